What follows belongs to an exercise in optimizing a design on an open flow for small area and a short achievable clock period; a production flow would make more cautious choices.
RTL that was checked went through simulation tests only; none was proved equivalent to the original.
Order is by start time. A run may have started before the one above it ended, and the first run may already hold edits.
The series may have gaps, and a smaller design here may also do less where the tests do not look.
Function not checked in runs 2, 3, 6 to 13 and 15: the RTL went through the layout flow alone.
Power figures rest on the tool's default switching activity, not on a simulated workload.

==> design.v <==
module bsm_casement_dec (
    input  wire [288:0] word,
    output reg  [255:0] data,    
    output wire [15:0]  st,      
    output wire [15:0]  sm,      
    output wire         ss,      
    output reg  [2:0]   cls      
);
    localparam [288:0] POISON = {1'b1, 16'hFFFF, 16'hFFFF, 256'd0};
    wire [255:0] d = word[255:0];
    reg [15:0] t;
    reg [15:0] m;
    reg        s;
    integer    r, c;
    always @* begin
        for (r = 0; r < 16; r = r + 1)
            t[r] = ^d[16*r +: 16];
        for (c = 0; c < 16; c = c + 1) begin
            m[c] = 1'b0;
            for (r = 0; r < 16; r = r + 1)
                m[c] = m[c] ^ d[16*r + c];
        end
        s = ^d;
    end
    assign st = t ^ word[271:256];
    assign sm = m ^ word[287:272];
    assign ss = s ^ word[288];
    reg [4:0] nt;
    reg [4:0] nm;
    integer   i;
    always @* begin
        nt = 5'd0;
        nm = 5'd0;
        for (i = 0; i < 16; i = i + 1) begin
            nt = nt + {4'd0, st[i]};
            nm = nm + {4'd0, sm[i]};
        end
    end
    wire poison    = (word == POISON);
    wire no_error  = (nt == 5'd0) && (nm == 5'd0) && !ss;
    wire data_err  = (nt == 5'd1) && (nm == 5'd1) &&  ss;
    wire check_err = ((nt == 5'd1) && (nm == 5'd0) && !ss) ||
                     ((nt == 5'd0) && (nm == 5'd1) && !ss) ||
                     ((nt == 5'd0) && (nm == 5'd0) &&  ss);
    integer k;
    always @* begin
        data = d;
        if (poison)
            cls = 3'd6;
        else if (no_error)
            cls = 3'd0;
        else if (data_err) begin
            cls = 3'd1;
            for (k = 0; k < 256; k = k + 1)
                data[k] = d[k] ^ (st[k >> 4] & sm[k & 15]);
        end else if (check_err)
            cls = 3'd2;
        else
            cls = 3'd3;
    end
endmodule
module bsm_burst_check (
    input  wire         clk,
    input  wire         rst,           
    input  wire         in_valid,
    input  wire [639:0] in_burst,      
    input  wire [47:0]  in_addr,       
    input  wire [13:0]  in_gen,        
    output reg          out_valid,
    output reg  [511:0] out_data,      
    output reg  [2:0]   out_cls0,      
    output reg  [2:0]   out_cls1,      
    output reg  [31:0]  out_synd0,     
    output reg  [31:0]  out_synd1,     
    output reg  [1:0]   out_ss,        
    output reg  [1:0]   out_poison,    
    output reg          out_addr_mis,  
    output reg          out_gen_mis,   
    output reg          out_wb,        
    output reg  [15:0]  ce_cnt,        
    output reg  [15:0]  ue_cnt         
);
    reg         s0_valid;
    reg [639:0] s0_burst;
    reg [47:0]  s0_addr;
    reg [13:0]  s0_gen;
    always @(posedge clk) begin
        if (rst)
            s0_valid <= 1'b0;
        else
            s0_valid <= in_valid;
        s0_burst <= in_burst;
        s0_addr  <= in_addr;
        s0_gen   <= in_gen;
    end
    wire [255:0] data0, data1;
    wire [15:0]  st0, sm0, st1, sm1;
    wire         ss0, ss1;
    wire [2:0]   cls0, cls1;
    bsm_casement_dec u_dec0 (
        .word (s0_burst[288:0]),
        .data (data0), .st (st0), .sm (sm0), .ss (ss0), .cls (cls0)
    );
    bsm_casement_dec u_dec1 (
        .word (s0_burst[577:289]),
        .data (data1), .st (st1), .sm (sm1), .ss (ss1), .cls (cls1)
    );
    wire addr_mis = (s0_burst[625:578] != s0_addr);
    wire gen_mis  = (s0_burst[639:626] != s0_gen);
    wire lintel_ok = !addr_mis && !gen_mis;
    wire ce0 = (cls0 == 3'd1) || (cls0 == 3'd2);
    wire ce1 = (cls1 == 3'd1) || (cls1 == 3'd2);
    wire ue0 = (cls0 == 3'd3);
    wire ue1 = (cls1 == 3'd3);
    wire [1:0] ce_inc = lintel_ok ? ({1'b0, ce0} + {1'b0, ce1}) : 2'd0;
    wire [1:0] ue_inc = lintel_ok ? ({1'b0, ue0} + {1'b0, ue1}) : 2'd0;
    wire [16:0] ce_sum = {1'b0, ce_cnt} + {15'd0, ce_inc};
    wire [16:0] ue_sum = {1'b0, ue_cnt} + {15'd0, ue_inc};
    always @(posedge clk) begin
        if (rst) begin
            out_valid <= 1'b0;
            ce_cnt    <= 16'd0;
            ue_cnt    <= 16'd0;
        end else begin
            out_valid <= s0_valid;
            if (s0_valid) begin
                ce_cnt <= ce_sum[16] ? 16'hFFFF : ce_sum[15:0];
                ue_cnt <= ue_sum[16] ? 16'hFFFF : ue_sum[15:0];
            end
        end
        out_data     <= {data1, data0};
        out_cls0     <= cls0;
        out_cls1     <= cls1;
        out_synd0    <= {sm0, st0};
        out_synd1    <= {sm1, st1};
        out_ss       <= {ss1, ss0};
        out_poison   <= {(cls1 == 3'd3) || (cls1 == 3'd6),
                         (cls0 == 3'd3) || (cls0 == 3'd6)};
        out_addr_mis <= addr_mis;
        out_gen_mis  <= gen_mis;
        out_wb       <= lintel_ok && (ce0 || ce1);
    end
endmodule
==> run.sh <==
#!/bin/bash
# synth_recipe.tcl (not shown) runs the flow's synth.tcl, then flattens the netlist and writes it again
# the make line also repeats each setting of config.mk as NAME=value (left out here)
make -C /OpenROAD-flow-scripts/flow DESIGN_CONFIG=/design/flow/config.mk WORK_HOME=/design/flow/orfs CLKGATE_MAP_FILE= SYNTH_SCRIPT=/design/flow/synth_recipe.tcl finish
==> config.mk <==
export PLATFORM = sky130hd
export DESIGN_NAME = bsm_burst_check
export DESIGN_NICKNAME = bsm_burst_check
export VERILOG_FILES = /design/flow/design.v
export SDC_FILE = /design/flow/constraint.sdc
export NUM_CORES = 4
export LEC_CHECK = 0
export CAP_MARGIN = 20
export CORE_AREA = 5 5 395 395
export DIE_AREA = 0 0 400 400
export SLEW_MARGIN = 20
==> constraint.sdc <==
create_clock -name core_clock -period 10.0 [get_ports {clk}]
set_input_delay 2.0000 -clock core_clock [delete_from_list [all_inputs] [get_ports {clk}]]
set_output_delay 2.0000 -clock core_clock [all_outputs]
set_load 0.01 [all_outputs]
==> impl_metrics.py, run 1 <==
metrics = {
    "outcome": {
        "status": "timing/DRC/antenna clean",
    },
    "floorplanning": {
        "die-area_um2": 160000,
        "io-pin-count": 1327,
        "core_region_area_um2": 152000,
        "core.rowCount": 143,
        "die_w_um": 400,
        "start_util": 0.329,
        "die_h_um": 400,
    },
    "worst_setup_path": {
        "max_stage_delay_ns": 0.92,
        "critical_path_arrival_ns": 9.25,
        "timing.reg2reg.setup_slack_ns": 1.38,
        "setup.worst_path.end": "out_data[370]$_DFF_P_",
        "critPathTopFamily": "adder cells",
        "critical_path_required_ns": 10.62,
        "criticalPathCategory": "reg -> reg",
        "worstSetupStartpointType": "register",
        "cp-startpoint": "s0_burst[310]$_DFF_P_",
        "worst-path-stages": 25,
        "worst_r2r_path_depth": 25,
        "worstReg2RegStart": "s0_burst[310]$_DFF_P_",
        "worst-path-buf-inv": 6,
        "timing.critical_path.mode_cell": "fa_1",
        "critical_path.max_fanout": 17,
        "worst_r2r_endpoint": "out_data[370]$_DFF_P_",
        "endpoint_kind": "register",
        "worst_path_max_delay_cell": "nor2_1",
    },
    "yosys": {
        "synth_seq_cells": 1325,
        "synthesis.nets": 5652,
        "synthDominantCellAreaShare": 0.531,
        "syn-cell-area_um2": 49900,
        "synth.distinct_cells": 36,
        "synth_area_leaders": "dfxtp_1 (53%), xnor2_1 (22%), ha_1 (7.1%)",
        "netlist_instances": 4622,
        "synthesis.yosys.warnings": 2,
        "cell_accounting_for_the_most_synthesized_area": "dfxtp_1",
        "syn_avg_cell_area_um2": 10.8,
        "ys_seq_area_frac": 0.531,
    },
    "routing": {
        "detailedRoute.firstPassIterationCount": 6,
        "dr_total_vias": 38600,
        "drt-vias-per-instance": 4.66,
        "initialDrtViolationCount": 4336,
        "avgRoutedWirePerCell_um": 33.6,
        "route.final.wire_length_mm": 278,
        "drt_drc_violations_left": 0,
        "number_of_nets_with_antenna_violations_after_detailed_routing": 0,
    },
    "sta": {
        "timing.max_slew.rel_slack": 0.166,
        "unrepaired_setup_endpoints_after_global_routing": "false",
        "clock.fmax_mhz": 116,
        "worstMarginPinSlew_ns": 1.24,
        "setup_violations": 0,
        "hold_ws_ns": 0.458,
        "hold_violations": 0,
        "timing.final.crit_share": 0.862,
        "fin_worst_skew_ns": 0.0393,
        "final.setup.worst_slack_ns": 1.38,
        "finalSetupTns_ns": 0,
        "final-max-slew-violation-count": 0,
        "finalCriticalPeriod_ns": 8.62,
    },
    "cts": {
        "post-cts-setup-buffers": 0,
        "htree_num_levels": 4,
        "cts_tree": "built",
        "cts_root_buf": "clkbuf_16",
        "tritoncts.num_buffers": 150,
        "cts.repair.resized": 0,
        "postCtsHoldBufs": 0,
        "clkLatencyLatePin_ns": 0.79,
        "cts-root-to-sink-buffers": 3,
        "cts_sinks": 1325,
        "clkTransAtPathRegs_ns": 0.06,
    },
    "global_routing": {
        "grt-ovfl-total": 0,
        "grtUsageTotal": 0.335,
        "gr-usage-met3": 0.100,
        "grt_max_degree": 35,
        "globalRouteMet1Util": 0.432,
        "number_of_global_route_vias_before_repair": 38100,
        "grtUsageMet2": 0.522,
        "grt-busiest-layer": "met2",
        "grt_pass1_wl_mm": 354,
        "grt_antenna_before_repair": 103,
    },
    "job": {
        "timing.max_cap.violations": 0,
    },
    "place": {
        "pre_cts_ws_ns": 1.51,
        "globalplace.congestion": 1.02,
        "buffer_ports.inserted": 1326,
        "post-dp-hpwl_mm": 237,
    },
    "hold_path": {
        "holdCritPathClass": "reg -> reg",
    },
    "cells_and_area": {
        "nFillCells": 14200,
        "most-common-layout-cells": "clkdlybuf4s50_1 (1,326), dfxtp_1 (1,325), xnor2_1 (1,244)",
        "syn2layout_area_growth_pct": 42.6,
        "final_common_cell": "clkdlybuf4s50_1",
        "layout.nets": 7118,
        "layout-drive-gt1-share": 0.0594,
    },
}
[final cells by class]
cell class                      count  area (µm²)  share of cell area
Antenna cell                       54         135             0.00190
Timing Repair Buffer             1419       14000               0.197
Clock inverter                     53         613             0.00861
Sequential cell                  1325       26500               0.373
Multi-Input combinational cell   2590       20700               0.291
Clock buffer                      209        4370              0.0614
Inverter                          602        2260              0.0318
Tap cell                         2030        2540              0.0357
[state kept, by name, indices dropped and copies added (netlist names), 2 cells and up]
name	flops
s0_addr	48
out_data	512
s0_gen	14
out_poison	2
out_cls1	3
out_synd0	32
ue_cnt	16
s0_burst	640
out_ss	2
out_cls0	3
ce_cnt	16
out_synd1	32
[worst reg2reg max path: cells and delay by family, from the launching register on]
| family | cells | cell delay, ns |
|---|---|---|
| buffers and inverters | 6 | 1.10 |
| XOR/XNOR | 5 | 1.74 |
| adder cells (fa/ha/maj) | 8 | 3.43 |
| AND/OR/NAND/NOR | 5 | 1.55 |
| AO/OA/AOI/OAI | 1 | 0.17 |
| flip-flops | 1 | 0.45 |
[layer usage]
layer	share of wire	routed length, µm
met5	0.00056	155
met4	0.046	12900
met3	0.11	29600
met2	0.45	124000
met1	0.40	111000
[worst min path at each step]
stage | startpoint | endpoint | slack [ns] | depth (start not counted)
6_report | s0_burst[218]$_DFF_P_ | out_data[218]$_DFF_P_ | 0.46 | 1
5_1_grt | s0_burst[215]$_DFF_P_ | out_data[215]$_DFF_P_ | 0.46 | 1
4_1_cts | s0_burst[215]$_DFF_P_ | out_data[215]$_DFF_P_ | 0.46 | 1
3_5_place_dp | s0_burst[193]$_DFF_P_ | out_data[193]$_DFF_P_ | 0.45 | 1
3_3_place_gp | s0_burst[319]$_DFF_P_ | out_data[286]$_DFF_P_ | 0.45 | 1
2_1_floorplan | s0_burst[219]$_DFF_P_ | out_data[219]$_DFF_P_ | 0.43 | 1
[synth_stat cells, drive strengths merged]
library cell and count:
a211oi 2, a21oi 36, and2 6, and3 5
and3b 1, and4 2, buf 36, clkbuf 69
dfxtp 1325, fa 42, ha 283, inv 602
nand2 531, nand3 29, nand3b 3, nand4 101
nand4b 1, nor2 65, nor2b 31, nor3 12
nor4 26, nor4b 1, o21a 1, o21ai 10
o22ai 2, xnor2 1248, xnor3 2, xor2 150
[cells by family after synthesis]
kind of cell	count (synthesis)	synth area share
compound gates	51	0.00531
xor+xnor	1400	0.246
fa+ha+maj	325	0.0878
buf+inv	707	0.0555
flops	1325	0.531
simple gates	814	0.0739
[metrics by stage]
stage           util  cells  area [µm²]
2_1_floorplan      -   4622       49900
3_3_place_gp   0.436   7966       66000
3_5_place_dp   0.436   7966       66000
4_1_cts        0.469   8228       71000
5_1_grt        0.469   8254       71100
6_report       0.470   8282       71200
Power of run 1 is not shown: default switching activity piles up to over one toggle a cycle in this logic, so the estimate is an artifact.
==> run 2, diff against run 1 <==
==> design.v (replaced) <==
module bsm_casement_syn (
    input  wire [288:0] word,
    output wire [15:0]  st,      
    output wire [15:0]  sm,      
    output wire         ss,      
    output wire         dz       
);
    wire [255:0] d = word[255:0];
    reg [15:0] t;
    reg [15:0] m;
    integer    r, c;
    always @* begin
        for (r = 0; r < 16; r = r + 1)
            t[r] = ^d[16*r +: 16];
        for (c = 0; c < 16; c = c + 1) begin
            m[c] = 1'b0;
            for (r = 0; r < 16; r = r + 1)
                m[c] = m[c] ^ d[16*r + c];
        end
    end
    assign st = t ^ word[271:256];
    assign sm = m ^ word[287:272];
    assign ss = (^t) ^ word[288];
    assign dz = ~|d;
endmodule
module bsm_onehot16 (
    input  wire [15:0] x,
    output wire        z,
    output wire        o
);
    wire [3:0] z4, o4;
    genvar g;
    generate
        for (g = 0; g < 4; g = g + 1) begin : grp
            wire a = x[4*g], b = x[4*g+1], c = x[4*g+2], e = x[4*g+3];
            assign z4[g] = ~(a | b | c | e);
            assign o4[g] = ((a ^ b) & ~(c | e)) | ((c ^ e) & ~(a | b));
        end
    endgenerate
    assign z = &z4;
    assign o = (o4[0] & z4[1] & z4[2] & z4[3]) |
               (z4[0] & o4[1] & z4[2] & z4[3]) |
               (z4[0] & z4[1] & o4[2] & z4[3]) |
               (z4[0] & z4[1] & z4[2] & o4[3]);
endmodule
module bsm_casement_dec (
    input  wire [255:0] d,       
    input  wire [15:0]  st,
    input  wire [15:0]  sm,
    input  wire         ss,
    input  wire         dz,
    output wire [255:0] data,    
    output wire [2:0]   cls,     
    output wire         ce,      
    output wire         ue,      
    output wire         poison   
);
    wire zt, ot, zm, om;
    bsm_onehot16 u_t (.x(st), .z(zt), .o(ot));
    bsm_onehot16 u_m (.x(sm), .z(zm), .o(om));
    wire psn       = dz & (&st) & (&sm) & ss;
    wire no_error  = zt & zm & ~ss;
    wire data_err  = ot & om & ss;
    wire check_err = (ot & zm & ~ss) | (zt & om & ~ss) | (zt & zm & ss);
    wire unc       = ~(psn | no_error | data_err | check_err);
    assign cls    = {psn, psn | check_err | unc, data_err | unc};
    assign ce     = data_err | check_err;
    assign ue     = unc;
    assign poison = psn | unc;
    wire [15:0] er = st & {16{ot & ss}};
    wire [15:0] ec = sm & {16{om}};
    genvar k;
    generate
        for (k = 0; k < 256; k = k + 1) begin : fix
            assign data[k] = d[k] ^ (er[k >> 4] & ec[k & 15]);
        end
    endgenerate
endmodule
module bsm_burst_check (
    input  wire         clk,
    input  wire         rst,           
    input  wire         in_valid,
    input  wire [639:0] in_burst,      
    input  wire [47:0]  in_addr,       
    input  wire [13:0]  in_gen,        
    output wire         out_valid,
    output wire [511:0] out_data,      
    output wire [2:0]   out_cls0,      
    output wire [2:0]   out_cls1,      
    output wire [31:0]  out_synd0,     
    output wire [31:0]  out_synd1,     
    output wire [1:0]   out_ss,        
    output wire [1:0]   out_poison,    
    output wire         out_addr_mis,  
    output wire         out_gen_mis,   
    output wire         out_wb,        
    output wire [15:0]  ce_cnt,        
    output wire [15:0]  ue_cnt         
);
    wire [15:0] st0_d, sm0_d, st1_d, sm1_d;
    wire        ss0_d, ss1_d, dz0_d, dz1_d;
    bsm_casement_syn u_syn0 (
        .word (in_burst[288:0]),
        .st (st0_d), .sm (sm0_d), .ss (ss0_d), .dz (dz0_d)
    );
    bsm_casement_syn u_syn1 (
        .word (in_burst[577:289]),
        .st (st1_d), .sm (sm1_d), .ss (ss1_d), .dz (dz1_d)
    );
    reg         r_valid;
    reg [255:0] r_d0, r_d1;
    reg [15:0]  r_st0, r_sm0, r_st1, r_sm1;
    reg         r_ss0, r_ss1, r_dz0, r_dz1;
    reg         r_addr_mis, r_gen_mis;
    reg [15:0]  r_ce, r_ue;      
    always @(posedge clk) begin
        if (rst) begin
            r_valid <= 1'b0;
            r_ce    <= 16'd0;
            r_ue    <= 16'd0;
        end else begin
            r_valid <= in_valid;
            r_ce    <= ce_cnt;
            r_ue    <= ue_cnt;
        end
        r_d0       <= in_burst[255:0];
        r_d1       <= in_burst[544:289];
        r_st0      <= st0_d;
        r_sm0      <= sm0_d;
        r_ss0      <= ss0_d;
        r_dz0      <= dz0_d;
        r_st1      <= st1_d;
        r_sm1      <= sm1_d;
        r_ss1      <= ss1_d;
        r_dz1      <= dz1_d;
        r_addr_mis <= (in_burst[625:578] != in_addr);
        r_gen_mis  <= (in_burst[639:626] != in_gen);
    end
    wire [255:0] data0, data1;
    wire         ce0, ue0, p0, ce1, ue1, p1;
    bsm_casement_dec u_dec0 (
        .d (r_d0), .st (r_st0), .sm (r_sm0), .ss (r_ss0), .dz (r_dz0),
        .data (data0), .cls (out_cls0), .ce (ce0), .ue (ue0), .poison (p0)
    );
    bsm_casement_dec u_dec1 (
        .d (r_d1), .st (r_st1), .sm (r_sm1), .ss (r_ss1), .dz (r_dz1),
        .data (data1), .cls (out_cls1), .ce (ce1), .ue (ue1), .poison (p1)
    );
    wire lintel_ok = ~r_addr_mis & ~r_gen_mis;
    assign out_valid    = r_valid;
    assign out_data     = {data1, data0};
    assign out_synd0    = {r_sm0, r_st0};
    assign out_synd1    = {r_sm1, r_st1};
    assign out_ss       = {r_ss1, r_ss0};
    assign out_poison   = {p1, p0};
    assign out_addr_mis = r_addr_mis;
    assign out_gen_mis  = r_gen_mis;
    assign out_wb       = lintel_ok & (ce0 | ce1);
    wire cnt = r_valid & lintel_ok;
    wire [1:0] ce_inc = {cnt & ce0 & ce1, cnt & (ce0 ^ ce1)};
    wire [1:0] ue_inc = {cnt & ue0 & ue1, cnt & (ue0 ^ ue1)};
    wire [15:0] ce_p1 = (&r_ce)        ? 16'hFFFF : r_ce + 16'd1;
    wire [15:0] ce_p2 = (&r_ce[15:1])  ? 16'hFFFF : r_ce + 16'd2;
    wire [15:0] ue_p1 = (&r_ue)        ? 16'hFFFF : r_ue + 16'd1;
    wire [15:0] ue_p2 = (&r_ue[15:1])  ? 16'hFFFF : r_ue + 16'd2;
    assign ce_cnt = ce_inc[1] ? ce_p2 : ce_inc[0] ? ce_p1 : r_ce;
    assign ue_cnt = ue_inc[1] ? ue_p2 : ue_inc[0] ? ue_p1 : r_ue;
endmodule
==> run 2 against run 1 <==
- still clean on timing, DRC and antenna
- sequential share of layout area down 15 points
- clock skew about the same
- synthesized area down 27%
- setup slack better by 0.51 ns
==> impl_metrics.py, run 2 <==
metrics = {
    "cells_and_area": {
        "reg_top3": "r_d0 x256, r_d1 x256",
        "finalCoreUtilization": 0.367,
        "finalNonFillerCells": 7576,
        "sequential_cell_area_um2": 12300,
        "syn2layout_area_growth_pct": 51.9,
        "final_common_cell": "clkdlybuf4s50_1",
        "layout.nets": 6482,
        "most-common-layout-cells": "clkdlybuf4s50_1 (1,326), xnor2_1 (1,016), dfxtp_1 (615)",
        "multiInputGateArea_um2": 21900,
        "layout.cell_area.non_filler_um2": 55500,
        "nFillCells": 15500,
        "layout-drive-gt1-share": 0.0415,
    },
    "routing": {
        "drt_drc_violations_left": 0,
        "number_of_nets_with_antenna_violations_after_detailed_routing": 0,
        "drt-vias-per-instance": 4.59,
        "route.final.wire_length_mm": 236,
        "dr_total_vias": 34800,
        "initialDrtViolationCount": 3646,
        "avgRoutedWirePerCell_um": 31.2,
        "detailedRoute.firstPassIterationCount": 6,
    },
    "sta": {
        "unrepaired_setup_endpoints_after_global_routing": "false",
        "final-max-slew-violation-count": 0,
        "timing.final.crit_share": 0.811,
        "fin_worst_skew_ns": 0.0392,
        "finalCriticalPeriod_ns": 8.11,
        "hold_violations": 0,
        "clock.fmax_mhz": 123,
        "timing.max_slew.rel_slack": 0.137,
        "finalSetupTns_ns": 0,
        "worstMarginPinSlew_ns": 1.29,
        "final.setup.worst_slack_ns": 1.89,
        "setup_violations": 0,
    },
    "floorplanning": {
        "io-pin-count": 1327,
        "start_util": 0.241,
        "die_w_um": 400,
        "die_h_um": 400,
        "core_region_area_um2": 152000,
        "die-area_um2": 160000,
        "core.rowCount": 143,
    },
    "yosys": {
        "cell_accounting_for_the_most_synthesized_area": "dfxtp_1",
        "netlist_instances": 4084,
        "syn_avg_cell_area_um2": 8.95,
        "synth.top_cells.by_count": "xnor2_1 (1,016), dfxtp_1 (615), inv_1 (593)",
        "async_flop_share": 0,
        "synth_seq_cells": 615,
        "synth.distinct_cells": 76,
        "synth-main-ff-cell": "dfxtp_1",
        "count_leader_synth": "xnor2_1",
        "synthDominantCellAreaShare": 0.337,
        "synth_edf_count": 0,
        "synthesis.yosys.warnings": 2,
        "synth_area_leaders": "dfxtp_1 (34%), xnor2_1 (24%), ha_1 (11%)",
        "syn-cell-area_um2": 36600,
        "synthesis.nets": 5114,
        "ys_seq_area_frac": 0.337,
    },
    "outcome": {
        "status": "timing/DRC/antenna clean",
    },
    "worst_setup_path": {
        "critical_path.max_fanout": 15,
        "worst-path-buf-inv": 3,
        "timing.reg2reg.setup_slack_ns": 4.95,
        "timing.critical_path.mode_cell": "a22oi_1",
        "worstSetupStartpointType": "register",
        "critical_path_required_ns": 8.00,
        "max_stage_delay_ns": 0.61,
        "critical_path_arrival_ns": 6.11,
        "endpoint_kind": "output port",
        "critPathTopFamily": "compound AO/OA/AOI/OAI gates",
        "worst_path_max_delay_cell": "a22oi_1",
        "critical_path.cell_chain": "inv_1 -> ha_1 -> a22o_1 -> a22oi_1 -> o22ai_2 -> a22oi_1 -> o21a_1 -> ha_1 -> and3_1 -> nand4_1 -> inv_1 -> o31a_1 -> o21ai_0 -> a22oi_1 -> clkdlybuf4s50_1",
        "criticalPathCategory": "reg -> out",
    },
    "cts": {
        "htree_num_levels": 3,
        "cts_root_buf": "clkbuf_16",
        "postCtsHoldBufs": 0,
        "cts_sinks": 615,
        "clkTransAtPathRegs_ns": 0.06,
        "tritoncts.num_buffers": 82,
        "clkLatencyLatePin_ns": 0.70,
        "post-cts-setup-buffers": 0,
        "cts.repair.resized": 0,
        "cts_tree": "built",
        "cts-root-to-sink-buffers": 3,
    },
    "place": {
        "dpl-instance-area_um2": 52500,
        "pre_cts_ws_ns": 2.75,
        "dp.cells": 7398,
        "post-dp-hpwl_mm": 203,
        "buffer_ports.inserted": 1326,
        "globalplace.congestion": 1.00,
    },
    "global_routing": {
        "grt_max_degree": 37,
        "grt_pass1_wl_mm": 301,
        "grtUsageTotal": 0.279,
        "number_of_global_route_vias_before_repair": 33900,
        "grt_antenna_before_repair": 62,
        "grt-ovfl-total": 0,
    },
    "power_and_ir_drop": {
        "static-leakage-power_uw": 0.0228,
        "pwr_density_cell_nw_per_um2": 187,
        "worst_ir_drop_on_vdd_mv": 0.142,
    },
    "hold_path": {
        "holdCritPathClass": "reg -> reg",
    },
    "job": {
        "timing.max_cap.violations": 0,
    },
}
==> run 2: layout make-up <==
cell class / count / area share
Inverter: 593 / 0.0401
Clock inverter: 44 / 0.0118
Timing Repair Buffer: 1365 / 0.244
Sequential cell: 615 / 0.222
Tap cell: 2030 / 0.0457
Antenna cell: 26 / 0.00117
Multi-Input combinational cell: 2795 / 0.394
Clock buffer: 108 / 0.0414
==> run 2: final timing paths <==
kind	startpoint	cells past startpoint	to
worst max-delay path	r_sm1[6]$_DFF_P_	15	ce_cnt[8]
worst min-delay path	r_ce[12]$_SDFF_PP0_	2	r_ce[12]$_SDFF_PP0_
worst max register to register	r_sm1[6]$_DFF_P_	14	r_ce[10]$_SDFF_PP0_
worst min register to register	r_ce[12]$_SDFF_PP0_	2	r_ce[12]$_SDFF_PP0_
==> run 2: worst reg2reg max path: cells and delay by family, from the launching register on <==
kind,cells,cell delay (ns)
adder cells (fa/ha/maj),2,0.55
AO/OA/AOI/OAI,8,3.20
AND/OR/NAND/NOR,2,0.57
flip-flops,1,0.40
buffers and inverters,2,0.21
==> run 2: stage by stage <==
| stage | total power (µW) | hold slack [ns] |
|---|---|---|
| floorplan | 4970 | 0.465 |
| global placement | 7000 | 0.507 |
| detailed placement | 7000 | 0.504 |
| CTS | 10300 | 0.517 |
| global route | 10700 | 0.526 |
| finish | 10400 | 0.518 |
==> run 2: logic make-up (layout without fill, tap and decap cells) <==
| family | after synthesis | count (layout) | synth area share |
|---|---|---|---|
| adders and majority gates | 325 | 325 | 0.111 |
| xor gates and xnor gates | 1368 | 1368 | 0.331 |
| DFF | 615 | 615 | 0.337 |
| muxes | 4 | 4 | 0.00116 |
| buffers and inverters | 674 | 2110 | 0.0701 |
| other | 0 | 26 | 0 |
| and+or+nand+nor | 927 | 927 | 0.115 |
| AOI/OAI and AO/OA | 171 | 171 | 0.0353 |
==> run 2: power breakdown <==
group / internal (µW) / switching, µW / total, µW / leakage (µW)
Combinational: 1870 / 2210 / 4080 / 0.0162
Sequential: 2730 / 255 / 2990 / 0.00518
Clock: 1960 / 1350 / 3300 / 0.00145
==> run 2: metal layers <==
metal / GRT usage / up-vias / wire, µm
li1: - / 15500 / -
met1: 0.386 / 17000 / 103000
met2: 0.405 / 1927 / 97900
met3: 0.102 / 317 / 28000
met4: 0.0812 / 24 / 6920
met5: 0 / - / 148
==> run 3, diff against run 2 <==
--- a/config.mk
+++ b/config.mk
@@ -6,6 +6,6 @@
 export NUM_CORES = 4
 export LEC_CHECK = 0
 export CAP_MARGIN = 20
-export CORE_AREA = 5 5 395 395
-export DIE_AREA = 0 0 400 400
+export CORE_AREA = 5 5 295 295
+export DIE_AREA = 0 0 300 300
 export SLEW_MARGIN = 20
==> run 3 against run 2 <==
- the flow now stops in I/O pin placement
- synthesized cell count unchanged
- synthesized area unchanged
==> impl_metrics.py, run 3 <==
metrics = {
    "floorplanning": {
        "core.rowCount": 106,
        "start_util": 0.438,
        "die_w_um": 300,
        "die_h_um": 300,
    },
    "outcome": {
        "status": "aborted with a tool error",
        "error_line": "[ERROR PPL-0024] Number of IO pins (1327) exceeds maximum number of available positions (1082). Increase the die perimeter from 1200.00um to 1804.72um.",
        "failing_step": "I/O pin placement",
    },
    "yosys": {
        "syn_avg_cell_area_um2": 8.95,
        "netlist_instances": 4084,
        "ys_seq_area_frac": 0.337,
        "synth.top_cells.by_count": "xnor2_1 (1,016), dfxtp_1 (615), inv_1 (593)",
        "synth-main-ff-cell": "dfxtp_1",
        "synthesis.yosys.warnings": 2,
        "syn-cell-area_um2": 36600,
        "count_leader_synth": "xnor2_1",
        "cell_accounting_for_the_most_synthesized_area": "dfxtp_1",
        "synthDominantCellAreaShare": 0.337,
        "synth_seq_cells": 615,
        "synth_area_leaders": "dfxtp_1 (34%), xnor2_1 (24%), ha_1 (11%)",
        "synth_edf_count": 0,
        "synthesis.nets": 5114,
        "async_flop_share": 0,
        "synth.distinct_cells": 76,
    },
}
-- run 3: cell counts after synthesis --
No cell type changed its count.
-- run 3: kinds of logic after synthesis --
group,Yosys count,share of synthesized area
buffers and inverters,674,0.0701
AOI/OAI and AO/OA,171,0.0353
adders and majority gates,325,0.111
and+or+nand+nor,927,0.115
xor gates and xnor gates,1368,0.331
muxes,4,0.00116
DFF,615,0.337
==> run 4, diff against run 3 <==
==> design.v (replaced) <==
module bsm_casement_syn (
    input  wire [288:0] word,
    output wire [15:0]  st,      
    output wire [15:0]  sm,      
    output wire         ss,      
    output wire [2:0]   cls,     
    output wire         fix,     
    output wire         ce,      
    output wire         ue,      
    output wire         poison   
);
    wire [255:0] d = word[255:0];
    wire [15:0]  tb = word[271:256];
    wire [15:0]  mb = word[287:272];
    wire         sb = word[288];
    reg [15:0] t;
    reg [15:0] m;
    integer    r, c;
    always @* begin
        for (r = 0; r < 16; r = r + 1)
            t[r] = ^d[16*r +: 16];
        for (c = 0; c < 16; c = c + 1) begin
            m[c] = 1'b0;
            for (r = 0; r < 16; r = r + 1)
                m[c] = m[c] ^ d[16*r + c];
        end
    end
    assign st = t ^ tb;
    assign sm = m ^ mb;
    assign ss = (^t) ^ sb;
    wire q = (^tb) ^ sb;
    wire zt, ot, zm, om;
    bsm_onehot16 u_t (.x(st), .z(zt), .o(ot));
    bsm_onehot16 u_m (.x(sm), .z(zm), .o(om));
    wire psn       = ~(|d) & (&tb) & (&mb) & sb;
    wire no_error  = zt & zm & ~q;
    wire data_err  = ot & om & ~q;
    wire check_err = (ot & zm & q) | (zt & om & ~q) | (zt & zm & q);
    wire unc       = ~(psn | no_error | data_err | check_err);
    assign cls    = {psn, psn | check_err | unc, data_err | unc};
    assign fix    = data_err;
    assign ce     = data_err | check_err;
    assign ue     = unc;
    assign poison = psn | unc;
endmodule
module bsm_onehot16 (
    input  wire [15:0] x,
    output wire        z,
    output wire        o
);
    wire [3:0] z4, o4;
    genvar g;
    generate
        for (g = 0; g < 4; g = g + 1) begin : grp
            wire a = x[4*g], b = x[4*g+1], c = x[4*g+2], e = x[4*g+3];
            assign z4[g] = ~(a | b | c | e);
            assign o4[g] = ((a ^ b) & ~(c | e)) | ((c ^ e) & ~(a | b));
        end
    endgenerate
    assign z = &z4;
    assign o = (o4[0] & z4[1] & z4[2] & z4[3]) |
               (z4[0] & o4[1] & z4[2] & z4[3]) |
               (z4[0] & z4[1] & o4[2] & z4[3]) |
               (z4[0] & z4[1] & z4[2] & o4[3]);
endmodule
module bsm_casement_fix (
    input  wire [255:0] d,
    input  wire [15:0]  st,
    input  wire [15:0]  sm,
    input  wire         fix,
    output wire [255:0] data
);
    wire [15:0] er = st & {16{fix}};
    genvar k;
    generate
        for (k = 0; k < 256; k = k + 1) begin : flip
            assign data[k] = d[k] ^ (er[k >> 4] & sm[k & 15]);
        end
    endgenerate
endmodule
module bsm_burst_check (
    input  wire         clk,
    input  wire         rst,           
    input  wire         in_valid,
    input  wire [639:0] in_burst,      
    input  wire [47:0]  in_addr,       
    input  wire [13:0]  in_gen,        
    output reg          out_valid,
    output wire [511:0] out_data,      
    output reg  [2:0]   out_cls0,      
    output reg  [2:0]   out_cls1,      
    output reg  [31:0]  out_synd0,     
    output reg  [31:0]  out_synd1,     
    output reg  [1:0]   out_ss,        
    output reg  [1:0]   out_poison,    
    output reg          out_addr_mis,  
    output reg          out_gen_mis,   
    output reg          out_wb,        
    output wire [15:0]  ce_cnt,        
    output wire [15:0]  ue_cnt         
);
    wire [15:0] st0, sm0, st1, sm1;
    wire        ss0, ss1, fix0, fix1;
    wire [2:0]  cls0, cls1;
    wire        ce0, ue0, p0, ce1, ue1, p1;
    bsm_casement_syn u_syn0 (
        .word (in_burst[288:0]),
        .st (st0), .sm (sm0), .ss (ss0), .cls (cls0), .fix (fix0),
        .ce (ce0), .ue (ue0), .poison (p0)
    );
    bsm_casement_syn u_syn1 (
        .word (in_burst[577:289]),
        .st (st1), .sm (sm1), .ss (ss1), .cls (cls1), .fix (fix1),
        .ce (ce1), .ue (ue1), .poison (p1)
    );
    wire addr_mis  = (in_burst[625:578] != in_addr);
    wire gen_mis   = (in_burst[639:626] != in_gen);
    wire lintel_ok = ~addr_mis & ~gen_mis;
    wire cnt = in_valid & lintel_ok;
    reg [255:0] r_d0, r_d1;
    reg         r_fix0, r_fix1;
    reg [1:0]   r_ce_inc, r_ue_inc;
    reg [15:0]  r_ce, r_ue;        
    always @(posedge clk) begin
        if (rst) begin
            out_valid <= 1'b0;
            r_ce_inc  <= 2'd0;
            r_ue_inc  <= 2'd0;
            r_ce      <= 16'd0;
            r_ue      <= 16'd0;
        end else begin
            out_valid <= in_valid;
            r_ce_inc  <= {cnt & ce0 & ce1, cnt & (ce0 ^ ce1)};
            r_ue_inc  <= {cnt & ue0 & ue1, cnt & (ue0 ^ ue1)};
            r_ce      <= ce_cnt;
            r_ue      <= ue_cnt;
        end
        r_d0         <= in_burst[255:0];
        r_d1         <= in_burst[544:289];
        r_fix0       <= fix0;
        r_fix1       <= fix1;
        out_cls0     <= cls0;
        out_cls1     <= cls1;
        out_synd0    <= {sm0, st0};
        out_synd1    <= {sm1, st1};
        out_ss       <= {ss1, ss0};
        out_poison   <= {p1, p0};
        out_addr_mis <= addr_mis;
        out_gen_mis  <= gen_mis;
        out_wb       <= lintel_ok & (ce0 | ce1);
    end
    wire [255:0] data0, data1;
    bsm_casement_fix u_fix0 (
        .d (r_d0), .st (out_synd0[15:0]), .sm (out_synd0[31:16]),
        .fix (r_fix0), .data (data0)
    );
    bsm_casement_fix u_fix1 (
        .d (r_d1), .st (out_synd1[15:0]), .sm (out_synd1[31:16]),
        .fix (r_fix1), .data (data1)
    );
    assign out_data = {data1, data0};
    wire [15:0] ce_p1 = (&r_ce)       ? 16'hFFFF : r_ce + 16'd1;
    wire [15:0] ce_p2 = (&r_ce[15:1]) ? 16'hFFFF : r_ce + 16'd2;
    wire [15:0] ue_p1 = (&r_ue)       ? 16'hFFFF : r_ue + 16'd1;
    wire [15:0] ue_p2 = (&r_ue[15:1]) ? 16'hFFFF : r_ue + 16'd2;
    assign ce_cnt = r_ce_inc[1] ? ce_p2 : r_ce_inc[0] ? ce_p1 : r_ce;
    assign ue_cnt = r_ue_inc[1] ? ue_p2 : r_ue_inc[0] ? ue_p1 : r_ue;
endmodule
==> flow/run.sh (new file) <==
#!/bin/bash
# The standard layout, with two changes to how it is made:
#  - port buffers are buf_1 cells (the smallest buffer) instead of the
#    resizer's default pick; repair may still size them up;
#  - from clock-tree synthesis on, timing repair aims at a setup slack of
#    SETUP_MARGIN ns at the design's clock period, so the layout is
#    optimised for a shorter achieved period. The clock period and the
#    constraints are unchanged.
# Each make run's full output goes to its own log here; ORFS's per-step
# logs are under orfs/logs.
set -euo pipefail
SETUP_MARGIN=6.2
export BUFFER_PORTS_ARGS="-buffer_cell sky130_fd_sc_hd__buf_1"
bash standard.sh "BUFFER_PORTS_ARGS=$BUFFER_PORTS_ARGS" synth floorplan place \
    > make_synth_place.log 2>&1
bash standard.sh "BUFFER_PORTS_ARGS=$BUFFER_PORTS_ARGS" \
    SETUP_SLACK_MARGIN=$SETUP_MARGIN finish > make_cts_finish.log 2>&1
==> standard.sh (new file) <==
#!/bin/bash
# synth_recipe.tcl (not shown) runs the flow's synth.tcl, then flattens the netlist and writes it again
# the make line also repeats each setting of config.mk as NAME=value (left out here)
make -C /OpenROAD-flow-scripts/flow DESIGN_CONFIG=/design/flow/config.mk WORK_HOME=/design/flow/orfs CLKGATE_MAP_FILE= SYNTH_SCRIPT=/design/flow/synth_recipe.tcl "${@:-finish}"
--- a/config.mk
+++ b/config.mk
@@ -5,7 +5,8 @@
 export SDC_FILE = /design/flow/constraint.sdc
 export NUM_CORES = 4
 export LEC_CHECK = 0
+export ABC_CLOCK_PERIOD_IN_PS = 2000
 export CAP_MARGIN = 20
-export CORE_AREA = 5 5 295 295
-export DIE_AREA = 0 0 300 300
+export CORE_AREA = 45 45 335 335
+export DIE_AREA = 0 0 380 380
 export SLEW_MARGIN = 20
removed: run.sh
==> run 4 against run 3 <==
- now clean on timing, DRC and antenna
- synthesized cell count shrank 2.1%
- synthesized area shrank 1.2%
==> impl_metrics.py, run 4 <==
metrics = {
    "global_routing": {
        "grt-ovfl-total": 0,
        "grt_antenna_before_repair": 178,
        "number_of_global_route_vias_before_repair": 36800,
        "grtUsageTotal": 0.368,
        "grt_pass1_wl_mm": 376,
        "grt_max_degree": 34,
    },
    "cts": {
        "postCtsHoldBufs": 0,
        "cts_tree": "built",
        "cts_sinks": 628,
        "clkTransAtPathRegs_ns": 0.07,
        "cts-root-to-sink-buffers": 3,
        "clkLatencyLatePin_ns": 0.65,
        "tritoncts.num_buffers": 74,
        "cts_root_buf": "clkbuf_16",
        "htree_num_levels": 3,
    },
    "sta": {
        "setup_violations": 0,
        "worstMarginPinSlew_ns": 0.940,
        "final-max-slew-violation-count": 0,
        "finalCriticalPeriod_ns": 4.78,
        "hold_violations": 0,
        "fin_worst_skew_ns": 0.0161,
        "clock.fmax_mhz": 209,
        "finalSetupTns_ns": 0,
        "timing.max_slew.rel_slack": 0.372,
        "unrepaired_setup_endpoints_after_global_routing": "true",
        "timing.final.crit_share": 0.478,
        "hold_ws_ns": 0.685,
    },
    "place": {
        "globalplace.congestion": 1.08,
        "dp.cells": 6292,
        "buffer_ports.inserted": 1326,
        "post-dp-hpwl_mm": 249,
    },
    "worst_setup_path": {
        "critical_path_required_ns": 8.00,
        "endpoint_kind": "output port",
        "critical_path_arrival_ns": 2.78,
        "criticalPathCategory": "reg -> out",
        "worstSetupStartpointType": "register",
        "critical_path.max_fanout": 6,
    },
    "job": {
        "timing.max_cap.violations": 0,
    },
    "power_and_ir_drop": {
        "worst_ir_drop_on_vdd_mv": 0.246,
        "static-leakage-power_uw": 0.0332,
        "pwr_density_cell_nw_per_um2": 191,
    },
    "cells_and_area": {
        "layout-drive-gt1-share": 0.544,
        "layout.nets": 6748,
        "reg_top3": "r_d0 x256, r_d1 x256",
        "final_common_cell": "xnor2_2",
        "finalCoreUtilization": 0.800,
        "syn2layout_area_growth_pct": 85.1,
        "most-common-layout-cells": "xnor2_2 (616), dfxtp_1 (571), inv_1 (553)",
        "finalNonFillerCells": 6971,
    },
    "yosys": {
        "synth.distinct_cells": 56,
        "netlist_instances": 3997,
        "async_flop_share": 0,
        "synth.top_cells.by_count": "xnor2_1 (1,241), dfxtp_1 (628), inv_1 (583)",
        "synthesis.nets": 5009,
        "synth_area_leaders": "dfxtp_1 (35%), xnor2_1 (30%), ha_1 (11%)",
        "synthDominantCellAreaShare": 0.348,
        "synthesis.yosys.warnings": 2,
        "synth_edf_count": 0,
        "syn-cell-area_um2": 36100,
        "ys_seq_area_frac": 0.348,
        "synth_seq_cells": 628,
        "cell_accounting_for_the_most_synthesized_area": "dfxtp_1",
        "synth-main-ff-cell": "dfxtp_1",
        "count_leader_synth": "xnor2_1",
        "syn_avg_cell_area_um2": 9.04,
    },
    "floorplanning": {
        "core_region_area_um2": 83600,
        "die_h_um": 380,
        "die-area_um2": 144000,
        "die_w_um": 380,
        "start_util": 0.432,
        "core.rowCount": 106,
        "io-pin-count": 1327,
    },
    "routing": {
        "wl_met3_mm": 52.1,
        "dr_total_vias": 41700,
        "drt-vias-per-instance": 5.98,
        "number_of_nets_with_antenna_violations_after_detailed_routing": 0,
        "wl_met2_mm": 143,
        "initialDrtViolationCount": 6046,
        "wirelength_met1_mm": 102,
        "top_signal_layer_used": "met5",
        "detailedRoute.firstPassIterationCount": 8,
        "avgRoutedWirePerCell_um": 47.0,
        "drt_drc_violations_left": 0,
        "route.final.wire_length_mm": 327,
    },
    "hold_path": {
        "holdCritPathClass": "reg -> reg",
    },
    "outcome": {
        "status": "timing/DRC/antenna clean",
    },
}
-- run 4: repair_timing --
item,in CTS,in global routing
cloned,20,4
setup endpoints to repair,581,565
gates resized for setup,2722,1828
endpoints found under the hold margin,0,0
pin swaps,477,721
setup buffers,309,115
-- run 4: worst paths after layout --
check | slack [ns] | cells past startpoint | endpoint | from
worst min register to register | 0.68 | 2 | r_ce[1]$_SDFF_PP0_ | r_ce[1]$_SDFF_PP0_
worst min-delay path | 0.68 | 2 | r_ce[1]$_SDFF_PP0_ | r_ce[1]$_SDFF_PP0_
worst max register to register | 7.70 | 11 | r_ue[10]$_SDFF_PP0_ | r_ue[5]$_SDFF_PP0_
worst max-delay path | 5.22 | 11 | ce_cnt[10] | r_ce[6]$_SDFF_PP0_
-- run 4: cell families after synthesis --
| family | Yosys count | synth area share |
|---|---|---|
| xor gates and xnor gates | 1371 | 0.342 |
| and+or+nand+nor | 854 | 0.107 |
| buffers and inverters | 721 | 0.0749 |
| DFF | 628 | 0.348 |
| adders and majority gates | 307 | 0.106 |
| AOI/OAI and AO/OA | 113 | 0.0212 |
| muxes | 3 | 0.000831 |
-- run 4: worst max-delay path: stages (launching register included) --
cell,delay [ns]
dfxtp_2,0.37
nand2_4,0.06
nor2_4,0.11
and3_4,0.19
and3_4,0.19
and3_4,0.21
a31oi_4,0.14
a32oi_2,0.23
nand2b_4,0.21
o21ai_1,0.09
o31ai_2,0.10
buf_4,0.22
-- run 4: area by class of cell --
cell class / instances / area (µm²)
Multi-Input combinational cell: 2660 / 33400
Fill cell: 4507 / 16700
Timing Repair Buffer: 1789 / 14500
Sequential cell: 628 / 12700
Inverter: 583 / 2200
Clock buffer: 102 / 2150
Tap cell: 1080 / 1350
Clock inverter: 28 / 287
Antenna cell: 101 / 253
-- run 4: per-layer routing --
layer | vias up | global-route usage
met1 | 20200 | 0.388
met3 | 1365 | 0.187
met4 | 106 | 0.216
li1 | 15900 | -
met5 | - | 0.000325
met2 | 4093 | 0.579
-- run 4: report_power, final --
group | switching, µW | internal (µW)
Combinational | 3480 | 2690
Sequential | 919 | 2820
Clock | 1250 | 1610
Total | 5650 | 7130
-- run 4: stage by stage --
step / setup slack [ns] / area, µm² / total power, µW
floorplan: 5.22 / 36100 / 5390
global placement: 4.24 / 42100 / 7300
detailed placement: 4.26 / 42100 / 7320
CTS: 5.31 / 56700 / 11400
global route: 5.14 / 66800 / 13000
finish: 5.22 / 66900 / 12800
==> run 5, diff against run 4 <==
--- a/flow/run.sh
+++ b/flow/run.sh
@@ -9,7 +9,7 @@
 # Each make run's full output goes to its own log here; ORFS's per-step
 # logs are under orfs/logs.
 set -euo pipefail
-SETUP_MARGIN=6.2
+SETUP_MARGIN=0
 export BUFFER_PORTS_ARGS="-buffer_cell sky130_fd_sc_hd__buf_1"
 bash standard.sh "BUFFER_PORTS_ARGS=$BUFFER_PORTS_ARGS" synth floorplan place \
     > make_synth_place.log 2>&1
--- a/config.mk
+++ b/config.mk
@@ -5,7 +5,6 @@
 export SDC_FILE = /design/flow/constraint.sdc
 export NUM_CORES = 4
 export LEC_CHECK = 0
-export ABC_CLOCK_PERIOD_IN_PS = 2000
 export CAP_MARGIN = 20
 export CORE_AREA = 45 45 335 335
 export DIE_AREA = 0 0 380 380
==> run 5 against run 4 <==
- design area down 33%
- sequential share of layout area up 9.0 points
- synthesized area did not move
- hold slack got worse by 0.032 ns
- critical path depth shrank 2
- core utilization down 26 points
- clock power is 3% lower
- register-to-register slack got worse by 0.68 ns
- first-iteration DRC count shrank 19%
- synthesized cell count did not move
- non-clock buffer count down 436
- critical endpoint is now ue_cnt[10]
- largest cell class unchanged
- highest routed layer unchanged
==> impl_metrics.py, run 5 <==
metrics = {
    "yosys": {
        "cell_accounting_for_the_most_synthesized_area": "dfxtp_1",
        "synthesis.nets": 5009,
        "syn-cell-area_um2": 36100,
        "netlist_instances": 3997,
        "synth_area_leaders": "dfxtp_1 (35%), xnor2_1 (30%), ha_1 (11%)",
        "synthSimpleGateAreaFrac": 0.107,
        "synth_edf_count": 0,
        "post_synth_xor_area_fraction": 0.342,
        "synth-main-ff-cell": "dfxtp_1",
        "synth_compound_area_frac": 0.0212,
        "synth.mux.area_fraction": 0.000831,
        "count_leader_synth": "xnor2_1",
        "ys_seq_area_frac": 0.348,
        "synth_seq_cells": 628,
        "synthesis.yosys.warnings": 2,
        "async_flop_share": 0,
        "post_synth_fa_ha_maj_area_fraction": 0.106,
        "main_combinational_cell_family_by_area_after_synthesis": "XOR/XNOR gates",
        "synth.top_cells.by_count": "xnor2_1 (1,241), dfxtp_1 (628), inv_1 (583)",
        "syn_avg_cell_area_um2": 9.04,
        "synth.distinct_cells": 56,
        "synthDominantCellAreaShare": 0.348,
    },
    "worst_setup_path": {
        "worstReg2RegStart": "r_ue[4]$_SDFF_PP0_",
        "cp-startpoint": "r_ue[4]$_SDFF_PP0_",
        "endpoint_kind": "output port",
        "critical_path_required_ns": 8.00,
        "worstSetupStartpointType": "register",
        "critical_path_arrival_ns": 3.61,
        "criticalPathCategory": "reg -> out",
        "critical_path.max_fanout": 6,
    },
    "power_and_ir_drop": {
        "static-leakage-power_uw": 0.0181,
        "pwr_density_cell_nw_per_um2": 227,
        "worst_ir_drop_on_vdd_mv": 0.206,
    },
    "sta": {
        "worstMarginPinSlew_ns": 1.29,
        "timing.final.crit_share": 0.561,
        "clock.fmax_mhz": 178,
        "finalSetupTns_ns": 0,
        "final-max-slew-violation-count": 0,
        "hold_violations": 0,
        "finalCriticalPeriod_ns": 5.61,
        "setup_violations": 0,
        "fin_worst_skew_ns": 0.0183,
        "timing.max_slew.rel_slack": 0.138,
        "unrepaired_setup_endpoints_after_global_routing": "false",
    },
    "cts": {
        "cts-root-to-sink-buffers": 3,
        "tritoncts.num_buffers": 74,
        "post-cts-setup-buffers": 0,
        "clkLatencyLatePin_ns": 0.63,
        "postCtsHoldBufs": 0,
        "htree_num_levels": 3,
        "cts_tree": "built",
        "cts_root_buf": "clkbuf_16",
        "cts_sinks": 628,
        "clkTransAtPathRegs_ns": 0.06,
        "cts.repair.resized": 0,
    },
    "global_routing": {
        "grt_pass1_wl_mm": 349,
        "number_of_global_route_vias_before_repair": 32700,
        "grt_max_degree": 34,
        "grt_antenna_before_repair": 176,
        "grt-ovfl-total": 0,
        "grtUsageTotal": 0.345,
    },
    "hold_path": {
        "hold_start": "r_ue[14]$_SDFF_PP0_",
        "holdCritPathClass": "reg -> reg",
    },
    "place": {
        "dp.cells": 6292,
        "buffer_ports.inserted": 1326,
        "post-dp-hpwl_mm": 249,
        "globalplace.congestion": 1.08,
    },
    "routing": {
        "dr_total_vias": 35000,
        "drt_drc_violations_left": 0,
        "avgRoutedWirePerCell_um": 43.0,
        "initialDrtViolationCount": 4874,
        "drt-vias-per-instance": 5.38,
        "detailedRoute.firstPassIterationCount": 5,
        "route.final.wire_length_mm": 280,
        "number_of_nets_with_antenna_violations_after_detailed_routing": 0,
    },
    "outcome": {
        "status": "timing/DRC/antenna clean",
    },
    "cells_and_area": {
        "most-common-layout-cells": "buf_1 (1,326), xnor2_1 (1,241), dfxtp_1 (627)",
        "reg_top3": "r_d0 x256, r_d1 x256",
        "finalNonFillerCells": 6508,
        "final_common_cell": "buf_1",
        "layout-drive-gt1-share": 0.0314,
        "syn2layout_area_growth_pct": 24.0,
        "layout.nets": 6300,
    },
    "floorplanning": {
        "io-pin-count": 1327,
        "core.rowCount": 106,
        "die-area_um2": 144000,
        "start_util": 0.432,
        "core_region_area_um2": 83600,
        "die_h_um": 380,
        "die_w_um": 380,
    },
    "job": {
        "timing.max_cap.violations": 0,
    },
}
run 5: cell counts after synthesis:
No cell type changed its count.
run 5: power by group:
| part | internal (µW) | switching, µW |
|---|---|---|
| sequential | 2780 | 539 |
| combinational | 1470 | 2570 |
| clock | 1610 | 1180 |
run 5: stage by stage:
| stage | util | hold slack, ns | total power [µW] | instance area (µm²) | worst slack, ns |
|---|---|---|---|---|---|
| 2_1_floorplan | - | 0.646 | 5390 | 36100 | 5.22 |
| 3_3_place_gp | 0.504 | 0.629 | 7300 | 42100 | 4.24 |
| 3_5_place_dp | 0.504 | 0.632 | 7320 | 42100 | 4.26 |
| 4_1_cts | 0.534 | 0.648 | 10100 | 44600 | 4.40 |
| 5_1_grt | 0.535 | 0.674 | 10400 | 44700 | 4.13 |
| 6_report | 0.536 | 0.652 | 10200 | 44800 | 4.39 |
run 5: layer usage:
layer | GRT usage | share of wire | vias to the layer above
li1 | - | - | 14900
met1 | 0.369 | 0.35 | 16900
met2 | 0.547 | 0.45 | 2464
met3 | 0.178 | 0.14 | 673
met4 | 0.178 | 0.061 | 136
met5 | 0 | 0.0030 | -
run 5: cell families after synthesis:
logic type / Yosys count
AOI/OAI and AO/OA: 113
xor gates and xnor gates: 1371
adders and majority gates: 307
buffers and inverters: 721
DFF: 628
muxes: 3
and+or+nand+nor: 854
run 5: final cells by class:
class                   count  area [µm²]
fillers                  8311       38800
multi-input cells        2648       20900
flip-flops and latches    628       12600
repair buffers           1353        5180
inverters                 583        2190
clock buffers             102        2150
well taps                1080        1350
clock inverters            28         287
diodes                     86         215
run 5: critical path, stage by stage (launching register included):
cell	delay (ns)
dfxtp_1	0.41
nand2_1	0.11
nor2_1	0.15
and4_1	0.27
and3_1	0.19
nand3_1	0.18
o21ai_0	0.59
o22ai_1	0.35
o31ai_1	0.46
buf_1	0.27
run 5: worst paths after layout:
| path | endpoint | cells past startpoint | slack [ns] |
|---|---|---|---|
| min | r_ue[14]$_SDFF_PP0_ | 2 | 0.65 |
| min reg2reg | r_ue[14]$_SDFF_PP0_ | 2 | 0.65 |
| max reg2reg | r_ue[10]$_SDFF_PP0_ | 9 | 7.02 |
| max | ue_cnt[10] | 9 | 4.39 |
==> run 6, diff against run 5 <==
--- a/design.v
+++ b/design.v
@@ -4,7 +4,7 @@
     output wire [15:0]  sm,      
     output wire         ss,      
     output wire [2:0]   cls,     
-    output wire         fix,     
+    output wire [15:0]  er,      
     output wire         ce,      
     output wire         ue,      
     output wire         poison   
@@ -38,7 +38,7 @@
     wire check_err = (ot & zm & q) | (zt & om & ~q) | (zt & zm & q);
     wire unc       = ~(psn | no_error | data_err | check_err);
     assign cls    = {psn, psn | check_err | unc, data_err | unc};
-    assign fix    = data_err;
+    assign er     = st & {16{data_err}};
     assign ce     = data_err | check_err;
     assign ue     = unc;
     assign poison = psn | unc;
@@ -65,12 +65,10 @@
 endmodule
 module bsm_casement_fix (
     input  wire [255:0] d,
-    input  wire [15:0]  st,
+    input  wire [15:0]  er,
     input  wire [15:0]  sm,
-    input  wire         fix,
     output wire [255:0] data
 );
-    wire [15:0] er = st & {16{fix}};
     genvar k;
     generate
         for (k = 0; k < 256; k = k + 1) begin : flip
@@ -96,49 +94,49 @@
     output reg          out_addr_mis,  
     output reg          out_gen_mis,   
     output reg          out_wb,        
-    output wire [15:0]  ce_cnt,        
-    output wire [15:0]  ue_cnt         
+    output reg  [15:0]  ce_cnt,        
+    output reg  [15:0]  ue_cnt         
 );
-    wire [15:0] st0, sm0, st1, sm1;
-    wire        ss0, ss1, fix0, fix1;
+    wire [15:0] st0, sm0, st1, sm1, er0, er1;
+    wire        ss0, ss1;
     wire [2:0]  cls0, cls1;
     wire        ce0, ue0, p0, ce1, ue1, p1;
     bsm_casement_syn u_syn0 (
         .word (in_burst[288:0]),
-        .st (st0), .sm (sm0), .ss (ss0), .cls (cls0), .fix (fix0),
+        .st (st0), .sm (sm0), .ss (ss0), .cls (cls0), .er (er0),
         .ce (ce0), .ue (ue0), .poison (p0)
     );
     bsm_casement_syn u_syn1 (
         .word (in_burst[577:289]),
-        .st (st1), .sm (sm1), .ss (ss1), .cls (cls1), .fix (fix1),
+        .st (st1), .sm (sm1), .ss (ss1), .cls (cls1), .er (er1),
         .ce (ce1), .ue (ue1), .poison (p1)
     );
     wire addr_mis  = (in_burst[625:578] != in_addr);
     wire gen_mis   = (in_burst[639:626] != in_gen);
     wire lintel_ok = ~addr_mis & ~gen_mis;
-    wire cnt = in_valid & lintel_ok;
+    wire       cnt    = in_valid & lintel_ok;
+    wire [1:0] ce_inc = {cnt & ce0 & ce1, cnt & (ce0 ^ ce1)};
+    wire [1:0] ue_inc = {cnt & ue0 & ue1, cnt & (ue0 ^ ue1)};
+    wire [15:0] ce_p1 = (&ce_cnt)       ? 16'hFFFF : ce_cnt + 16'd1;
+    wire [15:0] ce_p2 = (&ce_cnt[15:1]) ? 16'hFFFF : ce_cnt + 16'd2;
+    wire [15:0] ue_p1 = (&ue_cnt)       ? 16'hFFFF : ue_cnt + 16'd1;
+    wire [15:0] ue_p2 = (&ue_cnt[15:1]) ? 16'hFFFF : ue_cnt + 16'd2;
     reg [255:0] r_d0, r_d1;
-    reg         r_fix0, r_fix1;
-    reg [1:0]   r_ce_inc, r_ue_inc;
-    reg [15:0]  r_ce, r_ue;        
+    reg [15:0]  r_er0, r_er1;
     always @(posedge clk) begin
         if (rst) begin
             out_valid <= 1'b0;
-            r_ce_inc  <= 2'd0;
-            r_ue_inc  <= 2'd0;
-            r_ce      <= 16'd0;
-            r_ue      <= 16'd0;
+            ce_cnt    <= 16'd0;
+            ue_cnt    <= 16'd0;
         end else begin
             out_valid <= in_valid;
-            r_ce_inc  <= {cnt & ce0 & ce1, cnt & (ce0 ^ ce1)};
-            r_ue_inc  <= {cnt & ue0 & ue1, cnt & (ue0 ^ ue1)};
-            r_ce      <= ce_cnt;
-            r_ue      <= ue_cnt;
+            ce_cnt    <= ce_inc[1] ? ce_p2 : ce_inc[0] ? ce_p1 : ce_cnt;
+            ue_cnt    <= ue_inc[1] ? ue_p2 : ue_inc[0] ? ue_p1 : ue_cnt;
         end
         r_d0         <= in_burst[255:0];
         r_d1         <= in_burst[544:289];
-        r_fix0       <= fix0;
-        r_fix1       <= fix1;
+        r_er0        <= er0;
+        r_er1        <= er1;
         out_cls0     <= cls0;
         out_cls1     <= cls1;
         out_synd0    <= {sm0, st0};
@@ -151,18 +149,10 @@
     end
     wire [255:0] data0, data1;
     bsm_casement_fix u_fix0 (
-        .d (r_d0), .st (out_synd0[15:0]), .sm (out_synd0[31:16]),
-        .fix (r_fix0), .data (data0)
+        .d (r_d0), .er (r_er0), .sm (out_synd0[31:16]), .data (data0)
     );
     bsm_casement_fix u_fix1 (
-        .d (r_d1), .st (out_synd1[15:0]), .sm (out_synd1[31:16]),
-        .fix (r_fix1), .data (data1)
+        .d (r_d1), .er (r_er1), .sm (out_synd1[31:16]), .data (data1)
     );
     assign out_data = {data1, data0};
-    wire [15:0] ce_p1 = (&r_ce)       ? 16'hFFFF : r_ce + 16'd1;
-    wire [15:0] ce_p2 = (&r_ce[15:1]) ? 16'hFFFF : r_ce + 16'd2;
-    wire [15:0] ue_p1 = (&r_ue)       ? 16'hFFFF : r_ue + 16'd1;
-    wire [15:0] ue_p2 = (&r_ue[15:1]) ? 16'hFFFF : r_ue + 16'd2;
-    assign ce_cnt = r_ce_inc[1] ? ce_p2 : r_ce_inc[0] ? ce_p1 : r_ce;
-    assign ue_cnt = r_ue_inc[1] ? ue_p2 : r_ue_inc[0] ? ue_p1 : r_ue;
 endmodule
--- a/flow/run.sh
+++ b/flow/run.sh
@@ -9,7 +9,7 @@
 # Each make run's full output goes to its own log here; ORFS's per-step
 # logs are under orfs/logs.
 set -euo pipefail
-SETUP_MARGIN=0
+SETUP_MARGIN=5.0
 export BUFFER_PORTS_ARGS="-buffer_cell sky130_fd_sc_hd__buf_1"
 bash standard.sh "BUFFER_PORTS_ARGS=$BUFFER_PORTS_ARGS" synth floorplan place \
     > make_synth_place.log 2>&1
--- a/config.mk
+++ b/config.mk
@@ -6,6 +6,6 @@
 export NUM_CORES = 4
 export LEC_CHECK = 0
 export CAP_MARGIN = 20
-export CORE_AREA = 45 45 335 335
+export CORE_AREA = 60 60 320 320
 export DIE_AREA = 0 0 380 380
 export SLEW_MARGIN = 20
==> run 6 against run 5 <==
- global-route usage grew 1.1 points
- synthesized area up 5.8%
- core utilization rose by 25 points
- sequential share of layout area fell by 2.9 points
- still clean on timing, DRC and antenna
- clock skew shrank 0.0051 ns
- combinational power rose by 33%
- first-iteration DRC count up 15%
- power increased by 15%
- hold slack worse by 0.098 ns
- setup slack gained 0.21 ns
==> impl_metrics.py, run 6 <==
metrics = {
    "sta": {
        "worstMarginPinSlew_ns": 1.29,
        "finalSetupTns_ns": 0,
        "hold_ws_ns": 0.554,
        "finalCriticalPeriod_ns": 5.40,
        "fin_worst_skew_ns": 0.0132,
        "final-max-slew-violation-count": 0,
        "unrepaired_setup_endpoints_after_global_routing": "true",
        "timing.final.crit_share": 0.540,
        "final.setup.worst_slack_ns": 4.60,
        "hold_violations": 0,
        "timing.max_slew.rel_slack": 0.142,
        "clock.fmax_mhz": 185,
        "setup_violations": 0,
    },
    "cells_and_area": {
        "layout.cell_area.non_filler_um2": 52000,
        "nFillCells": 4627,
        "most-common-layout-cells": "buf_1 (979), xnor2_1 (917), dfxtp_1 (651)",
        "syn2layout_area_growth_pct": 36.1,
        "finalNonFillerCells": 6689,
        "multiInputGateArea_um2": 25900,
        "layout-drive-gt1-share": 0.200,
        "final_common_cell": "buf_1",
        "layout.nets": 6655,
        "reg_top3": "r_d0 x256, r_d1 x256",
        "sequential_cell_area_um2": 13100,
    },
    "floorplanning": {
        "die_w_um": 380,
        "core.rowCount": 94,
        "core_region_area_um2": 66300,
        "die_h_um": 380,
        "die-area_um2": 144000,
        "io-pin-count": 1327,
        "start_util": 0.576,
    },
    "hold_path": {
        "hold_start": "ue_cnt[15]$_SDFFE_PP0P_",
        "holdCritPathClass": "reg -> reg",
        "whs_path_depth": 2,
        "hold_path_end": "ue_cnt[15]$_SDFFE_PP0P_",
    },
    "yosys": {
        "ys_seq_area_frac": 0.342,
        "synth_area_leaders": "dfxtp_1 (34%), xnor2_1 (27%), ha_1 (10%)",
        "synth.top_cells.by_count": "xnor2_1 (1,163), dfxtp_1 (654), inv_1 (594)",
        "cell_accounting_for_the_most_synthesized_area": "dfxtp_1",
        "synth-main-ff-cell": "dfxtp_1",
        "synthDominantCellAreaShare": 0.342,
        "netlist_instances": 4219,
        "synth_edf_count": 0,
        "synthesis.nets": 5233,
        "syn-cell-area_um2": 38200,
        "async_flop_share": 0,
        "synth_seq_cells": 654,
        "synth.distinct_cells": 75,
        "synthesis.yosys.warnings": 2,
        "count_leader_synth": "xnor2_1",
        "syn_avg_cell_area_um2": 9.06,
    },
    "routing": {
        "route.final.wire_length_mm": 302,
        "initialDrtViolationCount": 5625,
        "number_of_nets_with_antenna_violations_after_detailed_routing": 0,
        "drt_drc_violations_left": 0,
        "drt-vias-per-instance": 5.99,
        "detailedRoute.firstPassIterationCount": 8,
        "dr_total_vias": 40100,
        "avgRoutedWirePerCell_um": 45.1,
    },
    "global_routing": {
        "grt-ovfl-total": 0,
        "number_of_global_route_vias_before_repair": 36900,
        "grt_antenna_before_repair": 264,
        "grt_pass1_wl_mm": 375,
        "grtUsageTotal": 0.357,
        "grt_max_degree": 34,
    },
    "worst_setup_path": {
        "worstSetupStartpointType": "primary input",
        "criticalPathCategory": "in -> reg",
        "worstReg2RegStart": "ce_cnt[2]$_SDFFE_PP0P_",
        "endpoint_kind": "register",
        "timing.reg2reg.setup_slack_ns": 6.62,
        "critical_path.max_fanout": 7,
        "worst_r2r_endpoint": "ce_cnt[12]$_SDFFE_PP0P_",
        "critical_path_arrival_ns": 5.91,
        "worst_r2r_path_depth": 9,
        "critical_path_required_ns": 10.52,
    },
    "cts": {
        "tritoncts.num_buffers": 73,
        "cts_tree": "built",
        "htree_num_levels": 3,
        "cts_sinks": 654,
        "clkLatencyLatePin_ns": 0.64,
        "cts_root_buf": "clkbuf_16",
        "cts-root-to-sink-buffers": 3,
        "clkTransAtPathRegs_ns": 0.06,
    },
    "power_and_ir_drop": {
        "worst_ir_drop_on_vdd_mv": 0.239,
        "pwr_density_cell_nw_per_um2": 223,
        "static-leakage-power_uw": 0.0223,
    },
    "outcome": {
        "status": "timing/DRC/antenna clean",
    },
    "place": {
        "dp.cells": 6270,
        "buffer_ports.inserted": 1326,
        "globalplace.congestion": 1.04,
        "dpl-instance-area_um2": 43800,
        "post-dp-hpwl_mm": 258,
        "pre_cts_ws_ns": 2.94,
    },
    "job": {
        "timing.max_cap.violations": 0,
    },
}
==> run 6: logic make-up (layout without fill, tap and decap cells) <==
group	count (synthesis)	in the layout	synth area share
XOR/XNOR	1367	1367	0.334
AND/OR/NAND/NOR	959	960	0.115
multiplexers	3	3	0.000883
flip-flops	654	654	0.342
other	0	130	0
AO/OA/AOI/OAI	179	179	0.0327
buffers and inverters	748	2223	0.0742
adder cells (fa/ha/maj)	309	309	0.101
==> run 6: power by group <==
group,switching (µW),internal [µW]
Combinational,3040,2340
Sequential,613,2880
Clock,1170,1580
Total,4820,6810
==> run 6: per-stage QoR <==
stage                     power [µW]   util
after CTS                      10900  0.749
after global routing           11900  0.782
after global placement          7360  0.660
final                          11600  0.785
after floorplan                 5660      -
after detailed placement        7410  0.660
==> run 6: layer usage <==
layer	up-vias	routed length (µm)	GRT usage	share of wire
met4	210	28600	0.247	0.095
met2	3555	140000	0.599	0.47
met1	18700	83200	0.303	0.28
met3	1432	48400	0.231	0.16
li1	16200	-	-	-
met5	-	1320	0	0.0044
==> run 6: final cells by class <==
class	count	area share
timing repair buffer	1499	0.135
tap	864	0.0208
clock inverter	28	0.00618
clock buffer	101	0.0397
sequential	654	0.252
multi-input combinational	2818	0.497
antenna	130	0.00625
inverter	595	0.0432
==> run 6: critical path, cell delays in order <==
cell and delay (ns):
buf_1 0.13, inv_1 0.11, ha_4 0.23, xnor2_2 0.17
xnor2_2 0.29, xnor2_2 0.14, xnor2_2 0.32, ha_4 0.21
a22o_1 0.16, nand4_1 0.22, a211oi_2 0.34, a21oi_2 0.08
o22ai_4 0.15, o21ai_4 0.10, ha_4 0.29, and3_4 0.18
and2_4 0.16, nor2b_4 0.28, a211oi_2 0.10, or2_1 0.23
==> run 6: worst max path at each step <==
stage             startpoint                     end  slack (ns)  cells after the start
6_report       in_burst[192]  ce_cnt[3]$_SDFFE_PP0P_        4.60                     20
5_1_grt        in_burst[213]  ce_cnt[3]$_SDFFE_PP0P_        4.48                     21
4_1_cts        in_burst[528]  ce_cnt[7]$_SDFFE_PP0P_        4.89                     17
3_5_place_dp    in_burst[16]  ce_cnt[7]$_SDFFE_PP0P_        2.94                     18
3_3_place_gp    in_burst[16]  ce_cnt[3]$_SDFFE_PP0P_        3.02                     18
2_1_floorplan  in_burst[250]  ce_cnt[7]$_SDFFE_PP0P_        4.24                     19
==> run 6: what timing repair did <==
item,CTS,global route
pin swaps,161,165
setup buffers,106,50
cloned,2,2
endpoints found under the setup margin,67,34
hold buffers,0,0
gates resized for setup,627,359
==> run 7, diff against run 6 <==
--- a/design.v
+++ b/design.v
@@ -94,8 +94,8 @@
     output reg          out_addr_mis,  
     output reg          out_gen_mis,   
     output reg          out_wb,        
-    output reg  [15:0]  ce_cnt,        
-    output reg  [15:0]  ue_cnt         
+    output wire [15:0]  ce_cnt,        
+    output wire [15:0]  ue_cnt         
 );
     wire [15:0] st0, sm0, st1, sm1, er0, er1;
     wire        ss0, ss1;
@@ -114,24 +114,24 @@
     wire addr_mis  = (in_burst[625:578] != in_addr);
     wire gen_mis   = (in_burst[639:626] != in_gen);
     wire lintel_ok = ~addr_mis & ~gen_mis;
-    wire       cnt    = in_valid & lintel_ok;
-    wire [1:0] ce_inc = {cnt & ce0 & ce1, cnt & (ce0 ^ ce1)};
-    wire [1:0] ue_inc = {cnt & ue0 & ue1, cnt & (ue0 ^ ue1)};
-    wire [15:0] ce_p1 = (&ce_cnt)       ? 16'hFFFF : ce_cnt + 16'd1;
-    wire [15:0] ce_p2 = (&ce_cnt[15:1]) ? 16'hFFFF : ce_cnt + 16'd2;
-    wire [15:0] ue_p1 = (&ue_cnt)       ? 16'hFFFF : ue_cnt + 16'd1;
-    wire [15:0] ue_p2 = (&ue_cnt[15:1]) ? 16'hFFFF : ue_cnt + 16'd2;
+    wire cnt = in_valid & lintel_ok;
     reg [255:0] r_d0, r_d1;
     reg [15:0]  r_er0, r_er1;
+    reg [1:0]   r_ce_inc, r_ue_inc;
+    reg [15:0]  r_ce, r_ue;        
     always @(posedge clk) begin
         if (rst) begin
             out_valid <= 1'b0;
-            ce_cnt    <= 16'd0;
-            ue_cnt    <= 16'd0;
+            r_ce_inc  <= 2'd0;
+            r_ue_inc  <= 2'd0;
+            r_ce      <= 16'd0;
+            r_ue      <= 16'd0;
         end else begin
             out_valid <= in_valid;
-            ce_cnt    <= ce_inc[1] ? ce_p2 : ce_inc[0] ? ce_p1 : ce_cnt;
-            ue_cnt    <= ue_inc[1] ? ue_p2 : ue_inc[0] ? ue_p1 : ue_cnt;
+            r_ce_inc  <= {cnt & ce0 & ce1, cnt & (ce0 ^ ce1)};
+            r_ue_inc  <= {cnt & ue0 & ue1, cnt & (ue0 ^ ue1)};
+            r_ce      <= ce_cnt;
+            r_ue      <= ue_cnt;
         end
         r_d0         <= in_burst[255:0];
         r_d1         <= in_burst[544:289];
@@ -155,4 +155,10 @@
         .d (r_d1), .er (r_er1), .sm (out_synd1[31:16]), .data (data1)
     );
     assign out_data = {data1, data0};
+    wire [15:0] ce_p1 = (&r_ce)       ? 16'hFFFF : r_ce + 16'd1;
+    wire [15:0] ce_p2 = (&r_ce[15:1]) ? 16'hFFFF : r_ce + 16'd2;
+    wire [15:0] ue_p1 = (&r_ue)       ? 16'hFFFF : r_ue + 16'd1;
+    wire [15:0] ue_p2 = (&r_ue[15:1]) ? 16'hFFFF : r_ue + 16'd2;
+    assign ce_cnt = r_ce_inc[1] ? ce_p2 : r_ce_inc[0] ? ce_p1 : r_ce;
+    assign ue_cnt = r_ue_inc[1] ? ue_p2 : r_ue_inc[0] ? ue_p1 : r_ue;
 endmodule
==> run 7 against run 6 <==
- count of clock-buffer cells in the layout grew 5
- non-clock buffer count down 154
- critical endpoint is now r_ce_inc[0]$_SDFF_PP0_
- critical path depth shrank 5
- register-to-register slack improved by 1.0 ns
- synthesized area shrank 2.6%
==> impl_metrics.py, run 7 <==
metrics = {
    "yosys": {
        "synthDominantCellAreaShare": 0.354,
        "syn_avg_cell_area_um2": 9.20,
        "netlist_instances": 4048,
        "cell_accounting_for_the_most_synthesized_area": "dfxtp_1",
        "post_synth_fa_ha_maj_area_fraction": 0.104,
        "synth_compound_area_frac": 0.0189,
        "synth_edf_count": 0,
        "synth.distinct_cells": 57,
        "async_flop_share": 0,
        "syn-cell-area_um2": 37200,
        "synth.top_cells.by_count": "xnor2_1 (1,234), dfxtp_1 (658), inv_1 (590)",
        "main_combinational_cell_family_by_area_after_synthesis": "XOR/XNOR gates",
        "ys_seq_area_frac": 0.354,
        "synthSimpleGateAreaFrac": 0.106,
        "synth_area_leaders": "dfxtp_1 (35%), xnor2_1 (29%), ha_1 (10%)",
        "post_synth_xor_area_fraction": 0.340,
        "count_leader_synth": "xnor2_1",
        "synthesis.yosys.warnings": 2,
        "synthesis.nets": 5062,
        "synth_seq_cells": 658,
        "synth-main-ff-cell": "dfxtp_1",
        "synth.mux.area_fraction": 0.00296,
    },
    "global_routing": {
        "number_of_global_route_vias_before_repair": 33500,
        "grt_antenna_before_repair": 277,
        "grt_max_degree": 34,
        "grtUsageTotal": 0.344,
        "grt-ovfl-total": 0,
        "grt_pass1_wl_mm": 357,
    },
    "cts": {
        "htree_num_levels": 3,
        "cts_tree": "built",
        "clkTransAtPathRegs_ns": 0.06,
        "cts_sinks": 658,
        "cts_root_buf": "clkbuf_16",
        "tritoncts.num_buffers": 74,
        "cts-root-to-sink-buffers": 3,
        "postCtsHoldBufs": 0,
        "clkLatencyLatePin_ns": 0.63,
    },
    "sta": {
        "unrepaired_setup_endpoints_after_global_routing": "true",
        "final.setup.worst_slack_ns": 4.92,
        "setup_violations": 0,
        "timing.final.crit_share": 0.508,
        "fin_worst_skew_ns": 0.0268,
        "timing.max_slew.rel_slack": 0.144,
        "hold_violations": 0,
        "finalCriticalPeriod_ns": 5.08,
        "final-max-slew-violation-count": 0,
        "worstMarginPinSlew_ns": 1.28,
        "clock.fmax_mhz": 197,
        "finalSetupTns_ns": 0,
    },
    "hold_path": {
        "holdCritPathClass": "reg -> reg",
        "hold_path_end": "r_ue[9]$_SDFF_PP0_",
        "whs_path_depth": 2,
        "hold_start": "r_ue[9]$_SDFF_PP0_",
    },
    "routing": {
        "detailedRoute.firstPassIterationCount": 8,
        "dr_total_vias": 35800,
        "initialDrtViolationCount": 4106,
        "avgRoutedWirePerCell_um": 45.0,
        "route.final.wire_length_mm": 287,
        "number_of_nets_with_antenna_violations_after_detailed_routing": 0,
        "drt_drc_violations_left": 0,
        "drt-vias-per-instance": 5.61,
    },
    "cells_and_area": {
        "most-common-layout-cells": "buf_1 (1,292), xnor2_1 (1,191), dfxtp_1 (647)",
        "layout-drive-gt1-share": 0.0565,
        "layout.nets": 6345,
        "syn2layout_area_growth_pct": 24.2,
        "final_common_cell": "buf_1",
        "reg_top3": "r_d0 x256, r_d1 x256",
    },
    "floorplanning": {
        "die_h_um": 380,
        "die-area_um2": 144000,
        "core.rowCount": 94,
        "die_w_um": 380,
        "io-pin-count": 1327,
        "core_region_area_um2": 66300,
        "start_util": 0.561,
    },
    "worst_setup_path": {
        "worst_r2r_endpoint": "r_ue[10]$_SDFF_PP0_",
        "worstReg2RegStart": "r_ue[0]$_SDFF_PP0_",
        "critical_path_required_ns": 10.50,
        "criticalPathCategory": "in -> reg",
        "worstSetupStartpointType": "primary input",
        "critical_path.max_fanout": 4,
        "timing.reg2reg.setup_slack_ns": 7.65,
        "endpoint_kind": "register",
        "worst_r2r_path_depth": 10,
        "critical_path_arrival_ns": 5.58,
    },
    "power_and_ir_drop": {
        "pwr_density_cell_nw_per_um2": 224,
        "static-leakage-power_uw": 0.0190,
        "worst_ir_drop_on_vdd_mv": 0.156,
    },
    "job": {
        "timing.max_cap.violations": 0,
    },
    "place": {
        "globalplace.congestion": 1.02,
        "pre_cts_ws_ns": 4.07,
        "post-dp-hpwl_mm": 257,
        "buffer_ports.inserted": 1326,
    },
    "outcome": {
        "status": "timing/DRC/antenna clean",
    },
}
## run 7: layer usage
layer  track usage  wire (µm)
met1         0.283      80100
met2         0.577     137000
met3         0.246      46100
met4         0.233      22200
met5             0       1570
## run 7: power by group
part           switching [µW]  leakage, µW  internal, µW
registers                 601      0.00553          2900
clock network            1160      0.00117          1610
logic                    2430       0.0123          1630
total                    4190       0.0190          6140
## run 7: what timing repair did
action	CTS	global route
resized for setup	60	98
pin swaps	2	15
setup buffers	3	9
setup endpoints to repair	56	47
gates cloned	0	0
## run 7: worst max-delay path, cell delays in order
cell     delay (ns)
buf_1          0.18
inv_1          0.08
ha_1           0.32
xnor2_1        0.37
xnor2_1        0.13
xnor2_1        0.33
xnor2_1        0.23
ha_1           0.22
nor3b_2        0.33
nand4_1        0.16
and3_1         0.24
nor2b_1        0.15
or3_4          0.42
ha_1           0.28
and2_1         0.13
## run 7: cell families (layout without fill, tap and decap cells)
family	after synthesis	in the layout
AOI/OAI and AO/OA	105	105
xor gates and xnor gates	1370	1370
adders and majority gates	309	309
buffers and inverters	729	2061
DFF	658	658
muxes	11	11
other	0	132
and+or+nand+nor	866	866
## run 7: through the flow
stage | hold slack (ns) | area (µm²) | instances | utilization | total power (µW)
after CTS | 0.588 | 45400 | 6235 | 0.685 | 10100
after global routing | 0.589 | 46100 | 6328 | 0.695 | 10600
after global placement | 0.568 | 42800 | 6107 | 0.645 | 7350
final | 0.557 | 46200 | 6376 | 0.697 | 10300
after floorplan | 0.512 | 37200 | 4048 | - | 5670
after detailed placement | 0.571 | 42800 | 6107 | 0.645 | 7390
## run 7: how the worst max path moves through the flow
stage / slack, ns / startpoint / cells after the start / to
finish: 4.92 / in_burst[70] / 15 / r_ce_inc[0]$_SDFF_PP0_
global route: 4.87 / in_burst[70] / 15 / r_ce_inc[0]$_SDFF_PP0_
CTS: 4.94 / r_ue[9]$_SDFF_PP0_ / 9 / ue_cnt[14]
detailed placement: 4.07 / in_burst[250] / 15 / out_cls0[0]$_DFF_P_
global placement: 4.11 / in_burst[219] / 15 / out_cls0[0]$_DFF_P_
floorplan: 5.07 / in_burst[138] / 15 / r_ce_inc[0]$_SDFF_PP0_
## run 7: final cells by class
type	count	area (µm²)
multi-input cells	2661	21800
well taps	864	1080
flip-flops and latches	658	13200
inverters	591	2220
diodes	132	330
clock buffers	106	2170
clock inverters	19	223
repair buffers	1345	5200
fillers	5698	20100
==> run 8, diff against run 7 <==
--- a/design.v
+++ b/design.v
@@ -35,11 +35,11 @@
     wire psn       = ~(|d) & (&tb) & (&mb) & sb;
     wire no_error  = zt & zm & ~q;
     wire data_err  = ot & om & ~q;
-    wire check_err = (ot & zm & q) | (zt & om & ~q) | (zt & zm & q);
-    wire unc       = ~(psn | no_error | data_err | check_err);
-    assign cls    = {psn, psn | check_err | unc, data_err | unc};
+    wire corr      = (zt | ot) & (q ? zm : om);      
+    wire unc       = ~(psn | no_error | corr);
+    assign cls    = {psn, psn | unc | (corr & ~data_err), data_err | unc};
     assign er     = st & {16{data_err}};
-    assign ce     = data_err | check_err;
+    assign ce     = corr;
     assign ue     = unc;
     assign poison = psn | unc;
 endmodule
@@ -117,21 +117,16 @@
     wire cnt = in_valid & lintel_ok;
     reg [255:0] r_d0, r_d1;
     reg [15:0]  r_er0, r_er1;
-    reg [1:0]   r_ce_inc, r_ue_inc;
-    reg [15:0]  r_ce, r_ue;        
+    reg [1:0]   r_ce_inc, r_ue_inc;  
     always @(posedge clk) begin
         if (rst) begin
             out_valid <= 1'b0;
             r_ce_inc  <= 2'd0;
             r_ue_inc  <= 2'd0;
-            r_ce      <= 16'd0;
-            r_ue      <= 16'd0;
         end else begin
             out_valid <= in_valid;
             r_ce_inc  <= {cnt & ce0 & ce1, cnt & (ce0 ^ ce1)};
             r_ue_inc  <= {cnt & ue0 & ue1, cnt & (ue0 ^ ue1)};
-            r_ce      <= ce_cnt;
-            r_ue      <= ue_cnt;
         end
         r_d0         <= in_burst[255:0];
         r_d1         <= in_burst[544:289];
@@ -155,10 +150,31 @@
         .d (r_d1), .er (r_er1), .sm (out_synd1[31:16]), .data (data1)
     );
     assign out_data = {data1, data0};
-    wire [15:0] ce_p1 = (&r_ce)       ? 16'hFFFF : r_ce + 16'd1;
-    wire [15:0] ce_p2 = (&r_ce[15:1]) ? 16'hFFFF : r_ce + 16'd2;
-    wire [15:0] ue_p1 = (&r_ue)       ? 16'hFFFF : r_ue + 16'd1;
-    wire [15:0] ue_p2 = (&r_ue[15:1]) ? 16'hFFFF : r_ue + 16'd2;
-    assign ce_cnt = r_ce_inc[1] ? ce_p2 : r_ce_inc[0] ? ce_p1 : r_ce;
-    assign ue_cnt = r_ue_inc[1] ? ue_p2 : r_ue_inc[0] ? ue_p1 : r_ue;
+    bsm_err_cnt u_ce (.clk (clk), .rst (rst), .inc (r_ce_inc), .cnt (ce_cnt));
+    bsm_err_cnt u_ue (.clk (clk), .rst (rst), .inc (r_ue_inc), .cnt (ue_cnt));
 endmodule
+module bsm_err_cnt (
+    input  wire        clk,
+    input  wire        rst,
+    input  wire [1:0]  inc,
+    output wire [15:0] cnt
+);
+    reg [15:0] c;
+    reg [14:0] u;
+    reg        cmax;
+    wire sel_u = inc[1] | (inc[0] & c[0]);
+    assign cnt[15:1] = sel_u ? u : c[15:1];
+    assign cnt[0]    = inc[1] ? (c[0] | cmax) :
+                       inc[0] ? (~c[0] | cmax) : c[0];
+    always @(posedge clk) begin
+        if (rst) begin
+            c    <= 16'd0;
+            u    <= 15'd1;
+            cmax <= 1'b0;
+        end else begin
+            c    <= cnt;
+            u    <= (&cnt[15:1]) ? 15'h7FFF : cnt[15:1] + 15'd1;
+            cmax <= &cnt[15:1];
+        end
+    end
+endmodule
==> run 8 against run 7 <==
- sequential power about the same
- critical endpoint is now r_ue_inc[0]$_SDFF_PP0_
- clock skew down 0.011 ns
- largest power group unchanged
- global-route usage grew 0.40 points
- critical path depth decreased by 2
- synthesized area up 1.1%
- synthesized cell count is 0.40% higher
==> impl_metrics.py, run 8 <==
metrics = {
    "routing": {
        "dr_total_vias": 36100,
        "drt-vias-per-instance": 5.65,
        "avgRoutedWirePerCell_um": 45.4,
        "number_of_nets_with_antenna_violations_after_detailed_routing": 0,
        "initialDrtViolationCount": 5142,
        "drt_drc_violations_left": 0,
        "route.final.wire_length_mm": 290,
        "detailedRoute.firstPassIterationCount": 6,
    },
    "yosys": {
        "synth.distinct_cells": 64,
        "synth_edf_count": 0,
        "syn-cell-area_um2": 37600,
        "synth_seq_cells": 690,
        "cell_accounting_for_the_most_synthesized_area": "dfxtp_1",
        "synth_area_leaders": "dfxtp_1 (37%), xnor2_1 (29%), ha_1 (10%)",
        "ys_seq_area_frac": 0.367,
        "synthDominantCellAreaShare": 0.367,
        "synthesis.nets": 5076,
        "synth.top_cells.by_count": "xnor2_1 (1,256), dfxtp_1 (690), inv_1 (609)",
        "netlist_instances": 4064,
        "synthesis.yosys.warnings": 3,
        "count_leader_synth": "xnor2_1",
        "synth-main-ff-cell": "dfxtp_1",
        "async_flop_share": 0,
        "syn_avg_cell_area_um2": 9.26,
    },
    "cts": {
        "cts_root_buf": "clkbuf_16",
        "postCtsHoldBufs": 0,
        "cts_tree": "built",
        "htree_num_levels": 3,
        "cts_sinks": 690,
        "clkLatencyLatePin_ns": 0.64,
        "clkTransAtPathRegs_ns": 0.06,
        "post-cts-setup-buffers": 0,
        "cts.repair.resized": 0,
        "tritoncts.num_buffers": 75,
        "cts-root-to-sink-buffers": 3,
    },
    "sta": {
        "finalCriticalPeriod_ns": 4.94,
        "timing.final.crit_share": 0.494,
        "hold_violations": 0,
        "unrepaired_setup_endpoints_after_global_routing": "false",
        "setup_violations": 0,
        "final-max-slew-violation-count": 0,
        "finalSetupTns_ns": 0,
        "worstMarginPinSlew_ns": 1.20,
        "fin_worst_skew_ns": 0.0155,
        "timing.max_slew.rel_slack": 0.197,
        "clock.fmax_mhz": 202,
    },
    "cells_and_area": {
        "syn2layout_area_growth_pct": 23.2,
        "layout.cell_area.non_filler_um2": 46400,
        "nFillCells": 5652,
        "layout.nets": 6352,
        "most-common-layout-cells": "buf_1 (1,324), xnor2_1 (1,237), dfxtp_1 (688)",
        "layout-drive-gt1-share": 0.0398,
        "finalNonFillerCells": 6392,
        "final_common_cell": "buf_1",
        "reg_top3": "r_d0 x256, r_d1 x256",
    },
    "power_and_ir_drop": {
        "static-leakage-power_uw": 0.0193,
        "pwr_density_cell_nw_per_um2": 229,
        "worst_ir_drop_on_vdd_mv": 0.227,
    },
    "worst_setup_path": {
        "max_stage_delay_ns": 0.52,
        "worst_path_max_delay_cell": "xnor3_1",
        "worstReg2RegStart": "u_ue.c[0]$_SDFF_PP0_",
        "worstSetupStartpointType": "primary input",
        "critical_path_arrival_ns": 5.51,
        "timing.critical_path.mode_cell": "xnor2_1",
        "worst_r2r_path_depth": 10,
        "critical_path_required_ns": 10.57,
        "timing.reg2reg.setup_slack_ns": 6.33,
        "criticalPathCategory": "in -> reg",
        "endpoint_kind": "register",
        "critical_path.max_fanout": 5,
        "worst_r2r_endpoint": "u_ue.u[1]$_SDFF_PP0_",
        "critical_path.cell_chain": "buf_1 -> xnor2_1 -> xnor2_1 -> xnor3_1 -> xor2_1 -> ha_1 -> a22o_1 -> and3_1 -> o2111ai_1 -> a32oi_1 -> or3b_1 -> a21o_1 -> a21oi_2",
    },
    "place": {
        "post-dp-hpwl_mm": 261,
        "dpl-instance-area_um2": 43200,
        "globalplace.congestion": 1.04,
        "dp.cells": 6127,
        "buffer_ports.inserted": 1326,
    },
    "floorplanning": {
        "io-pin-count": 1327,
        "start_util": 0.567,
        "core_region_area_um2": 66300,
        "die_w_um": 380,
        "die-area_um2": 144000,
        "core.rowCount": 94,
        "die_h_um": 380,
    },
    "hold_path": {
        "holdCritPathClass": "reg -> reg",
        "hold_start": "u_ce.u[11]$_SDFF_PP0_",
        "hold_path_end": "u_ce.c[12]$_SDFF_PP0_",
        "whs_path_depth": 2,
    },
    "global_routing": {
        "number_of_global_route_vias_before_repair": 32400,
        "grt_max_degree": 62,
        "grt_pass1_wl_mm": 360,
        "grt-ovfl-total": 0,
        "grt_antenna_before_repair": 284,
        "grtUsageTotal": 0.348,
    },
    "outcome": {
        "status": "timing/DRC/antenna clean",
    },
    "job": {
        "timing.max_cap.violations": 0,
    },
}
run 8: how the worst max path moves through the flow:
stage	startpoint	to	slack, ns
floorplan	in_burst[250]	r_ue_inc[0]$_SDFF_PP0_	5.16
global placement	in_burst[36]	out_cls0[1]$_DFF_P_	4.40
detailed placement	in_burst[100]	out_cls0[1]$_DFF_P_	4.36
CTS	in_burst[100]	out_cls0[1]$_DFF_P_	5.02
global route	in_burst[124]	r_ue_inc[0]$_SDFF_PP0_	5.00
finish	in_burst[214]	r_ue_inc[0]$_SDFF_PP0_	5.06
run 8: where the power goes:
group	leakage, µW	switching [µW]	total (µW)	internal (µW)
logic	0.0123	2600	4120	1520
clock network	0.00127	1240	2980	1740
registers	0.00578	502	3530	3030
total	0.0193	4340	10600	6280
run 8: cell type report:
| class | count | area, µm² | share of cell area |
|---|---|---|---|
| clock inverters | 36 | 444 | 0.00958 |
| repair buffers | 1341 | 5100 | 0.110 |
| inverters | 615 | 2310 | 0.0498 |
| flip-flops and latches | 690 | 13800 | 0.298 |
| well taps | 864 | 1080 | 0.0233 |
| diodes | 127 | 318 | 0.00686 |
| clock buffers | 102 | 2160 | 0.0466 |
| multi-input cells | 2617 | 21100 | 0.456 |
run 8: worst max-delay path, delay by kind of cell:
kind / cells / cell delay, ns
XOR/XNOR: 4 / 1.44
AND/OR/NAND/NOR: 2 / 0.68
adder cells (fa/ha/maj): 1 / 0.31
buffers and inverters: 1 / 0.18
AO/OA/AOI/OAI: 5 / 0.91
run 8: metal layers:
layer	global-route usage	routed length, µm	vias to the layer above
met5	0.00592	1390	-
met4	0.175	17700	222
met3	0.235	50300	901
met2	0.567	134000	2932
met1	0.330	87100	17000
li1	-	-	15000
run 8: cells by family after synthesis:
logic type,after synthesis,synth area share
AND/OR/NAND/NOR,821,0.0968
XOR/XNOR,1381,0.335
adder cells (fa/ha/maj),307,0.102
buffers and inverters,757,0.0760
flip-flops,690,0.367
AO/OA/AOI/OAI,73,0.0133
multiplexers,35,0.00938
run 8: through the flow:
stage	hold WS [ns]	total power, µW	worst slack (ns)	utilization
after floorplan	0.456	5700	5.16	-
after global placement	0.463	7470	4.40	0.652
after detailed placement	0.475	7530	4.36	0.652
after CTS	0.491	10400	5.02	0.691
after global routing	0.543	10900	5.00	0.697
final	0.496	10600	5.06	0.699
==> run 9, diff against run 8 <==
--- a/flow/run.sh
+++ b/flow/run.sh
@@ -9,7 +9,7 @@
 # Each make run's full output goes to its own log here; ORFS's per-step
 # logs are under orfs/logs.
 set -euo pipefail
-SETUP_MARGIN=5.0
+SETUP_MARGIN=5.6
 export BUFFER_PORTS_ARGS="-buffer_cell sky130_fd_sc_hd__buf_1"
 bash standard.sh "BUFFER_PORTS_ARGS=$BUFFER_PORTS_ARGS" synth floorplan place \
     > make_synth_place.log 2>&1
==> run 9 against run 8 <==
- register-to-register slack improved by 0.50 ns
- clock power hardly changed
- still clean
- die area unchanged
- count of clock-buffer cells in the layout did not move
- sequential power barely moved
- synthesized cell count is the same
- highest routed layer unchanged
- clock skew increased by 0.0029 ns
- critical endpoint is now r_ce_inc[0]$_SDFF_PP0_
- routed wire length rose by 1.8%
- power increased by 8.4%
- setup slack better by 0.37 ns
- sequential share of layout area is 2.2 points lower
==> impl_metrics.py, run 9 <==
metrics = {
    "outcome": {
        "status": "timing/DRC/antenna clean",
    },
    "yosys": {
        "synth_area_leaders": "dfxtp_1 (37%), xnor2_1 (29%), ha_1 (10%)",
        "synth_edf_count": 0,
        "netlist_instances": 4064,
        "ys_seq_area_frac": 0.367,
        "syn-cell-area_um2": 37600,
        "synth.distinct_cells": 64,
        "synthesis.yosys.warnings": 3,
        "cell_accounting_for_the_most_synthesized_area": "dfxtp_1",
        "synth-main-ff-cell": "dfxtp_1",
        "syn_avg_cell_area_um2": 9.26,
        "synthesis.nets": 5076,
        "synthDominantCellAreaShare": 0.367,
        "async_flop_share": 0,
        "synth.top_cells.by_count": "xnor2_1 (1,256), dfxtp_1 (690), inv_1 (609)",
        "count_leader_synth": "xnor2_1",
        "synth_seq_cells": 690,
    },
    "floorplanning": {
        "die_h_um": 380,
        "core_region_area_um2": 66300,
        "die-area_um2": 144000,
        "start_util": 0.567,
        "core.rowCount": 94,
        "io-pin-count": 1327,
        "die_w_um": 380,
    },
    "power_and_ir_drop": {
        "static-leakage-power_uw": 0.0219,
        "pwr_density_cell_nw_per_um2": 229,
        "overall_power_after_layout_uw": 11500,
        "worst_ir_drop_on_vdd_mv": 0.234,
    },
    "cells_and_area": {
        "most-common-layout-cells": "buf_1 (1,085), xnor2_1 (1,012), dfxtp_1 (656)",
        "layout.nets": 6440,
        "syn2layout_area_growth_pct": 33.5,
        "layout-drive-gt1-share": 0.159,
        "final_common_cell": "buf_1",
        "reg_top3": "r_d0 x256, r_d1 x256",
    },
    "sta": {
        "worstMarginPinSlew_ns": 1.04,
        "unrepaired_setup_endpoints_after_global_routing": "true",
        "fin_worst_skew_ns": 0.0184,
        "timing.final.crit_share": 0.457,
        "hold_violations": 0,
        "finalCriticalPeriod_ns": 4.57,
        "timing.max_slew.rel_slack": 0.303,
        "clock.fmax_mhz": 219,
        "final.setup.worst_slack_ns": 5.43,
        "setup_violations": 0,
        "finalSetupTns_ns": 0,
        "final-max-slew-violation-count": 0,
    },
    "global_routing": {
        "grt_pass1_wl_mm": 364,
        "grtUsageTotal": 0.352,
        "number_of_global_route_vias_before_repair": 33200,
        "grt_max_degree": 62,
        "grt-ovfl-total": 0,
        "grt_antenna_before_repair": 280,
    },
    "cts": {
        "tritoncts.num_buffers": 75,
        "cts-root-to-sink-buffers": 3,
        "htree_num_levels": 3,
        "clkTransAtPathRegs_ns": 0.06,
        "cts_root_buf": "clkbuf_16",
        "postCtsHoldBufs": 0,
        "cts_sinks": 690,
        "clkLatencyLatePin_ns": 0.65,
        "cts_tree": "built",
    },
    "job": {
        "timing.max_cap.violations": 0,
    },
    "routing": {
        "drt_drc_violations_left": 0,
        "initialDrtViolationCount": 5121,
        "avgRoutedWirePerCell_um": 45.6,
        "dr_total_vias": 36900,
        "drt-vias-per-instance": 5.70,
        "detailedRoute.firstPassIterationCount": 7,
        "number_of_nets_with_antenna_violations_after_detailed_routing": 0,
        "route.final.wire_length_mm": 295,
    },
    "worst_setup_path": {
        "critical_path.max_fanout": 3,
        "worstSetupStartpointType": "primary input",
        "endpoint_kind": "register",
        "critical_path_arrival_ns": 5.14,
        "criticalPathCategory": "in -> reg",
        "critical_path_required_ns": 10.57,
    },
    "hold_path": {
        "holdCritPathClass": "reg -> reg",
    },
    "place": {
        "pre_cts_ws_ns": 4.36,
        "post-dp-hpwl_mm": 261,
        "buffer_ports.inserted": 1326,
        "globalplace.congestion": 1.04,
    },
}
run 9: report_power, final:
group	switching [µW]	total [µW]	internal [µW]
clock	1240	2980	1740
sequential	505	3540	3040
combinational	2920	5000	2080
total	4670	11500	6850
run 9: worst paths after layout:
kind                            end  slack (ns)  cells past startpoint             startpoint
min           u_ce.c[12]$_SDFF_PP0_        0.51                      2  u_ce.u[11]$_SDFF_PP0_
min reg2reg   u_ce.c[12]$_SDFF_PP0_        0.51                      2  u_ce.u[11]$_SDFF_PP0_
max reg2reg    u_ue.u[1]$_SDFF_PP0_        6.83                     11   u_ue.c[0]$_SDFF_PP0_
max          r_ce_inc[0]$_SDFF_PP0_        5.43                     17          in_burst[129]
run 9: per-layer routing:
metal  global-route usage  vias to the layer above  part of all wire
li1                     -                    15200                 -
met1                0.329                    17400              0.29
met2                0.568                     3077              0.46
met3                0.244                     1001              0.18
met4                0.191                      198             0.071
met5                    0                        -            0.0041
run 9: cell families after synthesis:
kind of cell,after synthesis,share of synthesized area
multiplexers,35,0.00938
AND/OR/NAND/NOR,821,0.0968
flip-flops,690,0.367
adder cells (fa/ha/maj),307,0.102
AO/OA/AOI/OAI,73,0.0133
buffers and inverters,757,0.0760
XOR/XNOR,1381,0.335
run 9: final cells by class:
cell class	count	area [µm²]
Clock buffer	102	2160
Fill cell	4983	16100
Antenna cell	128	320
Tap cell	864	1080
Multi-Input combinational cell	2617	23700
Timing Repair Buffer	1429	6410
Inverter	615	2310
Sequential cell	690	13900
Clock inverter	36	444
run 9: per-stage QoR:
step / hold WS [ns] / util / cell area, µm² / cells
after floorplan: 0.456 / - / 37600 / 4064
after global placement: 0.463 / 0.652 / 43200 / 6127
after detailed placement: 0.475 / 0.652 / 43200 / 6127
after CTS: 0.491 / 0.729 / 48400 / 6319
after global routing: 0.543 / 0.755 / 50100 / 6428
final: 0.505 / 0.757 / 50200 / 6481
run 9: critical path, stage by stage:
cell	delay, ns
buf_1	0.25
xnor2_2	0.18
xnor2_2	0.16
xnor2_2	0.15
xnor2_1	0.15
xor2_1	0.26
ha_2	0.23
inv_1	0.03
or2_1	0.23
mux2i_2	0.24
and4_1	0.28
o211ai_1	0.13
a32oi_2	0.35
inv_2	0.10
ha_4	0.27
inv_1	0.03
nor2_1	0.10
run 9: timing repair:
| item | 4_1_cts | 5_1_grt |
|---|---|---|
| resized for setup | 454 | 302 |
| pin swaps | 147 | 108 |
| setup buffers | 54 | 32 |
| cloned | 0 | 2 |
| setup endpoints to repair | 164 | 66 |
==> run 10, diff against run 9 <==
--- a/design.v
+++ b/design.v
@@ -32,7 +32,8 @@
     wire zt, ot, zm, om;
     bsm_onehot16 u_t (.x(st), .z(zt), .o(ot));
     bsm_onehot16 u_m (.x(sm), .z(zm), .o(om));
-    wire psn       = ~(|d) & (&tb) & (&mb) & sb;
+    wire dz        = ~|(d[255:128] | d[127:0]);
+    wire psn       = dz & (&tb) & (&mb) & sb;
     wire no_error  = zt & zm & ~q;
     wire data_err  = ot & om & ~q;
     wire corr      = (zt | ot) & (q ? zm : om);      
--- a/flow/run.sh
+++ b/flow/run.sh
@@ -9,7 +9,7 @@
 # Each make run's full output goes to its own log here; ORFS's per-step
 # logs are under orfs/logs.
 set -euo pipefail
-SETUP_MARGIN=5.6
+SETUP_MARGIN=5.0
 export BUFFER_PORTS_ARGS="-buffer_cell sky130_fd_sc_hd__buf_1"
 bash standard.sh "BUFFER_PORTS_ARGS=$BUFFER_PORTS_ARGS" synth floorplan place \
     > make_synth_place.log 2>&1
==> run 10 against run 9 <==
- routed wire length grew 1.7%
- synthesized cell count shrank 11%
- critical path depth shrank 8
- count of clock-buffer cells in the layout shrank 4
- still clean on timing, DRC and antenna
- hold slack lost 0.018 ns
- critical endpoint is now r_ue_inc[0]$_SDFF_PP0_
- combinational power shrank 14%
- synthesized area shrank 6.0%
- clock power grew 3%
==> impl_metrics.py, run 10 <==
metrics = {
    "yosys": {
        "main_combinational_cell_family_by_area_after_synthesis": "XOR/XNOR gates",
        "netlist_instances": 3628,
        "ys_seq_area_frac": 0.391,
        "synth.mux.area_fraction": 0.00959,
        "syn-cell-area_um2": 35400,
        "cell_accounting_for_the_most_synthesized_area": "dfxtp_1",
        "synth_area_leaders": "dfxtp_1 (39%), xnor2_1 (35%), nand2_1 (5.8%)",
        "synthSimpleGateAreaFrac": 0.116,
        "synthDominantCellAreaShare": 0.391,
        "synth_seq_cells": 690,
        "syn_avg_cell_area_um2": 9.75,
        "synth.distinct_cells": 52,
        "synth-main-ff-cell": "dfxtp_1",
        "post_synth_fa_ha_maj_area_fraction": 0.0180,
        "count_leader_synth": "xnor2_1",
        "synth.top_cells.by_count": "xnor2_1 (1,418), dfxtp_1 (690), nand2_1 (543)",
        "async_flop_share": 0,
        "synthesis.nets": 4384,
        "synthesis.yosys.warnings": 3,
        "synth_edf_count": 0,
        "post_synth_xor_area_fraction": 0.425,
        "synth_compound_area_frac": 0.0143,
    },
    "worst_setup_path": {
        "timing.critical_path.mode_cell": "nor4_1",
        "worst_r2r_path_depth": 10,
        "critical_path.cell_chain": "buf_1 -> nor4_1 -> nand4_1 -> nor4_1 -> nand4_1 -> nor4_1 -> nor2_1 -> a21o_1 -> a21oi_2",
        "critical_path_required_ns": 10.57,
        "criticalPathCategory": "in -> reg",
        "worst_r2r_endpoint": "u_ce.u[5]$_SDFF_PP0_",
        "endpoint_kind": "register",
        "max_stage_delay_ns": 0.79,
        "critical_path.max_fanout": 4,
        "timing.reg2reg.setup_slack_ns": 6.55,
        "critical_path_arrival_ns": 5.66,
        "worst_path_max_delay_cell": "nor4_1",
        "worstSetupStartpointType": "primary input",
        "worstReg2RegStart": "u_ce.c[0]$_SDFF_PP0_",
    },
    "global_routing": {
        "number_of_global_route_vias_before_repair": 32100,
        "grt_pass1_wl_mm": 370,
        "grt_antenna_before_repair": 316,
        "grtUsageTotal": 0.360,
        "grt_max_degree": 62,
        "grt-ovfl-total": 0,
    },
    "place": {
        "globalplace.congestion": 1.06,
        "dpl-instance-area_um2": 41100,
        "buffer_ports.inserted": 1326,
        "post-dp-hpwl_mm": 265,
    },
    "cts": {
        "clkLatencyLatePin_ns": 0.63,
        "cts_root_buf": "clkbuf_16",
        "cts_sinks": 690,
        "cts-root-to-sink-buffers": 3,
        "post-cts-setup-buffers": 0,
        "tritoncts.num_buffers": 75,
        "htree_num_levels": 3,
        "postCtsHoldBufs": 0,
        "clkTransAtPathRegs_ns": 0.06,
        "cts_tree": "built",
    },
    "outcome": {
        "status": "timing/DRC/antenna clean",
    },
    "sta": {
        "timing.final.crit_share": 0.510,
        "worstMarginPinSlew_ns": 1.26,
        "unrepaired_setup_endpoints_after_global_routing": "false",
        "fin_worst_skew_ns": 0.00741,
        "clock.fmax_mhz": 196,
        "setup_violations": 0,
        "finalCriticalPeriod_ns": 5.10,
        "timing.max_slew.rel_slack": 0.149,
        "hold_violations": 0,
        "finalSetupTns_ns": 0,
        "final-max-slew-violation-count": 0,
    },
    "hold_path": {
        "whs_path_depth": 2,
        "hold_path_end": "u_ue.c[10]$_SDFF_PP0_",
        "hold_start": "u_ue.u[9]$_SDFF_PP0_",
        "holdCritPathClass": "reg -> reg",
    },
    "cells_and_area": {
        "finalCoreUtilization": 0.666,
        "layout.cell_area.non_filler_um2": 44200,
        "layout.nets": 5673,
        "syn2layout_area_growth_pct": 25.0,
        "reg_top3": "r_d0 x256, r_d1 x256",
        "layout-drive-gt1-share": 0.0396,
        "final_common_cell": "xnor2_1",
        "most-common-layout-cells": "xnor2_1 (1,412), buf_1 (1,325), dfxtp_1 (687)",
    },
    "floorplanning": {
        "io-pin-count": 1327,
        "core_region_area_um2": 66300,
        "start_util": 0.533,
        "die_h_um": 380,
        "core.rowCount": 94,
        "die_w_um": 380,
        "die-area_um2": 144000,
    },
    "power_and_ir_drop": {
        "overall_power_after_layout_uw": 10800,
        "static-leakage-power_uw": 0.0155,
        "pwr_density_cell_nw_per_um2": 245,
        "worst_ir_drop_on_vdd_mv": 0.205,
    },
    "routing": {
        "dr_total_vias": 36200,
        "initialDrtViolationCount": 6458,
        "avgRoutedWirePerCell_um": 50.2,
        "number_of_nets_with_antenna_violations_after_detailed_routing": 0,
        "drt-vias-per-instance": 6.05,
        "detailedRoute.firstPassIterationCount": 6,
        "route.final.wire_length_mm": 301,
        "drt_drc_violations_left": 0,
    },
    "job": {
        "timing.max_cap.violations": 0,
    },
}
run 10: repair_timing:
action                     in CTS  in global routing
setup endpoints to repair       1                  7
pin swaps                       0                  1
resized for setup               3                  5
run 10: routing by layer:
metal / vias up / global-route usage / wire (µm)
met3: 1064 / 0.232 / 52000
met5: - / 0 / 1390
met1: 17000 / 0.352 / 91000
li1: 14300 / - / -
met2: 3633 / 0.571 / 134000
met4: 216 / 0.203 / 21800
run 10: how the worst max path moves through the flow:
stage / from / slack, ns / to
final: in_burst[432] / 4.90 / r_ue_inc[0]$_SDFF_PP0_
after global routing: in_burst[12] / 4.97 / r_ce_inc[0]$_SDFF_PP0_
after CTS: in_burst[60] / 5.01 / out_cls0[1]$_DFF_P_
after detailed placement: in_burst[12] / 4.22 / out_cls0[1]$_DFF_P_
after global placement: in_burst[12] / 4.22 / out_cls0[1]$_DFF_P_
after floorplan: in_burst[108] / 5.37 / r_ce_inc[0]$_SDFF_PP0_
run 10: critical path: cells and delay by family:
kind	cells	cell delay [ns]
AOI/OAI and AO/OA	2	0.34
buffers and inverters	1	0.23
and+or+nand+nor	6	3.09
run 10: report_power, final:
group | total [µW] | switching [µW] | internal, µW
logic | 4290 | 2760 | 1530
clock network | 3060 | 1240 | 1820
registers | 3480 | 452 | 3030
total | 10800 | 4440 | 6380
run 10: cell families (layout without fill, tap and decap cells):
kind of cell               count (synthesis)  after routing
xor gates and xnor gates                1627           1627
and+or+nand+nor                          912            912
DFF                                      690            690
buffers and inverters                    241           1588
AOI/OAI and AO/OA                         74             74
adders and majority gates                 51             51
muxes                                     33             33
other                                      0            146
run 10: final cells by class:
cell class              count  area (µm²)
inverters                  98         368
fillers                  5816       22100
clock inverters            37         553
repair buffers           1355        5200
multi-input cells        2697       20700
well taps                 864        1080
clock buffers              98        2130
diodes                    146         365
flip-flops and latches    690       13800
run 10: per-stage QoR:
stage | hold WS [ns] | std cells | setup WS [ns]
6_report | 0.487 | 5985 | 4.90
5_1_grt | 0.495 | 5936 | 4.97
4_1_cts | 0.488 | 5839 | 5.01
3_5_place_dp | 0.473 | 5704 | 4.22
3_3_place_gp | 0.464 | 5704 | 4.22
2_1_floorplan | 0.456 | 3628 | 5.37
==> run 11, diff against run 10 <==
--- a/config.mk
+++ b/config.mk
@@ -7,5 +7,6 @@
 export LEC_CHECK = 0
 export CAP_MARGIN = 20
 export CORE_AREA = 60 60 320 320
+export CTS_BUF_LIST = sky130_fd_sc_hd__clkbuf_8
 export DIE_AREA = 0 0 380 380
 export SLEW_MARGIN = 20
==> run 11 against run 10 <==
- still clean
- non-clock buffer count stayed put
- combinational power about the same
- via count rose by 0.48%
- clock power shrank 11%
- final cell count up 1.3%
- sequential power is essentially flat
- hold slack barely moved
==> impl_metrics.py, run 11 <==
metrics = {
    "floorplanning": {
        "die_h_um": 380,
        "die-area_um2": 144000,
        "start_util": 0.533,
        "core_region_area_um2": 66300,
        "die_w_um": 380,
        "core.rowCount": 94,
        "io-pin-count": 1327,
    },
    "yosys": {
        "ys_seq_area_frac": 0.391,
        "synth-main-ff-cell": "dfxtp_1",
        "count_leader_synth": "xnor2_1",
        "synth.top_cells.by_count": "xnor2_1 (1,418), dfxtp_1 (690), nand2_1 (543)",
        "synthDominantCellAreaShare": 0.391,
        "cell_accounting_for_the_most_synthesized_area": "dfxtp_1",
        "synth.distinct_cells": 52,
        "netlist_instances": 3628,
        "synth_seq_cells": 690,
        "async_flop_share": 0,
        "syn_avg_cell_area_um2": 9.75,
        "syn-cell-area_um2": 35400,
        "synthesis.yosys.warnings": 3,
        "synth_edf_count": 0,
        "synth_area_leaders": "dfxtp_1 (39%), xnor2_1 (35%), nand2_1 (5.8%)",
        "synthesis.nets": 4384,
    },
    "routing": {
        "route.final.wire_length_mm": 301,
        "number_of_nets_with_antenna_violations_after_detailed_routing": 0,
        "detailedRoute.firstPassIterationCount": 6,
        "drt_drc_violations_left": 0,
        "dr_total_vias": 36400,
        "avgRoutedWirePerCell_um": 49.6,
        "drt-vias-per-instance": 6.01,
        "initialDrtViolationCount": 6214,
    },
    "power_and_ir_drop": {
        "static-leakage-power_uw": 0.0157,
        "p_seq_frac": 0.332,
        "internal_power_uw": 6060,
        "switchingPower_uw": 4420,
        "pwr_density_cell_nw_per_um2": 238,
        "power_switching_share": 0.422,
        "worst_ir_drop_on_vdd_mv": 0.222,
        "pwr-share-comb": 0.409,
        "share_clk_of_total_power": 0.259,
    },
    "global_routing": {
        "grt_pass1_wl_mm": 371,
        "grt_max_degree": 62,
        "number_of_global_route_vias_before_repair": 32600,
        "grt-ovfl-total": 0,
        "grtUsageTotal": 0.360,
        "grt_antenna_before_repair": 312,
    },
    "place": {
        "dpl-instance-area_um2": 41100,
        "globalplace.congestion": 1.06,
        "dp.cells": 5704,
        "buffer_ports.inserted": 1326,
        "post-dp-hpwl_mm": 265,
    },
    "job": {
        "timing.max_cap.violations": 0,
    },
    "cts": {
        "clkTransAtPathRegs_ns": 0.06,
        "clkLatencyLatePin_ns": 0.73,
        "cts-root-to-sink-buffers": 3,
        "postCtsHoldBufs": 0,
        "cts_root_buf": "clkbuf_8",
        "cts_sinks": 690,
        "htree_num_levels": 3,
        "cts_tree": "built",
        "tritoncts.num_buffers": 114,
    },
    "cells_and_area": {
        "final_common_cell": "xnor2_1",
        "syn2layout_area_growth_pct": 24.4,
        "layout.nets": 5712,
        "most-common-layout-cells": "xnor2_1 (1,413), buf_1 (1,323), dfxtp_1 (687)",
        "layout.cell_area.non_filler_um2": 44000,
        "layout-drive-gt1-share": 0.0476,
        "reg_top3": "r_d0 x256, r_d1 x256",
        "finalNonFillerCells": 6060,
        "nFillCells": 5930,
        "finalCoreUtilization": 0.663,
    },
    "sta": {
        "unrepaired_setup_endpoints_after_global_routing": "true",
        "finalCriticalPeriod_ns": 4.99,
        "worstMarginPinSlew_ns": 1.26,
        "timing.final.crit_share": 0.499,
        "final-max-slew-violation-count": 0,
        "timing.max_slew.rel_slack": 0.161,
        "fin_worst_skew_ns": 0.0140,
        "hold_ws_ns": 0.488,
        "finalSetupTns_ns": 0,
        "setup_violations": 0,
        "clock.fmax_mhz": 200,
        "hold_violations": 0,
    },
    "outcome": {
        "status": "timing/DRC/antenna clean",
    },
    "worst_setup_path": {
        "critical_path.max_fanout": 18,
        "criticalPathCategory": "in -> reg",
        "critical_path_required_ns": 10.61,
        "critical_path_arrival_ns": 5.61,
        "endpoint_kind": "register",
        "worstSetupStartpointType": "primary input",
    },
    "hold_path": {
        "holdCritPathClass": "reg -> reg",
    },
}
==> run 11: cell counts after synthesis <==
Identical to the previous run, type by type.
==> run 11: per-layer routing <==
metal / global-route usage / vias up / part of all wire
li1: - / 14400 / -
met1: 0.351 / 17100 / 0.30
met2: 0.569 / 3668 / 0.45
met3: 0.233 / 1032 / 0.17
met4: 0.208 / 214 / 0.069
met5: 0 / - / 0.0045
==> run 11: what timing repair did <==
item | CTS | global route
setup buffers | 0 | 0
setup endpoints to repair | 1 | 2
gates resized for setup | 2 | 6
pin swaps | 0 | 1
==> run 11: critical path, cell delays in order <==
cell and delay [ns]:
buf_1 0.41, xnor2_1 0.17, xnor2_1 0.22, xnor2_1 0.15, xnor2_2 0.46, xor2_1 0.31, ha_1 0.24, a22o_1 0.14
nand4_1 0.12, a211oi_1 0.35, a21oi_1 0.06, or3_2 0.63, mux2_4 0.33
==> run 11: stage by stage <==
stage               setup slack [ns]  total power (µW)
floorplan                       5.37              5690
global route                    4.99             10700
CTS                             5.08             10300
finish                          5.01             10500
global placement                4.22              7610
detailed placement              4.22              7650
==> run 11: worst paths after layout <==
kind	startpoint	end	slack (ns)	cells past startpoint
worst min register to register	u_ue.u[9]$_SDFF_PP0_	u_ue.c[10]$_SDFF_PP0_	0.49	2
worst max register to register	u_ce.c[0]$_SDFF_PP0_	u_ce.u[5]$_SDFF_PP0_	6.55	10
worst min-delay path	u_ue.u[9]$_SDFF_PP0_	u_ue.c[10]$_SDFF_PP0_	0.49	2
worst max-delay path	in_burst[12]	out_cls0[1]$_DFF_P_	5.01	13
==> run 11: cell type report <==
cell class	count	area (µm²)	area share
Antenna cell	150	375	0.00853
Clock buffer	144	1980	0.0451
Clock inverter	62	483	0.0110
Inverter	98	368	0.00836
Multi-Input combinational cell	2697	20700	0.470
Sequential cell	690	13800	0.314
Tap cell	864	1080	0.0246
Timing Repair Buffer	1355	5200	0.118
==> run 11: cells by family (layout without fill, tap and decap cells) <==
kind of cell | after synthesis | count (layout) | share of synthesized area
AND/OR/NAND/NOR | 912 | 912 | 0.116
XOR/XNOR | 1627 | 1627 | 0.425
other | 0 | 150 | 0
buffers and inverters | 241 | 1659 | 0.0259
adder cells (fa/ha/maj) | 51 | 51 | 0.0180
flip-flops | 690 | 690 | 0.391
multiplexers | 33 | 33 | 0.00959
AO/OA/AOI/OAI | 74 | 74 | 0.0143
==> run 11: power groups by stage <==
stage | sequential, µW | clock (µW) | combinational (µW)
3_3_place_gp | 3500 | 0 | 4110
3_5_place_dp | 3510 | 0 | 4140
2_1_floorplan | 3250 | 0 | 2440
5_1_grt | 3470 | 2830 | 4450
4_1_cts | 3450 | 2700 | 4170
6_report | 3480 | 2720 | 4280
==> run 12, diff against run 11 <==
==> design.v (replaced) <==
module bsm_casement_syn (
    input  wire [288:0] word,
    output wire [15:0]  st,      
    output wire [15:0]  sm,      
    output wire         ss,      
    output wire         q,       
    output wire         psn      
);
    wire [255:0] d = word[255:0];
    wire [15:0]  tb = word[271:256];
    wire [15:0]  mb = word[287:272];
    wire         sb = word[288];
    reg [15:0] t;
    reg [15:0] m;
    integer    r, c;
    always @* begin
        for (r = 0; r < 16; r = r + 1)
            t[r] = ^d[16*r +: 16];
        for (c = 0; c < 16; c = c + 1) begin
            m[c] = 1'b0;
            for (r = 0; r < 16; r = r + 1)
                m[c] = m[c] ^ d[16*r + c];
        end
    end
    assign st = t ^ tb;
    assign sm = m ^ mb;
    assign ss = (^t) ^ sb;
    assign q  = (^tb) ^ sb;
    wire dz = ~|(d[255:128] | d[127:0]);
    assign psn = dz & (&tb) & (&mb) & sb;
endmodule
module bsm_casement_cls (
    input  wire [15:0]  st,
    input  wire [15:0]  sm,
    input  wire         q,
    input  wire         psn,
    output wire [2:0]   cls,     
    output wire [15:0]  er,      
    output wire         ce,      
    output wire         ue,      
    output wire         poison   
);
    wire zt, ot, zm, om;
    bsm_onehot16 u_t (.x(st), .z(zt), .o(ot));
    bsm_onehot16 u_m (.x(sm), .z(zm), .o(om));
    wire no_error  = zt & zm & ~q;
    wire data_err  = ot & om & ~q;
    wire corr      = (zt | ot) & (q ? zm : om);
    wire unc       = ~(psn | no_error | corr);
    assign cls    = {psn, psn | unc | (corr & ~data_err), data_err | unc};
    assign er     = st & {16{data_err}};
    assign ce     = corr;
    assign ue     = unc;
    assign poison = psn | unc;
endmodule
module bsm_onehot16 (
    input  wire [15:0] x,
    output wire        z,
    output wire        o
);
    wire [3:0] z4, o4;
    genvar g;
    generate
        for (g = 0; g < 4; g = g + 1) begin : grp
            wire a = x[4*g], b = x[4*g+1], c = x[4*g+2], e = x[4*g+3];
            assign z4[g] = ~(a | b | c | e);
            assign o4[g] = ((a ^ b) & ~(c | e)) | ((c ^ e) & ~(a | b));
        end
    endgenerate
    assign z = &z4;
    assign o = (o4[0] & z4[1] & z4[2] & z4[3]) |
               (z4[0] & o4[1] & z4[2] & z4[3]) |
               (z4[0] & z4[1] & o4[2] & z4[3]) |
               (z4[0] & z4[1] & z4[2] & o4[3]);
endmodule
module bsm_casement_fix (
    input  wire [255:0] d,
    input  wire [15:0]  er,
    input  wire [15:0]  sm,
    output wire [255:0] data
);
    genvar k;
    generate
        for (k = 0; k < 256; k = k + 1) begin : flip
            assign data[k] = d[k] ^ (er[k >> 4] & sm[k & 15]);
        end
    endgenerate
endmodule
module bsm_burst_check (
    input  wire         clk,
    input  wire         rst,           
    input  wire         in_valid,
    input  wire [639:0] in_burst,      
    input  wire [47:0]  in_addr,       
    input  wire [13:0]  in_gen,        
    output reg          out_valid,
    output reg  [511:0] out_data,      
    output reg  [2:0]   out_cls0,      
    output reg  [2:0]   out_cls1,      
    output reg  [31:0]  out_synd0,     
    output reg  [31:0]  out_synd1,     
    output reg  [1:0]   out_ss,        
    output reg  [1:0]   out_poison,    
    output reg          out_addr_mis,  
    output reg          out_gen_mis,   
    output reg          out_wb,        
    output reg  [15:0]  ce_cnt,        
    output reg  [15:0]  ue_cnt         
);
    wire [15:0] st0, sm0, st1, sm1;
    wire        ss0, ss1, q0, q1, psn0, psn1;
    bsm_casement_syn u_syn0 (
        .word (in_burst[288:0]),
        .st (st0), .sm (sm0), .ss (ss0), .q (q0), .psn (psn0)
    );
    bsm_casement_syn u_syn1 (
        .word (in_burst[577:289]),
        .st (st1), .sm (sm1), .ss (ss1), .q (q1), .psn (psn1)
    );
    reg         a_valid;
    reg [255:0] a_d0, a_d1;
    reg [15:0]  a_st0, a_sm0, a_st1, a_sm1;
    reg         a_ss0, a_ss1, a_q0, a_q1, a_psn0, a_psn1;
    reg         a_addr_mis, a_gen_mis;
    always @(posedge clk) begin
        if (rst)
            a_valid <= 1'b0;
        else
            a_valid <= in_valid;
        a_d0       <= in_burst[255:0];
        a_d1       <= in_burst[544:289];
        a_st0      <= st0;
        a_sm0      <= sm0;
        a_ss0      <= ss0;
        a_q0       <= q0;
        a_psn0     <= psn0;
        a_st1      <= st1;
        a_sm1      <= sm1;
        a_ss1      <= ss1;
        a_q1       <= q1;
        a_psn1     <= psn1;
        a_addr_mis <= (in_burst[625:578] != in_addr);
        a_gen_mis  <= (in_burst[639:626] != in_gen);
    end
    wire [2:0]   cls0, cls1;
    wire [15:0]  er0, er1;
    wire         ce0, ue0, p0, ce1, ue1, p1;
    wire [255:0] data0, data1;
    bsm_casement_cls u_cls0 (
        .st (a_st0), .sm (a_sm0), .q (a_q0), .psn (a_psn0),
        .cls (cls0), .er (er0), .ce (ce0), .ue (ue0), .poison (p0)
    );
    bsm_casement_cls u_cls1 (
        .st (a_st1), .sm (a_sm1), .q (a_q1), .psn (a_psn1),
        .cls (cls1), .er (er1), .ce (ce1), .ue (ue1), .poison (p1)
    );
    bsm_casement_fix u_fix0 (.d (a_d0), .er (er0), .sm (a_sm0), .data (data0));
    bsm_casement_fix u_fix1 (.d (a_d1), .er (er1), .sm (a_sm1), .data (data1));
    wire lintel_ok = ~a_addr_mis & ~a_gen_mis;
    wire       cnt    = a_valid & lintel_ok;
    wire [1:0] ce_inc = {cnt & ce0 & ce1, cnt & (ce0 ^ ce1)};
    wire [1:0] ue_inc = {cnt & ue0 & ue1, cnt & (ue0 ^ ue1)};
    wire [15:0] ce_p1 = (&ce_cnt)       ? 16'hFFFF : ce_cnt + 16'd1;
    wire [15:0] ce_p2 = (&ce_cnt[15:1]) ? 16'hFFFF : ce_cnt + 16'd2;
    wire [15:0] ue_p1 = (&ue_cnt)       ? 16'hFFFF : ue_cnt + 16'd1;
    wire [15:0] ue_p2 = (&ue_cnt[15:1]) ? 16'hFFFF : ue_cnt + 16'd2;
    always @(posedge clk) begin
        if (rst) begin
            out_valid <= 1'b0;
            ce_cnt    <= 16'd0;
            ue_cnt    <= 16'd0;
        end else begin
            out_valid <= a_valid;
            ce_cnt    <= ce_inc[1] ? ce_p2 : ce_inc[0] ? ce_p1 : ce_cnt;
            ue_cnt    <= ue_inc[1] ? ue_p2 : ue_inc[0] ? ue_p1 : ue_cnt;
        end
        out_data     <= {data1, data0};
        out_cls0     <= cls0;
        out_cls1     <= cls1;
        out_synd0    <= {a_sm0, a_st0};
        out_synd1    <= {a_sm1, a_st1};
        out_ss       <= {a_ss1, a_ss0};
        out_poison   <= {p1, p0};
        out_addr_mis <= a_addr_mis;
        out_gen_mis  <= a_gen_mis;
        out_wb       <= lintel_ok & (ce0 | ce1);
    end
endmodule
--- a/flow/run.sh
+++ b/flow/run.sh
@@ -9,7 +9,7 @@
 # Each make run's full output goes to its own log here; ORFS's per-step
 # logs are under orfs/logs.
 set -euo pipefail
-SETUP_MARGIN=5.0
+SETUP_MARGIN=0
 export BUFFER_PORTS_ARGS="-buffer_cell sky130_fd_sc_hd__buf_1"
 bash standard.sh "BUFFER_PORTS_ARGS=$BUFFER_PORTS_ARGS" synth floorplan place \
     > make_synth_place.log 2>&1
--- a/config.mk
+++ b/config.mk
@@ -6,7 +6,6 @@
 export NUM_CORES = 4
 export LEC_CHECK = 0
 export CAP_MARGIN = 20
-export CORE_AREA = 60 60 320 320
-export CTS_BUF_LIST = sky130_fd_sc_hd__clkbuf_8
+export CORE_AREA = 45 45 335 335
 export DIE_AREA = 0 0 380 380
 export SLEW_MARGIN = 20
==> run 12 against run 11 <==
- routed wire length decreased by 3.4%
- highest routed layer unchanged
- clock power grew 72%
- clock skew grew 0.0074 ns
- critical endpoint is now a_psn0$_DFF_P_
- final cell count is 13% higher
- largest cell class is now registers
==> impl_metrics.py, run 12 <==
metrics = {
    "outcome": {
        "status": "timing/DRC/antenna clean",
    },
    "cts": {
        "post-cts-setup-buffers": 0,
        "clkLatencyLatePin_ns": 0.70,
        "postCtsHoldBufs": 0,
        "clkTransAtPathRegs_ns": 0.07,
        "cts.repair.resized": 0,
        "cts_sinks": 1207,
        "cts-root-to-sink-buffers": 3,
        "tritoncts.num_buffers": 117,
        "cts_root_buf": "clkbuf_16",
        "cts_tree": "built",
        "htree_num_levels": 3,
    },
    "yosys": {
        "async_flop_share": 0,
        "synthDominantCellAreaShare": 0.529,
        "cell_accounting_for_the_most_synthesized_area": "dfxtp_1",
        "synth.top_cells.by_count": "xnor2_1 (1,510), dfxtp_1 (1,207), nand2_1 (557)",
        "synth.distinct_cells": 62,
        "syn_avg_cell_area_um2": 10.9,
        "netlist_instances": 4208,
        "syn-cell-area_um2": 45700,
        "synthesis.nets": 4966,
        "count_leader_synth": "xnor2_1",
        "synthesis.yosys.warnings": 2,
        "ys_seq_area_frac": 0.529,
        "synth_edf_count": 0,
        "synth_area_leaders": "dfxtp_1 (53%), xnor2_1 (29%), nand2_1 (4.6%)",
        "synth_seq_cells": 1207,
        "synth-main-ff-cell": "dfxtp_1",
    },
    "routing": {
        "drt_drc_violations_left": 0,
        "drt-vias-per-instance": 5.70,
        "route.final.wire_length_mm": 290,
        "detailedRoute.firstPassIterationCount": 5,
        "number_of_nets_with_antenna_violations_after_detailed_routing": 0,
        "initialDrtViolationCount": 5065,
        "avgRoutedWirePerCell_um": 42.3,
        "dr_total_vias": 39100,
    },
    "sta": {
        "timing.max_slew.rel_slack": 0.0979,
        "finalCriticalPeriod_ns": 4.35,
        "hold_violations": 0,
        "setup_violations": 0,
        "timing.final.crit_share": 0.435,
        "worstMarginPinSlew_ns": 1.35,
        "unrepaired_setup_endpoints_after_global_routing": "false",
        "finalSetupTns_ns": 0,
        "fin_worst_skew_ns": 0.0214,
        "final-max-slew-violation-count": 0,
        "clock.fmax_mhz": 230,
        "hold_ws_ns": 0.338,
    },
    "power_and_ir_drop": {
        "overall_power_after_layout_uw": 14400,
        "pwr_density_cell_nw_per_um2": 253,
        "worst_ir_drop_on_vdd_mv": 0.184,
        "static-leakage-power_uw": 0.0198,
    },
    "floorplanning": {
        "die_h_um": 380,
        "die_w_um": 380,
        "start_util": 0.547,
        "io-pin-count": 1327,
        "core.rowCount": 106,
        "die-area_um2": 144000,
        "core_region_area_um2": 83600,
    },
    "cells_and_area": {
        "reg_top3": "out_data x512, a_d0 x256, a_d1 x256",
        "layout.nets": 6359,
        "largest_register_ff_count": 512,
        "final_common_cell": "xnor2_1",
        "finalCoreUtilization": 0.678,
        "register_with_the_most_flip_flops": "out_data",
        "layout-drive-gt1-share": 0.0586,
        "syn2layout_area_growth_pct": 24.0,
        "most-common-layout-cells": "xnor2_1 (1,510), buf_1 (1,326), dfxtp_1 (1,205)",
        "finalNonFillerCells": 6856,
    },
    "worst_setup_path": {
        "timing.critical_path.mode_cell": "nor4_1",
        "worst_path_max_delay_cell": "nor4_1",
        "worstSetupStartpointType": "primary input",
        "criticalPathCategory": "in -> reg",
        "critical_path.cell_chain": "buf_1 -> nor4_1 -> nand4_1 -> nor4_1 -> nand4_1 -> nor4_1",
        "critical_path_required_ns": 10.60,
        "critical_path_arrival_ns": 4.95,
        "critical_path.max_fanout": 4,
        "endpoint_kind": "register",
        "max_stage_delay_ns": 0.90,
        "critPathTopFamily": "simple AND/OR/NAND/NOR gates",
        "worst-path-buf-inv": 1,
    },
    "global_routing": {
        "grt-ovfl-total": 0,
        "grt_antenna_before_repair": 164,
        "grtUsageTotal": 0.358,
        "number_of_global_route_vias_before_repair": 35800,
        "grt_max_degree": 35,
        "grt_pass1_wl_mm": 366,
    },
    "place": {
        "buffer_ports.inserted": 1326,
        "dp.cells": 6561,
        "post-dp-hpwl_mm": 250,
        "globalplace.congestion": 1.03,
    },
    "hold_path": {
        "holdCritPathClass": "reg -> reg",
    },
    "job": {
        "timing.max_cap.violations": 0,
    },
}
run 12: cell types whose count changed after synthesis, sizes merged, moves of 22 or more:
cell    change
buf        +22
xnor2      +92
o21ai      +40
nor2       -41
clkbuf     -44
xnor3      -54
dfxtp     +517
mux2i      -25
inv        -26
run 12: final timing paths:
check                    from                 endpoint  slack, ns  depth (start not counted)
max              in_burst[52]           a_psn0$_DFF_P_       5.65                          6
min             a_ss0$_DFF_P_        out_ss[0]$_DFF_P_       0.34                          0
max reg2reg  a_sm1[3]$_DFF_P_  ue_cnt[15]$_SDFFE_PP0P_       5.85                         11
min reg2reg     a_ss0$_DFF_P_        out_ss[0]$_DFF_P_       0.34                          0
run 12: final cells by class:
| class | count | area (µm²) |
|---|---|---|
| fillers | 6954 | 26900 |
| flip-flops and latches | 1207 | 24200 |
| multi-input cells | 2808 | 21100 |
| repair buffers | 1395 | 5490 |
| clock buffers | 167 | 3450 |
| well taps | 1080 | 1350 |
| clock inverters | 54 | 666 |
| inverters | 72 | 270 |
| diodes | 73 | 183 |
run 12: power by group:
group,internal (µW),total [µW],switching (µW),leakage [µW]
combinational,1420,3770,2360,0.00762
clock,2740,4690,1960,0.00200
sequential,5350,5890,542,0.0102
run 12: cell families (layout without fill, tap and decap cells):
| group | count (synthesis) | count (layout) | share of synthesized area |
|---|---|---|---|
| flops | 1207 | 1207 | 0.529 |
| compound gates | 152 | 152 | 0.0214 |
| mux | 4 | 4 | 0.000876 |
| xor+xnor | 1665 | 1665 | 0.320 |
| buf+inv | 193 | 1688 | 0.0172 |
| fa+ha+maj | 53 | 53 | 0.0145 |
| other cells | 0 | 73 | 0 |
| simple gates | 934 | 934 | 0.0976 |
run 12: metrics by stage:
step                instance area [µm²]  setup WS, ns
floorplan                         45700          6.38
global placement                  52300          5.13
detailed placement                52300          5.17
CTS                               56400          5.92
global route                      56600          5.63
finish                            56600          5.65
run 12: worst reg2reg max path: cells and delay by family (launching register included):
kind	cells	cell delay [ns]
AO/OA/AOI/OAI	8	2.34
flip-flops	1	1.08
buffers and inverters	2	0.31
adder cells (fa/ha/maj)	1	0.31
run 12: metal layers:
layer	vias up	global-route usage	share of wire
met1	19000	0.369	0.32
met3	715	0.200	0.16
met4	104	0.194	0.065
met2	2933	0.569	0.45
li1	16400	-	-
met5	-	0	0.0023
==> run 13, diff against run 12 <==
--- a/flow/run.sh
+++ b/flow/run.sh
@@ -9,7 +9,7 @@
 # Each make run's full output goes to its own log here; ORFS's per-step
 # logs are under orfs/logs.
 set -euo pipefail
-SETUP_MARGIN=0
+SETUP_MARGIN=6.2
 export BUFFER_PORTS_ARGS="-buffer_cell sky130_fd_sc_hd__buf_1"
 bash standard.sh "BUFFER_PORTS_ARGS=$BUFFER_PORTS_ARGS" synth floorplan place \
     > make_synth_place.log 2>&1
==> run 13 against run 12 <==
- register-to-register slack better by 0.59 ns
- clock skew down 0.0029 ns
- combinational power about the same
- synthesized cell count unchanged
- design area up 0.31%
- sequential share of layout area down 0.10 points
- count of clock-buffer cells in the layout unchanged
- fmax up 7.6%
- routed wire length about the same
- global-route usage about the same
- setup slack better by 0.31 ns
- non-clock buffer count up 4
- critical path type unchanged
- largest power group unchanged
- highest routed layer unchanged
==> impl_metrics.py, run 13 <==
metrics = {
    "yosys": {
        "synth_edf_count": 0,
        "post_synth_fa_ha_maj_area_fraction": 0.0145,
        "main_combinational_cell_family_by_area_after_synthesis": "XOR/XNOR gates",
        "ys_seq_area_frac": 0.529,
        "post_synth_xor_area_fraction": 0.320,
        "count_leader_synth": "xnor2_1",
        "synth.top_cells.by_count": "xnor2_1 (1,510), dfxtp_1 (1,207), nand2_1 (557)",
        "synth-main-ff-cell": "dfxtp_1",
        "synth.distinct_cells": 62,
        "synthesis.yosys.warnings": 2,
        "synthesis.nets": 4966,
        "synth_area_leaders": "dfxtp_1 (53%), xnor2_1 (29%), nand2_1 (4.6%)",
        "netlist_instances": 4208,
        "synthSimpleGateAreaFrac": 0.0976,
        "synth_seq_cells": 1207,
        "syn_avg_cell_area_um2": 10.9,
        "synth_compound_area_frac": 0.0214,
        "cell_accounting_for_the_most_synthesized_area": "dfxtp_1",
        "syn-cell-area_um2": 45700,
        "async_flop_share": 0,
        "synth.mux.area_fraction": 0.000876,
        "synthDominantCellAreaShare": 0.529,
    },
    "sta": {
        "fin_worst_skew_ns": 0.0185,
        "timing.max_slew.rel_slack": 0.111,
        "final-max-slew-violation-count": 0,
        "hold_ws_ns": 0.326,
        "finalSetupTns_ns": 0,
        "timing.final.crit_share": 0.404,
        "hold_violations": 0,
        "final.setup.worst_slack_ns": 5.96,
        "setup_violations": 0,
        "worstMarginPinSlew_ns": 1.32,
        "unrepaired_setup_endpoints_after_global_routing": "true",
        "clock.fmax_mhz": 248,
        "finalCriticalPeriod_ns": 4.04,
    },
    "cts": {
        "cts-root-to-sink-buffers": 3,
        "clkTransAtPathRegs_ns": 0.06,
        "clkLatencyLatePin_ns": 0.70,
        "cts_sinks": 1207,
        "htree_num_levels": 3,
        "tritoncts.num_buffers": 117,
        "cts_tree": "built",
        "cts_root_buf": "clkbuf_16",
    },
    "routing": {
        "detailedRoute.firstPassIterationCount": 6,
        "drt_drc_violations_left": 0,
        "initialDrtViolationCount": 5018,
        "route.final.wire_length_mm": 290,
        "drt-vias-per-instance": 5.69,
        "number_of_nets_with_antenna_violations_after_detailed_routing": 0,
        "avgRoutedWirePerCell_um": 42.3,
        "dr_total_vias": 39000,
    },
    "place": {
        "pre_cts_ws_ns": 5.17,
        "post-dp-hpwl_mm": 250,
        "globalplace.congestion": 1.03,
        "buffer_ports.inserted": 1326,
    },
    "cells_and_area": {
        "layout-drive-gt1-share": 0.0650,
        "register_with_the_most_flip_flops": "out_data",
        "syn2layout_area_growth_pct": 24.3,
        "most-common-layout-cells": "xnor2_1 (1,503), buf_1 (1,321), dfxtp_1 (1,193)",
        "largest_register_ff_count": 512,
        "final_common_cell": "xnor2_1",
        "layout.nets": 6363,
        "nFillCells": 6936,
        "reg_top3": "out_data x512, a_d0 x256, a_d1 x256",
    },
    "global_routing": {
        "grt_max_degree": 35,
        "number_of_global_route_vias_before_repair": 35900,
        "grt_pass1_wl_mm": 366,
        "grtUsageTotal": 0.358,
        "grt-ovfl-total": 0,
        "grt_antenna_before_repair": 166,
    },
    "worst_setup_path": {
        "critical_path_required_ns": 10.62,
        "worstReg2RegStart": "a_sm1[3]$_DFF_P_",
        "setup.worst_path.end": "a_ss0$_DFF_P_",
        "critical_path_arrival_ns": 4.66,
        "worstSetupStartpointType": "primary input",
        "cp-startpoint": "in_burst[130]",
        "criticalPathCategory": "in -> reg",
        "critical_path.max_fanout": 4,
        "endpoint_kind": "register",
        "worst_r2r_path_depth": 12,
        "worst_r2r_endpoint": "ce_cnt[5]$_SDFFE_PP0P_",
        "timing.reg2reg.setup_slack_ns": 6.44,
    },
    "power_and_ir_drop": {
        "worst_ir_drop_on_vdd_mv": 0.185,
        "pwr_density_cell_nw_per_um2": 253,
        "static-leakage-power_uw": 0.0199,
    },
    "floorplanning": {
        "die_h_um": 380,
        "core.rowCount": 106,
        "io-pin-count": 1327,
        "core_region_area_um2": 83600,
        "start_util": 0.547,
        "die-area_um2": 144000,
        "die_w_um": 380,
    },
    "outcome": {
        "status": "timing/DRC/antenna clean",
    },
    "hold_path": {
        "holdCritPathClass": "reg -> reg",
        "hold_start": "a_ss0$_DFF_P_",
    },
    "job": {
        "timing.max_cap.violations": 0,
    },
}
run 13: area by class of cell:
cell class,count,area (µm²),area share
clock buffers,167,3450,0.0607
multi-input cells,2808,21200,0.373
well taps,1080,1350,0.0238
diodes,70,175,0.00308
clock inverters,54,666,0.0117
inverters,72,270,0.00476
flip-flops and latches,1207,24200,0.426
repair buffers,1399,5530,0.0973
run 13: worst min-delay path by stage:
stage / end / slack, ns / cells after the start
6_report: out_ss[0]$_DFF_P_ / 0.33 / 0
5_1_grt: out_ss[0]$_DFF_P_ / 0.33 / 0
4_1_cts: out_ss[0]$_DFF_P_ / 0.33 / 0
3_5_place_dp: out_ss[0]$_DFF_P_ / 0.31 / 0
3_3_place_gp: out_ss[0]$_DFF_P_ / 0.33 / 0
2_1_floorplan: out_ss[0]$_DFF_P_ / 0.31 / 0
run 13: critical path, cell delays in order:
cell     delay, ns
buf_1         0.82
xnor2_1       0.17
xnor2_1       0.21
xnor2_1       0.59
xnor2_1       0.28
xnor2_1       0.25
xnor2_1       0.19
xnor2_1       0.14
run 13: where the power goes:
part | internal (µW) | leakage, µW | total, µW | switching (µW)
Clock | 2740 | 0.00200 | 4700 | 1960
Sequential | 5350 | 0.0102 | 5890 | 538
Combinational | 1430 | 0.00772 | 3790 | 2360
run 13: cell families after synthesis:
kind of cell	count (synthesis)
XOR/XNOR	1665
flip-flops	1207
AND/OR/NAND/NOR	934
buffers and inverters	193
AO/OA/AOI/OAI	152
adder cells (fa/ha/maj)	53
multiplexers	4
run 13: stage by stage:
step,total power [µW],instance area [µm²],std cells,utilization
4_1_cts,14300,56500,6785,0.676
5_1_grt,14700,56700,6822,0.679
3_5_place_dp,9660,52300,6561,0.626
2_1_floorplan,7890,45700,4208,-
3_3_place_gp,9620,52300,6561,0.626
6_report,14400,56800,6857,0.680
run 13: what timing repair did:
action | CTS | global route
setup endpoints to repair | 31 | 36
hold buffers | 0 | 0
gates resized for setup | 18 | 20
setup buffers | 3 | 1
pin swaps | 1 | 0
run 13: layer usage:
layer / share of wire / up-vias / routed length (µm) / global-route usage
met3: 0.15 / 717 / 44800 / 0.200
met4: 0.065 / 112 / 18900 / 0.191
li1: - / 16400 / - / -
met2: 0.45 / 2909 / 132000 / 0.571
met5: 0.0025 / - / 730 / 0
met1: 0.32 / 18900 / 94100 / 0.368
==> run 14, diff against run 13 <==
--- a/design.v
+++ b/design.v
@@ -2,9 +2,7 @@
     input  wire [288:0] word,
     output wire [15:0]  st,      
     output wire [15:0]  sm,      
-    output wire         ss,      
-    output wire         q,       
-    output wire         psn      
+    output wire         q        
 );
     wire [255:0] d = word[255:0];
     wire [15:0]  tb = word[271:256];
@@ -24,22 +22,23 @@
     end
     assign st = t ^ tb;
     assign sm = m ^ mb;
-    assign ss = (^t) ^ sb;
     assign q  = (^tb) ^ sb;
-    wire dz = ~|(d[255:128] | d[127:0]);
-    assign psn = dz & (&tb) & (&mb) & sb;
 endmodule
 module bsm_casement_cls (
+    input  wire [255:0] d,
     input  wire [15:0]  st,
     input  wire [15:0]  sm,
     input  wire         q,
-    input  wire         psn,
+    output wire         ss,      
     output wire [2:0]   cls,     
     output wire [15:0]  er,      
     output wire         ce,      
     output wire         ue,      
     output wire         poison   
 );
+    assign ss = (^st) ^ q;
+    wire dz  = ~|(d[255:128] | d[127:0]);
+    wire psn = dz & (&st) & (&sm) & q;
     wire zt, ot, zm, om;
     bsm_onehot16 u_t (.x(st), .z(zt), .o(ot));
     bsm_onehot16 u_m (.x(sm), .z(zm), .o(om));
@@ -108,19 +107,19 @@
     output reg  [15:0]  ue_cnt         
 );
     wire [15:0] st0, sm0, st1, sm1;
-    wire        ss0, ss1, q0, q1, psn0, psn1;
+    wire        q0, q1;
     bsm_casement_syn u_syn0 (
         .word (in_burst[288:0]),
-        .st (st0), .sm (sm0), .ss (ss0), .q (q0), .psn (psn0)
+        .st (st0), .sm (sm0), .q (q0)
     );
     bsm_casement_syn u_syn1 (
         .word (in_burst[577:289]),
-        .st (st1), .sm (sm1), .ss (ss1), .q (q1), .psn (psn1)
+        .st (st1), .sm (sm1), .q (q1)
     );
     reg         a_valid;
     reg [255:0] a_d0, a_d1;
     reg [15:0]  a_st0, a_sm0, a_st1, a_sm1;
-    reg         a_ss0, a_ss1, a_q0, a_q1, a_psn0, a_psn1;
+    reg         a_q0, a_q1;
     reg         a_addr_mis, a_gen_mis;
     always @(posedge clk) begin
         if (rst)
@@ -131,28 +130,24 @@
         a_d1       <= in_burst[544:289];
         a_st0      <= st0;
         a_sm0      <= sm0;
-        a_ss0      <= ss0;
         a_q0       <= q0;
-        a_psn0     <= psn0;
         a_st1      <= st1;
         a_sm1      <= sm1;
-        a_ss1      <= ss1;
         a_q1       <= q1;
-        a_psn1     <= psn1;
         a_addr_mis <= (in_burst[625:578] != in_addr);
         a_gen_mis  <= (in_burst[639:626] != in_gen);
     end
     wire [2:0]   cls0, cls1;
     wire [15:0]  er0, er1;
-    wire         ce0, ue0, p0, ce1, ue1, p1;
+    wire         ss0, ss1, ce0, ue0, p0, ce1, ue1, p1;
     wire [255:0] data0, data1;
     bsm_casement_cls u_cls0 (
-        .st (a_st0), .sm (a_sm0), .q (a_q0), .psn (a_psn0),
-        .cls (cls0), .er (er0), .ce (ce0), .ue (ue0), .poison (p0)
+        .d (a_d0), .st (a_st0), .sm (a_sm0), .q (a_q0),
+        .ss (ss0), .cls (cls0), .er (er0), .ce (ce0), .ue (ue0), .poison (p0)
     );
     bsm_casement_cls u_cls1 (
-        .st (a_st1), .sm (a_sm1), .q (a_q1), .psn (a_psn1),
-        .cls (cls1), .er (er1), .ce (ce1), .ue (ue1), .poison (p1)
+        .d (a_d1), .st (a_st1), .sm (a_sm1), .q (a_q1),
+        .ss (ss1), .cls (cls1), .er (er1), .ce (ce1), .ue (ue1), .poison (p1)
     );
     bsm_casement_fix u_fix0 (.d (a_d0), .er (er0), .sm (a_sm0), .data (data0));
     bsm_casement_fix u_fix1 (.d (a_d1), .er (er1), .sm (a_sm1), .data (data1));
@@ -179,7 +174,7 @@
         out_cls1     <= cls1;
         out_synd0    <= {a_sm0, a_st0};
         out_synd1    <= {a_sm1, a_st1};
-        out_ss       <= {a_ss1, a_ss0};
+        out_ss       <= {ss1, ss0};
         out_poison   <= {p1, p0};
         out_addr_mis <= a_addr_mis;
         out_gen_mis  <= a_gen_mis;
--- a/flow/run.sh
+++ b/flow/run.sh
@@ -9,7 +9,7 @@
 # Each make run's full output goes to its own log here; ORFS's per-step
 # logs are under orfs/logs.
 set -euo pipefail
-SETUP_MARGIN=6.2
+SETUP_MARGIN=6.0
 export BUFFER_PORTS_ARGS="-buffer_cell sky130_fd_sc_hd__buf_1"
 bash standard.sh "BUFFER_PORTS_ARGS=$BUFFER_PORTS_ARGS" synth floorplan place \
     > make_synth_place.log 2>&1
==> run 14 against run 13 <==
- largest cell class unchanged
- global-route usage rose by 2.0 points
- critical path depth grew 2
- setup slack gained 0.050 ns
- die area unchanged
- clock skew rose by 0.019 ns
==> impl_metrics.py, run 14 <==
metrics = {
    "outcome": {
        "status": "timing/DRC/antenna clean",
    },
    "worst_setup_path": {
        "max_stage_delay_ns": 0.92,
        "critical_path_required_ns": 10.58,
        "worst-path-buf-inv": 2,
        "critical_path.cell_chain": "nor4_1 -> nand4_1 -> nor4_1 -> nand2_1 -> o311ai_2 -> buf_4 -> nor4_1 -> buf_4 -> a21boi_0 -> a221o_1",
        "timing.critical_path.mode_cell": "nor4_1",
        "criticalPathCategory": "reg -> reg",
        "critPathTopFamily": "simple AND/OR/NAND/NOR gates",
        "critical_path.max_fanout": 13,
        "critical_path_arrival_ns": 4.57,
        "worstSetupStartpointType": "register",
        "worst_path_max_delay_cell": "nor4_1",
        "endpoint_kind": "register",
    },
    "yosys": {
        "syn-cell-area_um2": 46500,
        "count_leader_synth": "xnor2_1",
        "ys_seq_area_frac": 0.518,
        "synth.distinct_cells": 73,
        "synth_area_leaders": "dfxtp_1 (52%), xnor2_1 (28%), nand2_1 (4.6%)",
        "syn_avg_cell_area_um2": 10.7,
        "synth.top_cells.by_count": "xnor2_1 (1,513), dfxtp_1 (1,203), nand2_1 (571)",
        "synthDominantCellAreaShare": 0.518,
        "cell_accounting_for_the_most_synthesized_area": "dfxtp_1",
        "netlist_instances": 4341,
        "synth_edf_count": 0,
        "synth-main-ff-cell": "dfxtp_1",
        "synthesis.yosys.warnings": 2,
        "synthesis.nets": 5115,
        "async_flop_share": 0,
        "synth_seq_cells": 1203,
    },
    "job": {
        "timing.max_cap.violations": 0,
    },
    "cells_and_area": {
        "final_common_cell": "xnor2_1",
        "sequential_cell_area_um2": 24100,
        "layout-drive-gt1-share": 0.0472,
        "reg_top3": "out_data x512, a_d0 x256, a_d1 x256",
        "layout.cell_area.non_filler_um2": 56900,
        "multiInputGateArea_um2": 21600,
        "most-common-layout-cells": "xnor2_1 (1,513), buf_1 (1,326), dfxtp_1 (1,198)",
        "register_with_the_most_flip_flops": "out_data",
        "largest_register_ff_count": 512,
        "syn2layout_area_growth_pct": 22.4,
        "finalNonFillerCells": 6936,
        "nFillCells": 6811,
        "layout.nets": 6458,
    },
    "routing": {
        "dr_total_vias": 41100,
        "route.final.wire_length_mm": 307,
        "detailedRoute.firstPassIterationCount": 6,
        "drt-vias-per-instance": 5.92,
        "initialDrtViolationCount": 6223,
        "avgRoutedWirePerCell_um": 44.3,
        "drt_drc_violations_left": 0,
        "number_of_nets_with_antenna_violations_after_detailed_routing": 0,
    },
    "floorplanning": {
        "die_w_um": 380,
        "core.rowCount": 106,
        "start_util": 0.557,
        "die_h_um": 380,
        "die-area_um2": 144000,
        "io-pin-count": 1327,
        "core_region_area_um2": 83600,
    },
    "cts": {
        "cts_root_buf": "clkbuf_16",
        "cts_sinks": 1203,
        "cts_tree": "built",
        "clkLatencyLatePin_ns": 0.70,
        "clkTransAtPathRegs_ns": 0.06,
        "cts-root-to-sink-buffers": 3,
        "htree_num_levels": 3,
        "tritoncts.num_buffers": 118,
        "postCtsHoldBufs": 0,
    },
    "sta": {
        "fin_worst_skew_ns": 0.0379,
        "worstMarginPinSlew_ns": 1.16,
        "timing.final.crit_share": 0.399,
        "timing.max_slew.rel_slack": 0.224,
        "hold_violations": 0,
        "setup_violations": 0,
        "finalSetupTns_ns": 0,
        "final-max-slew-violation-count": 0,
        "finalCriticalPeriod_ns": 3.99,
        "clock.fmax_mhz": 251,
        "unrepaired_setup_endpoints_after_global_routing": "false",
    },
    "global_routing": {
        "grt_pass1_wl_mm": 388,
        "grtUsageTotal": 0.378,
        "grt_antenna_before_repair": 159,
        "grt-ovfl-total": 0,
        "number_of_global_route_vias_before_repair": 38000,
        "grt_max_degree": 33,
    },
    "place": {
        "dp.cells": 6642,
        "dpl-instance-area_um2": 52600,
        "post-dp-hpwl_mm": 266,
        "buffer_ports.inserted": 1326,
        "globalplace.congestion": 1.07,
    },
    "power_and_ir_drop": {
        "pwr_density_cell_nw_per_um2": 253,
        "worst_ir_drop_on_vdd_mv": 0.164,
        "static-leakage-power_uw": 0.0199,
    },
    "hold_path": {
        "holdCritPathClass": "reg -> reg",
    },
}
==> run 14: per-stage QoR <==
| step | power [µW] | hold WS, ns | worst slack [ns] | utilization |
|---|---|---|---|---|
| final | 14400 | 0.387 | 6.01 | 0.681 |
| after global placement | 9540 | 0.376 | 5.59 | 0.629 |
| after CTS | 14200 | 0.386 | 6.02 | 0.679 |
| after floorplan | 7690 | 0.350 | 6.34 | - |
| after global routing | 14600 | 0.400 | 5.97 | 0.680 |
| after detailed placement | 9580 | 0.381 | 5.50 | 0.629 |
==> run 14: layer usage <==
metal,track usage,vias to the layer above,share of wire
li1,-,16700,-
met1,0.414,19900,0.33
met2,0.582,3534,0.44
met3,0.193,783,0.16
met4,0.208,118,0.065
met5,0.00487,-,0.0027
==> run 14: cell families (layout without fill, tap and decap cells) <==
logic type	count (synthesis)	count (layout)	share of synthesized area
other	0	74	0
buffers and inverters	227	1668	0.0195
adder cells (fa/ha/maj)	69	69	0.0186
XOR/XNOR	1665	1665	0.314
AO/OA/AOI/OAI	148	148	0.0235
flip-flops	1203	1203	0.518
AND/OR/NAND/NOR	1023	1023	0.106
multiplexers	6	6	0.00132
==> run 14: area by class of cell <==
cell class | count | area share
Antenna cell | 74 | 0.00325
Clock buffer | 174 | 0.0614
Clock inverter | 44 | 0.0107
Inverter | 82 | 0.00541
Multi-Input combinational cell | 2911 | 0.379
Sequential cell | 1203 | 0.423
Tap cell | 1080 | 0.0237
Timing Repair Buffer | 1368 | 0.0929
==> run 14: where the power goes <==
group	leakage (µW)	internal [µW]	total, µW	switching, µW
Combinational	0.00778	1300	3770	2470
Clock	0.00201	2730	4710	1980
Sequential	0.0101	5330	5910	575
==> run 14: final timing paths <==
check	depth (start not counted)	end	slack, ns	start
min	0	out_synd1[0]$_DFF_P_	0.39	a_st1[0]$_DFF_P_
min reg2reg	0	out_synd1[0]$_DFF_P_	0.39	a_st1[0]$_DFF_P_
max reg2reg	10	ue_cnt[11]$_SDFFE_PP0P_	6.01	a_d1[50]$_DFF_P_
max	10	ue_cnt[11]$_SDFFE_PP0P_	6.01	a_d1[50]$_DFF_P_
==> run 14: timing repair <==
item / in CTS / in global routing
pin swaps: 0 / 2
setup buffers: 0 / 2
endpoints found under the setup margin: 47 / 12
gates resized for setup: 9 / 5
==> run 15, diff against run 14 <==
==> design.v: back to that of run 10 <==
--- a/flow/run.sh
+++ b/flow/run.sh
@@ -9,7 +9,7 @@
 # Each make run's full output goes to its own log here; ORFS's per-step
 # logs are under orfs/logs.
 set -euo pipefail
-SETUP_MARGIN=6.0
+SETUP_MARGIN=5.0
 export BUFFER_PORTS_ARGS="-buffer_cell sky130_fd_sc_hd__buf_1"
 bash standard.sh "BUFFER_PORTS_ARGS=$BUFFER_PORTS_ARGS" synth floorplan place \
     > make_synth_place.log 2>&1
--- a/config.mk
+++ b/config.mk
@@ -6,6 +6,9 @@
 export NUM_CORES = 4
 export LEC_CHECK = 0
 export CAP_MARGIN = 20
-export CORE_AREA = 45 45 335 335
+export CORE_AREA = 60 60 320 320
+export CTS_BUF_LIST = sky130_fd_sc_hd__clkbuf_16
+export CTS_CLUSTER_DIAMETER = 80
+export CTS_CLUSTER_SIZE = 20
 export DIE_AREA = 0 0 380 380
 export SLEW_MARGIN = 20
==> run 15 against run 14 <==
- still clean on timing, DRC and antenna
- flip-flop and latch count down 513
- power down 33%
- combinational power up 15%
- register-to-register slack better by 0.55 ns
- clock power is about 60% lower
- clock skew is 0.029 ns lower
- global-route usage fell by 2.0 points
- hold slack improved by 0.11 ns
- critical endpoint is now r_ue_inc[0]$_SDFF_PP0_
- largest cell class is now multi-input combinational cells
- highest routed layer unchanged
==> impl_metrics.py, run 15 <==
metrics = {
    "sta": {
        "final.setup.worst_slack_ns": 4.96,
        "finalSetupTns_ns": 0,
        "hold_violations": 0,
        "setup_violations": 0,
        "clock.fmax_mhz": 198,
        "unrepaired_setup_endpoints_after_global_routing": "false",
        "timing.final.crit_share": 0.504,
        "hold_ws_ns": 0.494,
        "final-max-slew-violation-count": 0,
        "fin_worst_skew_ns": 0.00859,
        "timing.max_slew.rel_slack": 0.162,
        "worstMarginPinSlew_ns": 1.25,
        "finalCriticalPeriod_ns": 5.04,
    },
    "cts": {
        "cts-root-to-sink-buffers": 3,
        "cts_root_buf": "clkbuf_16",
        "cts_sinks": 690,
        "postCtsHoldBufs": 0,
        "clkTransAtPathRegs_ns": 0.08,
        "clkLatencyLatePin_ns": 0.63,
        "tritoncts.num_buffers": 43,
        "htree_num_levels": 2,
        "cts_tree": "built",
    },
    "routing": {
        "wl_met3_mm": 51.2,
        "drt_drc_violations_left": 0,
        "detailedRoute.firstPassIterationCount": 6,
        "route.final.wire_length_mm": 299,
        "number_of_nets_with_antenna_violations_after_detailed_routing": 0,
        "dr_total_vias": 35900,
        "drt-vias-per-instance": 6.06,
        "initialDrtViolationCount": 6181,
        "top_signal_layer_used": "met5",
        "avgRoutedWirePerCell_um": 50.6,
        "wl_met2_mm": 134,
        "wirelength_met1_mm": 91.5,
    },
    "cells_and_area": {
        "most-common-layout-cells": "xnor2_1 (1,404), buf_1 (1,318), dfxtp_1 (687)",
        "layout.nets": 5645,
        "finalCoreUtilization": 0.646,
        "nFillCells": 5956,
        "reg_top3": "r_d0 x256, r_d1 x256",
        "syn2layout_area_growth_pct": 21.3,
        "final_common_cell": "xnor2_1",
        "layout.cell_area.non_filler_um2": 42900,
        "layout-drive-gt1-share": 0.0296,
    },
    "power_and_ir_drop": {
        "worst_ir_drop_on_vdd_mv": 0.208,
        "static-leakage-power_uw": 0.0149,
        "pwr_density_cell_nw_per_um2": 225,
    },
    "worst_setup_path": {
        "criticalPathCategory": "in -> reg",
        "worst_r2r_path_depth": 10,
        "critical_path.cell_chain": "buf_1 -> nor4_1 -> nand4_1 -> nor4_1 -> nand4_1 -> nor4_1 -> nor2_1 -> a21o_1 -> a21oi_2",
        "endpoint_kind": "register",
        "max_stage_delay_ns": 0.78,
        "critical_path.max_fanout": 4,
        "critical_path_arrival_ns": 5.61,
        "worstSetupStartpointType": "primary input",
        "timing.critical_path.mode_cell": "nor4_1",
        "worst_path_max_delay_cell": "nor4_1",
        "critical_path_required_ns": 10.56,
    },
    "place": {
        "pre_cts_ws_ns": 4.22,
        "globalplace.congestion": 1.06,
        "post-dp-hpwl_mm": 265,
        "buffer_ports.inserted": 1326,
        "dpl-instance-area_um2": 41100,
    },
    "yosys": {
        "synth-main-ff-cell": "dfxtp_1",
        "synth_seq_cells": 690,
        "synthesis.nets": 4384,
        "synthesis.yosys.warnings": 3,
        "synth_edf_count": 0,
        "netlist_instances": 3628,
        "async_flop_share": 0,
        "ys_seq_area_frac": 0.391,
        "synth_area_leaders": "dfxtp_1 (39%), xnor2_1 (35%), nand2_1 (5.8%)",
        "synth.distinct_cells": 52,
        "synth.top_cells.by_count": "xnor2_1 (1,418), dfxtp_1 (690), nand2_1 (543)",
        "syn_avg_cell_area_um2": 9.75,
        "syn-cell-area_um2": 35400,
        "synthDominantCellAreaShare": 0.391,
        "cell_accounting_for_the_most_synthesized_area": "dfxtp_1",
        "count_leader_synth": "xnor2_1",
    },
    "global_routing": {
        "grt_max_degree": 62,
        "grt_pass1_wl_mm": 368,
        "grt_antenna_before_repair": 319,
        "grtUsageTotal": 0.358,
        "grt-ovfl-total": 0,
        "number_of_global_route_vias_before_repair": 31800,
    },
    "hold_path": {
        "holdCritPathClass": "reg -> reg",
        "whs_path_depth": 2,
    },
    "floorplanning": {
        "die_w_um": 380,
        "start_util": 0.533,
        "core_region_area_um2": 66300,
        "core.rowCount": 94,
        "die-area_um2": 144000,
        "die_h_um": 380,
        "io-pin-count": 1327,
    },
    "outcome": {
        "status": "timing/DRC/antenna clean",
    },
    "job": {
        "timing.max_cap.violations": 0,
    },
}
-- run 15: final cells by class --
| type | instances | area (µm²) | share of cell area |
|---|---|---|---|
| multi-input cells | 2697 | 20700 | 0.484 |
| flip-flops and latches | 690 | 13800 | 0.322 |
| repair buffers | 1359 | 5240 | 0.122 |
| clock buffers | 44 | 1100 | 0.0257 |
| well taps | 864 | 1080 | 0.0252 |
| diodes | 152 | 380 | 0.00887 |
| inverters | 98 | 368 | 0.00858 |
| clock inverters | 13 | 146 | 0.00341 |
-- run 15: what timing repair did --
| action | in CTS | in global routing |
|---|---|---|
| setup buffers | 0 | 4 |
| pin swaps | 0 | 2 |
| endpoints found under the setup margin | 1 | 3 |
| endpoints found under the hold margin | 0 | 0 |
| resized for setup | 4 | 18 |
-- run 15: where the power goes --
group / internal, µW / total, µW / switching [µW]
Clock: 832 / 1870 / 1040
Sequential: 3020 / 3480 / 453
Combinational: 1550 / 4320 / 2760
Total: 5410 / 9660 / 4250
-- run 15: logic make-up after synthesis --
group | count (synthesis) | synth area share
AOI/OAI and AO/OA | 74 | 0.0143
adders and majority gates | 51 | 0.0180
DFF | 690 | 0.391
and+or+nand+nor | 912 | 0.116
buffers and inverters | 241 | 0.0259
muxes | 33 | 0.00959
xor gates and xnor gates | 1627 | 0.425
-- run 15: metrics by stage --
stage | std cells | total power [µW]
3_3_place_gp | 5704 | 7610
6_report | 5917 | 9660
4_1_cts | 5761 | 9460
5_1_grt | 5863 | 9880
3_5_place_dp | 5704 | 7650
2_1_floorplan | 3628 | 5690
-- run 15: worst max-delay path, delay by kind of cell --
kind | cells | cell delay, ns
and+or+nand+nor | 6 | 3.02
AOI/OAI and AO/OA | 2 | 0.34
buffers and inverters | 1 | 0.23
-- run 15: path summary, 6_finish.rpt --
path / from / end / slack, ns
min reg2reg: u_ue.u[9]$_SDFF_PP0_ / u_ue.c[10]$_SDFF_PP0_ / 0.49
max reg2reg: u_ce.c[0]$_SDFF_PP0_ / u_ce.u[5]$_SDFF_PP0_ / 6.56
min: u_ue.u[9]$_SDFF_PP0_ / u_ue.c[10]$_SDFF_PP0_ / 0.49
max: in_burst[432] / r_ue_inc[0]$_SDFF_PP0_ / 4.96
-- run 15: per-layer routing --
metal  track usage  vias to the layer above
met5             0                        -
met4         0.200                      218
met3         0.230                     1046
met2         0.568                     3494
met1         0.351                    16900
li1              -                    14200
==> run 16, diff against run 15 <==
==> design.v: back to that of run 14 <==
--- a/flow/run.sh
+++ b/flow/run.sh
@@ -9,7 +9,7 @@
 # Each make run's full output goes to its own log here; ORFS's per-step
 # logs are under orfs/logs.
 set -euo pipefail
-SETUP_MARGIN=5.0
+SETUP_MARGIN=6.4
 export BUFFER_PORTS_ARGS="-buffer_cell sky130_fd_sc_hd__buf_1"
 bash standard.sh "BUFFER_PORTS_ARGS=$BUFFER_PORTS_ARGS" synth floorplan place \
     > make_synth_place.log 2>&1
==> config.mk (replaced) <==
export PLATFORM = sky130hd
export DESIGN_NAME = bsm_burst_check
export DESIGN_NICKNAME = bsm_burst_check
export VERILOG_FILES = /design/flow/design.v
export SDC_FILE = /design/flow/constraint.sdc
export NUM_CORES = 4
export LEC_CHECK = 0
export CAP_MARGIN = 20
export CORE_AREA = 45 45 335 335
export DIE_AREA = 0 0 380 380
export SLEW_MARGIN = 20
==> run 16 against run 15 <==
- still clean on timing, DRC and antenna
- final cell count is 17% higher
- hold slack worse by 0.11 ns
- design area is 33% higher
- sequential share of layout area is 9.9 points higher
- combinational power is 12% lower
- register-to-register slack worse by 0.16 ns
- count of clock-buffer cells in the layout is 130 higher
- first-iteration DRC count is 2.5% higher
- synthesized cell count is 20% higher
- power is 49% higher
- largest power group is now sequential cells
- highest routed layer unchanged
==> impl_metrics.py, run 16 <==
metrics = {
    "outcome": {
        "status": "timing/DRC/antenna clean",
    },
    "routing": {
        "drt_drc_violations_left": 0,
        "detailedRoute.firstPassIterationCount": 6,
        "dr_total_vias": 41200,
        "drt-vias-per-instance": 5.93,
        "route.final.wire_length_mm": 308,
        "initialDrtViolationCount": 6333,
        "number_of_nets_with_antenna_violations_after_detailed_routing": 0,
        "avgRoutedWirePerCell_um": 44.3,
    },
    "cts": {
        "cts_tree": "built",
        "cts-root-to-sink-buffers": 3,
        "cts_sinks": 1203,
        "clkTransAtPathRegs_ns": 0.06,
        "clkLatencyLatePin_ns": 0.71,
        "tritoncts.num_buffers": 118,
        "htree_num_levels": 3,
        "cts_root_buf": "clkbuf_16",
    },
    "sta": {
        "timing.max_slew.rel_slack": 0.218,
        "finalSetupTns_ns": 0,
        "hold_violations": 0,
        "final-max-slew-violation-count": 0,
        "unrepaired_setup_endpoints_after_global_routing": "true",
        "timing.final.crit_share": 0.360,
        "setup_violations": 0,
        "worstMarginPinSlew_ns": 1.16,
        "clock.fmax_mhz": 277,
        "fin_worst_skew_ns": 0.0350,
        "finalCriticalPeriod_ns": 3.60,
    },
    "cells_and_area": {
        "most-common-layout-cells": "xnor2_1 (1,513), buf_1 (1,299), dfxtp_1 (1,192)",
        "register_with_the_most_flip_flops": "out_data",
        "nFillCells": 6782,
        "reg_top3": "out_data x512, a_d0 x256, a_d1 x256",
        "layout-drive-gt1-share": 0.0591,
        "syn2layout_area_growth_pct": 23.1,
        "layout.nets": 6466,
        "largest_register_ff_count": 512,
        "final_common_cell": "xnor2_1",
    },
    "floorplanning": {
        "die_h_um": 380,
        "start_util": 0.557,
        "die-area_um2": 144000,
        "die_w_um": 380,
        "core.rowCount": 106,
        "io-pin-count": 1327,
        "core_region_area_um2": 83600,
    },
    "yosys": {
        "ys_seq_area_frac": 0.518,
        "synth_area_leaders": "dfxtp_1 (52%), xnor2_1 (28%), nand2_1 (4.6%)",
        "async_flop_share": 0,
        "synth.top_cells.by_count": "xnor2_1 (1,513), dfxtp_1 (1,203), nand2_1 (571)",
        "syn-cell-area_um2": 46500,
        "cell_accounting_for_the_most_synthesized_area": "dfxtp_1",
        "synth_edf_count": 0,
        "count_leader_synth": "xnor2_1",
        "syn_avg_cell_area_um2": 10.7,
        "synthesis.nets": 5115,
        "synthDominantCellAreaShare": 0.518,
        "synthesis.yosys.warnings": 2,
        "synth.distinct_cells": 73,
        "synth_seq_cells": 1203,
        "netlist_instances": 4341,
        "synth-main-ff-cell": "dfxtp_1",
    },
    "worst_setup_path": {
        "critical_path_arrival_ns": 4.18,
        "critical_path_required_ns": 10.58,
        "criticalPathCategory": "reg -> reg",
        "worstSetupStartpointType": "register",
        "critical_path.max_fanout": 8,
        "endpoint_kind": "register",
    },
    "global_routing": {
        "number_of_global_route_vias_before_repair": 38100,
        "grt_pass1_wl_mm": 389,
        "grt_antenna_before_repair": 163,
        "grtUsageTotal": 0.378,
        "grt_max_degree": 33,
        "grt-ovfl-total": 0,
    },
    "place": {
        "post-dp-hpwl_mm": 266,
        "buffer_ports.inserted": 1326,
        "globalplace.congestion": 1.07,
    },
    "hold_path": {
        "holdCritPathClass": "reg -> reg",
    },
    "job": {
        "timing.max_cap.violations": 0,
    },
    "power_and_ir_drop": {
        "overall_power_after_layout_uw": 14400,
        "static-leakage-power_uw": 0.0201,
        "worst_ir_drop_on_vdd_mv": 0.160,
        "pwr_density_cell_nw_per_um2": 252,
    },
}
run 16: cell count changes in the layout (fill, tap and decap cells not counted), sizes merged, moves of 24 or more:
| cell | previous run | this run |
|---|---|---|
| dfxtp | 690 | 1203 |
| clkbuf | 52 | 175 |
| xnor2 | 1418 | 1513 |
| diode | 152 | 80 |
| xnor3 | 56 | 0 |
| nor2 | 89 | 50 |
| nand2 | 543 | 571 |
| nor4 | 147 | 173 |
| buf | 1351 | 1375 |
| mux2i | 29 | 5 |
run 16: kinds of logic after synthesis:
group | Yosys count | share of synthesized area
multiplexers | 6 | 0.00132
AND/OR/NAND/NOR | 1023 | 0.106
buffers and inverters | 227 | 0.0195
AO/OA/AOI/OAI | 148 | 0.0235
adder cells (fa/ha/maj) | 69 | 0.0186
flip-flops | 1203 | 0.518
XOR/XNOR | 1665 | 0.314
run 16: metal layers:
layer,track usage,vias up,share of wire,routed length (µm)
met4,0.212,116,0.068,20900
met3,0.204,795,0.16,50200
li1,-,16700,-,-
met1,0.409,20000,0.33,101000
met2,0.581,3579,0.44,134000
met5,0.00487,-,0.0027,819
run 16: critical path, cell delays in order, from the launching register on:
cell and delay, ns:
dfxtp_1 0.43, nor4_1 0.83, nand4_1 0.24, nor4_2 0.53, inv_1 0.14, o311ai_4 0.29, buf_4 0.21, xor2_2 0.15
and2_2 0.31, a221o_1 0.34
run 16: metrics by stage:
stage / util / instance area, µm² / worst slack [ns] / cells / hold WS, ns
2_1_floorplan: - / 46500 / 6.34 / 4341 / 0.350
3_3_place_gp: 0.629 / 52600 / 5.59 / 6642 / 0.376
3_5_place_dp: 0.629 / 52600 / 5.50 / 6642 / 0.381
4_1_cts: 0.681 / 56900 / 6.40 / 6863 / 0.386
5_1_grt: 0.684 / 57100 / 6.34 / 6916 / 0.400
6_report: 0.685 / 57200 / 6.40 / 6950 / 0.385
run 16: repair_timing:
item | 4_1_cts | 5_1_grt
endpoints found under the setup margin | 451 | 78
resized for setup | 55 | 36
setup buffers | 3 | 7
pin swaps | 3 | 5
hold buffers | 0 | 0
run 16: final cells by class:
type | count | area [µm²] | area share
antenna | 80 | 200 | 0.00350
inverter | 82 | 310 | 0.00542
sequential | 1203 | 24100 | 0.421
clock buffer | 174 | 3500 | 0.0611
multi-input combinational | 2911 | 21700 | 0.380
timing repair buffer | 1376 | 5410 | 0.0946
clock inverter | 44 | 607 | 0.0106
tap | 1080 | 1350 | 0.0236
run 16: worst paths after layout:
kind / cells after the start / from / slack (ns) / endpoint
setup / recovery: 9 / a_d0[178]$_DFF_P_ / 6.40 / ue_cnt[11]$_SDFFE_PP0P_
hold / removal: 0 / a_st1[0]$_DFF_P_ / 0.39 / out_synd1[0]$_DFF_P_
hold reg to reg: 0 / a_st1[0]$_DFF_P_ / 0.39 / out_synd1[0]$_DFF_P_
setup reg to reg: 9 / a_d0[178]$_DFF_P_ / 6.40 / ue_cnt[11]$_SDFFE_PP0P_
run 16: report_power, final:
group	switching [µW]	total (µW)	internal [µW]	leakage [µW]
Combinational	2490	3810	1310	0.00797
Sequential	561	5890	5330	0.0101
Clock	1990	4720	2730	0.00201
==> run 17, diff against run 16 <==
--- a/design.v
+++ b/design.v
@@ -2,7 +2,8 @@
     input  wire [288:0] word,
     output wire [15:0]  st,      
     output wire [15:0]  sm,      
-    output wire         q        
+    output wire         q,       
+    output wire [3:0]   dz       
 );
     wire [255:0] d = word[255:0];
     wire [15:0]  tb = word[271:256];
@@ -23,9 +24,15 @@
     assign st = t ^ tb;
     assign sm = m ^ mb;
     assign q  = (^tb) ^ sb;
+    genvar g;
+    generate
+        for (g = 0; g < 4; g = g + 1) begin : zq
+            assign dz[g] = ~|(d[64*g+32 +: 32] | d[64*g +: 32]);
+        end
+    endgenerate
 endmodule
 module bsm_casement_cls (
-    input  wire [255:0] d,
+    input  wire [3:0]   dz,
     input  wire [15:0]  st,
     input  wire [15:0]  sm,
     input  wire         q,
@@ -37,8 +44,7 @@
     output wire         poison   
 );
     assign ss = (^st) ^ q;
-    wire dz  = ~|(d[255:128] | d[127:0]);
-    wire psn = dz & (&st) & (&sm) & q;
+    wire psn = (&dz) & (&st) & (&sm) & q;
     wire zt, ot, zm, om;
     bsm_onehot16 u_t (.x(st), .z(zt), .o(ot));
     bsm_onehot16 u_m (.x(sm), .z(zm), .o(om));
@@ -108,18 +114,20 @@
 );
     wire [15:0] st0, sm0, st1, sm1;
     wire        q0, q1;
+    wire [3:0]  dz0, dz1;
     bsm_casement_syn u_syn0 (
         .word (in_burst[288:0]),
-        .st (st0), .sm (sm0), .q (q0)
+        .st (st0), .sm (sm0), .q (q0), .dz (dz0)
     );
     bsm_casement_syn u_syn1 (
         .word (in_burst[577:289]),
-        .st (st1), .sm (sm1), .q (q1)
+        .st (st1), .sm (sm1), .q (q1), .dz (dz1)
     );
     reg         a_valid;
     reg [255:0] a_d0, a_d1;
     reg [15:0]  a_st0, a_sm0, a_st1, a_sm1;
     reg         a_q0, a_q1;
+    reg [3:0]   a_dz0, a_dz1;
     reg         a_addr_mis, a_gen_mis;
     always @(posedge clk) begin
         if (rst)
@@ -131,9 +139,11 @@
         a_st0      <= st0;
         a_sm0      <= sm0;
         a_q0       <= q0;
+        a_dz0      <= dz0;
         a_st1      <= st1;
         a_sm1      <= sm1;
         a_q1       <= q1;
+        a_dz1      <= dz1;
         a_addr_mis <= (in_burst[625:578] != in_addr);
         a_gen_mis  <= (in_burst[639:626] != in_gen);
     end
@@ -142,11 +152,11 @@
     wire         ss0, ss1, ce0, ue0, p0, ce1, ue1, p1;
     wire [255:0] data0, data1;
     bsm_casement_cls u_cls0 (
-        .d (a_d0), .st (a_st0), .sm (a_sm0), .q (a_q0),
+        .dz (a_dz0), .st (a_st0), .sm (a_sm0), .q (a_q0),
         .ss (ss0), .cls (cls0), .er (er0), .ce (ce0), .ue (ue0), .poison (p0)
     );
     bsm_casement_cls u_cls1 (
-        .d (a_d1), .st (a_st1), .sm (a_sm1), .q (a_q1),
+        .dz (a_dz1), .st (a_st1), .sm (a_sm1), .q (a_q1),
         .ss (ss1), .cls (cls1), .er (er1), .ce (ce1), .ue (ue1), .poison (p1)
     );
     bsm_casement_fix u_fix0 (.d (a_d0), .er (er0), .sm (a_sm0), .data (data0));
--- a/flow/run.sh
+++ b/flow/run.sh
@@ -9,7 +9,7 @@
 # Each make run's full output goes to its own log here; ORFS's per-step
 # logs are under orfs/logs.
 set -euo pipefail
-SETUP_MARGIN=6.4
+SETUP_MARGIN=6.6
 export BUFFER_PORTS_ARGS="-buffer_cell sky130_fd_sc_hd__buf_1"
 bash standard.sh "BUFFER_PORTS_ARGS=$BUFFER_PORTS_ARGS" synth floorplan place \
     > make_synth_place.log 2>&1
==> run 17 against run 16 <==
- die area stayed put
- setup slack better by 0.20 ns
- core utilization grew 0.43 points
- clock power up 3%
- fmax rose by 6.0%
- via count down 5.1%
- synthesized cell count decreased by 1.5%
- highest routed layer unchanged
- hold slack got worse by 0.020 ns
- design area grew 0.62%
- synthesized area decreased by 0.62%
- first-iteration DRC count fell by 25%
- largest cell class unchanged
==> impl_metrics.py, run 17 <==
metrics = {
    "floorplanning": {
        "die_h_um": 380,
        "core.rowCount": 106,
        "io-pin-count": 1327,
        "core_region_area_um2": 83600,
        "die-area_um2": 144000,
        "die_w_um": 380,
        "start_util": 0.553,
    },
    "yosys": {
        "synth-main-ff-cell": "dfxtp_1",
        "synth_seq_cells": 1211,
        "cell_accounting_for_the_most_synthesized_area": "dfxtp_1",
        "synth_area_leaders": "dfxtp_1 (52%), xnor2_1 (29%), nand2_1 (4.7%)",
        "count_leader_synth": "xnor2_1",
        "synth_edf_count": 0,
        "async_flop_share": 0,
        "synthesis.yosys.warnings": 2,
        "synth.top_cells.by_count": "xnor2_1 (1,519), dfxtp_1 (1,211), nand2_1 (576)",
        "syn_avg_cell_area_um2": 10.8,
        "synthDominantCellAreaShare": 0.525,
        "synthesis.nets": 5048,
        "syn-cell-area_um2": 46200,
        "ys_seq_area_frac": 0.525,
        "netlist_instances": 4274,
        "synth.distinct_cells": 65,
    },
    "cells_and_area": {
        "syn2layout_area_growth_pct": 24.6,
        "largest_register_ff_count": 512,
        "layout.cell_area.non_filler_um2": 57600,
        "finalCoreUtilization": 0.689,
        "layout.nets": 6426,
        "most-common-layout-cells": "xnor2_1 (1,519), buf_1 (1,196), dfxtp_1 (1,152)",
        "reg_top3": "out_data x512, a_d0 x256, a_d1 x256",
        "final_common_cell": "xnor2_1",
        "register_with_the_most_flip_flops": "out_data",
        "layout-drive-gt1-share": 0.0927,
    },
    "routing": {
        "number_of_nets_with_antenna_violations_after_detailed_routing": 0,
        "drt_drc_violations_left": 0,
        "route.final.wire_length_mm": 282,
        "initialDrtViolationCount": 4722,
        "avgRoutedWirePerCell_um": 40.9,
        "dr_total_vias": 39100,
        "drt-vias-per-instance": 5.66,
        "detailedRoute.firstPassIterationCount": 6,
    },
    "place": {
        "post-dp-hpwl_mm": 240,
        "globalplace.congestion": 1.04,
        "buffer_ports.inserted": 1326,
        "dpl-instance-area_um2": 52600,
    },
    "cts": {
        "clkLatencyLatePin_ns": 0.70,
        "htree_num_levels": 3,
        "cts_tree": "built",
        "postCtsHoldBufs": 0,
        "cts-root-to-sink-buffers": 3,
        "tritoncts.num_buffers": 118,
        "cts_root_buf": "clkbuf_16",
        "cts_sinks": 1211,
        "clkTransAtPathRegs_ns": 0.07,
    },
    "power_and_ir_drop": {
        "static-leakage-power_uw": 0.0204,
        "worst_ir_drop_on_vdd_mv": 0.180,
        "pwr_density_cell_nw_per_um2": 249,
    },
    "sta": {
        "timing.max_slew.rel_slack": 0.229,
        "timing.final.crit_share": 0.340,
        "fin_worst_skew_ns": 0.0301,
        "final-max-slew-violation-count": 0,
        "clock.fmax_mhz": 294,
        "setup_violations": 0,
        "finalSetupTns_ns": 0,
        "finalCriticalPeriod_ns": 3.40,
        "unrepaired_setup_endpoints_after_global_routing": "false",
        "hold_violations": 0,
        "worstMarginPinSlew_ns": 1.15,
        "hold_ws_ns": 0.365,
    },
    "worst_setup_path": {
        "worst_path_max_delay_cell": "dfxtp_1",
        "worstSetupStartpointType": "register",
        "critical_path_required_ns": 8.00,
        "critical_path_arrival_ns": 1.40,
        "max_stage_delay_ns": 0.49,
        "worst-path-buf-inv": 1,
        "worstReg2RegStart": "a_sm0[13]$_DFF_P_",
        "critical_path.cell_chain": "buf_2",
        "worst_r2r_endpoint": "ce_cnt[5]$_SDFFE_PP0P_",
        "critical_path.max_fanout": 1,
        "timing.reg2reg.setup_slack_ns": 6.74,
        "endpoint_kind": "output port",
        "criticalPathCategory": "reg -> out",
        "worst_r2r_path_depth": 11,
        "critPathTopFamily": "flip-flops",
    },
    "global_routing": {
        "grt-ovfl-total": 0,
        "grt-busiest-layer": "met2",
        "gr-usage-met3": 0.203,
        "grt_max_degree": 28,
        "grt_antenna_before_repair": 146,
        "grtUsageTotal": 0.348,
        "grt_pass1_wl_mm": 363,
        "grtUsageMet2": 0.545,
        "number_of_global_route_vias_before_repair": 37100,
        "globalRouteMet1Util": 0.365,
    },
    "outcome": {
        "status": "timing/DRC/antenna clean",
    },
    "hold_path": {
        "hold_start": "a_st0[1]$_DFF_P_",
        "whs_path_depth": 0,
        "holdCritPathClass": "reg -> reg",
        "hold_path_end": "out_synd0[1]$_DFF_P_",
    },
    "job": {
        "timing.max_cap.violations": 0,
    },
}
-- run 17: layout make-up --
class,count,area [µm²]
clock buffers,153,3330
clock inverters,66,910
multi-input cells,2857,21500
inverters,78,293
flip-flops and latches,1211,24400
well taps,1080,1350
repair buffers,1386,5650
diodes,81,203
fillers,6795,26000
-- run 17: where the power goes --
| part | switching, µW | internal (µW) | leakage, µW |
|---|---|---|---|
| sequential | 582 | 5380 | 0.0102 |
| combinational | 2260 | 1300 | 0.00814 |
| clock | 1980 | 2870 | 0.00208 |
-- run 17: cells by family (layout without fill, tap and decap cells) --
logic type               Yosys count  count (layout)  synth area share
buffers and inverters            206            1683            0.0180
flip-flops                      1211            1211             0.525
XOR/XNOR                        1668            1668             0.316
other                              0              81                 0
AND/OR/NAND/NOR                  974             974             0.101
multiplexers                       3               3          0.000677
adder cells (fa/ha/maj)           69              69            0.0187
AO/OA/AOI/OAI                    143             143            0.0207
-- run 17: metal layers --
layer / vias up / wire length (µm)
met5: - / 755
met4: 122 / 16100
met1: 19100 / 95600
met3: 599 / 43100
li1: 16500 / -
met2: 2733 / 127000
-- run 17: how the worst max path moves through the flow --
stage | start | end | slack [ns] | cells past startpoint
2_1_floorplan | a_sm0[4]$_DFF_P_ | ce_cnt[11]$_SDFFE_PP0P_ | 6.65 | 17
3_3_place_gp | a_sm0[6]$_DFF_P_ | ce_cnt[7]$_SDFFE_PP0P_ | 6.12 | 13
3_5_place_dp | a_sm0[6]$_DFF_P_ | ce_cnt[7]$_SDFFE_PP0P_ | 6.00 | 13
4_1_cts | a_sm0[4]$_DFF_P_ | ce_cnt[7]$_SDFFE_PP0P_ | 6.58 | 14
5_1_grt | out_data[508]$_DFF_P_ | out_data[508] | 6.60 | 1
6_report | out_data[319]$_DFF_P_ | out_data[319] | 6.60 | 1
-- run 17: metrics by stage --
step	instances	total power, µW	setup WS (ns)
after global placement	6607	9410	6.12
after detailed placement	6608	9460	6.00
after floorplan	4274	7720	6.65
after global routing	6880	14800	6.60
final	6912	14400	6.60
after CTS	6827	14200	6.58
-- run 17: repair_timing --
| action | CTS | global route |
|---|---|---|
| pin swaps | 0 | 2 |
| gates resized for setup | 200 | 53 |
| setup buffers | 0 | 2 |
| setup endpoints to repair | 221 | 48 |
==> run 18, diff against run 17 <==
--- a/config.mk
+++ b/config.mk
@@ -7,5 +7,8 @@
 export LEC_CHECK = 0
 export CAP_MARGIN = 20
 export CORE_AREA = 45 45 335 335
+export CTS_BUF_LIST = sky130_fd_sc_hd__clkbuf_16
+export CTS_CLUSTER_DIAMETER = 80
+export CTS_CLUSTER_SIZE = 25
 export DIE_AREA = 0 0 380 380
 export SLEW_MARGIN = 20
==> run 18 against run 17 <==
- count of clock-buffer cells in the layout decreased by 96
- synthesized area unchanged
- setup slack got worse by 0.023 ns
==> impl_metrics.py, run 18 <==
metrics = {
    "power_and_ir_drop": {
        "overall_power_after_layout_uw": 12100,
        "static-leakage-power_uw": 0.0191,
        "worst_ir_drop_on_vdd_mv": 0.152,
        "pwr_density_cell_nw_per_um2": 221,
    },
    "worst_setup_path": {
        "critical_path.cell_chain": "buf_2",
        "max_stage_delay_ns": 0.49,
        "critical_path_arrival_ns": 1.42,
        "critical_path_required_ns": 8.00,
        "endpoint_kind": "output port",
        "critPathTopFamily": "flip-flops",
        "timing.reg2reg.setup_slack_ns": 6.70,
        "critical_path.max_fanout": 2,
        "worst_path_max_delay_cell": "dfxtp_1",
        "worstSetupStartpointType": "register",
        "worst-path-buf-inv": 1,
        "cp-startpoint": "out_data[354]$_DFF_P_",
        "worst_r2r_endpoint": "ce_cnt[5]$_SDFFE_PP0P_",
        "worst_r2r_path_depth": 11,
        "criticalPathCategory": "reg -> out",
        "worstReg2RegStart": "a_sm0[13]$_DFF_P_",
    },
    "global_routing": {
        "grt_pass1_wl_mm": 359,
        "grt-ovfl-total": 0,
        "grt_antenna_before_repair": 144,
        "grt_max_degree": 28,
        "grtUsageTotal": 0.345,
        "number_of_global_route_vias_before_repair": 36200,
    },
    "yosys": {
        "async_flop_share": 0,
        "ys_seq_area_frac": 0.525,
        "synthDominantCellAreaShare": 0.525,
        "synth_area_leaders": "dfxtp_1 (52%), xnor2_1 (29%), nand2_1 (4.7%)",
        "count_leader_synth": "xnor2_1",
        "syn-cell-area_um2": 46200,
        "syn_avg_cell_area_um2": 10.8,
        "synth_seq_cells": 1211,
        "synth_edf_count": 0,
        "synth.top_cells.by_count": "xnor2_1 (1,519), dfxtp_1 (1,211), nand2_1 (576)",
        "cell_accounting_for_the_most_synthesized_area": "dfxtp_1",
        "synthesis.nets": 5048,
        "synthesis.yosys.warnings": 2,
        "synth.distinct_cells": 65,
        "netlist_instances": 4274,
        "synth-main-ff-cell": "dfxtp_1",
    },
    "sta": {
        "timing.max_slew.rel_slack": 0.222,
        "setup_violations": 0,
        "timing.final.crit_share": 0.342,
        "worstMarginPinSlew_ns": 1.16,
        "fin_worst_skew_ns": 0.0387,
        "finalSetupTns_ns": 0,
        "unrepaired_setup_endpoints_after_global_routing": "true",
        "final-max-slew-violation-count": 0,
        "clock.fmax_mhz": 292,
        "hold_ws_ns": 0.377,
        "hold_violations": 0,
        "finalCriticalPeriod_ns": 3.42,
    },
    "cts": {
        "cts-root-to-sink-buffers": 3,
        "clkLatencyLatePin_ns": 0.68,
        "tritoncts.num_buffers": 56,
        "cts_sinks": 1211,
        "cts_root_buf": "clkbuf_16",
        "cts_tree": "built",
        "htree_num_levels": 2,
        "clkTransAtPathRegs_ns": 0.10,
        "postCtsHoldBufs": 0,
    },
    "job": {
        "timing.max_cap.violations": 0,
    },
    "routing": {
        "drt_drc_violations_left": 0,
        "avgRoutedWirePerCell_um": 41.3,
        "detailedRoute.firstPassIterationCount": 8,
        "number_of_nets_with_antenna_violations_after_detailed_routing": 0,
        "drt-vias-per-instance": 5.70,
        "initialDrtViolationCount": 4557,
        "dr_total_vias": 38500,
        "route.final.wire_length_mm": 279,
    },
    "cells_and_area": {
        "final_common_cell": "xnor2_1",
        "layout-drive-gt1-share": 0.0704,
        "most-common-layout-cells": "xnor2_1 (1,519), buf_1 (1,210), dfxtp_1 (1,145)",
        "largest_register_ff_count": 512,
        "finalNonFillerCells": 6759,
        "reg_top3": "out_data x512, a_d0 x256, a_d1 x256",
        "finalCoreUtilization": 0.657,
        "syn2layout_area_growth_pct": 18.8,
        "layout.nets": 6371,
        "register_with_the_most_flip_flops": "out_data",
    },
    "place": {
        "globalplace.congestion": 1.04,
        "buffer_ports.inserted": 1326,
        "dp.cells": 6608,
        "post-dp-hpwl_mm": 240,
    },
    "floorplanning": {
        "die-area_um2": 144000,
        "io-pin-count": 1327,
        "die_h_um": 380,
        "core.rowCount": 106,
        "die_w_um": 380,
        "core_region_area_um2": 83600,
        "start_util": 0.553,
    },
    "hold_path": {
        "hold_start": "a_st0[1]$_DFF_P_",
        "hold_path_end": "out_synd0[1]$_DFF_P_",
        "holdCritPathClass": "reg -> reg",
        "whs_path_depth": 0,
    },
    "outcome": {
        "status": "timing/DRC/antenna clean",
    },
}
-- run 18: cell families (layout without fill, tap and decap cells) --
logic type	after synthesis	after routing	share of synthesized area
flops	1211	1211	0.525
xor+xnor	1668	1668	0.316
fa+ha+maj	69	69	0.0187
simple gates	974	975	0.101
other cells	0	70	0
mux	3	3	0.000677
buf+inv	206	1540	0.0180
compound gates	143	143	0.0207
-- run 18: final cells by class --
class / instances / area, µm²
fillers: 7107 / 28600
repair buffers: 1392 / 5680
well taps: 1080 / 1350
flip-flops and latches: 1211 / 24400
inverters: 78 / 293
diodes: 70 / 175
clock inverters: 13 / 128
multi-input cells: 2858 / 21500
clock buffers: 57 / 1430
-- run 18: worst max path at each step --
stage                         endpoint  slack, ns  cells after the start
3_3_place_gp    ce_cnt[7]$_SDFFE_PP0P_       6.12                     13
6_report                 out_data[354]       6.58                      1
5_1_grt         ce_cnt[7]$_SDFFE_PP0P_       6.58                     10
3_5_place_dp    ce_cnt[7]$_SDFFE_PP0P_       6.00                     13
2_1_floorplan  ce_cnt[11]$_SDFFE_PP0P_       6.65                     17
4_1_cts         ce_cnt[5]$_SDFFE_PP0P_       6.53                     11
-- run 18: what timing repair did --
| item | 4_1_cts | 5_1_grt |
|---|---|---|
| setup endpoints to repair | 210 | 58 |
| setup buffers | 0 | 8 |
| gates resized for setup | 179 | 65 |
| endpoints found under the hold margin | 0 | 0 |
| cloned | 0 | 1 |
| pin swaps | 0 | 3 |
-- run 18: metrics by stage --
| step | worst slack [ns] | area, µm² |
|---|---|---|
| global placement | 6.12 | 52600 |
| global route | 6.58 | 54900 |
| finish | 6.58 | 54900 |
| detailed placement | 6.00 | 52600 |
| CTS | 6.53 | 54500 |
| floorplan | 6.65 | 46200 |
-- run 18: routing by layer --
layer / share of wire / track usage
met1: 0.34 / 0.362
met2: 0.45 / 0.538
met3: 0.15 / 0.203
met4: 0.059 / 0.174
met5: 0.0029 / 0
-- run 18: where the power goes --
group          internal [µW]  switching [µW]
combinational           1290            2260
clock                   1060            1570
sequential              5370             576
==> run 19, diff against run 18 <==
--- a/design.v
+++ b/design.v
@@ -165,10 +165,9 @@
     wire       cnt    = a_valid & lintel_ok;
     wire [1:0] ce_inc = {cnt & ce0 & ce1, cnt & (ce0 ^ ce1)};
     wire [1:0] ue_inc = {cnt & ue0 & ue1, cnt & (ue0 ^ ue1)};
-    wire [15:0] ce_p1 = (&ce_cnt)       ? 16'hFFFF : ce_cnt + 16'd1;
-    wire [15:0] ce_p2 = (&ce_cnt[15:1]) ? 16'hFFFF : ce_cnt + 16'd2;
-    wire [15:0] ue_p1 = (&ue_cnt)       ? 16'hFFFF : ue_cnt + 16'd1;
-    wire [15:0] ue_p2 = (&ue_cnt[15:1]) ? 16'hFFFF : ue_cnt + 16'd2;
+    wire [15:0] ce_next, ue_next;
+    bsm_sat_add u_ce_add (.c (ce_cnt), .inc (ce_inc), .sum (ce_next));
+    bsm_sat_add u_ue_add (.c (ue_cnt), .inc (ue_inc), .sum (ue_next));
     always @(posedge clk) begin
         if (rst) begin
             out_valid <= 1'b0;
@@ -176,8 +175,8 @@
             ue_cnt    <= 16'd0;
         end else begin
             out_valid <= a_valid;
-            ce_cnt    <= ce_inc[1] ? ce_p2 : ce_inc[0] ? ce_p1 : ce_cnt;
-            ue_cnt    <= ue_inc[1] ? ue_p2 : ue_inc[0] ? ue_p1 : ue_cnt;
+            ce_cnt    <= ce_next;
+            ue_cnt    <= ue_next;
         end
         out_data     <= {data1, data0};
         out_cls0     <= cls0;
@@ -191,3 +190,15 @@
         out_wb       <= lintel_ok & (ce0 | ce1);
     end
 endmodule
+module bsm_sat_add (
+    input  wire [15:0] c,
+    input  wire [1:0]  inc,
+    output wire [15:0] sum
+);
+    wire        cmax = &c[15:1];
+    wire [14:0] u    = cmax ? 15'h7FFF : c[15:1] + 15'd1;
+    wire        sel_u = inc[1] | (inc[0] & c[0]);
+    assign sum[15:1] = sel_u ? u : c[15:1];
+    assign sum[0]    = inc[1] ? (c[0] | cmax) :
+                       inc[0] ? (~c[0] | cmax) : c[0];
+endmodule
--- a/flow/run.sh
+++ b/flow/run.sh
@@ -9,7 +9,7 @@
 # Each make run's full output goes to its own log here; ORFS's per-step
 # logs are under orfs/logs.
 set -euo pipefail
-SETUP_MARGIN=6.6
+SETUP_MARGIN=6.9
 export BUFFER_PORTS_ARGS="-buffer_cell sky130_fd_sc_hd__buf_1"
 bash standard.sh "BUFFER_PORTS_ARGS=$BUFFER_PORTS_ARGS" synth floorplan place \
     > make_synth_place.log 2>&1
==> run 19 against run 18 <==
- highest routed layer unchanged
- power is 4.6% higher
- flip-flop and latch count did not move
- first-iteration DRC count decreased by 17%
- combinational power increased by 17%
- synthesized cell count down 4.2%
- count of clock-buffer cells in the layout unchanged
- critical path type unchanged
==> impl_metrics.py, run 19 <==
metrics = {
    "outcome": {
        "status": "timing/DRC/antenna clean",
    },
    "sta": {
        "worstMarginPinSlew_ns": 0.901,
        "finalCriticalPeriod_ns": 3.21,
        "final-max-slew-violation-count": 0,
        "timing.max_slew.rel_slack": 0.395,
        "hold_ws_ns": 0.375,
        "fin_worst_skew_ns": 0.0158,
        "setup_violations": 0,
        "timing.final.crit_share": 0.321,
        "finalSetupTns_ns": 0,
        "hold_violations": 0,
        "unrepaired_setup_endpoints_after_global_routing": "true",
        "clock.fmax_mhz": 311,
    },
    "routing": {
        "detailedRoute.firstPassIterationCount": 5,
        "initialDrtViolationCount": 3768,
        "dr_total_vias": 36900,
        "drt_drc_violations_left": 0,
        "number_of_nets_with_antenna_violations_after_detailed_routing": 0,
        "route.final.wire_length_mm": 279,
        "drt-vias-per-instance": 5.55,
        "avgRoutedWirePerCell_um": 41.9,
    },
    "worst_setup_path": {
        "critical_path_arrival_ns": 1.21,
        "critical_path.cell_chain": "buf_6",
        "critPathTopFamily": "flip-flops",
        "max_stage_delay_ns": 0.42,
        "criticalPathCategory": "reg -> out",
        "critical_path.max_fanout": 1,
        "worst_path_max_delay_cell": "dfxtp_4",
        "worstSetupStartpointType": "register",
        "critical_path_required_ns": 8.00,
        "worst-path-buf-inv": 1,
        "endpoint_kind": "output port",
    },
    "cells_and_area": {
        "reg_top3": "out_data x512, a_d0 x256, a_d1 x256",
        "largest_register_ff_count": 512,
        "layout-drive-gt1-share": 0.277,
        "finalCoreUtilization": 0.719,
        "nFillCells": 6386,
        "final_common_cell": "xnor2_1",
        "layout.nets": 6258,
        "register_with_the_most_flip_flops": "out_data",
        "most-common-layout-cells": "xnor2_1 (1,501), buf_1 (703), buf_6 (601)",
        "finalNonFillerCells": 6654,
        "syn2layout_area_growth_pct": 32.9,
    },
    "global_routing": {
        "grt_max_degree": 34,
        "number_of_global_route_vias_before_repair": 35600,
        "grtUsageTotal": 0.345,
        "grt-ovfl-total": 0,
        "grt_antenna_before_repair": 151,
        "grt_pass1_wl_mm": 357,
    },
    "place": {
        "dp.cells": 6436,
        "globalplace.congestion": 0.998,
        "buffer_ports.inserted": 1326,
        "post-dp-hpwl_mm": 236,
    },
    "floorplanning": {
        "core_region_area_um2": 83600,
        "die_h_um": 380,
        "core.rowCount": 106,
        "io-pin-count": 1327,
        "die-area_um2": 144000,
        "start_util": 0.541,
        "die_w_um": 380,
    },
    "power_and_ir_drop": {
        "static-leakage-power_uw": 0.0220,
        "pwr-share-comb": 0.328,
        "pwr_density_cell_nw_per_um2": 211,
        "switchingPower_uw": 4510,
        "share_clk_of_total_power": 0.207,
        "power_switching_share": 0.356,
        "worst_ir_drop_on_vdd_mv": 0.200,
        "internal_power_uw": 8180,
        "p_seq_frac": 0.465,
    },
    "yosys": {
        "synthesis.yosys.warnings": 2,
        "synthesis.nets": 4866,
        "synth.top_cells.by_count": "xnor2_1 (1,504), dfxtp_1 (1,211), nand2_1 (536)",
        "ys_seq_area_frac": 0.536,
        "synth_edf_count": 0,
        "synthDominantCellAreaShare": 0.536,
        "netlist_instances": 4094,
        "synth_seq_cells": 1211,
        "synth-main-ff-cell": "dfxtp_1",
        "cell_accounting_for_the_most_synthesized_area": "dfxtp_1",
        "synth_area_leaders": "dfxtp_1 (54%), xnor2_1 (29%), nand2_1 (4.5%)",
        "count_leader_synth": "xnor2_1",
        "synth.distinct_cells": 48,
        "syn-cell-area_um2": 45200,
        "syn_avg_cell_area_um2": 11.0,
        "async_flop_share": 0,
    },
    "cts": {
        "cts_tree": "built",
        "clkLatencyLatePin_ns": 0.66,
        "cts_sinks": 1211,
        "cts_root_buf": "clkbuf_16",
        "cts-root-to-sink-buffers": 3,
        "tritoncts.num_buffers": 56,
        "htree_num_levels": 2,
        "clkTransAtPathRegs_ns": 0.10,
    },
    "job": {
        "timing.max_cap.violations": 0,
    },
    "hold_path": {
        "holdCritPathClass": "reg -> reg",
    },
}
-- run 19: cell types whose count changed in the layout (fill, tap and decap cells not counted), moves of 25 or more --
cell     previous run  this run
buf_1            1210       703
buf_2              91         1
buf_6               4       601
buf_8               0        25
dfxtp_1          1145       576
dfxtp_2            49       598
nand2_1           575       536
-- run 19: worst paths after layout --
check	start	endpoint	slack, ns	cells past startpoint
max	out_ss[1]$_DFF_P_	out_ss[1]	6.79	1
min	a_st0[9]$_DFF_P_	out_synd0[9]$_DFF_P_	0.38	0
max reg2reg	a_sm1[14]$_DFF_P_	ce_cnt[7]$_SDFFE_PP0P_	6.95	13
min reg2reg	a_st0[9]$_DFF_P_	out_synd0[9]$_DFF_P_	0.38	0
-- run 19: repair_timing --
action                     4_1_cts  5_1_grt
cloned                           0        2
resized for setup             2554       73
hold buffers                     0        0
pin swaps                       11        6
setup buffers                   50       18
setup endpoints to repair     1090      653
-- run 19: through the flow --
stage / setup slack [ns] / total power [µW] / area, µm²
floorplan: 6.84 / 7710 / 45200
global placement: 6.14 / 9480 / 51600
detailed placement: 6.14 / 9510 / 51600
CTS: 6.74 / 12600 / 59400
global route: 6.76 / 13100 / 60000
finish: 6.79 / 12700 / 60100
-- run 19: cell families (layout without fill, tap and decap cells) --
| kind of cell | after synthesis | after routing | share of synthesized area |
|---|---|---|---|
| multiplexers | 1 | 1 | 0.000221 |
| adder cells (fa/ha/maj) | 68 | 68 | 0.0188 |
| AO/OA/AOI/OAI | 109 | 109 | 0.0173 |
| other | 0 | 74 | 0 |
| XOR/XNOR | 1646 | 1646 | 0.319 |
| flip-flops | 1211 | 1211 | 0.536 |
| buffers and inverters | 186 | 1590 | 0.0167 |
| AND/OR/NAND/NOR | 873 | 875 | 0.0919 |
-- run 19: power groups by stage --
stage	combinational [µW]	sequential [µW]	clock [µW]
CTS	4020	5920	2620
finish	4170	5900	2630
global placement	3580	5900	0
floorplan	1930	5780	0
global route	4320	5940	2790
detailed placement	3600	5910	0
-- run 19: worst register-to-register path, cell delays in order, from the launching register on --
cell	delay, ns
dfxtp_1	0.35
buf_6	0.29
inv_1	0.08
ha_1	0.30
a22oi_1	0.17
o22ai_2	0.13
a22o_1	0.29
o22ai_4	0.26
ha_4	0.26
nand2_1	0.08
o21ai_2	0.09
and2_2	0.28
and4_1	0.18
a211oi_1	0.21
-- run 19: per-layer routing --
| metal | share of wire | track usage | vias up |
|---|---|---|---|
| li1 | - | - | 15800 |
| met1 | 0.31 | 0.319 | 18000 |
| met2 | 0.48 | 0.585 | 2276 |
| met3 | 0.14 | 0.201 | 712 |
| met4 | 0.067 | 0.194 | 126 |
| met5 | 0.0031 | 0 | - |
-- run 19: area by class of cell --
type | count | area, µm² | share of cell area
diodes | 74 | 185 | 0.00308
well taps | 1080 | 1350 | 0.0225
multi-input cells | 2699 | 20600 | 0.343
inverters | 70 | 263 | 0.00437
clock inverters | 15 | 120 | 0.00200
flip-flops and latches | 1211 | 25100 | 0.418
repair buffers | 1448 | 11000 | 0.182
clock buffers | 57 | 1430 | 0.0237
==> run 20, diff against run 19 <==
--- a/flow/run.sh
+++ b/flow/run.sh
@@ -9,7 +9,7 @@
 # Each make run's full output goes to its own log here; ORFS's per-step
 # logs are under orfs/logs.
 set -euo pipefail
-SETUP_MARGIN=6.9
+SETUP_MARGIN=6.6
 export BUFFER_PORTS_ARGS="-buffer_cell sky130_fd_sc_hd__buf_1"
 bash standard.sh "BUFFER_PORTS_ARGS=$BUFFER_PORTS_ARGS" synth floorplan place \
     > make_synth_place.log 2>&1
--- a/config.mk
+++ b/config.mk
@@ -6,9 +6,10 @@
 export NUM_CORES = 4
 export LEC_CHECK = 0
 export CAP_MARGIN = 20
-export CORE_AREA = 45 45 335 335
+export CORE_AREA = 55 55 325 325
 export CTS_BUF_LIST = sky130_fd_sc_hd__clkbuf_16
 export CTS_CLUSTER_DIAMETER = 80
 export CTS_CLUSTER_SIZE = 25
 export DIE_AREA = 0 0 380 380
+export PLACE_DENSITY = 0.8
 export SLEW_MARGIN = 20
==> run 20 against run 19 <==
- first-iteration DRC count grew 32%
- core utilization is 2.7 points higher
- critical path depth unchanged
- setup slack lost 0.20 ns
- critical endpoint is now out_data[172]
- critical path type unchanged
==> impl_metrics.py, run 20 <==
metrics = {
    "place": {
        "buffer_ports.inserted": 1326,
        "post-dp-hpwl_mm": 260,
        "dpl-instance-area_um2": 51500,
        "globalplace.congestion": 1.09,
    },
    "yosys": {
        "synth.mux.area_fraction": 0.000221,
        "synthDominantCellAreaShare": 0.536,
        "synth_area_leaders": "dfxtp_1 (54%), xnor2_1 (29%), nand2_1 (4.5%)",
        "ys_seq_area_frac": 0.536,
        "syn-cell-area_um2": 45200,
        "cell_accounting_for_the_most_synthesized_area": "dfxtp_1",
        "post_synth_xor_area_fraction": 0.319,
        "synth.distinct_cells": 48,
        "async_flop_share": 0,
        "synthesis.nets": 4866,
        "synth_seq_cells": 1211,
        "syn_avg_cell_area_um2": 11.0,
        "synthSimpleGateAreaFrac": 0.0919,
        "netlist_instances": 4094,
        "post_synth_fa_ha_maj_area_fraction": 0.0188,
        "count_leader_synth": "xnor2_1",
        "synth_edf_count": 0,
        "synth.top_cells.by_count": "xnor2_1 (1,504), dfxtp_1 (1,211), nand2_1 (536)",
        "synth-main-ff-cell": "dfxtp_1",
        "synthesis.yosys.warnings": 2,
        "synth_compound_area_frac": 0.0173,
        "main_combinational_cell_family_by_area_after_synthesis": "XOR/XNOR gates",
    },
    "sta": {
        "clock.fmax_mhz": 293,
        "setup_violations": 0,
        "hold_violations": 0,
        "final-max-slew-violation-count": 0,
        "timing.max_slew.rel_slack": 0.262,
        "unrepaired_setup_endpoints_after_global_routing": "true",
        "finalSetupTns_ns": 0,
        "worstMarginPinSlew_ns": 1.10,
        "timing.final.crit_share": 0.341,
        "fin_worst_skew_ns": 0.0195,
        "finalCriticalPeriod_ns": 3.41,
    },
    "cts": {
        "cts-root-to-sink-buffers": 3,
        "cts_root_buf": "clkbuf_16",
        "cts_sinks": 1211,
        "postCtsHoldBufs": 0,
        "clkLatencyLatePin_ns": 0.68,
        "tritoncts.num_buffers": 56,
        "htree_num_levels": 2,
        "cts_tree": "built",
        "clkTransAtPathRegs_ns": 0.11,
    },
    "cells_and_area": {
        "register_with_the_most_flip_flops": "out_data",
        "syn2layout_area_growth_pct": 18.5,
        "nFillCells": 5331,
        "most-common-layout-cells": "xnor2_1 (1,504), dfxtp_1 (1,199), buf_1 (1,167)",
        "finalCoreUtilization": 0.746,
        "layout.nets": 6196,
        "layout.cell_area.non_filler_um2": 53600,
        "layout-drive-gt1-share": 0.0640,
        "final_common_cell": "xnor2_1",
        "reg_top3": "out_data x512, a_d0 x256, a_d1 x256",
        "largest_register_ff_count": 512,
    },
    "routing": {
        "avgRoutedWirePerCell_um": 46.4,
        "route.final.wire_length_mm": 300,
        "drt_drc_violations_left": 0,
        "drt-vias-per-instance": 6.02,
        "initialDrtViolationCount": 4988,
        "number_of_nets_with_antenna_violations_after_detailed_routing": 0,
        "dr_total_vias": 38900,
        "detailedRoute.firstPassIterationCount": 5,
    },
    "floorplanning": {
        "core.rowCount": 98,
        "core_region_area_um2": 71900,
        "die_w_um": 380,
        "die_h_um": 380,
        "start_util": 0.629,
        "die-area_um2": 144000,
        "io-pin-count": 1327,
    },
    "worst_setup_path": {
        "worst_r2r_path_depth": 10,
        "worstSetupStartpointType": "register",
        "worst-path-buf-inv": 1,
        "criticalPathCategory": "reg -> out",
        "critical_path.cell_chain": "buf_1",
        "critical_path_arrival_ns": 1.41,
        "critPathTopFamily": "buffers and inverters",
        "timing.reg2reg.setup_slack_ns": 6.76,
        "critical_path.max_fanout": 1,
        "cp-startpoint": "out_data[172]$_DFF_P_",
        "endpoint_kind": "output port",
        "critical_path_required_ns": 8.00,
        "max_stage_delay_ns": 0.41,
        "worstReg2RegStart": "a_sm0[14]$_DFF_P_",
        "worst_r2r_endpoint": "ue_cnt[3]$_SDFFE_PP0P_",
        "worst_path_max_delay_cell": "buf_1",
    },
    "global_routing": {
        "grt_antenna_before_repair": 233,
        "grt_pass1_wl_mm": 378,
        "grt_max_degree": 34,
        "grtUsageTotal": 0.364,
        "grt-ovfl-total": 0,
        "number_of_global_route_vias_before_repair": 36200,
    },
    "hold_path": {
        "holdCritPathClass": "reg -> reg",
        "whs_path_depth": 0,
        "hold_path_end": "out_synd1[1]$_DFF_P_",
        "hold_start": "a_st1[1]$_DFF_P_",
    },
    "power_and_ir_drop": {
        "worst_ir_drop_on_vdd_mv": 0.183,
        "pwr_density_cell_nw_per_um2": 229,
        "static-leakage-power_uw": 0.0189,
    },
    "job": {
        "timing.max_cap.violations": 0,
    },
    "outcome": {
        "status": "timing/DRC/antenna clean",
    },
}
run 20: timing repair:
action | CTS | global route
endpoints found under the setup margin | 198 | 39
gates resized for setup | 167 | 22
endpoints found under the hold margin | 0 | 0
pin swaps | 0 | 1
setup buffers | 0 | 1
run 20: how the worst max path moves through the flow:
stage / to / slack (ns) / cells past startpoint
floorplan: ce_cnt[8]$_SDFFE_PP0P_ / 6.84 / 17
global placement: a_dz1[3]$_DFF_P_ / 6.09 / 4
detailed placement: a_dz1[3]$_DFF_P_ / 6.07 / 4
CTS: out_data[434] / 6.60 / 1
global route: ce_cnt[8]$_SDFFE_PP0P_ / 6.60 / 12
finish: out_data[172] / 6.59 / 1
run 20: layout make-up:
cell class                      count  area [µm²]  share of cell area
Clock buffer                       58        1450              0.0271
Tap cell                          950        1190              0.0222
Inverter                           70         263             0.00490
Clock inverter                     14         131             0.00245
Sequential cell                  1211       24300               0.453
Timing Repair Buffer             1388        5660               0.106
Multi-Input combinational cell   2697       20400               0.381
Antenna cell                       76         190             0.00355
run 20: layer usage:
layer / vias to the layer above / global-route usage / wire (µm) / part of all wire
li1: 15700 / - / - / -
met1: 18500 / 0.334 / 88100 / 0.29
met2: 3263 / 0.585 / 136000 / 0.45
met3: 1161 / 0.217 / 46600 / 0.16
met4: 258 / 0.267 / 27600 / 0.092
met5: - / 0 / 1640 / 0.0055
run 20: cells by family after synthesis:
family          after synthesis
xor+xnor                   1646
compound gates              109
flops                      1211
buf+inv                     186
simple gates                873
mux                           1
fa+ha+maj                    68
run 20: per-stage QoR:
step,hold slack (ns),total power [µW],std cells,setup slack [ns]
detailed placement,0.366,9590,6315,6.07
global placement,0.365,9530,6315,6.09
CTS,0.387,12100,6387,6.60
global route,0.392,12500,6442,6.60
floorplan,0.350,7710,4094,6.84
finish,0.363,12300,6464,6.59
run 20: report_power, final:
part	total [µW]	internal (µW)	switching, µW
clock	2640	1080	1560
combinational	3790	1300	2490
sequential	5840	5360	480
total	12300	7740	4530
==> run 21, diff against run 20 <==
--- a/config.mk
+++ b/config.mk
@@ -6,10 +6,9 @@
 export NUM_CORES = 4
 export LEC_CHECK = 0
 export CAP_MARGIN = 20
-export CORE_AREA = 55 55 325 325
+export CORE_AREA = 45 45 335 335
 export CTS_BUF_LIST = sky130_fd_sc_hd__clkbuf_16
 export CTS_CLUSTER_DIAMETER = 80
 export CTS_CLUSTER_SIZE = 25
 export DIE_AREA = 0 0 380 380
-export PLACE_DENSITY = 0.8
 export SLEW_MARGIN = 20
==> run 21 against run 20 <==
- synthesized cell count stayed put
- design area grew 0.26%
- via count is 6.5% lower
- largest cell class unchanged
- register-to-register slack got worse by 0.08 ns
- power is 1.4% lower
- largest power group unchanged
- combinational power fell by 4%
==> impl_metrics.py, run 21 <==
metrics = {
    "cts": {
        "tritoncts.num_buffers": 56,
        "htree_num_levels": 2,
        "clkLatencyLatePin_ns": 0.67,
        "cts_root_buf": "clkbuf_16",
        "cts-root-to-sink-buffers": 3,
        "clkTransAtPathRegs_ns": 0.10,
        "cts_tree": "built",
        "cts_sinks": 1211,
    },
    "global_routing": {
        "grt-ovfl-total": 0,
        "grt_max_degree": 34,
        "grt_pass1_wl_mm": 350,
        "number_of_global_route_vias_before_repair": 34600,
        "grtUsageTotal": 0.339,
        "grt_antenna_before_repair": 145,
    },
    "yosys": {
        "synthesis.nets": 4866,
        "synthesis.yosys.warnings": 2,
        "syn_avg_cell_area_um2": 11.0,
        "synth_edf_count": 0,
        "ys_seq_area_frac": 0.536,
        "synth-main-ff-cell": "dfxtp_1",
        "count_leader_synth": "xnor2_1",
        "synthDominantCellAreaShare": 0.536,
        "netlist_instances": 4094,
        "synth_seq_cells": 1211,
        "synth.distinct_cells": 48,
        "async_flop_share": 0,
        "syn-cell-area_um2": 45200,
        "cell_accounting_for_the_most_synthesized_area": "dfxtp_1",
        "synth.top_cells.by_count": "xnor2_1 (1,504), dfxtp_1 (1,211), nand2_1 (536)",
        "synth_area_leaders": "dfxtp_1 (54%), xnor2_1 (29%), nand2_1 (4.5%)",
    },
    "sta": {
        "timing.max_slew.rel_slack": 0.317,
        "unrepaired_setup_endpoints_after_global_routing": "true",
        "timing.final.crit_share": 0.340,
        "worstMarginPinSlew_ns": 1.02,
        "finalCriticalPeriod_ns": 3.40,
        "final-max-slew-violation-count": 0,
        "hold_violations": 0,
        "fin_worst_skew_ns": 0.0291,
        "clock.fmax_mhz": 294,
        "setup_violations": 0,
        "finalSetupTns_ns": 0,
    },
    "cells_and_area": {
        "syn2layout_area_growth_pct": 18.9,
        "register_with_the_most_flip_flops": "out_data",
        "reg_top3": "out_data x512, a_d0 x256, a_d1 x256",
        "finalNonFillerCells": 6590,
        "layout.nets": 6198,
        "most-common-layout-cells": "xnor2_1 (1,504), buf_1 (1,210), dfxtp_1 (1,199)",
        "layout-drive-gt1-share": 0.0564,
        "largest_register_ff_count": 512,
        "final_common_cell": "xnor2_1",
    },
    "routing": {
        "avgRoutedWirePerCell_um": 41.6,
        "route.final.wire_length_mm": 274,
        "dr_total_vias": 36400,
        "number_of_nets_with_antenna_violations_after_detailed_routing": 0,
        "detailedRoute.firstPassIterationCount": 5,
        "initialDrtViolationCount": 3564,
        "drt_drc_violations_left": 0,
        "drt-vias-per-instance": 5.52,
    },
    "outcome": {
        "status": "timing/DRC/antenna clean",
    },
    "floorplanning": {
        "die_w_um": 380,
        "die-area_um2": 144000,
        "start_util": 0.541,
        "die_h_um": 380,
        "core.rowCount": 106,
        "io-pin-count": 1327,
        "core_region_area_um2": 83600,
    },
    "worst_setup_path": {
        "worst_path_max_delay_cell": "buf_1",
        "worst-path-buf-inv": 1,
        "max_stage_delay_ns": 0.41,
        "endpoint_kind": "output port",
        "criticalPathCategory": "reg -> out",
        "worstSetupStartpointType": "register",
        "critical_path_required_ns": 8.00,
        "critical_path.max_fanout": 1,
        "critical_path.cell_chain": "buf_1",
        "critPathTopFamily": "buffers and inverters",
        "critical_path_arrival_ns": 1.40,
        "timing.reg2reg.setup_slack_ns": 6.68,
    },
    "hold_path": {
        "holdCritPathClass": "reg -> reg",
    },
    "place": {
        "buffer_ports.inserted": 1326,
        "dp.cells": 6436,
        "post-dp-hpwl_mm": 236,
        "globalplace.congestion": 0.998,
    },
    "power_and_ir_drop": {
        "pwr_density_cell_nw_per_um2": 225,
        "worst_ir_drop_on_vdd_mv": 0.199,
        "static-leakage-power_uw": 0.0189,
    },
    "job": {
        "timing.max_cap.violations": 0,
    },
}
## run 21: path summary, 6_finish.rpt
kind                            cells past startpoint                  start                     end
worst max-delay path                                1  out_data[278]$_DFF_P_           out_data[278]
worst min-delay path                                0       a_st1[0]$_DFF_P_    out_synd1[0]$_DFF_P_
worst max register to register                     12      a_sm0[13]$_DFF_P_  ue_cnt[8]$_SDFFE_PP0P_
worst min register to register                      0       a_st1[0]$_DFF_P_    out_synd1[0]$_DFF_P_
## run 21: routing by layer
layer  vias to the layer above  global-route usage  share of wire  wire length, µm
met3                       617               0.190           0.13            36700
li1                      15700                   -              -                -
met1                     17800               0.323           0.32            88100
met4                       104               0.170          0.057            15500
met2                      2136               0.579           0.49           133000
met5                         -                   0         0.0023              632
## run 21: cell families (layout without fill, tap and decap cells)
family | after synthesis | count (layout) | synth area share
other | 0 | 70 | 0
buffers and inverters | 186 | 1532 | 0.0167
multiplexers | 1 | 1 | 0.000221
AO/OA/AOI/OAI | 109 | 109 | 0.0173
XOR/XNOR | 1646 | 1646 | 0.319
AND/OR/NAND/NOR | 873 | 873 | 0.0919
flip-flops | 1211 | 1211 | 0.536
adder cells (fa/ha/maj) | 68 | 68 | 0.0188
## run 21: layout make-up
cell class              instances  area [µm²]
fillers                      7299       29800
flip-flops and latches       1211       24300
multi-input cells            2697       20400
repair buffers               1390        5720
clock buffers                  57        1430
well taps                    1080        1350
inverters                      70         263
diodes                         70         175
clock inverters                15         120
## run 21: through the flow
step	instance area [µm²]	setup slack (ns)	hold WS [ns]	utilization	total power, µW
after CTS	53300	6.60	0.379	0.638	12100
after detailed placement	51600	6.14	0.365	0.618	9510
after global routing	53700	6.59	0.382	0.642	12500
after floorplan	45200	6.84	0.350	-	7710
final	53700	6.60	0.378	0.643	12100
after global placement	51600	6.14	0.364	0.618	9480
## run 21: power by group
| group | internal (µW) | total (µW) | switching (µW) |
|---|---|---|---|
| registers | 5360 | 5810 | 453 |
| clock network | 1060 | 2630 | 1560 |
| logic | 1280 | 3650 | 2370 |
| total | 7710 | 12100 | 4390 |
## run 21: repair_timing
item                                    in CTS  in global routing
hold buffers                                 0                  0
setup buffers                                0                 10
endpoints found under the setup margin     289                 62
pin swaps                                    0                  5
gates resized for setup                    116                 29
hold endpoints to repair                     0                  0
==> run 22, diff against run 21 <==
--- a/flow/run.sh
+++ b/flow/run.sh
@@ -9,7 +9,7 @@
 # Each make run's full output goes to its own log here; ORFS's per-step
 # logs are under orfs/logs.
 set -euo pipefail
-SETUP_MARGIN=6.6
+SETUP_MARGIN=6.75
 export BUFFER_PORTS_ARGS="-buffer_cell sky130_fd_sc_hd__buf_1"
 bash standard.sh "BUFFER_PORTS_ARGS=$BUFFER_PORTS_ARGS" synth floorplan place \
     > make_synth_place.log 2>&1
==> run 22 against run 21 <==
- final cell count barely moved
- setup slack improved by 0.14 ns
- hold slack got worse by 0.012 ns
- synthesized area did not move
- critical path depth rose by 5
- core utilization rose by 1.1 points
- via count rose by 0.42%
- sequential power barely moved
- flip-flop and latch count did not move
- synthesized cell count did not move
- non-clock buffer count rose by 4
- critical endpoint is now a_sm1[5]$_DFF_P_
- largest power group unchanged
==> impl_metrics.py, run 22 <==
metrics = {
    "routing": {
        "avgRoutedWirePerCell_um": 41.7,
        "drt_drc_violations_left": 0,
        "detailedRoute.firstPassIterationCount": 5,
        "route.final.wire_length_mm": 275,
        "dr_total_vias": 36500,
        "initialDrtViolationCount": 3823,
        "drt-vias-per-instance": 5.54,
        "number_of_nets_with_antenna_violations_after_detailed_routing": 0,
    },
    "yosys": {
        "count_leader_synth": "xnor2_1",
        "syn_avg_cell_area_um2": 11.0,
        "synthesis.yosys.warnings": 2,
        "async_flop_share": 0,
        "synthesis.nets": 4866,
        "syn-cell-area_um2": 45200,
        "synth-main-ff-cell": "dfxtp_1",
        "synth_edf_count": 0,
        "synth.distinct_cells": 48,
        "cell_accounting_for_the_most_synthesized_area": "dfxtp_1",
        "netlist_instances": 4094,
        "synthDominantCellAreaShare": 0.536,
        "synth.top_cells.by_count": "xnor2_1 (1,504), dfxtp_1 (1,211), nand2_1 (536)",
        "synth_area_leaders": "dfxtp_1 (54%), xnor2_1 (29%), nand2_1 (4.5%)",
        "synth_seq_cells": 1211,
        "ys_seq_area_frac": 0.536,
    },
    "power_and_ir_drop": {
        "overall_power_after_layout_uw": 12200,
        "static-leakage-power_uw": 0.0200,
        "pwr_density_cell_nw_per_um2": 223,
        "worst_ir_drop_on_vdd_mv": 0.200,
    },
    "cts": {
        "clkTransAtPathRegs_ns": 0.10,
        "cts_tree": "built",
        "postCtsHoldBufs": 0,
        "cts-root-to-sink-buffers": 3,
        "tritoncts.num_buffers": 56,
        "cts_sinks": 1211,
        "htree_num_levels": 2,
        "clkLatencyLatePin_ns": 0.67,
        "cts_root_buf": "clkbuf_16",
    },
    "place": {
        "globalplace.congestion": 0.998,
        "buffer_ports.inserted": 1326,
        "post-dp-hpwl_mm": 236,
        "dpl-instance-area_um2": 51600,
    },
    "worst_setup_path": {
        "critical_path_arrival_ns": 3.80,
        "worstSetupStartpointType": "primary input",
        "critical_path.max_fanout": 4,
        "worst_path_max_delay_cell": "xnor2_1",
        "endpoint_kind": "register",
        "critPathTopFamily": "XOR/XNOR gates",
        "max_stage_delay_ns": 0.53,
        "worst-path-buf-inv": 1,
        "critical_path.cell_chain": "buf_1 -> xor2_1 -> xnor2_1 -> xnor2_1 -> xnor2_1 -> xnor2_1",
        "timing.critical_path.mode_cell": "xnor2_1",
        "criticalPathCategory": "in -> reg",
        "critical_path_required_ns": 10.54,
    },
    "cells_and_area": {
        "reg_top3": "out_data x512, a_d0 x256, a_d1 x256",
        "layout.nets": 6203,
        "syn2layout_area_growth_pct": 20.9,
        "nFillCells": 7213,
        "layout-drive-gt1-share": 0.131,
        "largest_register_ff_count": 512,
        "final_common_cell": "xnor2_1",
        "most-common-layout-cells": "xnor2_1 (1,504), dfxtp_1 (1,153), buf_1 (862)",
        "register_with_the_most_flip_flops": "out_data",
        "layout.cell_area.non_filler_um2": 54700,
    },
    "global_routing": {
        "grt_max_degree": 34,
        "grtUsageTotal": 0.340,
        "number_of_global_route_vias_before_repair": 34800,
        "grt_antenna_before_repair": 144,
        "grt_pass1_wl_mm": 351,
        "grt-ovfl-total": 0,
    },
    "job": {
        "timing.max_cap.violations": 0,
    },
    "sta": {
        "clock.fmax_mhz": 307,
        "setup_violations": 0,
        "worstMarginPinSlew_ns": 0.998,
        "timing.max_slew.rel_slack": 0.330,
        "unrepaired_setup_endpoints_after_global_routing": "true",
        "finalCriticalPeriod_ns": 3.26,
        "hold_violations": 0,
        "timing.final.crit_share": 0.326,
        "finalSetupTns_ns": 0,
        "final-max-slew-violation-count": 0,
        "fin_worst_skew_ns": 0.0298,
    },
    "floorplanning": {
        "die_h_um": 380,
        "io-pin-count": 1327,
        "start_util": 0.541,
        "core.rowCount": 106,
        "die_w_um": 380,
        "die-area_um2": 144000,
        "core_region_area_um2": 83600,
    },
    "hold_path": {
        "holdCritPathClass": "reg -> reg",
    },
    "outcome": {
        "status": "timing/DRC/antenna clean",
    },
}
## run 22: cell types whose count changed in the layout (fill, tap and decap cells not counted), moves of 3 or more
cell | before | now
buf_6 | 4 | 15
buf_1 | 1210 | 862
dfxtp_4 | 6 | 16
buf_2 | 98 | 355
buf_12 | 7 | 13
diode_2 | 70 | 67
dfxtp_2 | 6 | 42
dfxtp_1 | 1199 | 1153
buf_4 | 54 | 120
clkbuf_4 | 0 | 9
## run 22: timing repair
item                       4_1_cts  5_1_grt
pin swaps                        3        3
setup buffers                   11        3
setup endpoints to repair      890      189
resized for setup              612       53
gates cloned                     0        1
## run 22: where the power goes
part           internal, µW  switching, µW
clock network          1060           1560
logic                  1350           2380
registers              5360            455
total                  7780           4400
## run 22: final cells by class
| type | instances | area (µm²) | share of cell area |
|---|---|---|---|
| clock inverter | 15 | 120 | 0.00220 |
| antenna | 67 | 168 | 0.00307 |
| sequential | 1211 | 24400 | 0.445 |
| clock buffer | 57 | 1430 | 0.0261 |
| inverter | 70 | 263 | 0.00481 |
| multi-input combinational | 2698 | 20400 | 0.374 |
| tap | 1080 | 1350 | 0.0247 |
| timing repair buffer | 1394 | 6540 | 0.120 |
## run 22: kinds of logic after synthesis
family                     synth area share
xor gates and xnor gates              0.319
buffers and inverters                0.0167
muxes                              0.000221
AOI/OAI and AO/OA                    0.0173
DFF                                   0.536
adders and majority gates            0.0188
and+or+nand+nor                      0.0919
## run 22: layer usage
layer	GRT usage	part of all wire
met1	0.320	0.32
met2	0.580	0.48
met3	0.192	0.14
met4	0.177	0.059
met5	0	0.0026
## run 22: worst paths after layout
| path | startpoint | endpoint | slack [ns] | depth (start not counted) |
|---|---|---|---|---|
| setup / recovery | in_burst[406] | a_sm1[5]$_DFF_P_ | 6.74 | 6 |
| hold reg to reg | a_st0[9]$_DFF_P_ | out_synd0[9]$_DFF_P_ | 0.37 | 0 |
| setup reg to reg | a_sm0[13]$_DFF_P_ | ue_cnt[8]$_SDFFE_PP0P_ | 6.79 | 12 |
| hold / removal | a_st0[9]$_DFF_P_ | out_synd0[9]$_DFF_P_ | 0.37 | 0 |
## run 22: metrics by stage
step	setup slack, ns	hold WS (ns)	cells	util
detailed placement	6.14	0.365	6436	0.618
global placement	6.14	0.364	6436	0.618
global route	6.65	0.382	6567	0.654
finish	6.74	0.366	6592	0.654
floorplan	6.84	0.350	4094	-
CTS	6.74	0.379	6519	0.650
## run 22: worst register-to-register path, cell delays in order (launching register included)
cell and delay, ns:
dfxtp_1 0.32, buf_6 0.21, inv_1 0.10, ha_1 0.15, or3b_4 0.42, o22ai_2 0.22
a22oi_2 0.12, buf_12 0.19, a22o_1 0.27, nor2b_1 0.15, maj3_2 0.38, and3_4 0.25
a311oi_1 0.32
==> run 23, diff against run 22 <==
--- a/flow/run.sh
+++ b/flow/run.sh
@@ -9,7 +9,7 @@
 # Each make run's full output goes to its own log here; ORFS's per-step
 # logs are under orfs/logs.
 set -euo pipefail
-SETUP_MARGIN=6.75
+SETUP_MARGIN=6.6
 export BUFFER_PORTS_ARGS="-buffer_cell sky130_fd_sc_hd__buf_1"
 bash standard.sh "BUFFER_PORTS_ARGS=$BUFFER_PORTS_ARGS" synth floorplan place \
     > make_synth_place.log 2>&1
--- a/config.mk
+++ b/config.mk
@@ -6,7 +6,7 @@
 export NUM_CORES = 4
 export LEC_CHECK = 0
 export CAP_MARGIN = 20
-export CORE_AREA = 45 45 335 335
+export CORE_AREA = 30 30 350 350
 export CTS_BUF_LIST = sky130_fd_sc_hd__clkbuf_16
 export CTS_CLUSTER_DIAMETER = 80
 export CTS_CLUSTER_SIZE = 25
==> run 23 against run 22 <==
- still clean on timing, DRC and antenna
- hold slack better by 0.017 ns
- via count is 3.4% lower
- power increased by 0.31%
- fmax is 3.8% lower
- register-to-register slack got worse by 0.10 ns
- first-iteration DRC count shrank 8.3%
- critical endpoint is now out_synd1[3]
- largest cell class unchanged
==> impl_metrics.py, run 23 <==
metrics = {
    "worst_setup_path": {
        "worst-path-stages": 1,
        "worst-path-buf-inv": 1,
        "critical_path.max_fanout": 1,
        "worst_path_max_delay_cell": "dfxtp_1",
        "endpoint_kind": "output port",
        "critical_path_required_ns": 8.00,
        "worst_r2r_path_depth": 12,
        "critical_path_arrival_ns": 1.39,
        "worstSetupStartpointType": "register",
        "critical_path.cell_chain": "buf_4",
        "critPathTopFamily": "flip-flops",
        "max_stage_delay_ns": 0.47,
        "criticalPathCategory": "reg -> out",
    },
    "yosys": {
        "synth-main-ff-cell": "dfxtp_1",
        "ys_seq_area_frac": 0.536,
        "cell_accounting_for_the_most_synthesized_area": "dfxtp_1",
        "synth.top_cells.by_count": "xnor2_1 (1,504), dfxtp_1 (1,211), nand2_1 (536)",
        "async_flop_share": 0,
        "synthDominantCellAreaShare": 0.536,
        "synth_seq_cells": 1211,
        "synth_edf_count": 0,
        "syn_avg_cell_area_um2": 11.0,
        "synth_area_leaders": "dfxtp_1 (54%), xnor2_1 (29%), nand2_1 (4.5%)",
        "synthesis.nets": 4866,
        "count_leader_synth": "xnor2_1",
        "netlist_instances": 4094,
        "synth.distinct_cells": 48,
        "synthesis.yosys.warnings": 2,
        "syn-cell-area_um2": 45200,
    },
    "global_routing": {
        "grt_max_degree": 34,
        "grt-ovfl-total": 0,
        "grt_antenna_before_repair": 70,
        "grtUsageTotal": 0.320,
        "grt_pass1_wl_mm": 330,
        "number_of_global_route_vias_before_repair": 34800,
    },
    "routing": {
        "initialDrtViolationCount": 3507,
        "drt_drc_violations_left": 0,
        "number_of_nets_with_antenna_violations_after_detailed_routing": 0,
        "drt-vias-per-instance": 5.16,
        "dr_total_vias": 35300,
        "detailedRoute.firstPassIterationCount": 7,
        "route.final.wire_length_mm": 252,
        "avgRoutedWirePerCell_um": 36.8,
    },
    "power_and_ir_drop": {
        "pwr-share-comb": 0.293,
        "worst_ir_drop_on_vdd_mv": 0.200,
        "switchingPower_uw": 4420,
        "p_seq_frac": 0.481,
        "static-leakage-power_uw": 0.0191,
        "internal_power_uw": 7800,
        "pwr_density_cell_nw_per_um2": 225,
        "power_switching_share": 0.362,
        "share_clk_of_total_power": 0.225,
    },
    "place": {
        "dpl-instance-area_um2": 52000,
        "dp.cells": 6713,
        "pre_cts_ws_ns": 6.09,
        "globalplace.congestion": 0.978,
        "buffer_ports.inserted": 1326,
        "post-dp-hpwl_mm": 214,
    },
    "floorplanning": {
        "die_w_um": 380,
        "die-area_um2": 144000,
        "core_region_area_um2": 101000,
        "die_h_um": 380,
        "core.rowCount": 116,
        "io-pin-count": 1327,
        "start_util": 0.449,
    },
    "cells_and_area": {
        "multiInputGateArea_um2": 20500,
        "finalNonFillerCells": 6833,
        "layout.cell_area.non_filler_um2": 54300,
        "layout.nets": 6201,
        "final_common_cell": "xnor2_1",
        "reg_top3": "out_data x512, a_d0 x256, a_d1 x256",
        "syn2layout_area_growth_pct": 20.0,
        "most-common-layout-cells": "xnor2_1 (1,504), buf_1 (1,191), dfxtp_1 (1,168)",
        "register_with_the_most_flip_flops": "out_data",
        "layout-drive-gt1-share": 0.0672,
        "largest_register_ff_count": 512,
        "sequential_cell_area_um2": 24300,
        "nFillCells": 9320,
    },
    "outcome": {
        "status": "timing/DRC/antenna clean",
    },
    "cts": {
        "cts_tree": "built",
        "cts_sinks": 1211,
        "htree_num_levels": 2,
        "cts_root_buf": "clkbuf_16",
        "tritoncts.num_buffers": 57,
        "clkTransAtPathRegs_ns": 0.10,
        "clkLatencyLatePin_ns": 0.71,
        "postCtsHoldBufs": 0,
        "cts-root-to-sink-buffers": 3,
    },
    "sta": {
        "timing.final.crit_share": 0.339,
        "timing.max_slew.rel_slack": 0.254,
        "hold_violations": 0,
        "clock.fmax_mhz": 295,
        "worstMarginPinSlew_ns": 1.11,
        "hold_ws_ns": 0.383,
        "final.setup.worst_slack_ns": 6.61,
        "finalCriticalPeriod_ns": 3.39,
        "final-max-slew-violation-count": 0,
        "finalSetupTns_ns": 0,
        "fin_worst_skew_ns": 0.0240,
        "setup_violations": 0,
        "unrepaired_setup_endpoints_after_global_routing": "true",
    },
    "job": {
        "timing.max_cap.violations": 0,
    },
    "hold_path": {
        "whs_path_depth": 0,
        "holdCritPathClass": "reg -> reg",
    },
}
==> run 23: cell counts after synthesis <==
Identical to the previous run, type by type.
==> run 23: cells by family after synthesis <==
| logic type | count (synthesis) | share of synthesized area |
|---|---|---|
| buffers and inverters | 186 | 0.0167 |
| XOR/XNOR | 1646 | 0.319 |
| flip-flops | 1211 | 0.536 |
| AND/OR/NAND/NOR | 873 | 0.0919 |
| multiplexers | 1 | 0.000221 |
| AO/OA/AOI/OAI | 109 | 0.0173 |
| adder cells (fa/ha/maj) | 68 | 0.0188 |
==> run 23: cell type report <==
| cell class | instances | share of cell area |
|---|---|---|
| well taps | 1357 | 0.0313 |
| clock buffers | 59 | 0.0272 |
| inverters | 70 | 0.00484 |
| clock inverters | 16 | 0.00332 |
| diodes | 31 | 0.00143 |
| repair buffers | 1391 | 0.106 |
| multi-input cells | 2698 | 0.378 |
| flip-flops and latches | 1211 | 0.448 |
==> run 23: worst reg2reg max path, cell delays in order (launching register included) <==
cell,delay [ns]
dfxtp_1,0.60
inv_1,0.14
ha_1,0.35
a22o_1,0.25
a22oi_1,0.26
nor2_1,0.13
o22ai_2,0.34
ha_1,0.32
nand2_1,0.09
o21ai_2,0.08
and2_2,0.27
and4_1,0.17
a211oi_1,0.22
==> run 23: repair_timing <==
item	4_1_cts	5_1_grt
resized for setup	178	37
setup buffers	11	2
setup endpoints to repair	374	92
pin swaps	4	2
gates cloned	0	1
==> run 23: per-stage QoR <==
step | total power (µW) | utilization
6_report | 12200 | 0.539
5_1_grt | 12600 | 0.538
4_1_cts | 12200 | 0.537
2_1_floorplan | 7710 | -
3_5_place_dp | 9530 | 0.516
3_3_place_gp | 9510 | 0.516
==> run 23: layer usage <==
metal	global-route usage	up-vias	part of all wire
met5	0	-	0.0015
met4	0.145	68	0.052
met3	0.111	455	0.095
met2	0.563	1751	0.50
met1	0.338	17300	0.35
li1	-	15700	-
==> run 23: worst paths after layout <==
| kind | startpoint | to | slack (ns) |
|---|---|---|---|
| max | out_synd1[3]$_DFF_P_ | out_synd1[3] | 6.61 |
| min | a_st1[0]$_DFF_P_ | out_synd1[0]$_DFF_P_ | 0.38 |
| min reg2reg | a_st1[0]$_DFF_P_ | out_synd1[0]$_DFF_P_ | 0.38 |
| max reg2reg | a_st1[6]$_DFF_P_ | ce_cnt[14]$_SDFFE_PP0P_ | 6.69 |
==> run 23: power by group through the flow <==
| stage | registers, µW | clock network [µW] | logic [µW] |
|---|---|---|---|
| 2_1_floorplan | 5780 | 0 | 1930 |
| 3_3_place_gp | 5970 | 0 | 3540 |
| 3_5_place_dp | 5970 | 0 | 3560 |
| 4_1_cts | 5870 | 2770 | 3600 |
| 5_1_grt | 5920 | 2930 | 3770 |
| 6_report | 5880 | 2750 | 3580 |
==> run 24, diff against run 23 <==
--- a/flow/run.sh
+++ b/flow/run.sh
@@ -9,7 +9,7 @@
 # Each make run's full output goes to its own log here; ORFS's per-step
 # logs are under orfs/logs.
 set -euo pipefail
-SETUP_MARGIN=6.6
+SETUP_MARGIN=6.8
 export BUFFER_PORTS_ARGS="-buffer_cell sky130_fd_sc_hd__buf_1"
 bash standard.sh "BUFFER_PORTS_ARGS=$BUFFER_PORTS_ARGS" synth floorplan place \
     > make_synth_place.log 2>&1
--- a/config.mk
+++ b/config.mk
@@ -8,7 +8,7 @@
 export CAP_MARGIN = 20
 export CORE_AREA = 30 30 350 350
 export CTS_BUF_LIST = sky130_fd_sc_hd__clkbuf_16
-export CTS_CLUSTER_DIAMETER = 80
-export CTS_CLUSTER_SIZE = 25
+export CTS_CLUSTER_DIAMETER = 90
+export CTS_CLUSTER_SIZE = 28
 export DIE_AREA = 0 0 380 380
 export SLEW_MARGIN = 20
==> run 24 against run 23 <==
- power rose by 2.3%
- clock skew increased by 0.015 ns
- clock power decreased by 4%
- still clean on timing, DRC and antenna
- critical path depth unchanged
- final cell count grew 0.89%
==> impl_metrics.py, run 24 <==
metrics = {
    "yosys": {
        "synth_area_leaders": "dfxtp_1 (54%), xnor2_1 (29%), nand2_1 (4.5%)",
        "synthesis.yosys.warnings": 2,
        "synth_seq_cells": 1211,
        "synth-main-ff-cell": "dfxtp_1",
        "cell_accounting_for_the_most_synthesized_area": "dfxtp_1",
        "ys_seq_area_frac": 0.536,
        "synth.top_cells.by_count": "xnor2_1 (1,504), dfxtp_1 (1,211), nand2_1 (536)",
        "synth_edf_count": 0,
        "synth.distinct_cells": 48,
        "syn-cell-area_um2": 45200,
        "synthDominantCellAreaShare": 0.536,
        "netlist_instances": 4094,
        "synthesis.nets": 4866,
        "syn_avg_cell_area_um2": 11.0,
        "async_flop_share": 0,
        "count_leader_synth": "xnor2_1",
    },
    "worst_setup_path": {
        "worst_r2r_path_depth": 14,
        "worst-path-buf-inv": 1,
        "max_stage_delay_ns": 0.42,
        "worst-path-stages": 1,
        "critPathTopFamily": "flip-flops",
        "endpoint_kind": "output port",
        "critical_path_arrival_ns": 1.25,
        "criticalPathCategory": "reg -> out",
        "critical_path.cell_chain": "buf_6",
        "worstSetupStartpointType": "register",
        "critical_path_required_ns": 8.00,
        "timing.reg2reg.setup_slack_ns": 6.84,
        "worst_path_max_delay_cell": "dfxtp_4",
        "critical_path.max_fanout": 1,
    },
    "cells_and_area": {
        "nFillCells": 8688,
        "layout-drive-gt1-share": 0.242,
        "largest_register_ff_count": 512,
        "final_common_cell": "xnor2_1",
        "most-common-layout-cells": "xnor2_1 (1,504), dfxtp_1 (761), buf_1 (704)",
        "register_with_the_most_flip_flops": "out_data",
        "syn2layout_area_growth_pct": 31.1,
        "layout.cell_area.non_filler_um2": 59300,
        "layout.nets": 6256,
        "reg_top3": "out_data x512, a_d0 x256, a_d1 x256",
    },
    "cts": {
        "cts-root-to-sink-buffers": 3,
        "clkLatencyLatePin_ns": 0.70,
        "clkTransAtPathRegs_ns": 0.11,
        "cts_sinks": 1211,
        "cts_tree": "built",
        "htree_num_levels": 2,
        "tritoncts.num_buffers": 52,
        "cts_root_buf": "clkbuf_16",
    },
    "routing": {
        "drt-vias-per-instance": 5.21,
        "number_of_nets_with_antenna_violations_after_detailed_routing": 0,
        "initialDrtViolationCount": 3677,
        "drt_drc_violations_left": 0,
        "route.final.wire_length_mm": 254,
        "dr_total_vias": 35900,
        "detailedRoute.firstPassIterationCount": 7,
        "avgRoutedWirePerCell_um": 36.9,
    },
    "global_routing": {
        "number_of_global_route_vias_before_repair": 35400,
        "grt_max_degree": 34,
        "grt-ovfl-total": 0,
        "grtUsageTotal": 0.322,
        "grt_pass1_wl_mm": 333,
        "grt_antenna_before_repair": 79,
    },
    "place": {
        "globalplace.congestion": 0.978,
        "post-dp-hpwl_mm": 214,
        "dpl-instance-area_um2": 52000,
        "buffer_ports.inserted": 1326,
    },
    "power_and_ir_drop": {
        "pwr-share-comb": 0.314,
        "power_switching_share": 0.357,
        "worst_ir_drop_on_vdd_mv": 0.146,
        "pwr_density_cell_nw_per_um2": 211,
        "internal_power_uw": 8040,
        "p_seq_frac": 0.475,
        "static-leakage-power_uw": 0.0217,
        "switchingPower_uw": 4470,
        "share_clk_of_total_power": 0.211,
    },
    "floorplanning": {
        "start_util": 0.449,
        "core.rowCount": 116,
        "die_h_um": 380,
        "io-pin-count": 1327,
        "die-area_um2": 144000,
        "core_region_area_um2": 101000,
        "die_w_um": 380,
    },
    "hold_path": {
        "holdCritPathClass": "reg -> reg",
        "whs_path_depth": 0,
    },
    "sta": {
        "worstMarginPinSlew_ns": 1.02,
        "finalSetupTns_ns": 0,
        "hold_violations": 0,
        "clock.fmax_mhz": 308,
        "setup_violations": 0,
        "final-max-slew-violation-count": 0,
        "unrepaired_setup_endpoints_after_global_routing": "true",
        "finalCriticalPeriod_ns": 3.25,
        "timing.max_slew.rel_slack": 0.315,
        "timing.final.crit_share": 0.325,
        "fin_worst_skew_ns": 0.0387,
    },
    "outcome": {
        "status": "timing/DRC/antenna clean",
    },
    "job": {
        "timing.max_cap.violations": 0,
    },
}
-- run 24: cell counts after synthesis --
Identical to the previous run, type by type.
-- run 24: logic make-up after synthesis --
group,share of synthesized area
XOR/XNOR,0.319
buffers and inverters,0.0167
AND/OR/NAND/NOR,0.0919
adder cells (fa/ha/maj),0.0188
flip-flops,0.536
AO/OA/AOI/OAI,0.0173
multiplexers,0.000221
-- run 24: power by group through the flow --
stage	clock, µW	sequential, µW	combinational, µW
after detailed placement	0	5970	3560
after CTS	2660	5930	3840
after global routing	2830	5980	4110
after global placement	0	5970	3540
after floorplan	0	5780	1930
final	2640	5940	3930
-- run 24: worst paths after layout --
kind,start,end
hold / removal,a_st0[5]$_DFF_P_,out_synd0[5]$_DFF_P_
setup reg to reg,a_sm0[13]$_DFF_P_,ue_cnt[9]$_SDFFE_PP0P_
setup / recovery,out_synd0[11]$_DFF_P_,out_synd0[11]
hold reg to reg,a_st0[5]$_DFF_P_,out_synd0[5]$_DFF_P_
-- run 24: repair_timing --
action                                  4_1_cts  5_1_grt
gates resized for setup                    1848      367
hold buffers                                  0        0
endpoints found under the setup margin      905      519
hold endpoints to repair                      0        0
setup buffers                                50       22
pin swaps                                     8       11
gates cloned                                  1        1
-- run 24: per-layer routing --
| metal | share of wire | vias to the layer above | global-route usage |
|---|---|---|---|
| li1 | - | 15800 | - |
| met1 | 0.35 | 17700 | 0.340 |
| met2 | 0.50 | 1838 | 0.571 |
| met3 | 0.097 | 464 | 0.115 |
| met4 | 0.051 | 76 | 0.137 |
| met5 | 0.0017 | - | 0 |
-- run 24: layout make-up --
class	instances	area [µm²]	area share
timing repair buffer	1450	10000	0.169
antenna	40	100	0.00169
clock buffer	53	1330	0.0224
multi-input combinational	2699	20600	0.348
inverter	70	263	0.00443
sequential	1211	25100	0.423
tap	1357	1700	0.0286
clock inverter	14	179	0.00302
-- run 24: stage by stage --
stage / std cells / util / total power, µW / worst slack, ns / hold slack [ns]
floorplan: 4094 / - / 7710 / 6.84 / 0.350
global placement: 6713 / 0.516 / 9510 / 6.05 / 0.369
detailed placement: 6713 / 0.516 / 9530 / 6.09 / 0.372
CTS: 6831 / 0.575 / 12400 / 6.72 / 0.379
global route: 6867 / 0.588 / 12900 / 6.73 / 0.391
finish: 6894 / 0.588 / 12500 / 6.75 / 0.378
==> run 25, diff against run 24 <==
--- a/flow/run.sh
+++ b/flow/run.sh
@@ -9,7 +9,7 @@
 # Each make run's full output goes to its own log here; ORFS's per-step
 # logs are under orfs/logs.
 set -euo pipefail
-SETUP_MARGIN=6.8
+SETUP_MARGIN=6.6
 export BUFFER_PORTS_ARGS="-buffer_cell sky130_fd_sc_hd__buf_1"
 bash standard.sh "BUFFER_PORTS_ARGS=$BUFFER_PORTS_ARGS" synth floorplan place \
     > make_synth_place.log 2>&1
==> run 25 against run 24 <==
- still clean on timing, DRC and antenna
- final cell count decreased by 0.94%
- synthesized area unchanged
- die area unchanged
- design area down 8.8%
- first-iteration DRC count fell by 0.92%
- critical path type unchanged
- largest cell class unchanged
- highest routed layer unchanged
- largest power group unchanged
==> impl_metrics.py, run 25 <==
metrics = {
    "outcome": {
        "status": "timing/DRC/antenna clean",
    },
    "global_routing": {
        "number_of_global_route_vias_before_repair": 34800,
        "grtUsageTotal": 0.320,
        "grt-ovfl-total": 0,
        "grt_max_degree": 34,
        "grt_pass1_wl_mm": 329,
        "grt_antenna_before_repair": 72,
    },
    "worst_setup_path": {
        "worstReg2RegStart": "a_st1[6]$_DFF_P_",
        "critPathTopFamily": "flip-flops",
        "worst_r2r_path_depth": 12,
        "critical_path_required_ns": 8.00,
        "critical_path_arrival_ns": 1.38,
        "worst-path-buf-inv": 1,
        "worst_path_max_delay_cell": "dfxtp_1",
        "critical_path.max_fanout": 1,
        "critical_path.cell_chain": "buf_2",
        "max_stage_delay_ns": 0.48,
        "worst-path-stages": 1,
        "worstSetupStartpointType": "register",
        "worst_r2r_endpoint": "ce_cnt[7]$_SDFFE_PP0P_",
        "cp-startpoint": "out_data[14]$_DFF_P_",
        "endpoint_kind": "output port",
        "timing.reg2reg.setup_slack_ns": 6.70,
        "criticalPathCategory": "reg -> out",
    },
    "yosys": {
        "synth.distinct_cells": 48,
        "synthesis.nets": 4866,
        "synthDominantCellAreaShare": 0.536,
        "post_synth_xor_area_fraction": 0.319,
        "synthSimpleGateAreaFrac": 0.0919,
        "synth_area_leaders": "dfxtp_1 (54%), xnor2_1 (29%), nand2_1 (4.5%)",
        "netlist_instances": 4094,
        "syn_avg_cell_area_um2": 11.0,
        "synth-main-ff-cell": "dfxtp_1",
        "async_flop_share": 0,
        "synthesis.yosys.warnings": 2,
        "synth.mux.area_fraction": 0.000221,
        "synth_edf_count": 0,
        "main_combinational_cell_family_by_area_after_synthesis": "XOR/XNOR gates",
        "cell_accounting_for_the_most_synthesized_area": "dfxtp_1",
        "synth_compound_area_frac": 0.0173,
        "ys_seq_area_frac": 0.536,
        "synth.top_cells.by_count": "xnor2_1 (1,504), dfxtp_1 (1,211), nand2_1 (536)",
        "synth_seq_cells": 1211,
        "syn-cell-area_um2": 45200,
        "count_leader_synth": "xnor2_1",
        "post_synth_fa_ha_maj_area_fraction": 0.0188,
    },
    "routing": {
        "drt-vias-per-instance": 5.18,
        "number_of_nets_with_antenna_violations_after_detailed_routing": 0,
        "initialDrtViolationCount": 3643,
        "avgRoutedWirePerCell_um": 36.8,
        "dr_total_vias": 35400,
        "route.final.wire_length_mm": 251,
        "drt_drc_violations_left": 0,
        "detailedRoute.firstPassIterationCount": 5,
    },
    "sta": {
        "hold_ws_ns": 0.386,
        "finalSetupTns_ns": 0,
        "clock.fmax_mhz": 296,
        "hold_violations": 0,
        "worstMarginPinSlew_ns": 1.07,
        "setup_violations": 0,
        "timing.max_slew.rel_slack": 0.283,
        "timing.final.crit_share": 0.338,
        "final.setup.worst_slack_ns": 6.62,
        "unrepaired_setup_endpoints_after_global_routing": "false",
        "fin_worst_skew_ns": 0.0342,
        "final-max-slew-violation-count": 0,
        "finalCriticalPeriod_ns": 3.38,
    },
    "cts": {
        "cts_root_buf": "clkbuf_16",
        "cts_tree": "built",
        "tritoncts.num_buffers": 52,
        "cts-root-to-sink-buffers": 3,
        "clkTransAtPathRegs_ns": 0.11,
        "postCtsHoldBufs": 0,
        "htree_num_levels": 2,
        "cts_sinks": 1211,
        "clkLatencyLatePin_ns": 0.69,
    },
    "floorplanning": {
        "start_util": 0.449,
        "core_region_area_um2": 101000,
        "io-pin-count": 1327,
        "die-area_um2": 144000,
        "die_w_um": 380,
        "core.rowCount": 116,
        "die_h_um": 380,
    },
    "job": {
        "timing.max_cap.violations": 0,
    },
    "cells_and_area": {
        "finalNonFillerCells": 6829,
        "largest_register_ff_count": 512,
        "layout.nets": 6197,
        "layout-drive-gt1-share": 0.0647,
        "reg_top3": "out_data x512, a_d0 x256, a_d1 x256",
        "multiInputGateArea_um2": 20500,
        "register_with_the_most_flip_flops": "out_data",
        "sequential_cell_area_um2": 24300,
        "most-common-layout-cells": "xnor2_1 (1,504), buf_1 (1,197), dfxtp_1 (1,171)",
        "nFillCells": 9349,
        "final_common_cell": "xnor2_1",
        "syn2layout_area_growth_pct": 19.6,
    },
    "place": {
        "post-dp-hpwl_mm": 214,
        "globalplace.congestion": 0.978,
        "buffer_ports.inserted": 1326,
        "pre_cts_ws_ns": 6.09,
        "dp.cells": 6713,
    },
    "hold_path": {
        "hold_path_end": "out_synd0[12]$_DFF_P_",
        "hold_start": "a_st0[12]$_DFF_P_",
        "holdCritPathClass": "reg -> reg",
        "whs_path_depth": 0,
    },
    "power_and_ir_drop": {
        "overall_power_after_layout_uw": 12100,
        "pwr_density_cell_nw_per_um2": 224,
        "static-leakage-power_uw": 0.0189,
        "worst_ir_drop_on_vdd_mv": 0.143,
    },
}
==> run 25: cell counts after synthesis <==
No cell type changed its count.
==> run 25: worst reg2reg max path, stage by stage, from the launching register on <==
cell	delay, ns
dfxtp_1	0.61
inv_1	0.14
ha_1	0.35
a22o_1	0.25
a22oi_1	0.26
nor2_1	0.13
o22ai_2	0.34
ha_1	0.32
nand2_1	0.09
o21ai_2	0.08
and2_2	0.27
and4_1	0.16
a211oi_1	0.22
==> run 25: area by class of cell <==
class,instances,share of cell area
inverter,70,0.00486
antenna,34,0.00157
clock buffer,53,0.0245
tap,1357,0.0314
multi-input combinational,2698,0.379
sequential,1211,0.450
timing repair buffer,1392,0.105
clock inverter,14,0.00331
==> run 25: cell families (layout without fill, tap and decap cells) <==
| group | Yosys count | count (layout) |
|---|---|---|
| buffers and inverters | 186 | 1529 |
| adder cells (fa/ha/maj) | 68 | 68 |
| XOR/XNOR | 1646 | 1646 |
| AND/OR/NAND/NOR | 873 | 874 |
| multiplexers | 1 | 1 |
| other | 0 | 34 |
| flip-flops | 1211 | 1211 |
| AO/OA/AOI/OAI | 109 | 109 |
==> run 25: worst max-delay path by stage <==
stage	endpoint
final	out_data[14]
after detailed placement	a_sm0[13]$_DFF_P_
after global routing	ue_cnt[1]
after floorplan	ce_cnt[8]$_SDFFE_PP0P_
after CTS	out_data[118]
after global placement	a_sm0[13]$_DFF_P_
==> run 25: metal layers <==
metal  vias up  GRT usage  part of all wire
li1      15700          -                 -
met1     17400      0.337              0.35
met2      1798      0.564              0.50
met3       435      0.116             0.099
met4        68      0.136             0.050
met5         -          0            0.0015
==> run 25: power breakdown <==
group	leakage (µW)	internal (µW)	switching (µW)
clock network	0.000740	1030	1600
registers	0.0102	5370	517
logic	0.00799	1300	2290
==> run 25: what timing repair did <==
item	in CTS	in global routing
setup buffers	13	1
gates resized for setup	156	49
gates cloned	0	1
endpoints found under the setup margin	364	100
pin swaps	4	2
==> run 25: stage by stage <==
stage          cell area, µm²  utilization
4_1_cts                 53800        0.535
3_5_place_dp            52000        0.516
2_1_floorplan           45200            -
5_1_grt                 54000        0.536
6_report                54100        0.537
3_3_place_gp            52000        0.516
==> run 26, diff against run 25 <==
--- a/flow/run.sh
+++ b/flow/run.sh
@@ -9,7 +9,7 @@
 # Each make run's full output goes to its own log here; ORFS's per-step
 # logs are under orfs/logs.
 set -euo pipefail
-SETUP_MARGIN=6.6
+SETUP_MARGIN=6.7
 export BUFFER_PORTS_ARGS="-buffer_cell sky130_fd_sc_hd__buf_1"
 bash standard.sh "BUFFER_PORTS_ARGS=$BUFFER_PORTS_ARGS" synth floorplan place \
     > make_synth_place.log 2>&1
==> run 26 against run 25 <==
- still clean on timing, DRC and antenna
- die area did not move
- first-iteration DRC count rose by 0.44%
- combinational power rose by 1%
- non-clock buffer count rose by 22
- synthesized cell count did not move
- setup slack improved by 0.10 ns
- count of clock-buffer cells in the layout did not move
- critical path depth did not move
- hold slack got worse by 0.0045 ns
- power rose by 0.46%
- critical path type unchanged
==> impl_metrics.py, run 26 <==
metrics = {
    "place": {
        "dpl-instance-area_um2": 52000,
        "globalplace.congestion": 0.978,
        "post-dp-hpwl_mm": 214,
        "dp.cells": 6713,
        "buffer_ports.inserted": 1326,
    },
    "floorplanning": {
        "io-pin-count": 1327,
        "die_w_um": 380,
        "die_h_um": 380,
        "core_region_area_um2": 101000,
        "start_util": 0.449,
        "core.rowCount": 116,
        "die-area_um2": 144000,
    },
    "yosys": {
        "synth.mux.area_fraction": 0.000221,
        "synth_edf_count": 0,
        "post_synth_fa_ha_maj_area_fraction": 0.0188,
        "post_synth_xor_area_fraction": 0.319,
        "cell_accounting_for_the_most_synthesized_area": "dfxtp_1",
        "synth.top_cells.by_count": "xnor2_1 (1,504), dfxtp_1 (1,211), nand2_1 (536)",
        "synth-main-ff-cell": "dfxtp_1",
        "async_flop_share": 0,
        "ys_seq_area_frac": 0.536,
        "synth.distinct_cells": 48,
        "main_combinational_cell_family_by_area_after_synthesis": "XOR/XNOR gates",
        "synthesis.nets": 4866,
        "synthSimpleGateAreaFrac": 0.0919,
        "count_leader_synth": "xnor2_1",
        "synthesis.yosys.warnings": 2,
        "synth_area_leaders": "dfxtp_1 (54%), xnor2_1 (29%), nand2_1 (4.5%)",
        "synth_seq_cells": 1211,
        "syn_avg_cell_area_um2": 11.0,
        "syn-cell-area_um2": 45200,
        "synthDominantCellAreaShare": 0.536,
        "netlist_instances": 4094,
        "synth_compound_area_frac": 0.0173,
    },
    "worst_setup_path": {
        "endpoint_kind": "output port",
        "worst-path-buf-inv": 1,
        "worstSetupStartpointType": "register",
        "worst_path_max_delay_cell": "dfxtp_1",
        "worst-path-stages": 1,
        "critical_path.max_fanout": 1,
        "worst_r2r_path_depth": 11,
        "critPathTopFamily": "flip-flops",
        "critical_path.cell_chain": "buf_4",
        "critical_path_arrival_ns": 1.28,
        "critical_path_required_ns": 8.00,
        "criticalPathCategory": "reg -> out",
        "max_stage_delay_ns": 0.42,
    },
    "cts": {
        "tritoncts.num_buffers": 52,
        "htree_num_levels": 2,
        "cts_tree": "built",
        "clkTransAtPathRegs_ns": 0.11,
        "cts_root_buf": "clkbuf_16",
        "clkLatencyLatePin_ns": 0.70,
        "postCtsHoldBufs": 0,
        "cts_sinks": 1211,
        "cts-root-to-sink-buffers": 3,
    },
    "sta": {
        "finalSetupTns_ns": 0,
        "timing.max_slew.rel_slack": 0.397,
        "hold_violations": 0,
        "fin_worst_skew_ns": 0.0332,
        "worstMarginPinSlew_ns": 0.902,
        "final-max-slew-violation-count": 0,
        "finalCriticalPeriod_ns": 3.28,
        "clock.fmax_mhz": 305,
        "setup_violations": 0,
        "unrepaired_setup_endpoints_after_global_routing": "true",
        "timing.final.crit_share": 0.328,
    },
    "power_and_ir_drop": {
        "share_clk_of_total_power": 0.217,
        "static-leakage-power_uw": 0.0199,
        "pwr_density_cell_nw_per_um2": 221,
        "pwr-share-comb": 0.299,
        "p_seq_frac": 0.484,
        "internal_power_uw": 7760,
        "switchingPower_uw": 4400,
        "worst_ir_drop_on_vdd_mv": 0.143,
        "power_switching_share": 0.362,
    },
    "cells_and_area": {
        "finalCoreUtilization": 0.547,
        "largest_register_ff_count": 512,
        "layout.nets": 6219,
        "layout.cell_area.non_filler_um2": 55100,
        "layout-drive-gt1-share": 0.136,
        "register_with_the_most_flip_flops": "out_data",
        "finalNonFillerCells": 6848,
        "final_common_cell": "xnor2_1",
        "most-common-layout-cells": "xnor2_1 (1,504), dfxtp_1 (1,078), buf_1 (929)",
        "syn2layout_area_growth_pct": 21.8,
        "reg_top3": "out_data x512, a_d0 x256, a_d1 x256",
    },
    "global_routing": {
        "grt_antenna_before_repair": 71,
        "number_of_global_route_vias_before_repair": 34900,
        "grt_pass1_wl_mm": 330,
        "grt_max_degree": 34,
        "grtUsageTotal": 0.320,
        "grt-ovfl-total": 0,
    },
    "routing": {
        "route.final.wire_length_mm": 252,
        "initialDrtViolationCount": 3659,
        "detailedRoute.firstPassIterationCount": 7,
        "number_of_nets_with_antenna_violations_after_detailed_routing": 0,
        "drt_drc_violations_left": 0,
        "drt-vias-per-instance": 5.16,
        "dr_total_vias": 35300,
        "avgRoutedWirePerCell_um": 36.8,
    },
    "hold_path": {
        "whs_path_depth": 0,
        "holdCritPathClass": "reg -> reg",
    },
    "job": {
        "timing.max_cap.violations": 0,
    },
    "outcome": {
        "status": "timing/DRC/antenna clean",
    },
}
## run 26: cell counts after synthesis
Identical to the previous run, type by type.
## run 26: area by class of cell
| class | count | area [µm²] |
|---|---|---|
| Fill cell | 9246 | 45700 |
| Sequential cell | 1211 | 24500 |
| Multi-Input combinational cell | 2698 | 20500 |
| Timing Repair Buffer | 1414 | 6460 |
| Tap cell | 1357 | 1700 |
| Clock buffer | 53 | 1330 |
| Inverter | 70 | 263 |
| Clock inverter | 14 | 179 |
| Antenna cell | 31 | 77.6 |
## run 26: stage by stage
stage	hold slack [ns]	power [µW]	setup WS, ns
global route	0.386	12600	6.67
finish	0.381	12200	6.72
floorplan	0.350	7710	6.84
detailed placement	0.372	9530	6.09
CTS	0.380	12200	6.70
global placement	0.369	9510	6.05
## run 26: kinds of logic after synthesis
group / count (synthesis)
xor gates and xnor gates: 1646
DFF: 1211
and+or+nand+nor: 873
buffers and inverters: 186
adders and majority gates: 68
AOI/OAI and AO/OA: 109
muxes: 1
## run 26: routing by layer
layer,part of all wire,global-route usage
met5,0.0016,0
met4,0.051,0.138
met3,0.099,0.115
met1,0.35,0.337
met2,0.50,0.564
## run 26: final timing paths
check                                            from                endpoint  slack (ns)
worst max-delay path            out_data[298]$_DFF_P_           out_data[298]        6.72
worst min-delay path                 a_st0[5]$_DFF_P_    out_synd0[5]$_DFF_P_        0.38
worst max register to register       a_st1[7]$_DFF_P_  ce_cnt[3]$_SDFFE_PP0P_        6.78
worst min register to register       a_st0[5]$_DFF_P_    out_synd0[5]$_DFF_P_        0.38
## run 26: power by group through the flow
stage | Sequential [µW] | Clock [µW] | Combinational (µW)
2_1_floorplan | 5780 | 0 | 1930
3_3_place_gp | 5970 | 0 | 3540
3_5_place_dp | 5970 | 0 | 3560
4_1_cts | 5880 | 2660 | 3630
5_1_grt | 5920 | 2820 | 3820
6_report | 5890 | 2640 | 3640
## run 26: repair_timing
item	in CTS	in global routing
pin swaps	4	13
setup endpoints to repair	639	134
gates resized for setup	603	70
setup buffers	14	22
gates cloned	0	1
==> run 27, diff against run 26 <==
--- a/config.mk
+++ b/config.mk
@@ -6,7 +6,7 @@
 export NUM_CORES = 4
 export LEC_CHECK = 0
 export CAP_MARGIN = 20
-export CORE_AREA = 30 30 350 350
+export CORE_AREA = 20 20 360 360
 export CTS_BUF_LIST = sky130_fd_sc_hd__clkbuf_16
 export CTS_CLUSTER_DIAMETER = 90
 export CTS_CLUSTER_SIZE = 28
==> run 27 against run 26 <==
- setup slack better by 0.0060 ns
- count of clock-buffer cells in the layout up 2
- core utilization down 6.3 points
- first-iteration DRC count down 12%
- still clean on timing, DRC and antenna
- critical path depth unchanged
- highest routed layer unchanged
- clock skew up 0.00058 ns
==> impl_metrics.py, run 27 <==
metrics = {
    "cts": {
        "cts-root-to-sink-buffers": 3,
        "tritoncts.num_buffers": 54,
        "clkTransAtPathRegs_ns": 0.11,
        "postCtsHoldBufs": 0,
        "cts_sinks": 1211,
        "htree_num_levels": 2,
        "clkLatencyLatePin_ns": 0.70,
        "cts_root_buf": "clkbuf_16",
        "cts_tree": "built",
    },
    "cells_and_area": {
        "most-common-layout-cells": "xnor2_1 (1,504), dfxtp_1 (1,055), buf_1 (983)",
        "register_with_the_most_flip_flops": "out_data",
        "largest_register_ff_count": 512,
        "layout-drive-gt1-share": 0.132,
        "final_common_cell": "xnor2_1",
        "reg_top3": "out_data x512, a_d0 x256, a_d1 x256",
        "finalNonFillerCells": 7000,
        "syn2layout_area_growth_pct": 22.5,
        "nFillCells": 10900,
        "layout.nets": 6215,
    },
    "sta": {
        "unrepaired_setup_endpoints_after_global_routing": "true",
        "timing.final.crit_share": 0.327,
        "clock.fmax_mhz": 306,
        "worstMarginPinSlew_ns": 0.880,
        "timing.max_slew.rel_slack": 0.413,
        "hold_ws_ns": 0.376,
        "finalCriticalPeriod_ns": 3.27,
        "setup_violations": 0,
        "finalSetupTns_ns": 0,
        "final.setup.worst_slack_ns": 6.73,
        "final-max-slew-violation-count": 0,
        "fin_worst_skew_ns": 0.0338,
        "hold_violations": 0,
    },
    "worst_setup_path": {
        "timing.reg2reg.setup_slack_ns": 6.79,
        "critical_path.max_fanout": 1,
        "worst_path_max_delay_cell": "dfxtp_2",
        "endpoint_kind": "output port",
        "critical_path_required_ns": 8.00,
        "worst-path-buf-inv": 1,
        "critPathTopFamily": "flip-flops",
        "critical_path.cell_chain": "buf_4",
        "criticalPathCategory": "reg -> out",
        "worstSetupStartpointType": "register",
        "max_stage_delay_ns": 0.40,
        "critical_path_arrival_ns": 1.27,
    },
    "floorplanning": {
        "die_h_um": 380,
        "start_util": 0.395,
        "core_region_area_um2": 115000,
        "core.rowCount": 124,
        "die_w_um": 380,
        "io-pin-count": 1327,
        "die-area_um2": 144000,
    },
    "yosys": {
        "synth_edf_count": 0,
        "async_flop_share": 0,
        "synth.top_cells.by_count": "xnor2_1 (1,504), dfxtp_1 (1,211), nand2_1 (536)",
        "synthesis.yosys.warnings": 2,
        "synth.distinct_cells": 48,
        "count_leader_synth": "xnor2_1",
        "synthesis.nets": 4866,
        "synth_seq_cells": 1211,
        "synth_area_leaders": "dfxtp_1 (54%), xnor2_1 (29%), nand2_1 (4.5%)",
        "syn_avg_cell_area_um2": 11.0,
        "ys_seq_area_frac": 0.536,
        "syn-cell-area_um2": 45200,
        "synthDominantCellAreaShare": 0.536,
        "cell_accounting_for_the_most_synthesized_area": "dfxtp_1",
        "netlist_instances": 4094,
        "synth-main-ff-cell": "dfxtp_1",
    },
    "power_and_ir_drop": {
        "share_clk_of_total_power": 0.223,
        "internal_power_uw": 7830,
        "worst_ir_drop_on_vdd_mv": 0.150,
        "pwr_density_cell_nw_per_um2": 222,
        "switchingPower_uw": 4480,
        "static-leakage-power_uw": 0.0198,
        "pwr-share-comb": 0.304,
        "overall_power_after_layout_uw": 12300,
        "power_switching_share": 0.364,
        "p_seq_frac": 0.473,
    },
    "routing": {
        "drt_drc_violations_left": 0,
        "top_signal_layer_used": "met5",
        "detailedRoute.firstPassIterationCount": 7,
        "drt-vias-per-instance": 5.02,
        "wirelength_met1_mm": 85.2,
        "wl_met2_mm": 117,
        "number_of_nets_with_antenna_violations_after_detailed_routing": 0,
        "dr_total_vias": 35200,
        "avgRoutedWirePerCell_um": 33.9,
        "route.final.wire_length_mm": 237,
        "wl_met3_mm": 19.3,
        "initialDrtViolationCount": 3233,
    },
    "place": {
        "buffer_ports.inserted": 1326,
        "post-dp-hpwl_mm": 200,
        "globalplace.congestion": 1.01,
        "pre_cts_ws_ns": 6.10,
        "dp.cells": 6874,
    },
    "global_routing": {
        "grt_max_degree": 34,
        "number_of_global_route_vias_before_repair": 35400,
        "grt-ovfl-total": 0,
        "grt_pass1_wl_mm": 315,
        "grt_antenna_before_repair": 49,
        "grtUsageTotal": 0.304,
    },
    "hold_path": {
        "holdCritPathClass": "reg -> reg",
    },
    "outcome": {
        "status": "timing/DRC/antenna clean",
    },
    "job": {
        "timing.max_cap.violations": 0,
    },
}
[run 27: cell types whose count changed in the layout (fill, tap and decap cells not counted), moves of 3 or more]
cell,delta
diode_2,-5
buf_6,+19
buf_12,+3
dfxtp_1,-23
clkinv_2,+4
buf_1,+54
clkinv_8,+5
dfxtp_4,-9
buf_2,-31
clkbuf_2,-11
buf_4,-38
dfxtp_2,+32
[run 27: final cells by class]
cell class | count | area [µm²] | share of cell area
sequential | 1211 | 24500 | 0.443
multi-input combinational | 2698 | 20600 | 0.371
timing repair buffer | 1408 | 6430 | 0.116
tap | 1512 | 1890 | 0.0341
clock buffer | 55 | 1380 | 0.0248
clock inverter | 20 | 272 | 0.00490
inverter | 70 | 263 | 0.00474
antenna | 26 | 65.1 | 0.00117
[run 27: power by group through the flow]
| stage | clock (µW) | sequential (µW) | combinational, µW |
|---|---|---|---|
| 2_1_floorplan | 0 | 5780 | 1930 |
| 3_3_place_gp | 0 | 5910 | 3640 |
| 3_5_place_dp | 0 | 5910 | 3640 |
| 4_1_cts | 2780 | 5830 | 3740 |
| 5_1_grt | 2950 | 5870 | 3920 |
| 6_report | 2740 | 5830 | 3740 |
[run 27: final timing paths]
| kind | from | end | cells after the start |
|---|---|---|---|
| worst max-delay path | out_data[180]$_DFF_P_ | out_data[180] | 1 |
| worst min register to register | a_st0[4]$_DFF_P_ | out_synd0[4]$_DFF_P_ | 0 |
| worst min-delay path | a_st0[4]$_DFF_P_ | out_synd0[4]$_DFF_P_ | 0 |
| worst max register to register | a_sm0[13]$_DFF_P_ | ue_cnt[5]$_SDFFE_PP0P_ | 13 |
[run 27: what timing repair did]
| item | 4_1_cts | 5_1_grt |
|---|---|---|
| resized for setup | 590 | 52 |
| gates cloned | 0 | 1 |
| setup endpoints to repair | 548 | 159 |
| pin swaps | 5 | 11 |
| setup buffers | 10 | 14 |
[run 27: logic make-up (layout without fill, tap and decap cells)]
group | Yosys count | in the layout | share of synthesized area
compound gates | 109 | 109 | 0.0173
xor+xnor | 1646 | 1646 | 0.319
fa+ha+maj | 68 | 68 | 0.0188
buf+inv | 186 | 1553 | 0.0167
flops | 1211 | 1211 | 0.536
mux | 1 | 1 | 0.000221
other cells | 0 | 26 | 0
simple gates | 873 | 874 | 0.0919
[run 27: per-stage QoR]
stage,utilization,cell area (µm²)
after global placement,0.456,52300
final,0.484,55400
after global routing,0.483,55400
after CTS,0.480,55000
after floorplan,-,45200
after detailed placement,0.457,52300
[run 27: metal layers]
| metal | track usage | vias to the layer above |
|---|---|---|
| li1 | - | 15700 |
| met3 | 0.0849 | 486 |
| met2 | 0.537 | 1756 |
| met1 | 0.328 | 17200 |
| met5 | 0 | - |
| met4 | 0.166 | 36 |
==> run 28, diff against run 27 <==
--- a/flow/run.sh
+++ b/flow/run.sh
@@ -9,7 +9,7 @@
 # Each make run's full output goes to its own log here; ORFS's per-step
 # logs are under orfs/logs.
 set -euo pipefail
-SETUP_MARGIN=6.7
+SETUP_MARGIN=6.75
 export BUFFER_PORTS_ARGS="-buffer_cell sky130_fd_sc_hd__buf_1"
 bash standard.sh "BUFFER_PORTS_ARGS=$BUFFER_PORTS_ARGS" synth floorplan place \
     > make_synth_place.log 2>&1
==> run 28 against run 27 <==
- synthesized cell count is the same
- sequential power hardly changed
- still clean on timing, DRC and antenna
- power is 0.93% higher
- combinational power grew 3%
- via count grew 0.44%
- first-iteration DRC count is 7.1% lower
==> impl_metrics.py, run 28 <==
metrics = {
    "floorplanning": {
        "die-area_um2": 144000,
        "start_util": 0.395,
        "core.rowCount": 124,
        "die_h_um": 380,
        "core_region_area_um2": 115000,
        "io-pin-count": 1327,
        "die_w_um": 380,
    },
    "place": {
        "globalplace.congestion": 1.01,
        "post-dp-hpwl_mm": 200,
        "buffer_ports.inserted": 1326,
        "dp.cells": 6874,
    },
    "yosys": {
        "count_leader_synth": "xnor2_1",
        "synthesis.yosys.warnings": 2,
        "async_flop_share": 0,
        "syn-cell-area_um2": 45200,
        "synthDominantCellAreaShare": 0.536,
        "main_combinational_cell_family_by_area_after_synthesis": "XOR/XNOR gates",
        "post_synth_xor_area_fraction": 0.319,
        "netlist_instances": 4094,
        "synthesis.nets": 4866,
        "syn_avg_cell_area_um2": 11.0,
        "cell_accounting_for_the_most_synthesized_area": "dfxtp_1",
        "synthSimpleGateAreaFrac": 0.0919,
        "synth_area_leaders": "dfxtp_1 (54%), xnor2_1 (29%), nand2_1 (4.5%)",
        "synth.mux.area_fraction": 0.000221,
        "post_synth_fa_ha_maj_area_fraction": 0.0188,
        "synth_compound_area_frac": 0.0173,
        "synth.top_cells.by_count": "xnor2_1 (1,504), dfxtp_1 (1,211), nand2_1 (536)",
        "synth-main-ff-cell": "dfxtp_1",
        "synth_seq_cells": 1211,
        "ys_seq_area_frac": 0.536,
        "synth_edf_count": 0,
        "synth.distinct_cells": 48,
    },
    "worst_setup_path": {
        "critical_path_required_ns": 10.58,
        "criticalPathCategory": "reg -> reg",
        "worstSetupStartpointType": "register",
        "cp-startpoint": "a_sm0[13]$_DFF_P_",
        "worst_r2r_path_depth": 13,
        "critical_path_arrival_ns": 3.84,
        "endpoint_kind": "register",
        "critical_path.max_fanout": 19,
        "setup.worst_path.end": "ue_cnt[5]$_SDFFE_PP0P_",
        "worst_r2r_endpoint": "ue_cnt[5]$_SDFFE_PP0P_",
        "worstReg2RegStart": "a_sm0[13]$_DFF_P_",
        "timing.reg2reg.setup_slack_ns": 6.74,
    },
    "routing": {
        "dr_total_vias": 35300,
        "wirelength_met1_mm": 85.8,
        "top_signal_layer_used": "met5",
        "wl_met3_mm": 18.5,
        "detailedRoute.firstPassIterationCount": 7,
        "drt_drc_violations_left": 0,
        "initialDrtViolationCount": 3004,
        "route.final.wire_length_mm": 238,
        "wl_met2_mm": 118,
        "number_of_nets_with_antenna_violations_after_detailed_routing": 0,
        "drt-vias-per-instance": 5.02,
        "avgRoutedWirePerCell_um": 33.8,
    },
    "global_routing": {
        "grt_max_degree": 34,
        "number_of_global_route_vias_before_repair": 35600,
        "grt-ovfl-total": 0,
        "grt_pass1_wl_mm": 315,
        "grt_antenna_before_repair": 52,
        "grtUsageTotal": 0.305,
    },
    "sta": {
        "unrepaired_setup_endpoints_after_global_routing": "true",
        "setup_violations": 0,
        "hold_violations": 0,
        "worstMarginPinSlew_ns": 0.847,
        "finalCriticalPeriod_ns": 3.26,
        "timing.final.crit_share": 0.326,
        "fin_worst_skew_ns": 0.0469,
        "timing.max_slew.rel_slack": 0.431,
        "final-max-slew-violation-count": 0,
        "clock.fmax_mhz": 307,
        "finalSetupTns_ns": 0,
    },
    "cells_and_area": {
        "register_with_the_most_flip_flops": "out_data",
        "finalCoreUtilization": 0.499,
        "layout.nets": 6246,
        "sequential_cell_area_um2": 24800,
        "multiInputGateArea_um2": 20600,
        "syn2layout_area_growth_pct": 26.3,
        "largest_register_ff_count": 512,
        "finalNonFillerCells": 7037,
        "most-common-layout-cells": "xnor2_1 (1,504), dfxtp_1 (973), buf_1 (778)",
        "final_common_cell": "xnor2_1",
        "layout-drive-gt1-share": 0.189,
        "reg_top3": "out_data x512, a_d0 x256, a_d1 x256",
        "nFillCells": 10700,
    },
    "power_and_ir_drop": {
        "p_seq_frac": 0.470,
        "pwr_density_cell_nw_per_um2": 217,
        "share_clk_of_total_power": 0.221,
        "switchingPower_uw": 4490,
        "worst_ir_drop_on_vdd_mv": 0.151,
        "power_switching_share": 0.362,
        "pwr-share-comb": 0.309,
        "internal_power_uw": 7930,
        "static-leakage-power_uw": 0.0208,
    },
    "cts": {
        "cts_sinks": 1211,
        "htree_num_levels": 2,
        "tritoncts.num_buffers": 54,
        "clkLatencyLatePin_ns": 0.71,
        "cts-root-to-sink-buffers": 3,
        "cts_root_buf": "clkbuf_16",
        "cts_tree": "built",
        "clkTransAtPathRegs_ns": 0.11,
    },
    "job": {
        "timing.max_cap.violations": 0,
    },
    "hold_path": {
        "holdCritPathClass": "reg -> reg",
        "whs_path_depth": 0,
    },
    "outcome": {
        "status": "timing/DRC/antenna clean",
    },
}
run 28: power by group through the flow:
stage | sequential [µW] | combinational, µW | clock, µW
floorplan | 5780 | 1930 | 0
global placement | 5910 | 3640 | 0
detailed placement | 5910 | 3640 | 0
CTS | 5850 | 3830 | 2770
global route | 5890 | 4010 | 2950
finish | 5840 | 3840 | 2740
run 28: final cells by class:
class,instances,area share
clock inverter,20,0.00475
antenna,32,0.00140
sequential,1211,0.433
tap,1512,0.0331
timing repair buffer,1439,0.138
multi-input combinational,2698,0.360
clock buffer,55,0.0241
inverter,70,0.00460
run 28: timing repair:
| action | in CTS | in global routing |
|---|---|---|
| gates resized for setup | 1138 | 108 |
| pin swaps | 7 | 9 |
| setup buffers | 34 | 21 |
| cloned | 0 | 1 |
| hold buffers | 0 | 0 |
| setup endpoints to repair | 780 | 268 |
run 28: worst max-delay path, stage by stage (launching register included):
cell and delay [ns]:
dfxtp_1 0.32, buf_6 0.20, inv_1 0.08, ha_1 0.15
or3b_4 0.42, nor3_1 0.26, a22oi_2 0.12, buf_12 0.16
a22o_4 0.24, nor2b_1 0.15, maj3_2 0.37, buf_4 0.18
and3_1 0.16, a311oi_1 0.31
run 28: worst min path at each step:
| stage | start | end |
|---|---|---|
| 6_report | a_st0[4]$_DFF_P_ | out_synd0[4]$_DFF_P_ |
| 5_1_grt | a_st0[9]$_DFF_P_ | out_synd0[9]$_DFF_P_ |
| 4_1_cts | a_st0[4]$_DFF_P_ | out_synd0[4]$_DFF_P_ |
| 3_5_place_dp | a_st0[4]$_DFF_P_ | out_synd0[4]$_DFF_P_ |
| 3_3_place_gp | a_st0[4]$_DFF_P_ | out_synd0[4]$_DFF_P_ |
| 2_1_floorplan | a_sm0[7]$_DFF_P_ | out_synd0[23]$_DFF_P_ |
run 28: cell families (layout without fill, tap and decap cells):
group	count (synthesis)	in the layout
XOR/XNOR	1646	1646
other	0	32
buffers and inverters	186	1584
flip-flops	1211	1211
adder cells (fa/ha/maj)	68	68
AND/OR/NAND/NOR	873	874
AO/OA/AOI/OAI	109	109
multiplexers	1	1
run 28: through the flow:
| step | hold WS [ns] | setup slack [ns] | cell area, µm² | power [µW] |
|---|---|---|---|---|
| 4_1_cts | 0.379 | 6.69 | 56500 | 12500 |
| 3_5_place_dp | 0.371 | 6.10 | 52300 | 9560 |
| 6_report | 0.376 | 6.74 | 57100 | 12400 |
| 5_1_grt | 0.393 | 6.57 | 57100 | 12800 |
| 3_3_place_gp | 0.365 | 6.10 | 52300 | 9550 |
| 2_1_floorplan | 0.350 | 6.84 | 45200 | 7710 |
run 28: metal layers:
layer	vias to the layer above	GRT usage
met1	17300	0.329
met4	38	0.167
li1	15800	-
met3	472	0.0833
met5	-	0
met2	1759	0.539

-- what the ideal ports hide --
Ports are ideal in the flow. The routed layouts listed here were re-timed in OpenROAD. Step 1 (the two cells are an assumption about what drives the block):
set clk [get_ports {clk}]
set_driving_cell -lib_cell sky130_fd_sc_hd__clkbuf_16 $clk
set_driving_cell -lib_cell sky130_fd_sc_hd__buf_2 [delete_from_list [all_inputs] $clk]
Step 2 adds t to the input delays and takes it off the output delays; t is the mean of the earliest and latest rising clock arrival at the registers after step 1. Input paths then give back, and output paths get back, about the clock's delay inside the block. a / b / c = no drivers / after step 1 / after step 2; a / b = the first two.
run	t, ns	slack for setup (ns)	worst setup path at the end	slew at the worst register clock pin (ns)	cell pins on the clock port's net
run 1	0.848	1.378 / 1.378 / 1.378	register to register	0.07 / 0.07	1
run 2	0.766	1.889 / 1.808 / 2.574	register to output	0.07 / 0.07	1
run 4	0.721	5.223 / 5.140 / 4.582	input to register	0.07 / 0.07	1
run 5	0.699	4.394 / 4.314 / 4.018	input to register	0.07 / 0.07	1
run 6	0.716	4.600 / 4.481 / 3.765	input to register	0.07 / 0.07	1
run 7	0.703	4.923 / 4.931 / 4.228	input to register	0.07 / 0.07	1
run 8	0.704	5.058 / 4.998 / 4.294	input to register	0.07 / 0.07	1
run 9	0.709	5.430 / 5.340 / 4.631	input to register	0.07 / 0.07	1
run 10	0.712	4.904 / 4.889 / 4.178	input to register	0.07 / 0.07	1
run 11	0.807	5.007 / 4.945 / 4.138	input to register	0.07 / 0.07	1
run 12	0.772	5.655 / 5.665 / 4.893	input to register	0.07 / 0.07	1
run 13	0.769	5.961 / 5.962 / 5.193	input to register	0.07 / 0.07	1
run 14	0.766	6.011 / 6.011 / 5.837	input to register	0.07 / 0.07	1
run 15	0.706	4.955 / 4.974 / 4.268	input to register	0.09 / 0.09	1
run 16	0.767	6.396 / 6.324 / 5.890	input to register	0.07 / 0.07	1
run 17	0.765	6.601 / 6.518 / 6.034	input to register	0.07 / 0.07	1
run 18	0.747	6.578 / 6.496 / 6.027	input to register	0.11 / 0.11	1
run 19	0.739	6.785 / 6.701 / 6.145	input to register	0.11 / 0.11	1
run 20	0.748	6.588 / 6.505 / 5.856	input to register	0.11 / 0.11	1
run 21	0.730	6.603 / 6.526 / 6.031	input to register	0.10 / 0.10	1
run 22	0.736	6.741 / 6.679 / 6.004	input to register	0.10 / 0.10	1
run 23	0.782	6.611 / 6.528 / 6.028	input to register	0.11 / 0.11	1
run 24	0.764	6.752 / 6.668 / 6.013	input to register	0.11 / 0.11	1
run 25	0.756	6.620 / 6.538 / 6.011	input to register	0.11 / 0.11	1
run 26	0.765	6.725 / 6.638 / 6.043	input to register	0.12 / 0.12	1
run 27	0.764	6.731 / 6.650 / 6.050	input to register	0.11 / 0.11	1
run 28	0.767	6.742 / 6.665 / 6.041	input to register	0.11 / 0.11	1
After both steps setup and hold are still met in every run listed. For run 11, which loses most, drivers alone change the setup slack by -0.062 ns; drivers and shift together by -0.869 ns.
